What follows belongs to an exercise in optimizing a design on an open flow for small area, a short achievable clock period and few clock cycles per item; a production flow would make more cautious choices.
At most, simulation tests tie the RTL to the original design; equivalence was not proved.
Runs are listed by start time; runs that overlapped did not see each other's results, and the first one shown may already differ from the original design.
The series may have gaps, and a smaller design here may also do less where the tests do not look.
Function not checked in runs 7 to 10, 16 and 21: the RTL went through the layout flow alone.

===== flow/run.sh =====
#!/bin/bash
# synth_recipe.tcl (not shown) runs the flow's synth.tcl, then flattens the netlist and writes it again
# the make line also repeats each setting of config.mk as NAME=value (left out here)
make -C /OpenROAD-flow-scripts/flow DESIGN_CONFIG=/design/flow/config.mk WORK_HOME=/design/flow/orfs CLKGATE_MAP_FILE= SYNTH_SCRIPT=/design/flow/synth_recipe.tcl finish

===== flow/constraint.sdc =====
create_clock -name core_clock -period 38.0 [get_ports {clk}]
set_input_delay 7.6000 -clock core_clock [delete_from_list [all_inputs] [get_ports {clk}]]
set_output_delay 7.6000 -clock core_clock [all_outputs]
set_load 0.01 [all_outputs]

===== flow/config.mk =====
export PLATFORM = sky130hd
export DESIGN_NAME = st4_temporal
export DESIGN_NICKNAME = st4_temporal
export VERILOG_FILES = /design/flow/design.v
export SDC_FILE = /design/flow/constraint.sdc
export NUM_CORES = 4
export LEC_CHECK = 0
export CAP_MARGIN = 20
export CORE_MARGIN = 2
export CORE_UTILIZATION = 40
export SLEW_MARGIN = 20

===== flow/design.v =====
module st4_temporal (
    input  wire        clk,
    input  wire        rst,
    input  wire        in_valid,
    output wire        in_ready,
    input  wire [19:0] in_c,         
    input  wire [23:0] in_hist,      
    input  wire [7:0]  in_tau,       
    input  wire        in_pad,       
    input  wire        in_restart,   
    input  wire        in_tnr,       
    input  wire        in_rtc,       
    input  wire        in_gap_k0,    
    input  wire [8:0]  in_amin,      
    input  wire [15:0] in_tlo,       
    input  wire [15:0] in_thi,       
    input  wire [11:0] in_kmax,      
    input  wire [17:0] in_rate,      
    output reg         out_valid,
    output reg  [19:0] out_z,        
    output reg  [23:0] out_hist,     
    output reg         out_sat,      
    output reg         out_clamp     
);
    localparam signed [22:0] V_MAX = 23'sd524287;
    localparam signed [22:0] V_MIN = -23'sd524288;
    assign in_ready = 1'b1;
    reg        s0_valid;
    reg [19:0] s0_c;
    reg [23:0] s0_hist;
    reg [7:0]  s0_tau;
    reg        s0_pad, s0_restart, s0_tnr, s0_rtc, s0_gap_k0;
    reg [8:0]  s0_amin;
    reg [15:0] s0_tlo, s0_thi;
    reg [11:0] s0_kmax;
    reg [17:0] s0_rate;
    always @(posedge clk) begin
        if (rst)
            s0_valid <= 1'b0;
        else
            s0_valid <= in_valid;
        s0_c       <= in_c;
        s0_hist    <= in_hist;
        s0_tau     <= in_tau;
        s0_pad     <= in_pad;
        s0_restart <= in_restart;
        s0_tnr     <= in_tnr;
        s0_rtc     <= in_rtc;
        s0_gap_k0  <= in_gap_k0;
        s0_amin    <= in_amin;
        s0_tlo     <= in_tlo;
        s0_thi     <= in_thi;
        s0_kmax    <= in_kmax;
        s0_rate    <= in_rate;
    end
    wire signed [19:0] c_val   = s0_c;
    wire signed [19:0] h_read  = s0_hist[23:4];
    wire        [3:0]  age     = s0_restart ? 4'd0 : s0_hist[3:0];
    wire signed [19:0] h_val   = (age == 4'd0) ? c_val : h_read;
    wire signed [20:0] d       = c_val - h_val;
    wire        [20:0] m       = d[20] ? -d : d;
    reg [8:0] age_lo;
    always @(*) begin
        case (age)
            4'd0:  age_lo = 9'd256;
            4'd1:  age_lo = 9'd128;
            4'd2:  age_lo = 9'd85;
            4'd3:  age_lo = 9'd64;
            4'd4:  age_lo = 9'd51;
            4'd5:  age_lo = 9'd43;
            4'd6:  age_lo = 9'd37;
            4'd7:  age_lo = 9'd32;
            4'd8:  age_lo = 9'd28;
            4'd9:  age_lo = 9'd26;
            4'd10: age_lo = 9'd23;
            4'd11: age_lo = 9'd21;
            4'd12: age_lo = 9'd20;
            4'd13: age_lo = 9'd18;
            4'd14: age_lo = 9'd17;
            default: age_lo = 9'd16;
        endcase
    end
    wire [8:0] a_lo = (s0_amin > age_lo) ? s0_amin : age_lo;
    wire [8:0]  a_span   = 9'd256 - a_lo;
    wire [15:0] m_off    = m[15:0] - s0_tlo;
    wire [16:0] t_span   = {1'b0, s0_thi} - {1'b0, s0_tlo};
    wire [24:0] a_num    = a_span * m_off;
    wire [25:0] div_n    = {a_num, 1'b0} + {9'd0, t_span};
    wire [17:0] div_d    = {t_span, 1'b0};
    reg  [25:0] div_r;
    reg  [7:0]  div_q;
    integer     i;
    always @(*) begin
        div_r = div_n;
        for (i = 7; i >= 0; i = i - 1) begin
            if (div_r >= ({8'd0, div_d} << i)) begin
                div_r = div_r - ({8'd0, div_d} << i);
                div_q[i] = 1'b1;
            end else begin
                div_q[i] = 1'b0;
            end
        end
    end
    reg [8:0] alpha;
    always @(*) begin
        if (!s0_tnr)
            alpha = 9'd256;
        else if (m <= {5'd0, s0_tlo})
            alpha = a_lo;
        else if (m >= {5'd0, s0_thi})
            alpha = 9'd256;
        else
            alpha = a_lo + {1'b0, div_q};
    end
    wire [35:0] k_num    = {s0_tau, 9'd0} * s0_rate + 36'd10000000;
    reg  [35:0] k_r;
    reg  [10:0] k_q;
    integer     j;
    always @(*) begin
        k_r = k_num;
        for (j = 10; j >= 0; j = j - 1) begin
            if (k_r >= (36'd20000000 << j)) begin
                k_r = k_r - (36'd20000000 << j);
                k_q[j] = 1'b1;
            end else begin
                k_q[j] = 1'b0;
            end
        end
    end
    wire [35:0] k_unclmp = {25'd0, k_q};
    wire        k_over   = k_unclmp > {24'd0, s0_kmax};
    wire [11:0] k_val    = (!s0_rtc || s0_gap_k0) ? 12'd0 :
                           k_over ? s0_kmax : k_unclmp[11:0];
    wire [3:0] age_next  = (age == 4'd0) ? 4'd1 :
                           (age == 4'd15) ? 4'd15 : age + 4'd1;
    reg               s1_valid;
    reg        [8:0]  s1_alpha;
    reg        [11:0] s1_k;
    reg signed [20:0] s1_d;
    reg signed [19:0] s1_h;
    reg signed [19:0] s1_c;
    reg        [19:0] s1_h_read;
    reg               s1_pad;
    reg               s1_restart;
    reg        [3:0]  s1_age_next;
    reg               s1_clamp;
    always @(posedge clk) begin
        if (rst)
            s1_valid <= 1'b0;
        else
            s1_valid <= s0_valid;
        s1_alpha    <= alpha;
        s1_k        <= k_val;
        s1_d        <= d;
        s1_h        <= h_val;
        s1_c        <= c_val;
        s1_h_read   <= s0_hist[23:4];
        s1_pad      <= s0_pad;
        s1_restart  <= s0_restart;
        s1_age_next <= age_next;
        s1_clamp    <= k_over;
    end
    wire signed [30:0] ad      = $signed({1'b0, s1_alpha}) * s1_d;
    wire signed [22:0] y_full  = s1_h + ((ad + 31'sd128) >>> 8);
    wire signed [19:0] y_val   = (y_full > V_MAX) ? V_MAX[19:0] :
                                 (y_full < V_MIN) ? V_MIN[19:0] : y_full[19:0];
    wire signed [20:0] dy      = y_val - s1_h;
    wire signed [33:0] kd      = $signed({1'b0, s1_k}) * dy;
    wire signed [26:0] z_full  = y_val + ((kd + 34'sd128) >>> 8);
    wire               z_hi    = z_full > V_MAX;
    wire               z_lo    = z_full < V_MIN;
    wire signed [19:0] z_val   = z_hi ? V_MAX[19:0] : z_lo ? V_MIN[19:0] : z_full[19:0];
    always @(posedge clk) begin
        if (rst)
            out_valid <= 1'b0;
        else
            out_valid <= s1_valid;
        out_clamp <= s1_clamp;
        if (s1_pad) begin
            out_z    <= s1_c;
            out_hist <= {(s1_restart ? 20'd0 : s1_h_read), 4'd0};
            out_sat  <= 1'b0;
        end else begin
            out_z    <= z_val;
            out_hist <= {y_val, s1_age_next};
            out_sat  <= z_hi | z_lo;
        end
    end
endmodule

==> flow_summary.ini, run 1 <==
[finish]
fin_util_pct = 45.5
drive_above_1_share_pct = 9.80
syn_to_final_growth_pct = 13.0
mostFrequentLayoutCell = inv_1
fillers = 13709
layout_common_cells = 856 x inv_1, 591 x fa_1, 590 x ha_1, 544 x nand2_1, 458 x nor2_1
multi_input_area_um2 = 47100
fin_nets = 8323
regArea_um2 = 5730

[floorplanning]
io_pins = 179
die-area_um2 = 143000
coreArea_um2 = 139000
rows = 137
initial_core_util_pct = 40.2
die-width_um = 378
die_y_um = 378

[worst_setup_path]
slowest_stage = fa_1
crit_top_cell = a21o_1
start_kind = register
worstPathRequired_ns = 38.50
endpoint_kind = register
crit_path_max_fanout = 6
cpPeakStageDelay_ns = 0.51
worstPathArrival_ns = 36.58
crit_type = register to register

[logic_synthesis]
syn_area_per_cell_um2 = 8.32
synth_cell_types = 148
syn_area_um2 = 56000
yosys_warnings = 1
synthArstFlopShare_pct = 0
syn_inst = 6736
ys.flop_type = dfxtp_1
yosysSeqAreaShare_pct = 10.2
yosys_register_bits = 286
synth_nets = 8068
synth_enable_flop_cells = 0

[hold_path]
worstHoldPathType = register to register

[route]
ant_nets = 0
drc = 0
wl_mm = 163
first_iter_violations = 3099
drt-pass1-iter-count = 6
vias_per_cell = 5.39
dr_total_vias = 47964
wl_per_cell_um = 18.4

[run_status]
status = timing/DRC/antenna clean

[sta]
drv_slew = 0
fmax_mhz = 27.7
hold_violations = 0
period_share_pct = 94.9
tightestPinTransition_ns = 1.13
relSlewSlack_pct = 24.2
worst_slack_ns = 1.92
skew_ns = 0.0465
setup_viol = 0
tns_ns = 0
fin_crit_ns = 36.08

[clock_network]
cts_buffer_depth = 3
cts.htree.levels = 2
path_clk_slew_ns = 0.06
cts_tree = done
root_buffer = clkbuf_16
clk-insertion-delay-late_ns = 0.62
cts_buffers = 38
cts_sinks = 286

[flow_run]
drv_cap = 0

[placed_design]
dpl_worst_slack_ns = -0.363
post-dp-hpwl_mm = 136
gp_congestion = 0.923
io_buffers = 177

[grt]
grt_pass1_vias = 48006
grt_usage_pct = 22.7
grt_pass1_wl_mm = 263
antenna_found_initial = 2
grt_overflow = 0
grt_max_degree = 49
==> worst paths after layout <==
check	start	to	slack [ns]	depth (start not counted)
setup / recovery	s0_hist[1]	s1_alpha[8]	1.92	222
hold reg to reg	s0_pad	s1_pad	0.33	0
setup reg to reg	s0_hist[1]	s1_alpha[8]	1.92	222
hold / removal	s0_pad	s1_pad	0.33	0
==> timing repair <==
item	4_1_cts	5_1_grt
resized for setup	11	178
setup buffers	8	55
hold buffers	0	0
pin swaps	3	195
setup endpoints to repair	5	9
endpoints found under the hold margin	0	0
==> metrics by stage <==
step                hold WS (ns)  cells  cell area, um2
floorplan                  0.310   6736           56300
global placement           0.312   8764           60700
detailed placement         0.317   8764           60700
CTS                        0.330   8842           62100
global route               0.330   8897           63300
finish                     0.328   8898           63300
==> cells in the mapped netlist, types with 23 or more instances <==
master    instances  area, um2
a21o_1          247       1850
nor2_1          465       1750
nor2b_1          89        557
or3_1            32        200
and2_1          351       2200
fa_1            594      11900
xor2_1          137       1200
o21bai_1         95        713
mux2_2           37        417
nand3_1          93        465
dfxtp_1         286       5730
inv_1           866       3250
a211oi_1         51        383
nor3_1          118        591
or2_2            24        150
and3_1           41        257
nand2_1         550       2060
a21oi_1         387       1940
nand4_1          68        425
clkbuf_1        140        526
a31oi_1          45        282
nor4_1           25        156
ha_1            607       7590
o211ai_1         23        173
o21ai_0         180        901
o21a_1           81        608
xnor2_1         370       3240
nand2b_1         97        607
mux2i_1          60        601
o21ai_1          38        190
==> kinds of logic (layout without fill, tap and decap cells) <==
logic type	after synthesis	count (layout)	synth area share (%)
compound gates	1498	1498	18.6
mux	105	105	2.00
xor+xnor	518	518	8.27
buf+inv	1065	1350	7.45
simple gates	2061	2061	18.6
fa+ha+maj	1201	1201	34.8
other cells	2	3	0.0134
flops	286	286	10.2
==> layout make-up <==
cell class | instances | share of cell area (%)
clock inverters | 24 | 0.407
well taps | 1876 | 3.71
flip-flops and latches | 286 | 9.05
multi-input cells | 5385 | 74.4
clock buffers | 46 | 1.63
inverters | 875 | 5.22
repair buffers | 405 | 5.58
diodes | 1 | 0.00395
==> registers in the layout (all words and copies together), names as in the netlist, 18 cells and up <==
register / count
out_hist: 24
s1_h: 20
out_z: 20
s1_d: 21
s0_c: 20
s1_c: 20
s0_rate: 18
s0_hist: 24
s1_h_read: 20
==> worst max-delay path: cells and delay by family (launching register included) <==
kind | cells | cell delay, ns
AOI/OAI and AO/OA | 127 | 19.55
xor gates and xnor gates | 5 | 0.74
adders and majority gates | 20 | 5.99
buffers and inverters | 12 | 0.81
DFF | 1 | 0.32
muxes | 7 | 1.91
and+or+nand+nor | 51 | 6.56
==> routing by layer <==
metal / global-route usage, % / wire, um / vias to the layer above
met2: 37.3 / 74700 / 1116
met3: 2.76 / 7600 / 198
met5: 0 / 0 / -
met4: 5.20 / 4000 / 0
li1: - / - / 23261
met1: 31.8 / 77100 / 23389
Testbench counts, summed over its fixed seeds: cycles 32,024, items 32,000.
Power of run 1 is not shown: default switching activity piles up to over one toggle a cycle in this logic, so the estimate is an artifact.
==> run 2: changes to the inputs <==
==> flow/design.v (replaced) <==
module st4_temporal (
    input  wire        clk,
    input  wire        rst,
    input  wire        in_valid,
    output wire        in_ready,
    input  wire [19:0] in_c,         
    input  wire [23:0] in_hist,      
    input  wire [7:0]  in_tau,       
    input  wire        in_pad,       
    input  wire        in_restart,   
    input  wire        in_tnr,       
    input  wire        in_rtc,       
    input  wire        in_gap_k0,    
    input  wire [8:0]  in_amin,      
    input  wire [15:0] in_tlo,       
    input  wire [15:0] in_thi,       
    input  wire [11:0] in_kmax,      
    input  wire [17:0] in_rate,      
    output reg         out_valid,
    output reg  [19:0] out_z,        
    output reg  [23:0] out_hist,     
    output reg         out_sat,      
    output reg         out_clamp     
);
    assign in_ready = 1'b1;
    localparam [16:0] KD = 17'd78125;
    reg        r0_valid;
    reg [19:0] r0_c;
    reg [19:0] r0_h;         
    reg [3:0]  r0_age;       
    reg [7:0]  r0_tau;
    reg        r0_pad, r0_tnr, r0_kon;
    reg [8:0]  r0_amin;
    reg [15:0] r0_tlo, r0_thi;
    reg [11:0] r0_kmax;
    reg [17:0] r0_rate;
    always @(posedge clk) begin
        if (rst) r0_valid <= 1'b0;
        else     r0_valid <= in_valid;
        r0_c    <= in_c;
        r0_h    <= in_restart ? 20'd0 : in_hist[23:4];
        r0_age  <= in_restart ? 4'd0 : in_hist[3:0];
        r0_tau  <= in_tau;
        r0_pad  <= in_pad;
        r0_tnr  <= in_tnr;
        r0_kon  <= in_rtc & ~in_gap_k0;
        r0_amin <= in_amin;
        r0_tlo  <= in_tlo;
        r0_thi  <= in_thi;
        r0_kmax <= in_kmax;
        r0_rate <= in_rate;
    end
    wire        s1_a0   = (r0_age == 4'd0);
    wire signed [20:0] s1_dr = $signed({r0_c[19], r0_c}) - $signed({r0_h[19], r0_h});
    wire signed [20:0] s1_d  = s1_a0 ? 21'sd0 : s1_dr;
    wire        [20:0] s1_m  = s1_d[20] ? -s1_d : s1_d;
    wire        [15:0] s1_tspan = r0_thi - r0_tlo;
    wire        [21:0] s1_hm    = {6'd0, r0_thi} - {1'b0, s1_m};
    wire        [21:0] s1_lm    = {6'd0, r0_tlo} - {1'b0, s1_m};
    wire               s1_ge_hi = s1_hm[21] | (s1_hm == 22'd0);   
    wire               s1_le_lo = ~s1_lm[21];                     
    wire        [15:0] s1_u     = (!r0_tnr || s1_ge_hi) ? 16'd0 :
                                  s1_le_lo ? s1_tspan : s1_hm[15:0];
    reg [8:0] s1_agelo;
    always @(*) begin
        case (r0_age)
            4'd0:  s1_agelo = 9'd256;
            4'd1:  s1_agelo = 9'd128;
            4'd2:  s1_agelo = 9'd85;
            4'd3:  s1_agelo = 9'd64;
            4'd4:  s1_agelo = 9'd51;
            4'd5:  s1_agelo = 9'd43;
            4'd6:  s1_agelo = 9'd37;
            4'd7:  s1_agelo = 9'd32;
            4'd8:  s1_agelo = 9'd28;
            4'd9:  s1_agelo = 9'd26;
            4'd10: s1_agelo = 9'd23;
            4'd11: s1_agelo = 9'd21;
            4'd12: s1_agelo = 9'd20;
            4'd13: s1_agelo = 9'd18;
            4'd14: s1_agelo = 9'd17;
            default: s1_agelo = 9'd16;
        endcase
    end
    wire [8:0] s1_alo   = (r0_amin > s1_agelo) ? r0_amin : s1_agelo;
    wire [8:0] s1_aspan = 9'd256 - s1_alo;
    wire [26:0] s1_n = {r0_tau, 1'b0} * r0_rate + 27'd39062;
    wire [3:0] s1_agen = r0_pad ? 4'd0 : s1_a0 ? 4'd1 :
                         (r0_age == 4'd15) ? 4'd15 : r0_age + 4'd1;
    reg        r1_valid;
    reg [19:0] r1_c;
    reg [20:0] r1_dh;        
    reg [15:0] r1_u;
    reg [7:0]  r1_aspan;
    reg [15:0] r1_tspan;
    reg [3:0]  r1_agen;
    reg        r1_pad;
    reg [26:0] r1_n;
    reg [11:0] r1_kmax;
    reg        r1_kon;
    always @(posedge clk) begin
        if (rst) r1_valid <= 1'b0;
        else     r1_valid <= r0_valid;
        r1_c     <= r0_c;
        r1_dh    <= r0_pad ? {1'b0, r0_h} : s1_d;
        r1_u     <= s1_u;
        r1_aspan <= s1_aspan[7:0];
        r1_tspan <= s1_tspan;
        r1_agen  <= s1_agen;
        r1_pad   <= r0_pad;
        r1_n     <= s1_n;
        r1_kmax  <= r0_kmax;
        r1_kon   <= r0_kon;
    end
    wire [23:0] s2_x = r1_aspan * r1_u + {9'd0, r1_tspan[15:1]} - {23'd0, ~r1_tspan[0]};
    reg [26:0] s2_kr;
    reg [10:5] s2_kq;
    integer j;
    always @(*) begin
        s2_kr = r1_n;
        for (j = 10; j >= 5; j = j - 1) begin
            if (s2_kr >= ({10'd0, KD} << j)) begin
                s2_kr = s2_kr - ({10'd0, KD} << j);
                s2_kq[j] = 1'b1;
            end else
                s2_kq[j] = 1'b0;
        end
    end
    reg        r2_valid;
    reg [19:0] r2_c;
    reg [20:0] r2_dh;
    reg [23:0] r2_x;
    reg [15:0] r2_tspan;
    reg [3:0]  r2_agen;
    reg        r2_pad;
    reg [21:0] r2_kr;
    reg [10:5] r2_kq;
    reg [11:0] r2_kmax;
    reg        r2_kon;
    always @(posedge clk) begin
        if (rst) r2_valid <= 1'b0;
        else     r2_valid <= r1_valid;
        r2_c     <= r1_c;
        r2_dh    <= r1_dh;
        r2_x     <= s2_x;
        r2_tspan <= r1_tspan;
        r2_agen  <= r1_agen;
        r2_pad   <= r1_pad;
        r2_kr    <= s2_kr[21:0];
        r2_kq    <= s2_kq;
        r2_kmax  <= r1_kmax;
        r2_kon   <= r1_kon;
    end
    reg [23:0] s3_x;
    reg [7:5]  s3_q;
    integer i3;
    always @(*) begin
        s3_x = r2_x;
        for (i3 = 7; i3 >= 5; i3 = i3 - 1) begin
            if (s3_x >= ({8'd0, r2_tspan} << i3)) begin
                s3_x = s3_x - ({8'd0, r2_tspan} << i3);
                s3_q[i3] = 1'b1;
            end else
                s3_q[i3] = 1'b0;
        end
    end
    reg [21:0] s3_kr;
    reg [4:0]  s3_kq;
    integer j3;
    always @(*) begin
        s3_kr = r2_kr;
        for (j3 = 4; j3 >= 0; j3 = j3 - 1) begin
            if (s3_kr >= ({5'd0, KD} << j3)) begin
                s3_kr = s3_kr - ({5'd0, KD} << j3);
                s3_kq[j3] = 1'b1;
            end else
                s3_kq[j3] = 1'b0;
        end
    end
    wire [10:0] s3_ku    = {r2_kq, s3_kq};
    wire        s3_clamp = {1'b0, s3_ku} > r2_kmax;
    wire [10:0] s3_k     = !r2_kon ? 11'd0 : s3_clamp ? r2_kmax[10:0] : s3_ku;
    reg        r3_valid;
    reg [19:0] r3_c;
    reg [20:0] r3_dh;
    reg [20:0] r3_x;
    reg [7:5]  r3_q;
    reg [15:0] r3_tspan;
    reg [3:0]  r3_agen;
    reg        r3_pad;
    reg [10:0] r3_k;
    reg        r3_clamp;
    always @(posedge clk) begin
        if (rst) r3_valid <= 1'b0;
        else     r3_valid <= r2_valid;
        r3_c     <= r2_c;
        r3_dh    <= r2_dh;
        r3_x     <= s3_x[20:0];
        r3_q     <= s3_q;
        r3_tspan <= r2_tspan;
        r3_agen  <= r2_agen;
        r3_pad   <= r2_pad;
        r3_k     <= s3_k;
        r3_clamp <= s3_clamp;
    end
    reg [20:0] s4_x;
    reg [4:2]  s4_q;
    integer i4;
    always @(*) begin
        s4_x = r3_x;
        for (i4 = 4; i4 >= 2; i4 = i4 - 1) begin
            if (s4_x >= ({5'd0, r3_tspan} << i4)) begin
                s4_x = s4_x - ({5'd0, r3_tspan} << i4);
                s4_q[i4] = 1'b1;
            end else
                s4_q[i4] = 1'b0;
        end
    end
    reg        r4_valid;
    reg [19:0] r4_c;
    reg [20:0] r4_dh;
    reg [17:0] r4_x;
    reg [7:2]  r4_q;
    reg [15:0] r4_tspan;
    reg [3:0]  r4_agen;
    reg        r4_pad;
    reg [10:0] r4_k;
    reg        r4_clamp;
    always @(posedge clk) begin
        if (rst) r4_valid <= 1'b0;
        else     r4_valid <= r3_valid;
        r4_c     <= r3_c;
        r4_dh    <= r3_dh;
        r4_x     <= s4_x[17:0];
        r4_q     <= {r3_q, s4_q};
        r4_tspan <= r3_tspan;
        r4_agen  <= r3_agen;
        r4_pad   <= r3_pad;
        r4_k     <= r3_k;
        r4_clamp <= r3_clamp;
    end
    reg [17:0] s5_x;
    reg [1:0]  s5_q;
    integer i5;
    always @(*) begin
        s5_x = r4_x;
        for (i5 = 1; i5 >= 0; i5 = i5 - 1) begin
            if (s5_x >= ({2'd0, r4_tspan} << i5)) begin
                s5_x = s5_x - ({2'd0, r4_tspan} << i5);
                s5_q[i5] = 1'b1;
            end else
                s5_q[i5] = 1'b0;
        end
    end
    reg        r5_valid;
    reg [19:0] r5_c;
    reg [20:0] r5_dh;
    reg [7:0]  r5_cq;
    reg [3:0]  r5_agen;
    reg        r5_pad;
    reg [10:0] r5_k;
    reg        r5_clamp;
    always @(posedge clk) begin
        if (rst) r5_valid <= 1'b0;
        else     r5_valid <= r4_valid;
        r5_c     <= r4_c;
        r5_dh    <= r4_dh;
        r5_cq    <= {r4_q, s5_q};
        r5_agen  <= r4_agen;
        r5_pad   <= r4_pad;
        r5_k     <= r4_k;
        r5_clamp <= r4_clamp;
    end
    wire signed [20:0] s6_d  = r5_dh;
    wire signed [29:0] s6_cd = $signed({1'b0, r5_cq}) * s6_d;
    wire signed [29:0] s6_wf = 30'sd128 - s6_cd;
    wire signed [21:0] s6_w  = s6_wf >>> 8;
    wire signed [19:0] s6_y  = $signed(r5_c) + s6_w[19:0];
    wire signed [20:0] s6_t  = s6_d + s6_w[20:0];
    reg        r6_valid;
    reg [19:0] r6_y;         
    reg [20:0] r6_t;         
    reg [3:0]  r6_agen;
    reg        r6_pad;
    reg [10:0] r6_k;
    reg        r6_clamp;
    always @(posedge clk) begin
        if (rst) r6_valid <= 1'b0;
        else     r6_valid <= r5_valid;
        r6_y     <= r5_pad ? r5_dh[19:0] : s6_y;
        r6_t     <= r5_pad ? {1'b0, r5_c} : s6_t;
        r6_agen  <= r5_agen;
        r6_pad   <= r5_pad;
        r6_k     <= r5_k;
        r6_clamp <= r5_clamp;
    end
    wire signed [32:0] s7_kt = $signed({1'b0, r6_k}) * $signed(r6_t);
    wire signed [32:0] s7_zf = s7_kt + $signed({r6_y, 8'd128});
    wire signed [24:0] s7_z  = s7_zf >>> 8;
    wire               s7_hi = (s7_z > 25'sd524287);
    wire               s7_lo = (s7_z < -25'sd524288);
    always @(posedge clk) begin
        if (rst) out_valid <= 1'b0;
        else     out_valid <= r6_valid;
        out_clamp <= r6_clamp;
        out_hist  <= {r6_y, r6_agen};
        if (r6_pad) begin
            out_z   <= r6_t[19:0];
            out_sat <= 1'b0;
        end else begin
            out_z   <= s7_hi ? 20'h7FFFF : s7_lo ? 20'h80000 : s7_z[19:0];
            out_sat <= s7_hi | s7_lo;
        end
    end
endmodule
--- a/flow/config.mk
+++ b/flow/config.mk
@@ -5,7 +5,8 @@
 export SDC_FILE = /design/flow/constraint.sdc
 export NUM_CORES = 4
 export LEC_CHECK = 0
+export ABC_AREA = 1
 export CAP_MARGIN = 20
 export CORE_MARGIN = 2
-export CORE_UTILIZATION = 40
+export CORE_UTILIZATION = 55
 export SLEW_MARGIN = 20
==> run 2 against run 1 <==
Critical path depth is 166 lower. Maximum frequency rose to 3.4 times the previous value. Utilization rose by 15 points. Clock-buffer cell count grew 59. Worst hold slack lost 0.013 ns. Synthesized area up 9.3%. First-iteration DRC count down 7.2%. Via count is 3.1% higher. Setup slack better by 25 ns. Non-clock buffer count is 203 lower.
==> flow_summary.ini, run 2 <==
[finish]
fin_nets = 9328
mostFrequentLayoutCell = nand2_1
layout_common_cells = 2007 x nand2_1, 1536 x inv_1, 759 x dfxtp_1, 567 x fa_1, 542 x ha_1
regMostFlops = r1_n
syn_to_final_growth_pct = 9.39
reg_top3 = r1_n: 26 flops, out_hist: 24 flops, r2_x: 24 flops
drive_above_1_share_pct = 4.54
largest_reg_flops = 26
final_cells = 9648

[sta]
fin_crit_ns = 10.65
rsz0062_at_grt = no
period_share_pct = 28.0
setup_viol = 0
skew_ns = 0.0241
relSlewSlack_pct = 26.1
hold_violations = 0
worst_slack_ns = 27.35
tightestPinTransition_ns = 1.11
tns_ns = 0
fmax_mhz = 93.9
drv_slew = 0

[floorplanning]
io_pins = 179
rows = 122
coreArea_um2 = 111000
die-width_um = 338
initial_core_util_pct = 55.4
die_y_um = 338
die-area_um2 = 114000

[placed_design]
placed_cells = 9490
io_buffers = 177
gp_congestion = 0.932
dpl_worst_slack_ns = 27.31
post-dp-hpwl_mm = 127

[clock_network]
cts_tree = done
cts_buffers = 84
postCtsResizedCells = 0
cts_buffer_depth = 3
cts_hold_buf = 0
clk-insertion-delay-late_ns = 0.67
root_buffer = clkbuf_16
postCtsSetupBuffers = 0
cts.htree.levels = 3
cts_sinks = 760
path_clk_slew_ns = 0.07

[logic_synthesis]
synth_cell_types = 67
yosys_warnings = 1
yosysSeqAreaShare_pct = 24.8
ys.flop_type = dfxtp_1
synth_nets = 9265
synthTopCellsByArea = dfxtp_1 25%, fa_1 19%, nand2_1 12%, ha_1 11%, inv_1 9.4%
syn_area_per_cell_um2 = 7.63
synth_enable_flop_cells = 0
synthTopCellsByCount = 2007 x nand2_1, 1536 x inv_1, 760 x dfxtp_1
syn_area_um2 = 61200
yosys_register_bits = 760
synth_top_cell_area_share_pct = 24.8
yosysMostFrequentCell = nand2_1
syn_inst = 8025
synth_top_cell_by_area = dfxtp_1
synthArstFlopShare_pct = 0

[worst_setup_path]
crit_path_end = r4_x[17]
reg2regPathDepth = 56
start_kind = register
crit_path_max_fanout = 28
worstPathRequired_ns = 38.57
slowest_stage = clkinv_1
cpPeakStageDelay_ns = 0.53
r2r-start = r3_tspan[1]
crit_top_cell = a21oi_1
cp-startpoint = r3_tspan[1]
endpoint_kind = register
r2r-end = r4_x[17]
worstPathArrival_ns = 11.22
r2r_setup_slack_ns = 27.35
crit_type = register to register

[route]
wl_mm = 153
first_iter_violations = 2876
wl_per_cell_um = 15.9
vias_per_cell = 5.12
drt-pass1-iter-count = 6
drc = 0
dr_total_vias = 49437
ant_nets = 0

[grt]
grt_max_degree = 69
antenna_found_initial = 9
grt_overflow = 0
grt_usage_pct = 27.5
grt_pass1_vias = 49415
grt_pass1_wl_mm = 251

[hold_path]
worstHoldPathType = register to register

[run_status]
status = timing/DRC/antenna clean

[flow_run]
drv_cap = 0
==> run 2: cell count changes in the layout (fill, tap and decap cells not counted), sizes merged, moves of 96 or more <==
| cell | previous run | this run |
|---|---|---|
| xnor2 | 376 | 105 |
| nand2 | 553 | 2075 |
| and2 | 354 | 6 |
| xor2 | 142 | 243 |
| nand3 | 96 | 315 |
| a21o | 248 | 12 |
| inv | 885 | 1604 |
| o21ai | 227 | 345 |
| dfxtp | 286 | 760 |
| buf | 228 | 25 |
| nand2b | 97 | 1 |
==> run 2: routing by layer <==
layer | GRT usage, % | up-vias | wire length, um
li1 | - | 24773 | -
met1 | 34.5 | 23240 | 67000
met2 | 48.5 | 1110 | 74400
met3 | 3.30 | 310 | 6680
met4 | 9.62 | 4 | 5220
met5 | 0 | - | 24
==> run 2: final cells by class <==
| class | instances | area, um2 |
|---|---|---|
| Antenna cell | 3 | 7.51 |
| Multi-Input combinational cell | 5448 | 39100 |
| Fill cell | 10205 | 43500 |
| Clock buffer | 105 | 2310 |
| Inverter | 1592 | 5980 |
| Timing Repair Buffer | 202 | 1960 |
| Clock inverter | 50 | 581 |
| Sequential cell | 760 | 15200 |
| Tap cell | 1488 | 1860 |
==> run 2: cell families after synthesis <==
| logic type | count (synthesis) | share of synthesized area (%) |
|---|---|---|
| AND/OR/NAND/NOR | 3113 | 21.3 |
| buffers and inverters | 1817 | 11.4 |
| adder cells (fa/ha/maj) | 1109 | 29.6 |
| AO/OA/AOI/OAI | 877 | 7.92 |
| flip-flops | 760 | 24.8 |
| XOR/XNOR | 348 | 4.98 |
| other | 1 | 0.00612 |
==> run 2: per-stage QoR <==
step / instance area [um2] / hold slack [ns] / utilization [%]
after floorplan: 61200 / 0.310 / -
after global placement: 64100 / 0.310 / 58.0
after detailed placement: 64100 / 0.312 / 58.0
after CTS: 67000 / 0.309 / 60.6
after global routing: 67000 / 0.320 / 60.6
final: 67000 / 0.316 / 60.6
==> run 2: critical path, delay by kind of cell, from the launching register on <==
kind / cells / cell delay (ns)
AOI/OAI and AO/OA: 31 / 5.73
DFF: 1 / 0.37
and+or+nand+nor: 15 / 1.75
adders and majority gates: 3 / 0.92
buffers and inverters: 7 / 1.77
==> run 2: worst min path at each step <==
stage          depth (start not counted)   endpoint  slack, ns     start
2_1_floorplan                          0  out_clamp       0.31  r6_clamp
6_report                               0    r2_c[3]       0.32   r1_c[3]
5_1_grt                                0   r5_dh[6]       0.32  r4_dh[6]
3_3_place_gp                           0    r6_k[5]       0.31   r5_k[5]
3_5_place_dp                           0    r2_c[5]       0.31   r1_c[5]
4_1_cts                                0   r4_c[17]       0.31  r3_c[17]
Testbench counts for the RTL of run 2, summed over its fixed seeds: cycles 32,064, items 32,000.
Power of run 2 is left out for the same reason.
==> run 3: changes to the inputs <==
--- a/flow/config.mk
+++ b/flow/config.mk
@@ -6,7 +6,7 @@
 export NUM_CORES = 4
 export LEC_CHECK = 0
 export ABC_AREA = 1
-export CAP_MARGIN = 20
+export CAP_MARGIN = 50
 export CORE_MARGIN = 2
 export CORE_UTILIZATION = 55
-export SLEW_MARGIN = 20
+export SLEW_MARGIN = 80
==> run 3 against run 2 <==
First-iteration DRC count increased by 0.90%. Setup slack improved by 1.4 ns. Worst hold slack got worse by 0.0075 ns. Die area unchanged. Highest routed layer unchanged. Wire length increased by 0.95%. Clock-buffer cell count increased by 1. Synthesized cell count unchanged. Final cell count increased by 0.51%. Global-route usage increased by 0.27 points. Non-clock buffer count increased by 48. Still clean.
==> flow_summary.ini, run 3 <==
[run_status]
status = timing/DRC/antenna clean

[worst_setup_path]
crit_chain = clkdlybuf4s50_1
start_kind = register
r2r-end = r3_k[5]
crit_path_max_fanout = 1
r2r-start = r2_kr[9]
critPathBufInv = 1
endpoint_kind = output pin
slowest_stage = clkdlybuf4s50_1
path_depth = 1
cpPeakStageDelay_ns = 0.56
path_delay_family = buffers and inverters
r2r_setup_slack_ns = 29.07
worstPathArrival_ns = 1.60
worstPathRequired_ns = 30.40
crit_type = register to output pin
reg2regPathDepth = 55

[clock_network]
cts_buffer_depth = 3
cts_hold_buf = 0
root_buffer = clkbuf_16
clk-insertion-delay-late_ns = 0.67
cts.htree.levels = 3
cts_buffers = 84
postCtsResizedCells = 0
postCtsSetupBuffers = 0
cts_sinks = 760
cts_tree = done
path_clk_slew_ns = 0.06

[hold_path]
whs_endpoint = r5_c[7]
hold_depth = 0
worstHoldPathType = register to register
hp-start = r4_c[7]

[route]
dr_total_vias = 49573
drc = 0
wl_per_cell_um = 16.0
wl_mm = 155
ant_nets = 0
vias_per_cell = 5.11
first_iter_violations = 2902
drt-pass1-iter-count = 6

[finish]
mostFrequentLayoutCell = nand2_1
drive_above_1_share_pct = 9.09
largest_reg_flops = 26
reg_top3 = r1_n: 26 flops, out_hist: 24 flops, r2_x: 24 flops
syn_to_final_growth_pct = 13.3
regMostFlops = r1_n
layout_common_cells = 1986 x nand2_1, 1526 x inv_1, 650 x dfxtp_1, 563 x fa_1, 542 x ha_1
fin_nets = 9376

[logic_synthesis]
synth_enable_flop_cells = 0
synthArstFlopShare_pct = 0
synthTopCellsByArea = dfxtp_1 25%, fa_1 19%, nand2_1 12%, ha_1 11%, inv_1 9.4%
synth_top_cell_area_share_pct = 24.8
synth_nets = 9265
ys.flop_type = dfxtp_1
yosysMostFrequentCell = nand2_1
syn_area_per_cell_um2 = 7.63
yosys_warnings = 1
synth_cell_types = 67
synth_top_cell_by_area = dfxtp_1
synthTopCellsByCount = 2007 x nand2_1, 1536 x inv_1, 760 x dfxtp_1
yosys_register_bits = 760
yosysSeqAreaShare_pct = 24.8
syn_area_um2 = 61200
syn_inst = 8025

[floorplanning]
die-width_um = 338
coreArea_um2 = 111000
die-area_um2 = 114000
die_y_um = 338
rows = 122
initial_core_util_pct = 55.4
io_pins = 179

[grt]
grt_pass1_wl_mm = 253
grt_max_degree = 35
antenna_found_initial = 11
grt_usage_pct = 27.7
grt_overflow = 0
grt_pass1_vias = 49765

[sta]
skew_ns = 0.0353
period_share_pct = 24.2
fmax_mhz = 109
fin_crit_ns = 9.20
hold_violations = 0
drv_slew = 0
rsz0062_at_grt = no
tns_ns = 0
setup_viol = 0

[placed_design]
io_buffers = 177
post-dp-hpwl_mm = 128
gp_congestion = 0.932

[flow_run]
drv_cap = 0
## run 3: cell count changes in the layout (fill, tap and decap cells not counted), moves of 21 or more
cell and delta:
nor3_1 -24, xor2_1 -38, dfxtp_1 -109, dfxtp_4 +46
o21ai_2 +25, a21oi_1 -21, xor2_2 +27, dfxtp_2 +63
nor3_2 +21, o21ai_1 +95, o21ai_0 -134, nand2_1 -21
buf_6 +28
## run 3: worst max-delay path by stage
stage,to,startpoint,slack (ns)
after detailed placement,s1_agelo[4],in_restart,28.82
after CTS,out_hist[3],out_hist[3],28.74
after floorplan,s1_agelo[4],in_restart,29.32
after global placement,r4_x[17],r3_tspan[1],27.55
after global routing,r4_x[6],r3_tspan[1],28.01
final,out_hist[3],out_hist[3],28.80
## run 3: cell families after synthesis
group	count (synthesis)	share of synthesized area, %
compound gates	877	7.92
other cells	1	0.00612
simple gates	3113	21.3
flops	760	24.8
fa+ha+maj	1109	29.6
buf+inv	1817	11.4
xor+xnor	348	4.98
## run 3: routing by layer
metal / global-route usage (%) / part of all wire (%) / up-vias
li1: - / - / 24857
met1: 35.2 / 43 / 23267
met2: 49.1 / 49 / 1141
met3: 3.20 / 4.4 / 300
met4: 8.95 / 3.2 / 8
met5: 0 / 0.036 / -
## run 3: layout make-up
class / instances / area, um2
fillers: 10003 / 41100
multi-input cells: 5448 / 40700
flip-flops and latches: 760 / 15500
inverters: 1592 / 6010
repair buffers: 250 / 2400
clock buffers: 106 / 2350
well taps: 1488 / 1860
clock inverters: 50 / 647
diodes: 3 / 7.51
## run 3: metrics by stage
step           instances  util [%]  setup slack [ns]  instance area, um2  hold slack [ns]
2_1_floorplan       8025         -             29.32               61200            0.310
3_3_place_gp        9490      58.0             27.55               64100            0.310
3_5_place_dp        9532      59.6             28.82               65800            0.312
4_1_cts             9688      62.3             28.74               68800            0.309
5_1_grt             9696      62.8             28.01               69400            0.310
6_report            9697      62.8             28.80               69400            0.308
Power of run 3 is left out for the same reason.
==> run 4: changes to the inputs <==
--- a/flow/config.mk
+++ b/flow/config.mk
@@ -6,7 +6,8 @@
 export NUM_CORES = 4
 export LEC_CHECK = 0
 export ABC_AREA = 1
-export CAP_MARGIN = 50
+export CAP_MARGIN = 30
 export CORE_MARGIN = 2
 export CORE_UTILIZATION = 55
-export SLEW_MARGIN = 80
+export PLACE_DENSITY = 0.8
+export SLEW_MARGIN = 60
==> run 4 against run 3 <==
Still clean. Design area fell by 3.0%. Sequential cell count is the same. Wire length down 2.4%. Synthesized cell count did not move. Final cell count shrank 0.58%. Critical path type is now register to register.
==> flow_summary.ini, run 4 <==
[worst_setup_path]
r2r-end = r4_x[13]
crit_type = register to register
critPathBufInv = 7
r2r_setup_slack_ns = 28.04
cp-startpoint = r3_tspan[1]
cpPeakStageDelay_ns = 0.48
start_kind = register
endpoint_kind = register
r2r-start = r3_tspan[1]
worstPathArrival_ns = 10.48
path_delay_family = compound AO/OA/AOI/OAI gates
worstPathRequired_ns = 38.52
reg2regPathDepth = 58
crit_path_max_fanout = 28
crit_path_end = r4_x[13]
path_depth = 58
slowest_stage = fa_1

[finish]
fin_nets = 9323
postLayoutCellArea_um2 = 67300
syn_to_final_growth_pct = 9.89
mostFrequentLayoutCell = nand2_1
largest_reg_flops = 26
reg_top3 = r1_n: 26 flops, out_hist: 24 flops, r2_x: 24 flops
drive_above_1_share_pct = 5.04
fin_util_pct = 60.9
regMostFlops = r1_n
layout_common_cells = 2005 x nand2_1, 1532 x inv_1, 731 x dfxtp_1, 567 x fa_1, 542 x ha_1

[logic_synthesis]
yosysMostFrequentCell = nand2_1
syn_area_per_cell_um2 = 7.63
ys.flop_type = dfxtp_1
synth_enable_flop_cells = 0
yosys_warnings = 1
synth_top_cell_area_share_pct = 24.8
syn_area_um2 = 61200
synthTopCellsByCount = 2007 x nand2_1, 1536 x inv_1, 760 x dfxtp_1
synth_nets = 9265
synthArstFlopShare_pct = 0
synth_cell_types = 67
synthTopCellsByArea = dfxtp_1 25%, fa_1 19%, nand2_1 12%, ha_1 11%, inv_1 9.4%
yosys_register_bits = 760
synth_top_cell_by_area = dfxtp_1
syn_inst = 8025
yosysSeqAreaShare_pct = 24.8

[clock_network]
cts_buffer_depth = 3
postCtsSetupBuffers = 0
cts_buffers = 82
clk-insertion-delay-late_ns = 0.67
path_clk_slew_ns = 0.06
cts_tree = done
root_buffer = clkbuf_16
cts_sinks = 760
postCtsResizedCells = 0
cts_hold_buf = 0
cts.htree.levels = 3

[sta]
relSlewSlack_pct = 61.0
fmax_mhz = 100
setup_viol = 0
skew_ns = 0.0274
tns_ns = 0
rsz0062_at_grt = no
hold_violations = 0
tightestPinTransition_ns = 0.584
drv_slew = 0
period_share_pct = 26.2
fin_crit_ns = 9.96

[grt]
grt_max_degree = 69
grt_overflow = 0
grt_usage_pct = 26.9
grt_pass1_wl_mm = 248
grt_pass1_vias = 50669
antenna_found_initial = 11

[floorplanning]
die-width_um = 338
die_y_um = 338
initial_core_util_pct = 55.4
coreArea_um2 = 111000
rows = 122
die-area_um2 = 114000
io_pins = 179

[run_status]
status = timing/DRC/antenna clean

[placed_design]
gp_congestion = 0.939
io_buffers = 177
dpl_cell_area_um2 = 64100
post-dp-hpwl_mm = 122

[route]
first_iter_violations = 3271
drc = 0
ant_nets = 0
dr_total_vias = 50599
wl_mm = 151
wl_per_cell_um = 15.7
drt-pass1-iter-count = 5
vias_per_cell = 5.25

[flow_run]
drv_cap = 0

[hold_path]
hp-start = r3_agen[1]
worstHoldPathType = register to register
run 4: cell counts after synthesis:
No cell type changed its count.
run 4: cells by family (layout without fill, tap and decap cells):
kind of cell	after synthesis	after routing	share of synthesized area (%)
AO/OA/AOI/OAI	877	877	7.92
XOR/XNOR	348	348	4.98
adder cells (fa/ha/maj)	1109	1109	29.6
buffers and inverters	1817	1943	11.4
flip-flops	760	760	24.8
other	1	3	0.00612
AND/OR/NAND/NOR	3113	3113	21.3
run 4: worst min-delay path by stage:
stage	to	slack, ns	depth (start not counted)
2_1_floorplan	out_clamp	0.31	0
3_3_place_gp	r5_c[5]	0.31	0
3_5_place_dp	out_hist[3]	0.31	0
4_1_cts	r6_k[8]	0.31	0
5_1_grt	r4_agen[1]	0.32	0
6_report	r4_agen[1]	0.32	0
run 4: metrics by stage:
stage | setup WS, ns | instances | hold WS [ns]
global route | 26.83 | 9641 | 0.324
global placement | 27.71 | 9485 | 0.310
detailed placement | 27.33 | 9487 | 0.312
floorplan | 29.32 | 8025 | 0.310
CTS | 27.26 | 9639 | 0.314
finish | 28.04 | 9641 | 0.319
run 4: area by class of cell:
class / instances / area (um2)
timing repair buffer: 199 / 1930
clock buffer: 104 / 2300
clock inverter: 48 / 836
inverter: 1592 / 5980
sequential: 760 / 15300
multi-input combinational: 5448 / 39100
antenna: 2 / 5.00
fill: 9610 / 43200
tap: 1488 / 1860
run 4: routing by layer:
metal | up-vias | GRT usage (%) | share of wire (%)
met3 | 346 | 4.32 | 7.0
li1 | 24764 | - | -
met5 | - | 0 | 0.028
met2 | 1653 | 46.1 | 47
met1 | 23830 | 34.5 | 42
met4 | 6 | 8.64 | 3.1
Power of run 4 is left out for the same reason.
## Run 5: large edit since run 4, in outline
flow/design.v: 315 -> 2357 lines; modules unchanged: 0
  st4_temporal: edited, 315 -> 2357 lines, shown in part
==> module st4_temporal, changes in run 5, first 44 of 2342 lines <==
@@ -23,7 +23,6 @@
     output reg         out_clamp     
 );
     assign in_ready = 1'b1;
-    localparam [16:0] KD = 17'd78125;
     reg        r0_valid;
     reg [19:0] r0_c;
     reg [19:0] r0_h;         
@@ -84,9 +83,379 @@
     end
     wire [8:0] s1_alo   = (r0_amin > s1_agelo) ? r0_amin : s1_agelo;
     wire [8:0] s1_aspan = 9'd256 - s1_alo;
-    wire [26:0] s1_n = {r0_tau, 1'b0} * r0_rate + 27'd39062;
     wire [3:0] s1_agen = r0_pad ? 4'd0 : s1_a0 ? 4'd1 :
                          (r0_age == 4'd15) ? 4'd15 : r0_age + 4'd1;
+    wire s1n_0 = r0_tau[0] & r0_rate[0];
+    wire s1n_1 = r0_tau[0] & r0_rate[1];
+    wire s1n_2 = r0_tau[0] & r0_rate[2];
+    wire s1n_3 = r0_tau[0] & r0_rate[3];
+    wire s1n_4 = r0_tau[0] & r0_rate[4];
+    wire s1n_5 = r0_tau[0] & r0_rate[5];
+    wire s1n_6 = r0_tau[0] & r0_rate[6];
+    wire s1n_7 = r0_tau[0] & r0_rate[7];
+    wire s1n_8 = r0_tau[0] & r0_rate[8];
+    wire s1n_9 = r0_tau[0] & r0_rate[9];
+    wire s1n_10 = r0_tau[0] & r0_rate[10];
+    wire s1n_11 = r0_tau[0] & r0_rate[11];
+    wire s1n_12 = r0_tau[0] & r0_rate[12];
+    wire s1n_13 = r0_tau[0] & r0_rate[13];
+    wire s1n_14 = r0_tau[0] & r0_rate[14];
+    wire s1n_15 = r0_tau[0] & r0_rate[15];
+    wire s1n_16 = r0_tau[0] & r0_rate[16];
+    wire s1n_17 = r0_tau[0] & r0_rate[17];
+    wire s1n_18 = r0_tau[1] & r0_rate[0];
+    wire s1n_19 = r0_tau[1] & r0_rate[1];
+    wire s1n_20 = r0_tau[1] & r0_rate[2];
+    wire s1n_21 = r0_tau[1] & r0_rate[3];
+    wire s1n_22 = r0_tau[1] & r0_rate[4];
+    wire s1n_23 = r0_tau[1] & r0_rate[5];
+    wire s1n_24 = r0_tau[1] & r0_rate[6];
+    wire s1n_25 = r0_tau[1] & r0_rate[7];
+    wire s1n_26 = r0_tau[1] & r0_rate[8];
+    wire s1n_27 = r0_tau[1] & r0_rate[9];
+    wire s1n_28 = r0_tau[1] & r0_rate[10];
--- a/flow/config.mk
+++ b/flow/config.mk
@@ -6,8 +6,7 @@
 export NUM_CORES = 4
 export LEC_CHECK = 0
 export ABC_AREA = 1
-export CAP_MARGIN = 30
+export CAP_MARGIN = 50
 export CORE_MARGIN = 2
 export CORE_UTILIZATION = 55
-export PLACE_DENSITY = 0.8
-export SLEW_MARGIN = 60
+export SLEW_MARGIN = 80
==> run 5 against run 4 <==
Still clean on timing, DRC and antenna. Sequential share of layout area grew 1.7 points. Sequential cell count grew 1. Utilization grew 1.7 points. Clock skew grew 0.0044 ns. Die area shrank 7.9%. Synthesized area shrank 8.0%. Maximum frequency grew 9.2%. Design area shrank 5.3%. Critical path type is now register to output pin. Critical endpoint is now out_hist[22]. Largest cell class unchanged.
==> flow_summary.ini, run 5 <==
[sta]
fmax_mhz = 110
period_share_pct = 24.0
drv_slew = 0
hold_violations = 0
whs_ns = 0.302
tns_ns = 0
skew_ns = 0.0318
worst_slack_ns = 28.88
rsz0062_at_grt = no
setup_viol = 0
fin_crit_ns = 9.12

[logic_synthesis]
synthArstFlopShare_pct = 0
yosysMostFrequentCell = nand2_1
yosysSeqAreaShare_pct = 27.0
synth_top_cell_area_share_pct = 27.0
ys.flop_type = dfxtp_1
synth_top_cell_by_area = dfxtp_1
yosys_warnings = 1
synth_nets = 8158
syn_area_um2 = 56300
syn_area_per_cell_um2 = 8.13
synthTopCellsByCount = 1552 x nand2_1, 1463 x inv_1, 761 x dfxtp_1
syn_inst = 6927
synth_cell_types = 64
yosys_register_bits = 761
synth_enable_flop_cells = 0
synthTopCellsByArea = dfxtp_1 27%, fa_1 21%, ha_1 12%, nand2_1 10%, inv_1 9.8%

[clock_network]
root_buffer = clkbuf_16
clk-insertion-delay-late_ns = 0.66
postCtsSetupBuffers = 0
cts_tree = done
postCtsResizedCells = 0
cts_buffers = 80
cts_hold_buf = 0
cts.htree.levels = 3
path_clk_slew_ns = 0.07
cts_buffer_depth = 3
cts_sinks = 761

[route]
drc = 0
drt-pass1-iter-count = 5
vias_per_cell = 5.08
dr_total_vias = 43061
first_iter_violations = 2448
ant_nets = 0
wl_mm = 139
wl_per_cell_um = 16.4

[worst_setup_path]
critPathBufInv = 1
r2r_setup_slack_ns = 30.97
worstPathArrival_ns = 1.52
crit_chain = clkdlybuf4s50_1
start_kind = register
endpoint_kind = output pin
cpPeakStageDelay_ns = 0.54
r2r-start = r5_q[0]
reg2regPathDepth = 31
path_delay_family = buffers and inverters
worstPathRequired_ns = 30.40
r2r-end = r6_y[19]
slowest_stage = clkdlybuf4s50_1
crit_path_max_fanout = 1
crit_type = register to output pin

[placed_design]
io_buffers = 177
post-dp-hpwl_mm = 113
gp_congestion = 0.924
dpl_worst_slack_ns = 28.71

[finish]
reg_top3 = r1_n: 26 flops, out_hist: 24 flops, r2_x: 24 flops
largest_reg_flops = 26
diodes = 0
syn_to_final_growth_pct = 13.1
drive_above_1_share_pct = 8.61
fin_util_pct = 62.6
regMostFlops = r1_n
mostFrequentLayoutCell = nand2_1
fillers = 9007
layout_common_cells = 1550 x nand2_1, 1451 x inv_1, 633 x dfxtp_1, 580 x fa_1, 517 x ha_1
fin_nets = 8278

[flow_run]
drv_cap = 0

[floorplanning]
die_y_um = 324
initial_core_util_pct = 55.4
coreArea_um2 = 102000
die-width_um = 324
die-area_um2 = 105000
rows = 117
io_pins = 179

[grt]
grt_usage_pct = 26.9
grt_pass1_wl_mm = 224
antenna_found_initial = 2
grt_max_degree = 39
grt_pass1_vias = 42667
grt_overflow = 0

[hold_path]
hold_depth = 0
worstHoldPathType = register to register
whs_endpoint = r5_c[12]
hp-start = r4_c[12]

[run_status]
status = timing/DRC/antenna clean
[run 5: cell types whose count changed after synthesis, sizes merged, moves of 29 or more]
cell,previous run,this run
nor2,518,301
inv,1584,1480
nand2,2075,1580
nand4,95,51
o21bai,49,20
o21ai,345,280
xor2,243,159
nand3,315,208
a21oi,368,425
[run 5: cells by family (layout without fill, tap and decap cells)]
kind of cell	after synthesis	count (layout)	synth area share, %
flip-flops	761	761	27.0
XOR/XNOR	253	253	3.93
buffers and inverters	1683	1867	11.4
AO/OA/AOI/OAI	869	869	8.57
AND/OR/NAND/NOR	2260	2260	16.8
other	1	1	0.00666
adder cells (fa/ha/maj)	1100	1100	32.2
[run 5: cell type report]
type / count / area, um2 / share of cell area, %
sequential: 761 / 15500 / 24.4
multi-input combinational: 4483 / 35700 / 56.0
inverter: 1485 / 5590 / 8.78
clock inverter: 36 / 529 / 0.831
clock buffer: 110 / 2300 / 3.61
timing repair buffer: 236 / 2350 / 3.69
tap: 1368 / 1710 / 2.69
[run 5: worst max path at each step]
stage / cells after the start / to / from / slack [ns]
finish: 1 / out_hist[22] / out_hist[22] / 28.88
floorplan: 5 / s1_agelo[4] / in_restart / 29.32
detailed placement: 6 / s1_agelo[4] / in_restart / 28.71
CTS: 1 / out_hist[22] / out_hist[22] / 28.82
global route: 1 / out_z[19] / out_z[19] / 28.81
global placement: 6 / s1_agelo[4] / in_restart / 28.65
[run 5: through the flow]
| stage | area (um2) | instances |
|---|---|---|
| finish | 63700 | 8479 |
| global route | 63700 | 8479 |
| CTS | 63200 | 8467 |
| detailed placement | 60400 | 8321 |
| global placement | 59100 | 8292 |
| floorplan | 56300 | 6927 |
[run 5: layer usage]
layer	vias to the layer above	GRT usage, %	wire length, um
met5	-	0	0
met4	0	5.64	2660
met3	178	3.28	7020
met2	1030	42.9	61800
met1	20403	39.3	67700
li1	21450	-	-
Testbench counts for the RTL of run 5, summed over its fixed seeds: cycles 32,064, items 32,000.
Power of run 5 is left out for the same reason.
==> run 6: changes to the inputs <==
--- a/flow/config.mk
+++ b/flow/config.mk
@@ -6,7 +6,7 @@
 export NUM_CORES = 4
 export LEC_CHECK = 0
 export ABC_AREA = 1
-export CAP_MARGIN = 50
+export CAP_MARGIN = 40
 export CORE_MARGIN = 2
 export CORE_UTILIZATION = 55
-export SLEW_MARGIN = 80
+export SLEW_MARGIN = 70
==> run 6 against run 5 <==
Sequential cell count is the same. Via count shrank 0.56%. Synthesized cell count is the same. Wire length shrank 0.93%. Synthesized area is the same. Maximum frequency grew 0.15%. Utilization shrank 1.5 points. Critical path depth is the same. Clock skew grew 0.011 ns. Global-route usage shrank 0.21 points. Critical path type unchanged. Critical endpoint is now out_hist[1].
==> flow_summary.ini, run 6 <==
[logic_synthesis]
syn_inst = 6927
yosysSeqAreaShare_pct = 27.0
synth_enable_flop_cells = 0
yosys_warnings = 1
synthTopCellsByCount = 1552 x nand2_1, 1463 x inv_1, 761 x dfxtp_1
synth_top_cell_by_area = dfxtp_1
synth_cell_types = 64
ys.flop_type = dfxtp_1
synthArstFlopShare_pct = 0
yosys_register_bits = 761
syn_area_per_cell_um2 = 8.13
synth_nets = 8158
yosysMostFrequentCell = nand2_1
syn_area_um2 = 56300
synth_top_cell_area_share_pct = 27.0
synthTopCellsByArea = dfxtp_1 27%, fa_1 21%, ha_1 12%, nand2_1 10%, inv_1 9.8%

[clock_network]
postCtsResizedCells = 0
cts.htree.levels = 3
cts_hold_buf = 0
root_buffer = clkbuf_16
path_clk_slew_ns = 0.06
cts_buffer_depth = 3
postCtsSetupBuffers = 0
cts_tree = done
cts_sinks = 761
cts_buffers = 83
clk-insertion-delay-late_ns = 0.66

[grt]
grt_overflow = 0
grt_pass1_wl_mm = 222
grt_pass1_vias = 42026
grt_usage_pct = 26.7
grt_max_degree = 51
antenna_found_initial = 2

[worst_setup_path]
cpPeakStageDelay_ns = 0.54
r2r-start = r5_q[1]
worstPathArrival_ns = 1.50
slowest_stage = clkdlybuf4s50_1
path_delay_family = buffers and inverters
endpoint_kind = output pin
crit_type = register to output pin
start_kind = register
reg2regPathDepth = 30
crit_path_max_fanout = 1
r2r_setup_slack_ns = 30.75
critPathBufInv = 1
r2r-end = r6_y[19]
crit_chain = clkdlybuf4s50_1
worstPathRequired_ns = 30.40

[finish]
fillers = 9214
fin_nets = 8243
drive_above_1_share_pct = 5.48
largest_reg_flops = 26
syn_to_final_growth_pct = 10.4
mostFrequentLayoutCell = nand2_1
multi_input_area_um2 = 34800
regMostFlops = r1_n
layout_common_cells = 1551 x nand2_1, 1456 x inv_1, 690 x dfxtp_1, 581 x fa_1, 519 x ha_1
regArea_um2 = 15400
final_cells = 8443
reg_top3 = r1_n: 26 flops, out_hist: 24 flops, r2_x: 24 flops

[route]
dr_total_vias = 42822
wl_per_cell_um = 16.3
drc = 0
ant_nets = 0
drt-pass1-iter-count = 6
wl_mm = 138
vias_per_cell = 5.07
first_iter_violations = 2568

[floorplanning]
io_pins = 179
initial_core_util_pct = 55.4
coreArea_um2 = 102000
die-width_um = 324
rows = 117
die-area_um2 = 105000
die_y_um = 324

[placed_design]
post-dp-hpwl_mm = 112
io_buffers = 177
placed_cells = 8294
dpl_worst_slack_ns = 28.67
gp_congestion = 0.924

[sta]
setup_viol = 0
fin_crit_ns = 9.10
hold_violations = 0
drv_slew = 0
period_share_pct = 24.0
worst_slack_ns = 28.90
skew_ns = 0.0427
rsz0062_at_grt = no
fmax_mhz = 110
tns_ns = 0

[flow_run]
drv_cap = 0

[hold_path]
worstHoldPathType = register to register
hold_depth = 0
hp-start = r1_n[11]
whs_endpoint = r2_nlo[11]

[run_status]
status = timing/DRC/antenna clean
[run 6: stage by stage]
stage	utilization, %	hold WS (ns)	instance area, um2
floorplan	-	0.310	56300
global placement	58.1	0.310	59100
detailed placement	58.3	0.312	59400
CTS	61.1	0.316	62100
global route	61.1	0.320	62200
finish	61.1	0.313	62200
[run 6: worst max path at each step]
| stage | startpoint | to | cells past startpoint |
|---|---|---|---|
| after CTS | out_hist[1] | out_hist[1] | 1 |
| after global placement | in_restart | s1_agelo[4] | 6 |
| after detailed placement | in_restart | s1_agelo[4] | 6 |
| after floorplan | in_restart | s1_agelo[4] | 5 |
| final | out_hist[1] | out_hist[1] | 1 |
| after global routing | out_hist[1] | out_hist[1] | 1 |
[run 6: metal layers]
layer | vias to the layer above | wire length [um] | share of wire, % | GRT usage [%]
met3 | 169 | 7130 | 5.2 | 3.16
met1 | 20192 | 67500 | 49 | 39.2
met2 | 1078 | 60600 | 44 | 42.5
met4 | 0 | 2660 | 1.9 | 5.39
met5 | - | 0 | 0 | 0
li1 | 21383 | - | - | -
[run 6: worst reg2reg max path: cells and delay by family (launching register included)]
family / cells / cell delay (ns)
AO/OA/AOI/OAI: 10 / 2.02
XOR/XNOR: 2 / 0.35
adder cells (fa/ha/maj): 6 / 2.59
buffers and inverters: 5 / 0.61
flip-flops: 1 / 0.31
AND/OR/NAND/NOR: 7 / 1.27
[run 6: logic make-up (layout without fill, tap and decap cells)]
logic type | after synthesis | in the layout | synth area share (%)
AO/OA/AOI/OAI | 869 | 869 | 8.57
adder cells (fa/ha/maj) | 1100 | 1100 | 32.2
XOR/XNOR | 253 | 253 | 3.93
AND/OR/NAND/NOR | 2260 | 2260 | 16.8
buffers and inverters | 1683 | 1830 | 11.4
flip-flops | 761 | 761 | 27.0
other | 1 | 2 | 0.00666
[run 6: cell type report]
cell class	count	share of cell area, %
antenna	1	0.00402
tap	1368	2.75
clock inverter	40	0.766
clock buffer	107	3.71
sequential	761	24.7
timing repair buffer	198	3.13
inverter	1485	8.97
multi-input combinational	4483	56.0
Power of run 6 is left out for the same reason.
==> run 7: changes to the inputs <==
--- a/flow/design.v
+++ b/flow/design.v
@@ -974,7 +974,7 @@
     reg [19:0] r2_c;
     reg [20:0] r2_dh;
     reg [23:0] r2_x;
-    reg [15:0] r2_tspan;
+    reg [15:0] r2_tn;        
     reg [3:0]  r2_agen;
     reg        r2_pad;
     reg [17:0] r2_nlo;
@@ -987,7 +987,7 @@
         r2_c     <= r1_c;
         r2_dh    <= r1_dh;
         r2_x     <= s2_x;
-        r2_tspan <= r1_tspan;
+        r2_tn    <= ~r1_tspan;
         r2_agen  <= r1_agen;
         r2_pad   <= r1_pad;
         r2_nlo   <= r1_n[17:0];
@@ -1118,22 +1118,23 @@
     wire [10:0] s3_k    = !r2_kon ? 11'd0 : s3_clamp ? r2_kmax[10:0] : s3_ku;
     reg [23:0] sd0_x;
     reg [7:5] sd0_q;
+    reg [24:0] sd0_df;
+    reg [23:0] sd0_tt;
     integer sd0_i;
     always @(*) begin
         sd0_x = r2_x;
         for (sd0_i = 7; sd0_i >= 5; sd0_i = sd0_i - 1) begin
-            if (sd0_x >= ({8'd0, r2_tspan} << sd0_i)) begin
-                sd0_x = sd0_x - ({8'd0, r2_tspan} << sd0_i);
-                sd0_q[sd0_i] = 1'b1;
-            end else
-                sd0_q[sd0_i] = 1'b0;
+            sd0_tt = ({{8{1'b1}}, r2_tn} << sd0_i) | ((24'd1 << sd0_i) - 24'd1);
+            sd0_df = {1'b0, sd0_x} + {1'b0, sd0_tt} + 25'd1;
+            sd0_q[sd0_i] = sd0_df[24];
+            if (sd0_df[24]) sd0_x = sd0_df[23:0];
         end
     end
     reg        r3_valid;
     reg [19:0] r3_c;
     reg [20:0] r3_dh;
     reg [20:0] r3_x;
-    reg [15:0] r3_tspan;
+    reg [15:0] r3_tn;
     reg [7:5]  r3_q;
     reg [3:0]  r3_agen;
     reg        r3_pad;
@@ -1145,7 +1146,7 @@
         r3_c     <= r2_c;
         r3_dh    <= r2_dh;
         r3_x     <= sd0_x[20:0];
-        r3_tspan <= r2_tspan;
+        r3_tn    <= r2_tn;
         r3_q     <= sd0_q;
         r3_k     <= s3_k;
         r3_clamp <= s3_clamp;
@@ -1154,22 +1155,23 @@
     end
     reg [20:0] sd1_x;
     reg [4:2] sd1_q;
+    reg [21:0] sd1_df;
+    reg [20:0] sd1_tt;
     integer sd1_i;
     always @(*) begin
         sd1_x = r3_x;
         for (sd1_i = 4; sd1_i >= 2; sd1_i = sd1_i - 1) begin
-            if (sd1_x >= ({5'd0, r3_tspan} << sd1_i)) begin
-                sd1_x = sd1_x - ({5'd0, r3_tspan} << sd1_i);
-                sd1_q[sd1_i] = 1'b1;
-            end else
-                sd1_q[sd1_i] = 1'b0;
+            sd1_tt = ({{5{1'b1}}, r3_tn} << sd1_i) | ((21'd1 << sd1_i) - 21'd1);
+            sd1_df = {1'b0, sd1_x} + {1'b0, sd1_tt} + 22'd1;
+            sd1_q[sd1_i] = sd1_df[21];
+            if (sd1_df[21]) sd1_x = sd1_df[20:0];
         end
     end
     reg        r4_valid;
     reg [19:0] r4_c;
     reg [20:0] r4_dh;
     reg [17:0] r4_x;
-    reg [15:0] r4_tspan;
+    reg [15:0] r4_tn;
     reg [7:2]  r4_q;
     reg [3:0]  r4_agen;
     reg        r4_pad;
@@ -1181,7 +1183,7 @@
         r4_c     <= r3_c;
         r4_dh    <= r3_dh;
         r4_x     <= sd1_x[17:0];
-        r4_tspan <= r3_tspan;
+        r4_tn    <= r3_tn;
         r4_q     <= {r3_q, sd1_q};
         r4_k     <= r3_k;
         r4_clamp <= r3_clamp;
@@ -1190,15 +1192,16 @@
     end
     reg [17:0] sd2_x;
     reg [1:0] sd2_q;
+    reg [18:0] sd2_df;
+    reg [17:0] sd2_tt;
     integer sd2_i;
     always @(*) begin
         sd2_x = r4_x;
         for (sd2_i = 1; sd2_i >= 0; sd2_i = sd2_i - 1) begin
-            if (sd2_x >= ({2'd0, r4_tspan} << sd2_i)) begin
-                sd2_x = sd2_x - ({2'd0, r4_tspan} << sd2_i);
-                sd2_q[sd2_i] = 1'b1;
-            end else
-                sd2_q[sd2_i] = 1'b0;
+            sd2_tt = ({{2{1'b1}}, r4_tn} << sd2_i) | ((18'd1 << sd2_i) - 18'd1);
+            sd2_df = {1'b0, sd2_x} + {1'b0, sd2_tt} + 19'd1;
+            sd2_q[sd2_i] = sd2_df[18];
+            if (sd2_df[18]) sd2_x = sd2_df[17:0];
         end
     end
     reg        r5_valid;
==> run 7 against run 6 <==
Sequential cell count is the same. Via count fell by 1.2%. Sequential share of layout area is 0.052 points lower. Critical path depth unchanged. Design area up 0.30%. Register-to-register slack improved by 0.11 ns. First-iteration DRC count is 0.74% lower. Wire length fell by 5.9%. Critical path type unchanged. Highest routed layer unchanged.
==> flow_summary.ini, run 7 <==
[worst_setup_path]
start_kind = register
endpoint_kind = output pin
crit_chain = clkdlybuf4s50_1
crit_path_max_fanout = 1
crit_type = register to output pin
worstPathRequired_ns = 30.40
slowest_stage = clkdlybuf4s50_1
cpPeakStageDelay_ns = 0.53
path_delay_family = buffers and inverters
critPathBufInv = 1
worstPathArrival_ns = 1.53

[logic_synthesis]
syn_area_per_cell_um2 = 8.05
synth_cell_types = 58
yosys_warnings = 1
yosys_register_bits = 761
syn_inst = 7009
yosysSeqAreaShare_pct = 27.0
synthArstFlopShare_pct = 0
synthTopCellsByCount = 1578 x nand2_1, 1547 x inv_1, 761 x dfxtp_1
ys.flop_type = dfxtp_1
synth_top_cell_by_area = dfxtp_1
synth_nets = 8247
yosysMostFrequentCell = nand2_1
synth_top_cell_area_share_pct = 27.0
synth_enable_flop_cells = 0
syn_area_um2 = 56400
synthTopCellsByArea = dfxtp_1 27%, fa_1 21%, ha_1 12%, nand2_1 11%, inv_1 10%

[floorplanning]
rows = 117
die-width_um = 324
io_pins = 179
initial_core_util_pct = 55.4
die_y_um = 324
coreArea_um2 = 102000
die-area_um2 = 105000

[route]
ant_nets = 0
first_iter_violations = 2549
wl_mm = 130
dr_total_vias = 42299
wl_per_cell_um = 15.2
drc = 0
drt-pass1-iter-count = 5
vias_per_cell = 4.96

[finish]
syn_to_final_growth_pct = 10.6
mostFrequentLayoutCell = nand2_1
fin_nets = 8327
reg_top3 = r1_n: 26 flops, out_hist: 24 flops, r2_x: 24 flops
fillers = 9250
largest_reg_flops = 26
drive_above_1_share_pct = 4.92
regMostFlops = r1_n
regArea_um2 = 15400
diodes = 0
layout_common_cells = 1576 x nand2_1, 1540 x inv_1, 687 x dfxtp_1, 580 x fa_1, 527 x ha_1
multi_input_area_um2 = 34700

[sta]
fin_crit_ns = 9.13
rsz0062_at_grt = no
fmax_mhz = 110
setup_viol = 0
period_share_pct = 24.0
hold_violations = 0
drv_slew = 0
tns_ns = 0
skew_ns = 0.0258

[clock_network]
cts_buffers = 83
cts_buffer_depth = 3
cts_hold_buf = 0
cts.htree.levels = 3
cts_sinks = 761
path_clk_slew_ns = 0.06
clk-insertion-delay-late_ns = 0.68
postCtsSetupBuffers = 0
root_buffer = clkbuf_16
postCtsResizedCells = 0
cts_tree = done

[grt]
grt_pass1_wl_mm = 216
grt_max_degree = 53
antenna_found_initial = 0
grt_overflow = 0
grt_usage_pct = 25.5
grt_pass1_vias = 42900

[placed_design]
io_buffers = 177
post-dp-hpwl_mm = 104
gp_congestion = 0.903

[hold_path]
worstHoldPathType = register to register

[flow_run]
drv_cap = 0

[run_status]
status = timing/DRC/antenna clean
==> run 7: cell count changes after synthesis, moves of 12 or more <==
cell / delta
a21oi_1: -19
nor2_2: +12
inv_1: +84
nand2_1: +26
o21ai_1: +13
nand3_1: +19
==> run 7: layout make-up <==
class | count | area share, %
clock inverters | 43 | 0.913
repair buffers | 194 | 3.05
inverters | 1556 | 9.38
clock buffers | 107 | 3.72
multi-input cells | 4493 | 55.6
well taps | 1368 | 2.74
flip-flops and latches | 761 | 24.6
==> run 7: logic make-up after synthesis <==
logic type | share of synthesized area (%)
buffers and inverters | 11.8
flip-flops | 27.0
other | 0.00665
AND/OR/NAND/NOR | 16.6
adder cells (fa/ha/maj) | 32.3
XOR/XNOR | 4.04
AO/OA/AOI/OAI | 8.24
==> run 7: worst paths after layout <==
kind,start,end,slack [ns],depth (start not counted)
worst min register to register,r4_dh[4],r5_dh[4],0.31,0
worst min-delay path,r4_dh[4],r5_dh[4],0.31,0
worst max register to register,r3_tn[0],r4_x[16],30.86,35
worst max-delay path,out_hist[1],out_hist[1],28.87,1
==> run 7: layer usage <==
| layer | share of wire, % | global-route usage, % | up-vias |
|---|---|---|---|
| li1 | - | - | 21518 |
| met1 | 49 | 36.1 | 19700 |
| met2 | 45 | 41.2 | 890 |
| met3 | 4.7 | 3.54 | 191 |
| met4 | 2.2 | 6.36 | 0 |
| met5 | 0 | 0 | - |
==> run 7: stage by stage <==
step                hold slack [ns]  utilization, %  instance area (um2)  setup slack [ns]  cells
floorplan                     0.310               -                56400             29.40   7009
global placement              0.310            58.2                59200             28.16   8369
detailed placement            0.312            58.4                59400             28.84   8371
CTS                           0.310            61.3                62300             28.83   8521
global route                  0.316            61.3                62400             28.81   8522
finish                        0.312            61.3                62400             28.87   8522
Power of run 7 is left out for the same reason.
==> run 8: changes to the inputs <==
--- a/flow/config.mk
+++ b/flow/config.mk
@@ -9,4 +9,4 @@
 export CAP_MARGIN = 40
 export CORE_MARGIN = 2
 export CORE_UTILIZATION = 55
-export SLEW_MARGIN = 70
+export SLEW_MARGIN = 93
==> run 8 against run 7 <==
The run now fails in 3_5_place_dp. Synthesized cell count is the same. Synthesized area is the same.
==> flow_summary.ini, run 8 <==
[logic_synthesis]
yosys_warnings = 1
syn_inst = 7009
synth_top_cell_by_area = dfxtp_1
syn_area_per_cell_um2 = 8.05
synthTopCellsByArea = dfxtp_1 27%, fa_1 21%, ha_1 12%, nand2_1 11%, inv_1 10%
syn_area_um2 = 56400
synthArstFlopShare_pct = 0
ys.flop_type = dfxtp_1
synthTopCellsByCount = 1578 x nand2_1, 1547 x inv_1, 761 x dfxtp_1
synth_top_cell_area_share_pct = 27.0
synth_cell_types = 58
yosysSeqAreaShare_pct = 27.0
yosys_register_bits = 761
yosysMostFrequentCell = nand2_1
synth_enable_flop_cells = 0
synth_nets = 8247

[placed_design]
io_buffers = 177
gp_congestion = 0.903

[floorplanning]
initial_core_util_pct = 55.4
io_pins = 179
rows = 117
die-width_um = 324
die_y_um = 324

[run_status]
stop_stage = 3_5_place_dp
status = aborted with a tool error
first-error = [ERROR DPL-0038] Utilization greater than 100%, impossible to legalize
-- run 8: cell counts after synthesis --
No cell type changed its count.
-- run 8: worst max path at each step --
stage / slack [ns] / from / to / cells past startpoint
after global placement: 28.16 / in_restart / s1_agelo[0] / 8
after floorplan: 29.40 / in_restart / s1_agelo[0] / 8
-- run 8: cells by family after synthesis --
family | synth area share (%)
other | 0.00665
AND/OR/NAND/NOR | 16.6
XOR/XNOR | 4.04
AO/OA/AOI/OAI | 8.24
flip-flops | 27.0
buffers and inverters | 11.8
adder cells (fa/ha/maj) | 32.3
-- run 8: through the flow --
stage | setup slack [ns] | cells | instance area (um2)
after floorplan | 29.40 | 7009 | 56400
after global placement | 28.16 | 8369 | 59200
--- run 9: outline of the changes from run 8 ---
flow/design.v: 2360 -> 4659 lines; modules unchanged: 0
  st4_temporal: edited, 2360 -> 4659 lines, shown in part
==> module st4_temporal, changes in run 9, first 42 of 2481 lines <==
@@ -50,12 +50,483 @@
         r0_rate <= in_rate;
     end
     wire        s1_a0   = (r0_age == 4'd0);
-    wire signed [20:0] s1_dr = $signed({r0_c[19], r0_c}) - $signed({r0_h[19], r0_h});
-    wire signed [20:0] s1_d  = s1_a0 ? 21'sd0 : s1_dr;
-    wire        [20:0] s1_m  = s1_d[20] ? -s1_d : s1_d;
-    wire        [15:0] s1_tspan = r0_thi - r0_tlo;
-    wire        [21:0] s1_hm    = {6'd0, r0_thi} - {1'b0, s1_m};
-    wire        [21:0] s1_lm    = {6'd0, r0_tlo} - {1'b0, s1_m};
+    wire s1ad_0 = r0_c[0] & ~r0_h[0];
+    wire s1ad_1 = r0_c[0] ^ ~r0_h[0];
+    wire s1ad_2 = r0_c[1] & ~r0_h[1];
+    wire s1ad_3 = r0_c[1] ^ ~r0_h[1];
+    wire s1ad_4 = r0_c[2] & ~r0_h[2];
+    wire s1ad_5 = r0_c[2] ^ ~r0_h[2];
+    wire s1ad_6 = r0_c[3] & ~r0_h[3];
+    wire s1ad_7 = r0_c[3] ^ ~r0_h[3];
+    wire s1ad_8 = r0_c[4] & ~r0_h[4];
+    wire s1ad_9 = r0_c[4] ^ ~r0_h[4];
+    wire s1ad_10 = r0_c[5] & ~r0_h[5];
+    wire s1ad_11 = r0_c[5] ^ ~r0_h[5];
+    wire s1ad_12 = r0_c[6] & ~r0_h[6];
+    wire s1ad_13 = r0_c[6] ^ ~r0_h[6];
+    wire s1ad_14 = r0_c[7] & ~r0_h[7];
+    wire s1ad_15 = r0_c[7] ^ ~r0_h[7];
+    wire s1ad_16 = r0_c[8] & ~r0_h[8];
+    wire s1ad_17 = r0_c[8] ^ ~r0_h[8];
+    wire s1ad_18 = r0_c[9] & ~r0_h[9];
+    wire s1ad_19 = r0_c[9] ^ ~r0_h[9];
+    wire s1ad_20 = r0_c[10] & ~r0_h[10];
+    wire s1ad_21 = r0_c[10] ^ ~r0_h[10];
+    wire s1ad_22 = r0_c[11] & ~r0_h[11];
+    wire s1ad_23 = r0_c[11] ^ ~r0_h[11];
+    wire s1ad_24 = r0_c[12] & ~r0_h[12];
+    wire s1ad_25 = r0_c[12] ^ ~r0_h[12];
+    wire s1ad_26 = r0_c[13] & ~r0_h[13];
+    wire s1ad_27 = r0_c[13] ^ ~r0_h[13];
+    wire s1ad_28 = r0_c[14] & ~r0_h[14];
+    wire s1ad_29 = r0_c[14] ^ ~r0_h[14];
+    wire s1ad_30 = r0_c[15] & ~r0_h[15];
+    wire s1ad_31 = r0_c[15] ^ ~r0_h[15];
--- a/flow/config.mk
+++ b/flow/config.mk
@@ -8,5 +8,7 @@
 export ABC_AREA = 1
 export CAP_MARGIN = 40
 export CORE_MARGIN = 2
-export CORE_UTILIZATION = 55
-export SLEW_MARGIN = 93
+export CORE_UTILIZATION = 68
+export CTS_CLUSTER_SIZE = 30
+export PLACE_DENSITY = 0.76
+export SLEW_MARGIN = 70
==> run 9 against run 8 <==
Now clean on timing, DRC and antenna. Synthesized area decreased by 3.8%. Synthesized cell count decreased by 13%.
==> flow_summary.ini, run 9 <==
[run_status]
status = timing/DRC/antenna clean

[sta]
period_share_pct = 24.0
drv_slew = 0
hold_violations = 0
tns_ns = 0
fin_crit_ns = 9.12
fmax_mhz = 110
skew_ns = 0.0364
rsz0062_at_grt = no
setup_viol = 0

[floorplanning]
io_pins = 179
die-area_um2 = 82000
die_y_um = 286
rows = 103
initial_core_util_pct = 68.7
coreArea_um2 = 79000
die-width_um = 286

[logic_synthesis]
yosysMostFrequentCell = inv_1
synthArstFlopShare_pct = 0
synth_enable_flop_cells = 0
synth_compound_area_share_pct = 5.53
synth_nets = 7485
synth_cell_types = 63
synth_mux_area_share_pct = 0
synth_comb_area_leader = adder cells
synthTopCellsByArea = dfxtp_1 28%, fa_1 26%, ha_1 12%, inv_1 11%, nand2_1 8.8%
synth_fa_ha_area_share_pct = 38.4
synth-simple-area-share_pct = 12.8
syn_area_um2 = 54200
yosys_register_bits = 761
synthTopCellsByCount = 1542 x inv_1, 1266 x nand2_1, 761 x dfxtp_1
synth_top_cell_area_share_pct = 28.1
ys.flop_type = dfxtp_1
synth-xor-area-share_pct = 2.94
yosys_warnings = 1
synth_top_cell_by_area = dfxtp_1
syn_area_per_cell_um2 = 8.87
yosysSeqAreaShare_pct = 28.1
syn_inst = 6118

[worst_setup_path]
worstPathRequired_ns = 30.40
cpPeakStageDelay_ns = 0.54
endpoint_kind = output pin
path_delay_family = buffers and inverters
crit_path_max_fanout = 1
worstPathArrival_ns = 1.52
start_kind = register
crit_chain = clkdlybuf4s50_1
path_depth = 1
crit_type = register to output pin
reg2regPathDepth = 38
slowest_stage = clkdlybuf4s50_1
critPathBufInv = 1

[finish]
layout_common_cells = 1537 x inv_1, 1264 x nand2_1, 713 x fa_1, 693 x dfxtp_1, 522 x ha_1
drive_above_1_share_pct = 5.17
regMostFlops = r1_n
reg_top3 = r1_n: 26 flops, out_hist: 24 flops, r2_x: 24 flops
syn_to_final_growth_pct = 10.1
largest_reg_flops = 26
mostFrequentLayoutCell = inv_1
fin_nets = 7567
postLayoutCellArea_um2 = 59700
fin_util_pct = 75.6

[grt]
grt_max_degree = 68
grt_pass1_vias = 39937
grt_pass1_wl_mm = 194
grt_overflow = 0
grt_usage_pct = 29.2
antenna_found_initial = 1

[clock_network]
cts_hold_buf = 0
postCtsResizedCells = 0
cts_sinks = 761
cts_buffer_depth = 3
cts_buffers = 78
root_buffer = clkbuf_16
path_clk_slew_ns = 0.07
cts.htree.levels = 3
cts_tree = done
clk-insertion-delay-late_ns = 0.65
postCtsSetupBuffers = 0

[route]
first_iter_violations = 2117
drc = 0
dr_total_vias = 37947
wl_mm = 116
drt-pass1-iter-count = 5
ant_nets = 0
wl_per_cell_um = 15.8
vias_per_cell = 5.19

[placed_design]
post-dp-hpwl_mm = 89.9
gp_congestion = 0.892
dpl_cell_area_um2 = 56800
io_buffers = 177

[hold_path]
hold_depth = 0
worstHoldPathType = register to register

[flow_run]
drv_cap = 0
-- run 9: per-stage QoR --
step / hold WS (ns) / setup WS, ns / instances
2_1_floorplan: 0.310 / 29.27 / 6118
3_3_place_gp: 0.310 / 28.44 / 7163
3_5_place_dp: 0.312 / 28.57 / 7167
4_1_cts: 0.297 / 28.84 / 7309
5_1_grt: 0.307 / 28.83 / 7312
6_report: 0.301 / 28.88 / 7313
-- run 9: cells by family (layout without fill, tap and decap cells) --
family,Yosys count,in the layout
buffers and inverters,1745,1889
other,1,2
flip-flops,761,761
adder cells (fa/ha/maj),1236,1236
AND/OR/NAND/NOR,1685,1685
XOR/XNOR,180,180
AO/OA/AOI/OAI,510,510
-- run 9: final timing paths --
kind | slack [ns] | endpoint | from
setup / recovery | 28.88 | out_hist[4] | out_hist[4]
hold / removal | 0.30 | r6_k[10] | r5_k[10]
setup reg to reg | 30.52 | r1_u[0] | r0_h[1]
hold reg to reg | 0.30 | r6_k[10] | r5_k[10]
-- run 9: per-layer routing --
metal | up-vias | wire (um) | track usage, %
met5 | - | 0 | 0
met4 | 0 | 3440 | 8.98
met3 | 267 | 6980 | 4.44
met2 | 1153 | 55500 | 49.8
met1 | 18221 | 49600 | 38.6
li1 | 18306 | - | -
-- run 9: cell type report --
class                           instances  area (um2)
Tap cell                             1050        1310
Antenna cell                            1        2.50
Clock buffer                          101        2180
Inverter                             1544        5800
Timing Repair Buffer                  203        1970
Multi-Input combinational cell       3612       32500
Sequential cell                       761       15300
Fill cell                            5592       19300
Clock inverter                         41         607
Power of run 9 is left out for the same reason.
==> run 10: changes to the inputs <==
--- a/flow/config.mk
+++ b/flow/config.mk
@@ -8,7 +8,5 @@
 export ABC_AREA = 1
 export CAP_MARGIN = 40
 export CORE_MARGIN = 2
-export CORE_UTILIZATION = 68
-export CTS_CLUSTER_SIZE = 30
-export PLACE_DENSITY = 0.76
+export CORE_UTILIZATION = 55
 export SLEW_MARGIN = 70
==> run 10 against run 9 <==
Still clean. Synthesized cell count unchanged. Register-to-register slack gained 0.21 ns. Final cell count is 3.4% higher. Critical path depth unchanged. Synthesized area stayed put. First-iteration DRC count decreased by 9.8%. Largest cell class unchanged.
==> flow_summary.ini, run 10 <==
[clock_network]
cts.htree.levels = 3
postCtsResizedCells = 0
cts_buffer_depth = 3
path_clk_slew_ns = 0.07
postCtsSetupBuffers = 0
cts_hold_buf = 0
clk-insertion-delay-late_ns = 0.67
cts_sinks = 761
cts_tree = done
cts_buffers = 82
root_buffer = clkbuf_16

[finish]
regMostFlops = r1_n
syn_to_final_growth_pct = 10.7
mostFrequentLayoutCell = inv_1
fin_nets = 7571
drive_above_1_share_pct = 5.33
layout_common_cells = 1537 x inv_1, 1264 x nand2_1, 713 x fa_1, 690 x dfxtp_1, 522 x ha_1
largest_reg_flops = 26
reg_top3 = r1_n: 26 flops, out_hist: 24 flops, r2_x: 24 flops

[floorplanning]
io_pins = 179
die-area_um2 = 101000
coreArea_um2 = 98100
rows = 115
die_y_um = 318
die-width_um = 318
initial_core_util_pct = 55.3

[logic_synthesis]
yosysMostFrequentCell = inv_1
synth_top_cell_area_share_pct = 28.1
synthArstFlopShare_pct = 0
synth_top_cell_by_area = dfxtp_1
ys.flop_type = dfxtp_1
syn_area_per_cell_um2 = 8.87
synth_nets = 7485
synth_cell_types = 63
syn_inst = 6118
synthTopCellsByArea = dfxtp_1 28%, fa_1 26%, ha_1 12%, inv_1 11%, nand2_1 8.8%
yosysSeqAreaShare_pct = 28.1
yosys_register_bits = 761
synthTopCellsByCount = 1542 x inv_1, 1266 x nand2_1, 761 x dfxtp_1
synth_enable_flop_cells = 0
syn_area_um2 = 54200
yosys_warnings = 1

[worst_setup_path]
crit_chain = clkdlybuf4s50_1
endpoint_kind = output pin
crit_path_max_fanout = 1
worstPathRequired_ns = 30.40
worstPathArrival_ns = 1.52
crit_type = register to output pin
path_delay_family = buffers and inverters
cpPeakStageDelay_ns = 0.53
slowest_stage = clkdlybuf4s50_1
critPathBufInv = 1
start_kind = register

[grt]
grt_max_degree = 68
grt_usage_pct = 23.9
antenna_found_initial = 3
grt_overflow = 0
grt_pass1_wl_mm = 195
grt_pass1_vias = 38072

[route]
drt-pass1-iter-count = 7
ant_nets = 0
dr_total_vias = 36650
first_iter_violations = 1910
drc = 0
wl_per_cell_um = 15.3
wl_mm = 116
vias_per_cell = 4.85

[placed_design]
gp_congestion = 0.859
io_buffers = 177
post-dp-hpwl_mm = 93.4

[sta]
period_share_pct = 24.0
fin_crit_ns = 9.12
drv_slew = 0
setup_viol = 0
hold_violations = 0
rsz0062_at_grt = no
fmax_mhz = 110
skew_ns = 0.0343
tns_ns = 0

[hold_path]
worstHoldPathType = register to register

[flow_run]
drv_cap = 0

[run_status]
status = timing/DRC/antenna clean
-- run 10: cell types whose count changed in the layout (fill, tap and decap cells not counted), moves of 2 or more --
cell / previous run / this run
clkinv_2: 7 / 15
clkbuf_16: 80 / 83
dfxtp_1: 693 / 690
dfxtp_2: 60 / 64
clkinvlp_4: 6 / 8
buf_2: 2 / 0
clkinv_4: 7 / 2
buf_6: 0 / 2
bufinv_16: 7 / 5
inv_6: 5 / 8
-- run 10: worst reg2reg max path: cells and delay by family, from the launching register on --
family	cells	cell delay (ns)
xor+xnor	1	0.19
fa+ha+maj	5	1.74
simple gates	18	2.81
flops	1	0.39
compound gates	8	1.68
buf+inv	4	0.33
-- run 10: area by class of cell --
| class | count | area [um2] |
|---|---|---|
| fillers | 8657 | 38100 |
| multi-input cells | 3612 | 32500 |
| flip-flops and latches | 761 | 15300 |
| inverters | 1544 | 5800 |
| clock buffers | 103 | 2250 |
| repair buffers | 203 | 1990 |
| well taps | 1287 | 1610 |
| clock inverters | 47 | 561 |
| diodes | 1 | 2.50 |
-- run 10: kinds of logic (layout without fill, tap and decap cells) --
kind of cell | Yosys count | after routing | synth area share (%)
buf+inv | 1745 | 1897 | 12.3
other cells | 1 | 2 | 0.00691
fa+ha+maj | 1236 | 1236 | 38.4
flops | 761 | 761 | 28.1
simple gates | 1685 | 1685 | 12.8
xor+xnor | 180 | 180 | 2.94
compound gates | 510 | 510 | 5.53
-- run 10: stage by stage --
step	instances	hold slack [ns]	instance area (um2)	util, %	worst slack [ns]
after global routing	7557	0.322	60000	61.2	28.83
after floorplan	6118	0.310	54200	-	29.27
after detailed placement	7403	0.312	57100	58.2	28.59
after global placement	7403	0.310	56900	58.0	28.61
after CTS	7553	0.311	59900	61.1	28.82
final	7558	0.309	60000	61.2	28.88
-- run 10: final timing paths --
| kind | depth (start not counted) | slack (ns) | startpoint | to |
|---|---|---|---|---|
| worst min-delay path | 0 | 0.31 | r4_dh[8] | r5_dh[8] |
| worst max register to register | 36 | 30.73 | r0_h[4] | r1_u[7] |
| worst min register to register | 0 | 0.31 | r4_dh[8] | r5_dh[8] |
| worst max-delay path | 1 | 28.88 | out_hist[3] | out_hist[3] |
-- run 10: per-layer routing --
metal	GRT usage [%]	vias to the layer above	part of all wire, %
met2	38.5	752	45
met3	3.06	168	4.8
met4	6.51	2	2.7
met5	0	-	0.011
met1	34.1	17409	48
li1	-	18319	-
Power of run 10 is left out for the same reason.
==> run 11: too many edits to list; what changed since run 10 <==
flow/design.v: 4659 -> 4370 lines; modules unchanged: 0
  st4_temporal: edited, 4659 -> 4370 lines, shown in part
==> module st4_temporal as of run 11, first 55 of 4370 lines <==
module st4_temporal (
    input  wire        clk,
    input  wire        rst,
    input  wire        in_valid,
    output wire        in_ready,
    input  wire [19:0] in_c,         
    input  wire [23:0] in_hist,      
    input  wire [7:0]  in_tau,       
    input  wire        in_pad,       
    input  wire        in_restart,   
    input  wire        in_tnr,       
    input  wire        in_rtc,       
    input  wire        in_gap_k0,    
    input  wire [8:0]  in_amin,      
    input  wire [15:0] in_tlo,       
    input  wire [15:0] in_thi,       
    input  wire [11:0] in_kmax,      
    input  wire [17:0] in_rate,      
    output reg         out_valid,
    output reg  [19:0] out_z,        
    output reg  [23:0] out_hist,     
    output reg         out_sat,      
    output reg         out_clamp     
);
    assign in_ready = 1'b1;
    reg        r0_valid;
    reg [19:0] r0_c;
    reg [19:0] r0_h;         
    reg [3:0]  r0_age;       
    reg [7:0]  r0_tau;
    reg        r0_pad, r0_tnr, r0_kon;
    reg [8:0]  r0_amin;
    reg [15:0] r0_tlo, r0_thi;
    reg [11:0] r0_kmax;
    reg [17:0] r0_rate;
    always @(posedge clk) begin
        if (rst) r0_valid <= 1'b0;
        else     r0_valid <= in_valid;
        r0_c    <= in_c;
        r0_h    <= in_restart ? 20'd0 : in_hist[23:4];
        r0_age  <= in_restart ? 4'd0 : in_hist[3:0];
        r0_tau  <= in_tau;
        r0_pad  <= in_pad;
        r0_tnr  <= in_tnr;
        r0_kon  <= in_rtc & ~in_gap_k0;
        r0_amin <= in_amin;
        r0_tlo  <= in_tlo;
        r0_thi  <= in_thi;
        r0_kmax <= in_kmax;
        r0_rate <= in_rate;
    end
    wire        s1_a0   = (r0_age == 4'd0);
    wire s1ad_0 = r0_c[0] & ~r0_h[0];
    wire s1ad_1 = r0_c[0] ^ ~r0_h[0];
    wire s1ad_2 = r0_c[1] & ~r0_h[1];
==> run 11 against run 10 <==
Largest cell class unchanged. Via count shrank 1.7%. Still clean on timing, DRC and antenna. Maximum frequency grew 0.12%. Die area shrank 5.8%. Global-route usage grew 1.1 points. Clock skew grew 0.011 ns. Critical path type unchanged. Sequential cell count is the same.
==> flow_summary.ini, run 11 <==
[run_status]
status = timing/DRC/antenna clean

[logic_synthesis]
synth-xor-area-share_pct = 8.99
synthTopCellsByArea = dfxtp_1 30%, fa_1 19%, ha_1 13%, inv_1 7.8%, xor2_1 7.3%
syn_area_per_cell_um2 = 9.10
synthArstFlopShare_pct = 0
yosys_warnings = 1
synth_comb_area_leader = adder cells
synth_nets = 6741
yosysMostFrequentCell = inv_1
synth_enable_flop_cells = 0
synth-simple-area-share_pct = 10.4
synth_top_cell_area_share_pct = 29.8
synth_fa_ha_area_share_pct = 31.6
syn_inst = 5609
synth_mux_area_share_pct = 0.0392
synthTopCellsByCount = 1062 x inv_1, 761 x dfxtp_1, 707 x nand2_1
yosys_register_bits = 761
synth_compound_area_share_pct = 9.69
ys.flop_type = dfxtp_1
synth_top_cell_by_area = dfxtp_1
synth_cell_types = 61
yosysSeqAreaShare_pct = 29.8
syn_area_um2 = 51100

[finish]
syn_to_final_growth_pct = 11.8
drive_above_1_share_pct = 5.57
regMostFlops = r1_n
fin_util_pct = 62.2
largest_reg_flops = 26
layout_common_cells = 1027 x inv_1, 739 x dfxtp_1, 693 x nand2_1, 523 x ha_1, 477 x fa_1
mostFrequentLayoutCell = inv_1
diodes = 0
fin_nets = 6864
reg_top3 = r1_n: 26 flops, out_hist: 24 flops, r2_x: 24 flops
fillers = 7899

[clock_network]
cts_buffer_depth = 3
postCtsSetupBuffers = 0
root_buffer = clkbuf_16
cts_tree = done
postCtsResizedCells = 0
cts.htree.levels = 3
clk-insertion-delay-late_ns = 0.66
cts_hold_buf = 0
cts_sinks = 761
cts_buffers = 81
path_clk_slew_ns = 0.06

[sta]
period_share_pct = 24.0
tns_ns = 0
fmax_mhz = 110
hold_violations = 0
worst_slack_ns = 28.89
drv_slew = 0
setup_viol = 0
fin_crit_ns = 9.11
rsz0062_at_grt = no
skew_ns = 0.0451

[worst_setup_path]
start_kind = register
slowest_stage = clkdlybuf4s50_1
critPathBufInv = 1
crit_type = register to output pin
worstPathRequired_ns = 30.40
crit_path_max_fanout = 1
worstPathArrival_ns = 1.51
crit_chain = clkdlybuf4s50_1
endpoint_kind = output pin
path_delay_family = buffers and inverters
cpPeakStageDelay_ns = 0.53

[grt]
grt_usage_pct = 25.0
antenna_found_initial = 0
grt_pass1_wl_mm = 191
grt_max_degree = 61
grt_overflow = 0
grt_pass1_vias = 35795

[floorplanning]
die-area_um2 = 95300
io_pins = 179
rows = 111
coreArea_um2 = 91800
die_y_um = 309
initial_core_util_pct = 55.6
die-width_um = 309

[placed_design]
post-dp-hpwl_mm = 93.0
io_buffers = 177
dpl_worst_slack_ns = 28.67
gp_congestion = 0.887

[route]
drc = 0
wl_per_cell_um = 16.5
drt-pass1-iter-count = 7
vias_per_cell = 5.12
first_iter_violations = 2271
wl_mm = 116
dr_total_vias = 36031
ant_nets = 0

[flow_run]
drv_cap = 0

[hold_path]
worstHoldPathType = register to register
## run 11: cell types whose count changed after synthesis, sizes merged, moves of 18 or more
cell,delta
nand4,+47
fa,-236
nand2,-569
nor2,+69
xnor2,+18
inv,-471
xor2,+322
o22ai,+324
clkinv,+21
clkbuf,-43
## run 11: metal layers
metal  part of all wire, %  track usage (%)  vias up
li1                      -                -    18145
met1                    48             35.6    16964
met2                    45             39.9      762
met3                   4.3             3.17      160
met4                   2.5             7.10        0
met5                     0                0        -
## run 11: worst paths after layout
check                end  depth (start not counted)  slack [ns]        start
min              r5_c[3]                          0        0.31      r4_c[3]
max          out_hist[3]                          1       28.89  out_hist[3]
max reg2reg     out_z[0]                         29       30.21      r6_k[3]
min reg2reg      r5_c[3]                          0        0.31      r4_c[3]
## run 11: layout make-up
cell class	count	area (um2)	area share, %
clock inverter	42	583	1.02
multi-input combinational	3587	31200	54.8
tap	1243	1560	2.73
inverter	1094	4130	7.24
timing repair buffer	207	2000	3.50
sequential	761	15300	26.8
clock buffer	103	2280	4.00
## run 11: logic make-up (layout without fill, tap and decap cells)
logic type,after synthesis,count (layout)
buf+inv,1261,1446
simple gates,1227,1227
fa+ha+maj,1003,1003
compound gates,834,834
flops,761,761
xor+xnor,520,520
mux,2,2
other cells,1,1
## run 11: per-stage QoR
stage | area (um2) | cells | hold slack (ns)
2_1_floorplan | 51100 | 5609 | 0.310
3_3_place_gp | 53900 | 6884 | 0.310
3_5_place_dp | 54200 | 6892 | 0.312
4_1_cts | 57000 | 7037 | 0.305
5_1_grt | 57100 | 7037 | 0.309
6_report | 57100 | 7037 | 0.307
Testbench counts for the RTL of run 11, summed over its fixed seeds: cycles 32,064, items 32,000.
Power of run 11 is left out for the same reason.
==> run 12: changes to the inputs <==
--- a/flow/config.mk
+++ b/flow/config.mk
@@ -6,7 +6,7 @@
 export NUM_CORES = 4
 export LEC_CHECK = 0
 export ABC_AREA = 1
-export CAP_MARGIN = 40
+export CAP_MARGIN = 30
 export CORE_MARGIN = 2
 export CORE_UTILIZATION = 55
-export SLEW_MARGIN = 70
+export SLEW_MARGIN = 55
==> run 12 against run 11 <==
Design area decreased by 0.36%. Sequential cell count did not move. Synthesized cell count unchanged. Via count about the same. Still clean.
==> flow_summary.ini, run 12 <==
[grt]
grt_max_degree = 61
grt_pass1_wl_mm = 190
grt_overflow = 0
grt_pass1_vias = 35671
grt_usage_pct = 24.9
antenna_found_initial = 1

[floorplanning]
initial_core_util_pct = 55.6
rows = 111
die-area_um2 = 95300
coreArea_um2 = 91800
die_y_um = 309
die-width_um = 309
io_pins = 179

[clock_network]
cts_tree = done
path_clk_slew_ns = 0.06
clk-insertion-delay-late_ns = 0.64
cts_sinks = 761
postCtsSetupBuffers = 0
cts.htree.levels = 3
root_buffer = clkbuf_16
cts_hold_buf = 0
cts_buffer_depth = 3
postCtsResizedCells = 0
cts_buffers = 81

[route]
ant_nets = 0
dr_total_vias = 36055
vias_per_cell = 5.12
first_iter_violations = 2370
drc = 0
wl_per_cell_um = 16.5
drt-pass1-iter-count = 5
wl_mm = 116

[worst_setup_path]
crit_type = register to output pin
critPathBufInv = 1
path_delay_family = buffers and inverters
crit_chain = clkdlybuf4s50_1
slowest_stage = clkdlybuf4s50_1
start_kind = register
crit_path_max_fanout = 1
worstPathRequired_ns = 30.40
endpoint_kind = output pin
cpPeakStageDelay_ns = 0.53
worstPathArrival_ns = 1.49

[flow_run]
drv_cap = 0

[finish]
regMostFlops = r1_n
layout_common_cells = 1057 x inv_1, 753 x dfxtp_1, 697 x nand2_1, 523 x ha_1, 478 x fa_1
fin_nets = 6858
syn_to_final_growth_pct = 11.4
mostFrequentLayoutCell = inv_1
reg_top3 = r1_n: 26 flops, out_hist: 24 flops, r2_x: 24 flops
postLayoutCellArea_um2 = 56900
diodes = 0
fillers = 7975
largest_reg_flops = 26
final_cells = 7037
drive_above_1_share_pct = 4.56

[sta]
hold_violations = 0
period_share_pct = 23.9
fmax_mhz = 110
whs_ns = 0.309
tightestPinTransition_ns = 0.675
relSlewSlack_pct = 54.6
setup_viol = 0
fin_crit_ns = 9.09
rsz0062_at_grt = no
drv_slew = 0
tns_ns = 0
skew_ns = 0.0236

[logic_synthesis]
synthArstFlopShare_pct = 0
yosysSeqAreaShare_pct = 29.8
syn_area_um2 = 51100
synthTopCellsByCount = 1062 x inv_1, 761 x dfxtp_1, 707 x nand2_1
syn_inst = 5609
synth_nets = 6741
synth_top_cell_by_area = dfxtp_1
yosys_register_bits = 761
synthTopCellsByArea = dfxtp_1 30%, fa_1 19%, ha_1 13%, inv_1 7.8%, xor2_1 7.3%
synth_cell_types = 61
synth_enable_flop_cells = 0
syn_area_per_cell_um2 = 9.10
ys.flop_type = dfxtp_1
synth_top_cell_area_share_pct = 29.8
yosysMostFrequentCell = inv_1
yosys_warnings = 1

[placed_design]
placed_cells = 6886
post-dp-hpwl_mm = 92.8
io_buffers = 177
dpl_cell_area_um2 = 53900
gp_congestion = 0.887

[run_status]
status = timing/DRC/antenna clean

[hold_path]
worstHoldPathType = register to register
[run 12: cell counts after synthesis]
Identical to the previous run, type by type.
[run 12: routing by layer]
layer / share of wire, % / vias up / GRT usage, %
met5: 0.010 / - / 0
met4: 2.3 / 2 / 6.66
met3: 4.8 / 139 / 3.25
met2: 45 / 788 / 39.8
met1: 48 / 16999 / 35.5
li1: - / 18127 / -
[run 12: area by class of cell]
type                            count  area [um2]  share of cell area (%)
Inverter                         1094        4110                    7.23
Clock inverter                     52         658                    1.16
Clock buffer                       99        2250                    3.95
Tap cell                         1243        1560                    2.73
Timing Repair Buffer              201        1950                    3.43
Multi-Input combinational cell   3587       31100                    54.7
Sequential cell                   761       15200                    26.8
[run 12: through the flow]
stage	utilization [%]	setup WS [ns]
2_1_floorplan	-	29.27
3_3_place_gp	58.7	28.67
3_5_place_dp	58.7	28.66
4_1_cts	61.9	28.86
5_1_grt	61.9	28.85
6_report	61.9	28.91
[run 12: path summary, 6_finish.rpt]
check	slack [ns]	to	startpoint	depth (start not counted)
setup / recovery	28.91	out_hist[1]	out_hist[1]	1
hold / removal	0.31	r2_kmax[6]	r1_kmax[6]	0
setup reg to reg	29.97	r6_t[20]	r5_q[0]	31
hold reg to reg	0.31	r2_kmax[6]	r1_kmax[6]	0
[run 12: cell families (layout without fill, tap and decap cells)]
logic type	Yosys count	in the layout	synth area share [%]
AOI/OAI and AO/OA	834	834	9.69
xor gates and xnor gates	520	520	8.99
adders and majority gates	1003	1003	31.6
buffers and inverters	1261	1446	9.46
DFF	761	761	29.8
muxes	2	2	0.0392
other	1	1	0.00734
and+or+nand+nor	1227	1227	10.4
Power of run 12 is left out for the same reason.
==> run 13: changes to the inputs <==
--- a/flow/config.mk
+++ b/flow/config.mk
@@ -6,7 +6,7 @@
 export NUM_CORES = 4
 export LEC_CHECK = 0
 export ABC_AREA = 1
-export CAP_MARGIN = 30
+export CAP_MARGIN = 20
 export CORE_MARGIN = 2
 export CORE_UTILIZATION = 55
-export SLEW_MARGIN = 55
+export SLEW_MARGIN = 20
==> run 13 against run 12 <==
Final cell count barely moved. Critical endpoint is now out_sat. Still clean. Design area is 0.20% lower. Critical path type unchanged. Critical path depth unchanged. Register-to-register slack got worse by 1.0 ns. Clock-buffer cell count rose by 5. First-iteration DRC count fell by 11%. Wire length is 0.22% higher. Clock skew increased by 0.010 ns. Sequential share of layout area barely moved.
==> flow_summary.ini, run 13 <==
[route]
first_iter_violations = 2117
dr_total_vias = 36099
wl_per_cell_um = 16.5
drc = 0
drt-pass1-iter-count = 5
met3_length_mm = 5.55
vias_per_cell = 5.13
m1WireLength_mm = 55.4
top_layer = met5
ant_nets = 0
wl_mm = 116
dr_wl_met2_mm = 52.1

[floorplanning]
die-area_um2 = 95300
die-width_um = 309
coreArea_um2 = 91800
rows = 111
io_pins = 179
initial_core_util_pct = 55.6
die_y_um = 309

[finish]
reg_top3 = r1_n: 26 flops, out_hist: 24 flops, r2_x: 24 flops
syn_to_final_growth_pct = 11.1
largest_reg_flops = 26
layout_common_cells = 1062 x inv_1, 759 x dfxtp_1, 707 x nand2_1, 523 x ha_1, 478 x fa_1
diodes = 0
fin_util_pct = 61.8
mostFrequentLayoutCell = inv_1
fin_nets = 6856
postLayoutCellArea_um2 = 56800
regMostFlops = r1_n
fillers = 8057
drive_above_1_share_pct = 3.96

[worst_setup_path]
path_delay_family = buffers and inverters
slowest_stage = clkdlybuf4s50_1
worstPathRequired_ns = 30.40
crit_path_max_fanout = 1
crit_chain = clkdlybuf4s50_1
critPathBufInv = 1
cpPeakStageDelay_ns = 0.53
r2r-end = r6_t[20]
crit_type = register to output pin
r2r-start = r5_q[5]
endpoint_kind = output pin
start_kind = register
worstPathArrival_ns = 1.50
r2r_setup_slack_ns = 28.95
reg2regPathDepth = 30

[logic_synthesis]
syn_area_um2 = 51100
yosys_warnings = 1
synthTopCellsByArea = dfxtp_1 30%, fa_1 19%, ha_1 13%, inv_1 7.8%, xor2_1 7.3%
synth_top_cell_area_share_pct = 29.8
synthTopCellsByCount = 1062 x inv_1, 761 x dfxtp_1, 707 x nand2_1
synthArstFlopShare_pct = 0
yosys_register_bits = 761
synth_top_cell_by_area = dfxtp_1
ys.flop_type = dfxtp_1
syn_area_per_cell_um2 = 9.10
synth_cell_types = 61
syn_inst = 5609
synth_enable_flop_cells = 0
synth_nets = 6741
yosysMostFrequentCell = inv_1
yosysSeqAreaShare_pct = 29.8

[hold_path]
hp-start = r0_kon
worstHoldPathType = register to register
hold_depth = 0
whs_endpoint = r1_kon

[run_status]
status = timing/DRC/antenna clean

[sta]
skew_ns = 0.0336
hold_violations = 0
fmax_mhz = 110
tns_ns = 0
relSlewSlack_pct = 24.3
tightestPinTransition_ns = 1.13
fin_crit_ns = 9.10
drv_slew = 0
period_share_pct = 23.9
setup_viol = 0
rsz0062_at_grt = no

[clock_network]
clk-insertion-delay-late_ns = 0.66
cts_hold_buf = 0
postCtsSetupBuffers = 0
postCtsResizedCells = 0
cts_sinks = 761
cts.htree.levels = 3
path_clk_slew_ns = 0.06
cts_buffer_depth = 3
cts_tree = done
root_buffer = clkbuf_16
cts_buffers = 81

[placed_design]
dpl_cell_area_um2 = 53900
post-dp-hpwl_mm = 92.9
io_buffers = 177
gp_congestion = 0.887

[grt]
grt_usage_pct = 24.9
antenna_found_initial = 1
grt_pass1_wl_mm = 190
grt_max_degree = 61
grt_pass1_vias = 36071
grt_overflow = 0

[flow_run]
drv_cap = 0
## run 13: cell count changes in the layout (fill, tap and decap cells not counted), moves of 5 or more
cell,change
clkbuf_1,+5
dfxtp_1,+6
dfxtp_2,-6
inv_1,+5
inv_6,-8
nand2_1,+10
nand2_2,-10
o21ai_1,+5
## run 13: layout make-up
cell class                 instances  area [um2]  share of cell area [%]
tap                             1243        1560                    2.74
clock inverter                    45         642                    1.13
clock buffer                     104        2250                    3.97
timing repair buffer             199        1940                    3.41
sequential                       761       15200                    26.8
inverter                        1094        4110                    7.24
multi-input combinational       3587       31000                    54.7
## run 13: logic make-up after synthesis
kind of cell,Yosys count,share of synthesized area (%)
other,1,0.00734
buffers and inverters,1261,9.46
flip-flops,761,29.8
XOR/XNOR,520,8.99
multiplexers,2,0.0392
AO/OA/AOI/OAI,834,9.69
adder cells (fa/ha/maj),1003,31.6
AND/OR/NAND/NOR,1227,10.4
## run 13: how the worst max path moves through the flow
stage | cells past startpoint | end | from
floorplan | 5 | s1_agelo[4] | in_restart
finish | 1 | out_sat | out_sat
global route | 30 | r6_t[20] | r5_q[5]
global placement | 9 | s1_agelo[1] | in_restart
CTS | 1 | out_sat | out_sat
detailed placement | 9 | s1_agelo[1] | in_restart
## run 13: through the flow
step / worst slack (ns) / cells / hold WS (ns)
finish: 28.90 / 7033 / 0.308
global route: 28.28 / 7033 / 0.322
CTS: 28.84 / 7033 / 0.316
detailed placement: 28.67 / 6884 / 0.312
global placement: 28.67 / 6884 / 0.310
floorplan: 29.27 / 5609 / 0.310
## run 13: routing by layer
metal	GRT usage, %	vias up
met4	7.39	2
met5	0	-
met3	3.17	155
li1	-	18120
met1	35.4	17019
met2	39.9	803
Power of run 13 is left out for the same reason.
==> run 14: changes to the inputs <==
--- a/flow/design.v
+++ b/flow/design.v
@@ -168,65 +168,6 @@
     wire s1_dr_co = s1ad_82;
     wire        [20:0] s1_d  = s1_a0 ? 21'd0 : s1_dr;
     wire               s1_s  = s1_d[20];
-    wire s1am_0 = (s1_d[0] ^ s1_s) & s1_s;
-    wire s1am_1 = (s1_d[2] ^ s1_s) & (s1_d[1] ^ s1_s);
-    wire s1am_2 = (s1_d[4] ^ s1_s) & (s1_d[3] ^ s1_s);
-    wire s1am_3 = (s1_d[6] ^ s1_s) & (s1_d[5] ^ s1_s);
-    wire s1am_4 = (s1_d[8] ^ s1_s) & (s1_d[7] ^ s1_s);
-    wire s1am_5 = (s1_d[10] ^ s1_s) & (s1_d[9] ^ s1_s);
-    wire s1am_6 = (s1_d[12] ^ s1_s) & (s1_d[11] ^ s1_s);
-    wire s1am_7 = (s1_d[14] ^ s1_s) & (s1_d[13] ^ s1_s);
-    wire s1am_8 = (s1_d[16] ^ s1_s) & (s1_d[15] ^ s1_s);
-    wire s1am_9 = (s1_d[18] ^ s1_s) & (s1_d[17] ^ s1_s);
-    wire s1am_10 = (s1_d[20] ^ s1_s) & (s1_d[19] ^ s1_s);
-    wire s1am_11 = s1am_1 & s1am_0;
-    wire s1am_12 = s1am_3 & s1am_2;
-    wire s1am_13 = s1am_5 & s1am_4;
-    wire s1am_14 = s1am_7 & s1am_6;
-    wire s1am_15 = s1am_9 & s1am_8;
-    wire s1am_16 = s1am_12 & s1am_11;
-    wire s1am_17 = s1am_14 & s1am_13;
-    wire s1am_18 = s1am_17 & s1am_16;
-    wire s1am_19 = s1am_13 & s1am_16;
-    wire s1am_20 = s1am_15 & s1am_18;
-    wire s1am_21 = s1am_2 & s1am_11;
-    wire s1am_22 = s1am_4 & s1am_16;
-    wire s1am_23 = s1am_6 & s1am_19;
-    wire s1am_24 = s1am_8 & s1am_18;
-    wire s1am_25 = s1am_10 & s1am_20;
-    wire s1am_26 = (s1_d[1] ^ s1_s) & s1am_0;
-    wire s1am_27 = (s1_d[3] ^ s1_s) & s1am_11;
-    wire s1am_28 = (s1_d[5] ^ s1_s) & s1am_21;
-    wire s1am_29 = (s1_d[7] ^ s1_s) & s1am_16;
-    wire s1am_30 = (s1_d[9] ^ s1_s) & s1am_22;
-    wire s1am_31 = (s1_d[11] ^ s1_s) & s1am_19;
-    wire s1am_32 = (s1_d[13] ^ s1_s) & s1am_23;
-    wire s1am_33 = (s1_d[15] ^ s1_s) & s1am_18;
-    wire s1am_34 = (s1_d[17] ^ s1_s) & s1am_24;
-    wire s1am_35 = (s1_d[19] ^ s1_s) & s1am_20;
-    wire s1am_36 = (s1_d[0] ^ s1_s) ^ s1_s;
-    wire s1am_37 = (s1_d[1] ^ s1_s) ^ s1am_0;
-    wire s1am_38 = (s1_d[2] ^ s1_s) ^ s1am_26;
-    wire s1am_39 = (s1_d[3] ^ s1_s) ^ s1am_11;
-    wire s1am_40 = (s1_d[4] ^ s1_s) ^ s1am_27;
-    wire s1am_41 = (s1_d[5] ^ s1_s) ^ s1am_21;
-    wire s1am_42 = (s1_d[6] ^ s1_s) ^ s1am_28;
-    wire s1am_43 = (s1_d[7] ^ s1_s) ^ s1am_16;
-    wire s1am_44 = (s1_d[8] ^ s1_s) ^ s1am_29;
-    wire s1am_45 = (s1_d[9] ^ s1_s) ^ s1am_22;
-    wire s1am_46 = (s1_d[10] ^ s1_s) ^ s1am_30;
-    wire s1am_47 = (s1_d[11] ^ s1_s) ^ s1am_19;
-    wire s1am_48 = (s1_d[12] ^ s1_s) ^ s1am_31;
-    wire s1am_49 = (s1_d[13] ^ s1_s) ^ s1am_23;
-    wire s1am_50 = (s1_d[14] ^ s1_s) ^ s1am_32;
-    wire s1am_51 = (s1_d[15] ^ s1_s) ^ s1am_18;
-    wire s1am_52 = (s1_d[16] ^ s1_s) ^ s1am_33;
-    wire s1am_53 = (s1_d[17] ^ s1_s) ^ s1am_24;
-    wire s1am_54 = (s1_d[18] ^ s1_s) ^ s1am_34;
-    wire s1am_55 = (s1_d[19] ^ s1_s) ^ s1am_20;
-    wire s1am_56 = (s1_d[20] ^ s1_s) ^ s1am_35;
-    wire [20:0] s1_m = {s1am_56, s1am_55, s1am_54, s1am_53, s1am_52, s1am_51, s1am_50, s1am_49, s1am_48, s1am_47, s1am_46, s1am_45, s1am_44, s1am_43, s1am_42, s1am_41, s1am_40, s1am_39, s1am_38, s1am_37, s1am_36};
-    wire s1_m_co = s1am_25;
     wire s1at_0 = r0_thi[0] & ~r0_tlo[0];
     wire s1at_1 = r0_thi[0] ^ ~r0_tlo[0];
     wire s1at_2 = r0_thi[1] & ~r0_tlo[1];
@@ -315,39 +256,39 @@
     wire s1at_85 = s1at_31 ^ s1at_57;
     wire [15:0] s1_tspan = {s1at_85, s1at_84, s1at_83, s1at_82, s1at_81, s1at_80, s1at_79, s1at_78, s1at_77, s1at_76, s1at_75, s1at_74, s1at_73, s1at_72, s1at_71, s1at_70};
     wire s1_tspan_co = s1at_69;
-    wire s1ah_0 = r0_thi[0] & ~s1_m[0];
-    wire s1ah_1 = r0_thi[0] ^ ~s1_m[0];
-    wire s1ah_2 = r0_thi[1] & ~s1_m[1];
-    wire s1ah_3 = r0_thi[1] ^ ~s1_m[1];
-    wire s1ah_4 = r0_thi[2] & ~s1_m[2];
-    wire s1ah_5 = r0_thi[2] ^ ~s1_m[2];
-    wire s1ah_6 = r0_thi[3] & ~s1_m[3];
-    wire s1ah_7 = r0_thi[3] ^ ~s1_m[3];
-    wire s1ah_8 = r0_thi[4] & ~s1_m[4];
-    wire s1ah_9 = r0_thi[4] ^ ~s1_m[4];
-    wire s1ah_10 = r0_thi[5] & ~s1_m[5];
-    wire s1ah_11 = r0_thi[5] ^ ~s1_m[5];
-    wire s1ah_12 = r0_thi[6] & ~s1_m[6];
-    wire s1ah_13 = r0_thi[6] ^ ~s1_m[6];
-    wire s1ah_14 = r0_thi[7] & ~s1_m[7];
-    wire s1ah_15 = r0_thi[7] ^ ~s1_m[7];
-    wire s1ah_16 = r0_thi[8] & ~s1_m[8];
-    wire s1ah_17 = r0_thi[8] ^ ~s1_m[8];
-    wire s1ah_18 = r0_thi[9] & ~s1_m[9];
-    wire s1ah_19 = r0_thi[9] ^ ~s1_m[9];
-    wire s1ah_20 = r0_thi[10] & ~s1_m[10];
-    wire s1ah_21 = r0_thi[10] ^ ~s1_m[10];
-    wire s1ah_22 = r0_thi[11] & ~s1_m[11];
-    wire s1ah_23 = r0_thi[11] ^ ~s1_m[11];
-    wire s1ah_24 = r0_thi[12] & ~s1_m[12];
-    wire s1ah_25 = r0_thi[12] ^ ~s1_m[12];
-    wire s1ah_26 = r0_thi[13] & ~s1_m[13];
-    wire s1ah_27 = r0_thi[13] ^ ~s1_m[13];
-    wire s1ah_28 = r0_thi[14] & ~s1_m[14];
-    wire s1ah_29 = r0_thi[14] ^ ~s1_m[14];
-    wire s1ah_30 = r0_thi[15] & ~s1_m[15];
-    wire s1ah_31 = r0_thi[15] ^ ~s1_m[15];
-    wire s1ah_32 = s1ah_0 | (s1ah_1 & 1'b1);
+    wire s1ah_0 = r0_thi[0] & (s1_d[0] ^ ~s1_s);
+    wire s1ah_1 = r0_thi[0] ^ (s1_d[0] ^ ~s1_s);
+    wire s1ah_2 = r0_thi[1] & (s1_d[1] ^ ~s1_s);
+    wire s1ah_3 = r0_thi[1] ^ (s1_d[1] ^ ~s1_s);
+    wire s1ah_4 = r0_thi[2] & (s1_d[2] ^ ~s1_s);
+    wire s1ah_5 = r0_thi[2] ^ (s1_d[2] ^ ~s1_s);
+    wire s1ah_6 = r0_thi[3] & (s1_d[3] ^ ~s1_s);
+    wire s1ah_7 = r0_thi[3] ^ (s1_d[3] ^ ~s1_s);
+    wire s1ah_8 = r0_thi[4] & (s1_d[4] ^ ~s1_s);
+    wire s1ah_9 = r0_thi[4] ^ (s1_d[4] ^ ~s1_s);
+    wire s1ah_10 = r0_thi[5] & (s1_d[5] ^ ~s1_s);
+    wire s1ah_11 = r0_thi[5] ^ (s1_d[5] ^ ~s1_s);
+    wire s1ah_12 = r0_thi[6] & (s1_d[6] ^ ~s1_s);
+    wire s1ah_13 = r0_thi[6] ^ (s1_d[6] ^ ~s1_s);
+    wire s1ah_14 = r0_thi[7] & (s1_d[7] ^ ~s1_s);
+    wire s1ah_15 = r0_thi[7] ^ (s1_d[7] ^ ~s1_s);
+    wire s1ah_16 = r0_thi[8] & (s1_d[8] ^ ~s1_s);
+    wire s1ah_17 = r0_thi[8] ^ (s1_d[8] ^ ~s1_s);
+    wire s1ah_18 = r0_thi[9] & (s1_d[9] ^ ~s1_s);
+    wire s1ah_19 = r0_thi[9] ^ (s1_d[9] ^ ~s1_s);
+    wire s1ah_20 = r0_thi[10] & (s1_d[10] ^ ~s1_s);
+    wire s1ah_21 = r0_thi[10] ^ (s1_d[10] ^ ~s1_s);
+    wire s1ah_22 = r0_thi[11] & (s1_d[11] ^ ~s1_s);
+    wire s1ah_23 = r0_thi[11] ^ (s1_d[11] ^ ~s1_s);
+    wire s1ah_24 = r0_thi[12] & (s1_d[12] ^ ~s1_s);
+    wire s1ah_25 = r0_thi[12] ^ (s1_d[12] ^ ~s1_s);
+    wire s1ah_26 = r0_thi[13] & (s1_d[13] ^ ~s1_s);
+    wire s1ah_27 = r0_thi[13] ^ (s1_d[13] ^ ~s1_s);
+    wire s1ah_28 = r0_thi[14] & (s1_d[14] ^ ~s1_s);
+    wire s1ah_29 = r0_thi[14] ^ (s1_d[14] ^ ~s1_s);
+    wire s1ah_30 = r0_thi[15] & (s1_d[15] ^ ~s1_s);
+    wire s1ah_31 = r0_thi[15] ^ (s1_d[15] ^ ~s1_s);
+    wire s1ah_32 = s1ah_0 | (s1ah_1 & ~s1_s);
     wire s1ah_33 = s1ah_4 | (s1ah_5 & s1ah_2);
     wire s1ah_34 = s1ah_5 & s1ah_3;
     wire s1ah_35 = s1ah_8 | (s1ah_9 & s1ah_6);
@@ -362,10 +303,10 @@
     wire s1ah_44 = s1ah_25 & s1ah_23;
     wire s1ah_45 = s1ah_28 | (s1ah_29 & s1ah_26);
     wire s1ah_46 = s1ah_29 & s1ah_27;
-    wire s1ah_47 = ~s1_m[16] & s1ah_30;
-    wire s1ah_48 = ~s1_m[16] & s1ah_31;
-    wire s1ah_49 = ~s1_m[18] & ~s1_m[17];
-    wire s1ah_50 = ~s1_m[20] & ~s1_m[19];
+    wire s1ah_47 = (s1_d[16] ^ ~s1_s) & s1ah_30;
+    wire s1ah_48 = (s1_d[16] ^ ~s1_s) & s1ah_31;
+    wire s1ah_49 = (s1_d[18] ^ ~s1_s) & (s1_d[17] ^ ~s1_s);
+    wire s1ah_50 = (s1_d[20] ^ ~s1_s) & (s1_d[19] ^ ~s1_s);
     wire s1ah_51 = s1ah_33 | (s1ah_34 & s1ah_32);
     wire s1ah_52 = s1ah_37 | (s1ah_38 & s1ah_35);
     wire s1ah_53 = s1ah_38 & s1ah_36;
@@ -394,10 +335,10 @@
     wire s1ah_76 = s1ah_22 | (s1ah_23 & s1ah_64);
     wire s1ah_77 = s1ah_26 | (s1ah_27 & s1ah_68);
     wire s1ah_78 = s1ah_30 | (s1ah_31 & s1ah_63);
-    wire s1ah_79 = ~s1_m[17] & s1ah_69;
-    wire s1ah_80 = ~s1_m[19] & s1ah_65;
-    wire s1ah_81 = 1'b1 & s1ah_70;
-    wire s1ah_82 = s1ah_1 ^ 1'b1;
+    wire s1ah_79 = (s1_d[17] ^ ~s1_s) & s1ah_69;
+    wire s1ah_80 = (s1_d[19] ^ ~s1_s) & s1ah_65;
+    wire s1ah_81 = (s1_d[20] ^ ~s1_s) & s1ah_70;
+    wire s1ah_82 = s1ah_1 ^ ~s1_s;
     wire s1ah_83 = s1ah_3 ^ s1ah_32;
     wire s1ah_84 = s1ah_5 ^ s1ah_71;
     wire s1ah_85 = s1ah_7 ^ s1ah_51;
@@ -413,47 +354,47 @@
     wire s1ah_95 = s1ah_27 ^ s1ah_68;
     wire s1ah_96 = s1ah_29 ^ s1ah_77;
     wire s1ah_97 = s1ah_31 ^ s1ah_63;
-    wire s1ah_98 = ~s1_m[16] ^ s1ah_78;
-    wire s1ah_99 = ~s1_m[17] ^ s1ah_69;
-    wire s1ah_100 = ~s1_m[18] ^ s1ah_79;
-    wire s1ah_101 = ~s1_m[19] ^ s1ah_65;
-    wire s1ah_102 = ~s1_m[20] ^ s1ah_80;
-    wire s1ah_103 = 1'b1 ^ s1ah_70;
+    wire s1ah_98 = (s1_d[16] ^ ~s1_s) ^ s1ah_78;
+    wire s1ah_99 = (s1_d[17] ^ ~s1_s) ^ s1ah_69;
+    wire s1ah_100 = (s1_d[18] ^ ~s1_s) ^ s1ah_79;
+    wire s1ah_101 = (s1_d[19] ^ ~s1_s) ^ s1ah_65;
+    wire s1ah_102 = (s1_d[20] ^ ~s1_s) ^ s1ah_80;
+    wire s1ah_103 = (s1_d[20] ^ ~s1_s) ^ s1ah_70;
     wire [21:0] s1_hm = {s1ah_103, s1ah_102, s1ah_101, s1ah_100, s1ah_99, s1ah_98, s1ah_97, s1ah_96, s1ah_95, s1ah_94, s1ah_93, s1ah_92, s1ah_91, s1ah_90, s1ah_89, s1ah_88, s1ah_87, s1ah_86, s1ah_85, s1ah_84, s1ah_83, s1ah_82};
     wire s1_hm_co = s1ah_81;
-    wire s1al_0 = r0_tlo[0] & ~s1_m[0];
-    wire s1al_1 = r0_tlo[0] ^ ~s1_m[0];
-    wire s1al_2 = r0_tlo[1] & ~s1_m[1];
-    wire s1al_3 = r0_tlo[1] ^ ~s1_m[1];
-    wire s1al_4 = r0_tlo[2] & ~s1_m[2];
-    wire s1al_5 = r0_tlo[2] ^ ~s1_m[2];
-    wire s1al_6 = r0_tlo[3] & ~s1_m[3];
-    wire s1al_7 = r0_tlo[3] ^ ~s1_m[3];
-    wire s1al_8 = r0_tlo[4] & ~s1_m[4];
-    wire s1al_9 = r0_tlo[4] ^ ~s1_m[4];
-    wire s1al_10 = r0_tlo[5] & ~s1_m[5];
-    wire s1al_11 = r0_tlo[5] ^ ~s1_m[5];
-    wire s1al_12 = r0_tlo[6] & ~s1_m[6];
-    wire s1al_13 = r0_tlo[6] ^ ~s1_m[6];
-    wire s1al_14 = r0_tlo[7] & ~s1_m[7];
-    wire s1al_15 = r0_tlo[7] ^ ~s1_m[7];
-    wire s1al_16 = r0_tlo[8] & ~s1_m[8];
-    wire s1al_17 = r0_tlo[8] ^ ~s1_m[8];
-    wire s1al_18 = r0_tlo[9] & ~s1_m[9];
-    wire s1al_19 = r0_tlo[9] ^ ~s1_m[9];
-    wire s1al_20 = r0_tlo[10] & ~s1_m[10];
-    wire s1al_21 = r0_tlo[10] ^ ~s1_m[10];
-    wire s1al_22 = r0_tlo[11] & ~s1_m[11];
-    wire s1al_23 = r0_tlo[11] ^ ~s1_m[11];
-    wire s1al_24 = r0_tlo[12] & ~s1_m[12];
-    wire s1al_25 = r0_tlo[12] ^ ~s1_m[12];
-    wire s1al_26 = r0_tlo[13] & ~s1_m[13];
-    wire s1al_27 = r0_tlo[13] ^ ~s1_m[13];
-    wire s1al_28 = r0_tlo[14] & ~s1_m[14];
-    wire s1al_29 = r0_tlo[14] ^ ~s1_m[14];
-    wire s1al_30 = r0_tlo[15] & ~s1_m[15];
-    wire s1al_31 = r0_tlo[15] ^ ~s1_m[15];
-    wire s1al_32 = s1al_0 | (s1al_1 & 1'b1);
+    wire s1al_0 = r0_tlo[0] & (s1_d[0] ^ ~s1_s);
+    wire s1al_1 = r0_tlo[0] ^ (s1_d[0] ^ ~s1_s);
+    wire s1al_2 = r0_tlo[1] & (s1_d[1] ^ ~s1_s);
+    wire s1al_3 = r0_tlo[1] ^ (s1_d[1] ^ ~s1_s);
+    wire s1al_4 = r0_tlo[2] & (s1_d[2] ^ ~s1_s);
+    wire s1al_5 = r0_tlo[2] ^ (s1_d[2] ^ ~s1_s);
+    wire s1al_6 = r0_tlo[3] & (s1_d[3] ^ ~s1_s);
+    wire s1al_7 = r0_tlo[3] ^ (s1_d[3] ^ ~s1_s);
+    wire s1al_8 = r0_tlo[4] & (s1_d[4] ^ ~s1_s);
+    wire s1al_9 = r0_tlo[4] ^ (s1_d[4] ^ ~s1_s);
+    wire s1al_10 = r0_tlo[5] & (s1_d[5] ^ ~s1_s);
+    wire s1al_11 = r0_tlo[5] ^ (s1_d[5] ^ ~s1_s);
+    wire s1al_12 = r0_tlo[6] & (s1_d[6] ^ ~s1_s);
+    wire s1al_13 = r0_tlo[6] ^ (s1_d[6] ^ ~s1_s);
+    wire s1al_14 = r0_tlo[7] & (s1_d[7] ^ ~s1_s);
+    wire s1al_15 = r0_tlo[7] ^ (s1_d[7] ^ ~s1_s);
+    wire s1al_16 = r0_tlo[8] & (s1_d[8] ^ ~s1_s);
+    wire s1al_17 = r0_tlo[8] ^ (s1_d[8] ^ ~s1_s);
+    wire s1al_18 = r0_tlo[9] & (s1_d[9] ^ ~s1_s);
+    wire s1al_19 = r0_tlo[9] ^ (s1_d[9] ^ ~s1_s);
+    wire s1al_20 = r0_tlo[10] & (s1_d[10] ^ ~s1_s);
+    wire s1al_21 = r0_tlo[10] ^ (s1_d[10] ^ ~s1_s);
+    wire s1al_22 = r0_tlo[11] & (s1_d[11] ^ ~s1_s);
+    wire s1al_23 = r0_tlo[11] ^ (s1_d[11] ^ ~s1_s);
+    wire s1al_24 = r0_tlo[12] & (s1_d[12] ^ ~s1_s);
+    wire s1al_25 = r0_tlo[12] ^ (s1_d[12] ^ ~s1_s);
+    wire s1al_26 = r0_tlo[13] & (s1_d[13] ^ ~s1_s);
+    wire s1al_27 = r0_tlo[13] ^ (s1_d[13] ^ ~s1_s);
+    wire s1al_28 = r0_tlo[14] & (s1_d[14] ^ ~s1_s);
+    wire s1al_29 = r0_tlo[14] ^ (s1_d[14] ^ ~s1_s);
+    wire s1al_30 = r0_tlo[15] & (s1_d[15] ^ ~s1_s);
+    wire s1al_31 = r0_tlo[15] ^ (s1_d[15] ^ ~s1_s);
+    wire s1al_32 = s1al_0 | (s1al_1 & ~s1_s);
     wire s1al_33 = s1al_4 | (s1al_5 & s1al_2);
     wire s1al_34 = s1al_5 & s1al_3;
     wire s1al_35 = s1al_8 | (s1al_9 & s1al_6);
@@ -468,10 +409,10 @@
     wire s1al_44 = s1al_25 & s1al_23;
     wire s1al_45 = s1al_28 | (s1al_29 & s1al_26);
     wire s1al_46 = s1al_29 & s1al_27;
-    wire s1al_47 = ~s1_m[16] & s1al_30;
-    wire s1al_48 = ~s1_m[16] & s1al_31;
-    wire s1al_49 = ~s1_m[18] & ~s1_m[17];
-    wire s1al_50 = ~s1_m[20] & ~s1_m[19];
+    wire s1al_47 = (s1_d[16] ^ ~s1_s) & s1al_30;
+    wire s1al_48 = (s1_d[16] ^ ~s1_s) & s1al_31;
+    wire s1al_49 = (s1_d[18] ^ ~s1_s) & (s1_d[17] ^ ~s1_s);
+    wire s1al_50 = (s1_d[20] ^ ~s1_s) & (s1_d[19] ^ ~s1_s);
     wire s1al_51 = s1al_33 | (s1al_34 & s1al_32);
     wire s1al_52 = s1al_37 | (s1al_38 & s1al_35);
     wire s1al_53 = s1al_38 & s1al_36;
@@ -500,10 +441,10 @@
     wire s1al_76 = s1al_22 | (s1al_23 & s1al_64);
     wire s1al_77 = s1al_26 | (s1al_27 & s1al_68);
     wire s1al_78 = s1al_30 | (s1al_31 & s1al_63);
-    wire s1al_79 = ~s1_m[17] & s1al_69;
-    wire s1al_80 = ~s1_m[19] & s1al_65;
-    wire s1al_81 = 1'b1 & s1al_70;
-    wire s1al_82 = s1al_1 ^ 1'b1;
+    wire s1al_79 = (s1_d[17] ^ ~s1_s) & s1al_69;
+    wire s1al_80 = (s1_d[19] ^ ~s1_s) & s1al_65;
+    wire s1al_81 = (s1_d[20] ^ ~s1_s) & s1al_70;
+    wire s1al_82 = s1al_1 ^ ~s1_s;
     wire s1al_83 = s1al_3 ^ s1al_32;
     wire s1al_84 = s1al_5 ^ s1al_71;
     wire s1al_85 = s1al_7 ^ s1al_51;
@@ -519,12 +460,12 @@
     wire s1al_95 = s1al_27 ^ s1al_68;
     wire s1al_96 = s1al_29 ^ s1al_77;
     wire s1al_97 = s1al_31 ^ s1al_63;
-    wire s1al_98 = ~s1_m[16] ^ s1al_78;
-    wire s1al_99 = ~s1_m[17] ^ s1al_69;
-    wire s1al_100 = ~s1_m[18] ^ s1al_79;
-    wire s1al_101 = ~s1_m[19] ^ s1al_65;
-    wire s1al_102 = ~s1_m[20] ^ s1al_80;
-    wire s1al_103 = 1'b1 ^ s1al_70;
+    wire s1al_98 = (s1_d[16] ^ ~s1_s) ^ s1al_78;
+    wire s1al_99 = (s1_d[17] ^ ~s1_s) ^ s1al_69;
+    wire s1al_100 = (s1_d[18] ^ ~s1_s) ^ s1al_79;
+    wire s1al_101 = (s1_d[19] ^ ~s1_s) ^ s1al_65;
+    wire s1al_102 = (s1_d[20] ^ ~s1_s) ^ s1al_80;
+    wire s1al_103 = (s1_d[20] ^ ~s1_s) ^ s1al_70;
     wire [21:0] s1_lm = {s1al_103, s1al_102, s1al_101, s1al_100, s1al_99, s1al_98, s1al_97, s1al_96, s1al_95, s1al_94, s1al_93, s1al_92, s1al_91, s1al_90, s1al_89, s1al_88, s1al_87, s1al_86, s1al_85, s1al_84, s1al_83, s1al_82};
     wire s1_lm_co = s1al_81;
     wire               s1_ge_hi = s1_hm[21] | (s1_hm == 22'd0);   
--- a/flow/config.mk
+++ b/flow/config.mk
@@ -6,7 +6,7 @@
 export NUM_CORES = 4
 export LEC_CHECK = 0
 export ABC_AREA = 1
-export CAP_MARGIN = 20
+export CAP_MARGIN = 30
 export CORE_MARGIN = 2
 export CORE_UTILIZATION = 55
-export SLEW_MARGIN = 20
+export SLEW_MARGIN = 55
==> run 14 against run 13 <==
Die area decreased by 0.61%. Final cell count decreased by 1.1%. First-iteration DRC count increased by 13%. Clock-buffer cell count decreased by 1. Wire length decreased by 0.96%. Largest cell class unchanged.
==> flow_summary.ini, run 14 <==
[run_status]
status = timing/DRC/antenna clean

[logic_synthesis]
synth-simple-area-share_pct = 10.3
synth_top_cell_by_area = dfxtp_1
ys.flop_type = dfxtp_1
synth_mux_area_share_pct = 0.0394
synth_cell_types = 57
synth_fa_ha_area_share_pct = 31.5
yosysSeqAreaShare_pct = 30.0
synthTopCellsByCount = 1055 x inv_1, 761 x dfxtp_1, 742 x nand2_1
synth_comb_area_leader = adder cells
synth-xor-area-share_pct = 8.73
yosysMostFrequentCell = inv_1
syn_inst = 5587
yosys_warnings = 1
syn_area_per_cell_um2 = 9.08
synth_enable_flop_cells = 0
synth_nets = 6707
syn_area_um2 = 50700
synth_compound_area_share_pct = 9.97
synth_top_cell_area_share_pct = 30.0
yosys_register_bits = 761
synthArstFlopShare_pct = 0
synthTopCellsByArea = dfxtp_1 30%, fa_1 19%, ha_1 13%, inv_1 7.8%, xor2_1 7.2%

[route]
wl_mm = 115
vias_per_cell = 5.17
first_iter_violations = 2399
wl_per_cell_um = 16.5
dr_total_vias = 35929
ant_nets = 0
drt-pass1-iter-count = 5
drc = 0

[clock_network]
clk-insertion-delay-late_ns = 0.65
root_buffer = clkbuf_16
cts_tree = done
path_clk_slew_ns = 0.07
cts_buffers = 80
cts_hold_buf = 0
postCtsSetupBuffers = 0
cts.htree.levels = 3
postCtsResizedCells = 0
cts_buffer_depth = 3
cts_sinks = 761

[floorplanning]
rows = 111
initial_core_util_pct = 55.4
coreArea_um2 = 91500
die-width_um = 308
die-area_um2 = 94700
die_y_um = 308
io_pins = 179

[sta]
setup_viol = 0
relSlewSlack_pct = 57.1
skew_ns = 0.0265
fin_crit_ns = 9.09
period_share_pct = 23.9
fmax_mhz = 110
hold_violations = 0
tightestPinTransition_ns = 0.643
worst_slack_ns = 28.91
drv_slew = 0
tns_ns = 0
rsz0062_at_grt = no

[worst_setup_path]
path_depth = 1
slowest_stage = clkdlybuf4s50_1
path_delay_family = buffers and inverters
r2r_setup_slack_ns = 29.90
worstPathRequired_ns = 30.40
reg2regPathDepth = 28
crit_chain = clkdlybuf4s50_1
cp-startpoint = out_hist[1]
cpPeakStageDelay_ns = 0.53
start_kind = register
crit_path_max_fanout = 1
endpoint_kind = output pin
crit_path_end = out_hist[1]
worstPathArrival_ns = 1.49
r2r-end = out_z[0]
crit_type = register to output pin
critPathBufInv = 1
r2r-start = r6_k[3]

[grt]
grt_max_degree = 61
grt_pass1_vias = 35400
antenna_found_initial = 4
grt_overflow = 0
grt_pass1_wl_mm = 187
grt_usage_pct = 24.7

[finish]
fin_nets = 6825
syn_to_final_growth_pct = 10.9
drive_above_1_share_pct = 4.33
final_cells = 6955
diodes = 0
postLayoutCellArea_um2 = 56300
regMostFlops = r1_n
reg_top3 = r1_n: 26 flops, out_hist: 24 flops, r2_x: 24 flops
mostFrequentLayoutCell = inv_1
layout_common_cells = 1051 x inv_1, 756 x dfxtp_1, 732 x nand2_1, 511 x ha_1, 478 x fa_1
largest_reg_flops = 26

[flow_run]
drv_cap = 0

[placed_design]
placed_cells = 6808
dpl_worst_slack_ns = 28.77
dpl_cell_area_um2 = 53500
io_buffers = 177
gp_congestion = 0.887
post-dp-hpwl_mm = 92.0

[hold_path]
worstHoldPathType = register to register
hold_depth = 0
[run 14: cell count changes in the layout (fill, tap and decap cells not counted), sizes merged, moves of 6 or more]
cell | before | now
nand4 | 69 | 59
nand3b | 12 | 6
nand2 | 721 | 763
ha | 523 | 511
o21ai | 150 | 164
a21boi | 5 | 13
nor2 | 224 | 214
xnor2 | 94 | 88
a21o | 33 | 39
a21oi | 218 | 194
nand3 | 149 | 139
xor2 | 426 | 418
[run 14: worst reg2reg max path, delay by kind of cell (launching register included)]
family	cells	cell delay, ns
AND/OR/NAND/NOR	10	1.76
AO/OA/AOI/OAI	6	1.66
XOR/XNOR	2	0.40
flip-flops	1	0.57
adder cells (fa/ha/maj)	6	2.89
buffers and inverters	4	0.71
[run 14: area by class of cell]
cell class                      instances  area (um2)
Clock buffer                          103        2220
Tap cell                             1186        1480
Multi-Input combinational cell       3572       30800
Fill cell                            8059       35300
Timing Repair Buffer                  202        1970
Inverter                             1088        4090
Sequential cell                       761       15200
Clock inverter                         43         469
[run 14: cell families after synthesis]
family / after synthesis
mux: 2
simple gates: 1227
compound gates: 845
buf+inv: 1254
other cells: 1
xor+xnor: 506
flops: 761
fa+ha+maj: 991
[run 14: worst min-delay path by stage]
stage | startpoint | endpoint | slack, ns
3_5_place_dp | r4_q[5] | r5_q[5] | 0.31
6_report | r4_q[5] | r5_q[5] | 0.31
4_1_cts | r4_q[5] | r5_q[5] | 0.32
3_3_place_gp | r1_pad | r2_pad | 0.31
2_1_floorplan | r6_clamp | out_clamp | 0.31
5_1_grt | r3_dh[4] | r4_dh[4] | 0.33
[run 14: routing by layer]
| layer | part of all wire [%] | vias up | GRT usage [%] |
|---|---|---|---|
| li1 | - | 18040 | - |
| met5 | 0.023 | - | 0 |
| met1 | 48 | 16909 | 35.4 |
| met2 | 44 | 817 | 38.9 |
| met3 | 5.2 | 159 | 3.46 |
| met4 | 2.4 | 4 | 6.72 |
[run 14: per-stage QoR]
step           hold WS [ns]  util (%)
2_1_floorplan         0.310         -
3_3_place_gp          0.310      58.4
3_5_place_dp          0.312      58.4
4_1_cts               0.315      61.4
5_1_grt               0.326      61.5
6_report              0.313      61.5
Testbench counts for the RTL of run 14, summed over its fixed seeds: cycles 32,064, items 32,000.
Power of run 14 is left out for the same reason.
==> run 15: changes to the inputs <==
--- a/flow/config.mk
+++ b/flow/config.mk
@@ -9,4 +9,5 @@
 export CAP_MARGIN = 30
 export CORE_MARGIN = 2
 export CORE_UTILIZATION = 55
+export CTS_BUF_LIST = sky130_fd_sc_hd__clkbuf_8
 export SLEW_MARGIN = 55
==> run 15 against run 14 <==
Synthesized cell count unchanged. Final cell count increased by 1.0%. Utilization decreased by 0.062 points. Non-clock buffer count stayed put. Sequential share of layout area about the same. Highest routed layer unchanged.
==> flow_summary.ini, run 15 <==
[worst_setup_path]
cpPeakStageDelay_ns = 0.54
crit_chain = clkdlybuf4s50_1
worstPathArrival_ns = 1.63
path_delay_family = buffers and inverters
slowest_stage = clkdlybuf4s50_1
crit_type = register to output pin
critPathBufInv = 1
path_depth = 1
reg2regPathDepth = 28
start_kind = register
worstPathRequired_ns = 30.40
endpoint_kind = output pin
crit_path_max_fanout = 1

[grt]
grt_pass1_vias = 35845
grt_overflow = 0
antenna_found_initial = 5
grt_pass1_wl_mm = 188
grt_max_degree = 61
grt_usage_pct = 24.7

[logic_synthesis]
yosys_warnings = 1
yosys_register_bits = 761
synth_top_cell_area_share_pct = 30.0
synth_top_cell_by_area = dfxtp_1
syn_area_um2 = 50700
syn_area_per_cell_um2 = 9.08
synth_cell_types = 57
synthTopCellsByArea = dfxtp_1 30%, fa_1 19%, ha_1 13%, inv_1 7.8%, xor2_1 7.2%
synth_nets = 6707
yosysSeqAreaShare_pct = 30.0
synthArstFlopShare_pct = 0
yosysMostFrequentCell = inv_1
synth_enable_flop_cells = 0
ys.flop_type = dfxtp_1
syn_inst = 5587
synthTopCellsByCount = 1055 x inv_1, 761 x dfxtp_1, 742 x nand2_1

[finish]
syn_to_final_growth_pct = 10.7
fin_nets = 6865
fillers = 8125
mostFrequentLayoutCell = inv_1
layout_common_cells = 1076 x inv_1, 756 x dfxtp_1, 732 x nand2_1, 511 x ha_1, 478 x fa_1
fin_util_pct = 61.4
largest_reg_flops = 26
regMostFlops = r1_n
reg_top3 = r1_n: 26 flops, out_hist: 24 flops, r2_x: 24 flops
drive_above_1_share_pct = 5.19

[placed_design]
io_buffers = 177
post-dp-hpwl_mm = 92.0
dpl_worst_slack_ns = 28.77
gp_congestion = 0.887

[clock_network]
cts_buffers = 120
path_clk_slew_ns = 0.06
cts_hold_buf = 0
cts.htree.levels = 3
cts_buffer_depth = 3
root_buffer = clkbuf_8
cts_tree = done
postCtsResizedCells = 0
cts_sinks = 761
postCtsSetupBuffers = 0
clk-insertion-delay-late_ns = 0.78

[sta]
tns_ns = 0
whs_ns = 0.303
fin_crit_ns = 9.23
setup_viol = 0
period_share_pct = 24.3
drv_slew = 0
hold_violations = 0
fmax_mhz = 108
skew_ns = 0.0522
relSlewSlack_pct = 55.9
worst_slack_ns = 28.77
rsz0062_at_grt = no
tightestPinTransition_ns = 0.654

[route]
wl_mm = 115
drc = 0
ant_nets = 0
wl_per_cell_um = 16.3
first_iter_violations = 2383
vias_per_cell = 5.13
dr_total_vias = 36052
drt-pass1-iter-count = 6

[hold_path]
worstHoldPathType = register to register
hold_depth = 0

[run_status]
status = timing/DRC/antenna clean

[floorplanning]
coreArea_um2 = 91500
io_pins = 179
initial_core_util_pct = 55.4
die_y_um = 308
die-width_um = 308
rows = 111
die-area_um2 = 94700

[flow_run]
drv_cap = 0
==> run 15: final timing paths <==
kind | start | to | slack (ns)
setup / recovery | out_z[4] | out_z[4] | 28.77
setup reg to reg | r6_k[3] | out_z[0] | 29.94
hold reg to reg | r1_kmax[10] | r2_kmax[10] | 0.30
hold / removal | r1_kmax[10] | r2_kmax[10] | 0.30
==> run 15: layout make-up <==
type / count / area, um2 / area share (%)
multi-input combinational: 3572 / 30800 / 54.8
sequential: 761 / 15200 / 27.1
inverter: 1088 / 4090 / 7.27
clock buffer: 145 / 2000 / 3.55
timing repair buffer: 202 / 1960 / 3.49
tap: 1186 / 1480 / 2.64
clock inverter: 68 / 637 / 1.13
antenna: 3 / 7.51 / 0.0134
==> run 15: cells by family after synthesis <==
logic type	Yosys count	share of synthesized area (%)
other cells	1	0.00739
xor+xnor	506	8.73
compound gates	845	9.97
mux	2	0.0394
flops	761	30.0
fa+ha+maj	991	31.5
simple gates	1227	10.3
buf+inv	1254	9.47
==> run 15: metrics by stage <==
| step | instances | instance area [um2] |
|---|---|---|
| 2_1_floorplan | 5587 | 50700 |
| 3_3_place_gp | 6807 | 53500 |
| 3_5_place_dp | 6808 | 53500 |
| 4_1_cts | 7021 | 56100 |
| 5_1_grt | 7024 | 56200 |
| 6_report | 7025 | 56200 |
==> run 15: layer usage <==
layer  vias up  GRT usage [%]  wire length (um)
met4         6           7.16              2820
met2       798           38.9             51100
li1      18143              -                 -
met3       173           3.75              5720
met5         -              0                45
met1     16932           35.2             55100
Power of run 15 is left out for the same reason.
==> run 16: changes to the inputs <==
--- a/flow/design.v
+++ b/flow/design.v
@@ -1747,91 +1747,66 @@
     wire [25:0] s2_qp = {s2aq_139, s2aq_138, s2aq_137, s2aq_136, s2aq_135, s2aq_134, s2aq_133, s2aq_132, s2aq_131, s2aq_130, s2aq_129, s2aq_128, s2aq_127, s2aq_126, s2aq_125, s2aq_124, s2aq_123, s2aq_122, s2aq_121, s2aq_120, s2aq_119, s2aq_118, s2aq_117, s2aq_116, s2aq_115, s2aq_1};
     wire s2_qp_co = s2aq_114;
     wire [10:0] s2_q0 = s2_qp[25:15];
-    reg        r2_valid;
-    reg [19:0] r2_c;
-    reg [20:0] r2_dh;
-    reg [23:0] r2_x;
-    reg [15:0] r2_tn;        
-    reg [3:0]  r2_agen;
-    reg        r2_pad;
-    reg [17:0] r2_nlo;
-    reg [10:0] r2_q0;
-    reg [11:0] r2_kmax;
-    reg        r2_kon;
-    always @(posedge clk) begin
-        if (rst) r2_valid <= 1'b0;
-        else     r2_valid <= r1_valid;
-        r2_c     <= r1_c;
-        r2_dh    <= r1_dh;
-        r2_x     <= s2_x;
-        r2_tn    <= ~r1_tspan;
-        r2_agen  <= r1_agen;
-        r2_pad   <= r1_pad;
-        r2_nlo   <= r1_n[17:0];
-        r2_q0    <= s2_q0;
-        r2_kmax  <= r1_kmax;
-        r2_kon   <= r1_kon;
-    end
-    wire s3r_0 = r2_nlo[4] ^ ~r2_q0[4];
-    wire s3r_1 = r2_nlo[4] & ~r2_q0[4];
-    wire s3r_2 = r2_nlo[5] ^ ~r2_q0[5];
-    wire s3r_3 = r2_nlo[5] & ~r2_q0[5];
-    wire s3r_4 = r2_nlo[6] ^ ~r2_q0[6] ^ r2_q0[4];
-    wire s3r_5 = (r2_nlo[6] & ~r2_q0[6]) | (r2_nlo[6] & r2_q0[4]) | (~r2_q0[6] & r2_q0[4]);
-    wire s3r_6 = r2_nlo[7] ^ ~r2_q0[7] ^ r2_q0[5];
-    wire s3r_7 = (r2_nlo[7] & ~r2_q0[7]) | (r2_nlo[7] & r2_q0[5]) | (~r2_q0[7] & r2_q0[5]);
-    wire s3r_8 = r2_nlo[8] ^ ~r2_q0[8] ^ r2_q0[6];
-    wire s3r_9 = (r2_nlo[8] & ~r2_q0[8]) | (r2_nlo[8] & r2_q0[6]) | (~r2_q0[8] & r2_q0[6]);
-    wire s3r_10 = r2_q0[4] ^ ~r2_q0[2];
-    wire s3r_11 = r2_q0[4] & ~r2_q0[2];
-    wire s3r_12 = r2_nlo[9] ^ ~r2_q0[9] ^ r2_q0[7];
-    wire s3r_13 = (r2_nlo[9] & ~r2_q0[9]) | (r2_nlo[9] & r2_q0[7]) | (~r2_q0[9] & r2_q0[7]);
-    wire s3r_14 = r2_q0[5] ^ ~r2_q0[3] ^ ~r2_q0[1];
-    wire s3r_15 = (r2_q0[5] & ~r2_q0[3]) | (r2_q0[5] & ~r2_q0[1]) | (~r2_q0[3] & ~r2_q0[1]);
-    wire s3r_16 = r2_nlo[10] ^ ~r2_q0[10] ^ r2_q0[8];
-    wire s3r_17 = (r2_nlo[10] & ~r2_q0[10]) | (r2_nlo[10] & r2_q0[8]) | (~r2_q0[10] & r2_q0[8]);
-    wire s3r_18 = r2_q0[6] ^ ~r2_q0[4] ^ ~r2_q0[2];
-    wire s3r_19 = (r2_q0[6] & ~r2_q0[4]) | (r2_q0[6] & ~r2_q0[2]) | (~r2_q0[4] & ~r2_q0[2]);
-    wire s3r_20 = r2_nlo[11] ^ r2_q0[9] ^ r2_q0[7];
-    wire s3r_21 = (r2_nlo[11] & r2_q0[9]) | (r2_nlo[11] & r2_q0[7]) | (r2_q0[9] & r2_q0[7]);
-    wire s3r_22 = ~r2_q0[5] ^ ~r2_q0[3] ^ 1'b1;
-    wire s3r_23 = (~r2_q0[5] & ~r2_q0[3]) | (~r2_q0[5] & 1'b1) | (~r2_q0[3] & 1'b1);
-    wire s3r_24 = r2_nlo[12] ^ r2_q0[10] ^ r2_q0[8];
-    wire s3r_25 = (r2_nlo[12] & r2_q0[10]) | (r2_nlo[12] & r2_q0[8]) | (r2_q0[10] & r2_q0[8]);
-    wire s3r_26 = ~r2_q0[6] ^ ~r2_q0[4] ^ r2_q0[0];
-    wire s3r_27 = (~r2_q0[6] & ~r2_q0[4]) | (~r2_q0[6] & r2_q0[0]) | (~r2_q0[4] & r2_q0[0]);
-    wire s3r_28 = r2_nlo[13] ^ r2_q0[9] ^ ~r2_q0[7];
-    wire s3r_29 = (r2_nlo[13] & r2_q0[9]) | (r2_nlo[13] & ~r2_q0[7]) | (r2_q0[9] & ~r2_q0[7]);
-    wire s3r_30 = ~r2_q0[5] ^ r2_q0[1];
-    wire s3r_31 = ~r2_q0[5] & r2_q0[1];
-    wire s3r_32 = r2_nlo[14] ^ r2_q0[10] ^ ~r2_q0[8];
-    wire s3r_33 = (r2_nlo[14] & r2_q0[10]) | (r2_nlo[14] & ~r2_q0[8]) | (r2_q0[10] & ~r2_q0[8]);
-    wire s3r_34 = ~r2_q0[6] ^ r2_q0[2] ^ ~r2_q0[0];
-    wire s3r_35 = (~r2_q0[6] & r2_q0[2]) | (~r2_q0[6] & ~r2_q0[0]) | (r2_q0[2] & ~r2_q0[0]);
-    wire s3r_36 = r2_nlo[15] ^ ~r2_q0[9] ^ ~r2_q0[7];
-    wire s3r_37 = (r2_nlo[15] & ~r2_q0[9]) | (r2_nlo[15] & ~r2_q0[7]) | (~r2_q0[9] & ~r2_q0[7]);
-    wire s3r_38 = r2_q0[3] ^ ~r2_q0[1];
-    wire s3r_39 = r2_q0[3] & ~r2_q0[1];
-    wire s3r_40 = r2_nlo[16] ^ ~r2_q0[10] ^ ~r2_q0[8];
-    wire s3r_41 = (r2_nlo[16] & ~r2_q0[10]) | (r2_nlo[16] & ~r2_q0[8]) | (~r2_q0[10] & ~r2_q0[8]);
-    wire s3r_42 = r2_q0[4] ^ ~r2_q0[2] ^ ~r2_q0[0];
-    wire s3r_43 = (r2_q0[4] & ~r2_q0[2]) | (r2_q0[4] & ~r2_q0[0]) | (~r2_q0[2] & ~r2_q0[0]);
-    wire s3r_44 = r2_nlo[17] ^ ~r2_q0[9] ^ r2_q0[5];
-    wire s3r_45 = (r2_nlo[17] & ~r2_q0[9]) | (r2_nlo[17] & r2_q0[5]) | (~r2_q0[9] & r2_q0[5]);
-    wire s3r_46 = ~r2_q0[3] ^ ~r2_q0[1] ^ 1'b1;
-    wire s3r_47 = (~r2_q0[3] & ~r2_q0[1]) | (~r2_q0[3] & 1'b1) | (~r2_q0[1] & 1'b1);
-    wire s3r_48 = r2_nlo[2] ^ ~r2_q0[2];
-    wire s3r_49 = r2_nlo[2] & ~r2_q0[2];
-    wire s3r_50 = r2_nlo[3] ^ ~r2_q0[3];
-    wire s3r_51 = r2_nlo[3] & ~r2_q0[3];
-    wire s3r_52 = s3r_0 ^ r2_q0[2] ^ r2_q0[0];
-    wire s3r_53 = (s3r_0 & r2_q0[2]) | (s3r_0 & r2_q0[0]) | (r2_q0[2] & r2_q0[0]);
-    wire s3r_54 = s3r_1 ^ s3r_2 ^ r2_q0[3];
-    wire s3r_55 = (s3r_1 & s3r_2) | (s3r_1 & r2_q0[3]) | (s3r_2 & r2_q0[3]);
-    wire s3r_56 = s3r_3 ^ s3r_4 ^ r2_q0[2];
-    wire s3r_57 = (s3r_3 & s3r_4) | (s3r_3 & r2_q0[2]) | (s3r_4 & r2_q0[2]);
-    wire s3r_58 = s3r_5 ^ s3r_6 ^ r2_q0[3];
-    wire s3r_59 = (s3r_5 & s3r_6) | (s3r_5 & r2_q0[3]) | (s3r_6 & r2_q0[3]);
+    wire s3r_0 = r1_n[4] ^ ~s2_q0[4];
+    wire s3r_1 = r1_n[4] & ~s2_q0[4];
+    wire s3r_2 = r1_n[5] ^ ~s2_q0[5];
+    wire s3r_3 = r1_n[5] & ~s2_q0[5];
+    wire s3r_4 = r1_n[6] ^ ~s2_q0[6] ^ s2_q0[4];
+    wire s3r_5 = (r1_n[6] & ~s2_q0[6]) | (r1_n[6] & s2_q0[4]) | (~s2_q0[6] & s2_q0[4]);
+    wire s3r_6 = r1_n[7] ^ ~s2_q0[7] ^ s2_q0[5];
+    wire s3r_7 = (r1_n[7] & ~s2_q0[7]) | (r1_n[7] & s2_q0[5]) | (~s2_q0[7] & s2_q0[5]);
+    wire s3r_8 = r1_n[8] ^ ~s2_q0[8] ^ s2_q0[6];
+    wire s3r_9 = (r1_n[8] & ~s2_q0[8]) | (r1_n[8] & s2_q0[6]) | (~s2_q0[8] & s2_q0[6]);
+    wire s3r_10 = s2_q0[4] ^ ~s2_q0[2];
+    wire s3r_11 = s2_q0[4] & ~s2_q0[2];
+    wire s3r_12 = r1_n[9] ^ ~s2_q0[9] ^ s2_q0[7];
+    wire s3r_13 = (r1_n[9] & ~s2_q0[9]) | (r1_n[9] & s2_q0[7]) | (~s2_q0[9] & s2_q0[7]);
+    wire s3r_14 = s2_q0[5] ^ ~s2_q0[3] ^ ~s2_q0[1];
+    wire s3r_15 = (s2_q0[5] & ~s2_q0[3]) | (s2_q0[5] & ~s2_q0[1]) | (~s2_q0[3] & ~s2_q0[1]);
+    wire s3r_16 = r1_n[10] ^ ~s2_q0[10] ^ s2_q0[8];
+    wire s3r_17 = (r1_n[10] & ~s2_q0[10]) | (r1_n[10] & s2_q0[8]) | (~s2_q0[10] & s2_q0[8]);
+    wire s3r_18 = s2_q0[6] ^ ~s2_q0[4] ^ ~s2_q0[2];
+    wire s3r_19 = (s2_q0[6] & ~s2_q0[4]) | (s2_q0[6] & ~s2_q0[2]) | (~s2_q0[4] & ~s2_q0[2]);
+    wire s3r_20 = r1_n[11] ^ s2_q0[9] ^ s2_q0[7];
+    wire s3r_21 = (r1_n[11] & s2_q0[9]) | (r1_n[11] & s2_q0[7]) | (s2_q0[9] & s2_q0[7]);
+    wire s3r_22 = ~s2_q0[5] ^ ~s2_q0[3] ^ 1'b1;
+    wire s3r_23 = (~s2_q0[5] & ~s2_q0[3]) | (~s2_q0[5] & 1'b1) | (~s2_q0[3] & 1'b1);
+    wire s3r_24 = r1_n[12] ^ s2_q0[10] ^ s2_q0[8];
+    wire s3r_25 = (r1_n[12] & s2_q0[10]) | (r1_n[12] & s2_q0[8]) | (s2_q0[10] & s2_q0[8]);
+    wire s3r_26 = ~s2_q0[6] ^ ~s2_q0[4] ^ s2_q0[0];
+    wire s3r_27 = (~s2_q0[6] & ~s2_q0[4]) | (~s2_q0[6] & s2_q0[0]) | (~s2_q0[4] & s2_q0[0]);
+    wire s3r_28 = r1_n[13] ^ s2_q0[9] ^ ~s2_q0[7];
+    wire s3r_29 = (r1_n[13] & s2_q0[9]) | (r1_n[13] & ~s2_q0[7]) | (s2_q0[9] & ~s2_q0[7]);
+    wire s3r_30 = ~s2_q0[5] ^ s2_q0[1];
+    wire s3r_31 = ~s2_q0[5] & s2_q0[1];
+    wire s3r_32 = r1_n[14] ^ s2_q0[10] ^ ~s2_q0[8];
+    wire s3r_33 = (r1_n[14] & s2_q0[10]) | (r1_n[14] & ~s2_q0[8]) | (s2_q0[10] & ~s2_q0[8]);
+    wire s3r_34 = ~s2_q0[6] ^ s2_q0[2] ^ ~s2_q0[0];
+    wire s3r_35 = (~s2_q0[6] & s2_q0[2]) | (~s2_q0[6] & ~s2_q0[0]) | (s2_q0[2] & ~s2_q0[0]);
+    wire s3r_36 = r1_n[15] ^ ~s2_q0[9] ^ ~s2_q0[7];
+    wire s3r_37 = (r1_n[15] & ~s2_q0[9]) | (r1_n[15] & ~s2_q0[7]) | (~s2_q0[9] & ~s2_q0[7]);
+    wire s3r_38 = s2_q0[3] ^ ~s2_q0[1];
+    wire s3r_39 = s2_q0[3] & ~s2_q0[1];
+    wire s3r_40 = r1_n[16] ^ ~s2_q0[10] ^ ~s2_q0[8];
+    wire s3r_41 = (r1_n[16] & ~s2_q0[10]) | (r1_n[16] & ~s2_q0[8]) | (~s2_q0[10] & ~s2_q0[8]);
+    wire s3r_42 = s2_q0[4] ^ ~s2_q0[2] ^ ~s2_q0[0];
+    wire s3r_43 = (s2_q0[4] & ~s2_q0[2]) | (s2_q0[4] & ~s2_q0[0]) | (~s2_q0[2] & ~s2_q0[0]);
+    wire s3r_44 = r1_n[17] ^ ~s2_q0[9] ^ s2_q0[5];
+    wire s3r_45 = (r1_n[17] & ~s2_q0[9]) | (r1_n[17] & s2_q0[5]) | (~s2_q0[9] & s2_q0[5]);
+    wire s3r_46 = ~s2_q0[3] ^ ~s2_q0[1] ^ 1'b1;
+    wire s3r_47 = (~s2_q0[3] & ~s2_q0[1]) | (~s2_q0[3] & 1'b1) | (~s2_q0[1] & 1'b1);
+    wire s3r_48 = r1_n[2] ^ ~s2_q0[2];
+    wire s3r_49 = r1_n[2] & ~s2_q0[2];
+    wire s3r_50 = r1_n[3] ^ ~s2_q0[3];
+    wire s3r_51 = r1_n[3] & ~s2_q0[3];
+    wire s3r_52 = s3r_0 ^ s2_q0[2] ^ s2_q0[0];
+    wire s3r_53 = (s3r_0 & s2_q0[2]) | (s3r_0 & s2_q0[0]) | (s2_q0[2] & s2_q0[0]);
+    wire s3r_54 = s3r_1 ^ s3r_2 ^ s2_q0[3];
+    wire s3r_55 = (s3r_1 & s3r_2) | (s3r_1 & s2_q0[3]) | (s3r_2 & s2_q0[3]);
+    wire s3r_56 = s3r_3 ^ s3r_4 ^ s2_q0[2];
+    wire s3r_57 = (s3r_3 & s3r_4) | (s3r_3 & s2_q0[2]) | (s3r_4 & s2_q0[2]);
+    wire s3r_58 = s3r_5 ^ s3r_6 ^ s2_q0[3];
+    wire s3r_59 = (s3r_5 & s3r_6) | (s3r_5 & s2_q0[3]) | (s3r_6 & s2_q0[3]);
     wire s3r_60 = s3r_7 ^ s3r_8 ^ s3r_10;
     wire s3r_61 = (s3r_7 & s3r_8) | (s3r_7 & s3r_10) | (s3r_8 & s3r_10);
     wire s3r_62 = s3r_9 ^ s3r_11 ^ s3r_12;
@@ -1852,20 +1827,20 @@
     wire s3r_77 = (s3r_37 & s3r_39) | (s3r_37 & s3r_40) | (s3r_39 & s3r_40);
     wire s3r_78 = s3r_41 ^ s3r_43 ^ s3r_44;
     wire s3r_79 = (s3r_41 & s3r_43) | (s3r_41 & s3r_44) | (s3r_43 & s3r_44);
-    wire s3r_80 = s3r_48 ^ r2_q0[0];
-    wire s3r_81 = s3r_48 & r2_q0[0];
-    wire s3r_82 = s3r_49 ^ s3r_50 ^ r2_q0[1];
-    wire s3r_83 = (s3r_49 & s3r_50) | (s3r_49 & r2_q0[1]) | (s3r_50 & r2_q0[1]);
+    wire s3r_80 = s3r_48 ^ s2_q0[0];
+    wire s3r_81 = s3r_48 & s2_q0[0];
+    wire s3r_82 = s3r_49 ^ s3r_50 ^ s2_q0[1];
+    wire s3r_83 = (s3r_49 & s3r_50) | (s3r_49 & s2_q0[1]) | (s3r_50 & s2_q0[1]);
     wire s3r_84 = s3r_51 ^ s3r_52 ^ 1'b1;
     wire s3r_85 = (s3r_51 & s3r_52) | (s3r_51 & 1'b1) | (s3r_52 & 1'b1);
-    wire s3r_86 = s3r_53 ^ s3r_54 ^ r2_q0[1];
-    wire s3r_87 = (s3r_53 & s3r_54) | (s3r_53 & r2_q0[1]) | (s3r_54 & r2_q0[1]);
-    wire s3r_88 = s3r_55 ^ s3r_56 ^ ~r2_q0[0];
-    wire s3r_89 = (s3r_55 & s3r_56) | (s3r_55 & ~r2_q0[0]) | (s3r_56 & ~r2_q0[0]);
-    wire s3r_90 = s3r_57 ^ s3r_58 ^ ~r2_q0[1];
-    wire s3r_91 = (s3r_57 & s3r_58) | (s3r_57 & ~r2_q0[1]) | (s3r_58 & ~r2_q0[1]);
-    wire s3r_92 = s3r_59 ^ s3r_60 ^ ~r2_q0[0];
-    wire s3r_93 = (s3r_59 & s3r_60) | (s3r_59 & ~r2_q0[0]) | (s3r_60 & ~r2_q0[0]);
+    wire s3r_86 = s3r_53 ^ s3r_54 ^ s2_q0[1];
+    wire s3r_87 = (s3r_53 & s3r_54) | (s3r_53 & s2_q0[1]) | (s3r_54 & s2_q0[1]);
+    wire s3r_88 = s3r_55 ^ s3r_56 ^ ~s2_q0[0];
+    wire s3r_89 = (s3r_55 & s3r_56) | (s3r_55 & ~s2_q0[0]) | (s3r_56 & ~s2_q0[0]);
+    wire s3r_90 = s3r_57 ^ s3r_58 ^ ~s2_q0[1];
+    wire s3r_91 = (s3r_57 & s3r_58) | (s3r_57 & ~s2_q0[1]) | (s3r_58 & ~s2_q0[1]);
+    wire s3r_92 = s3r_59 ^ s3r_60 ^ ~s2_q0[0];
+    wire s3r_93 = (s3r_59 & s3r_60) | (s3r_59 & ~s2_q0[0]) | (s3r_60 & ~s2_q0[0]);
     wire s3r_94 = s3r_61 ^ s3r_62 ^ s3r_14;
     wire s3r_95 = (s3r_61 & s3r_62) | (s3r_61 & s3r_14) | (s3r_62 & s3r_14);
     wire s3r_96 = s3r_63 ^ s3r_64 ^ s3r_18;
@@ -1884,8 +1859,8 @@
     wire s3r_109 = (s3r_75 & s3r_76) | (s3r_75 & s3r_42) | (s3r_76 & s3r_42);
     wire s3r_110 = s3r_77 ^ s3r_78 ^ s3r_46;
     wire s3r_111 = (s3r_77 & s3r_78) | (s3r_77 & s3r_46) | (s3r_78 & s3r_46);
-    wire [17:0] s3_ra = {s3r_109, s3r_107, s3r_105, s3r_103, s3r_101, s3r_99, s3r_97, s3r_95, s3r_93, s3r_91, s3r_89, s3r_87, s3r_85, s3r_83, s3r_81, s3r_80, r2_nlo[1], r2_nlo[0]};
-    wire [17:0] s3_rb = {s3r_110, s3r_108, s3r_106, s3r_104, s3r_102, s3r_100, s3r_98, s3r_96, s3r_94, s3r_92, s3r_90, s3r_88, s3r_86, s3r_84, s3r_82, 1'b1, ~r2_q0[1], ~r2_q0[0]};
+    wire [17:0] s3_ra = {s3r_109, s3r_107, s3r_105, s3r_103, s3r_101, s3r_99, s3r_97, s3r_95, s3r_93, s3r_91, s3r_89, s3r_87, s3r_85, s3r_83, s3r_81, s3r_80, r1_n[1], r1_n[0]};
+    wire [17:0] s3_rb = {s3r_110, s3r_108, s3r_106, s3r_104, s3r_102, s3r_100, s3r_98, s3r_96, s3r_94, s3r_92, s3r_90, s3r_88, s3r_86, s3r_84, s3r_82, 1'b1, ~s2_q0[1], ~s2_q0[0]};
     wire s3ar_0 = s3_ra[0] & s3_rb[0];
     wire s3ar_1 = s3_ra[0] ^ s3_rb[0];
     wire s3ar_2 = s3_ra[1] & s3_rb[1];
@@ -1983,11 +1958,33 @@
     wire [17:0] s3_r = {s3ar_93, s3ar_92, s3ar_91, s3ar_90, s3ar_89, s3ar_88, s3ar_87, s3ar_86, s3ar_85, s3ar_84, s3ar_83, s3ar_82, s3ar_81, s3ar_80, s3ar_79, s3ar_78, s3ar_77, s3ar_1};
     wire s3_r_co = s3ar_76;
     wire        s3_inc  = ~s3_r[17];
-    wire [10:0] s3_ku   = r2_q0 + {10'd0, s3_inc};
-    wire        s3_gt0  = {1'b0, r2_q0} > r2_kmax;
-    wire        s3_ge0  = {1'b0, r2_q0} >= r2_kmax;
+    wire [10:0] s3_q1   = s2_q0 + 11'd1;
+    wire [10:0] s3_ku   = s3_inc ? s3_q1 : s2_q0;
+    wire        s3_gt0  = {1'b0, s2_q0} > r1_kmax;
+    wire        s3_ge0  = {1'b0, s2_q0} >= r1_kmax;
     wire        s3_clamp = s3_inc ? s3_ge0 : s3_gt0;
-    wire [10:0] s3_k    = !r2_kon ? 11'd0 : s3_clamp ? r2_kmax[10:0] : s3_ku;
+    wire [10:0] s3_k    = !r1_kon ? 11'd0 : s3_clamp ? r1_kmax[10:0] : s3_ku;
+    reg        r2_valid;
+    reg [19:0] r2_c;
+    reg [20:0] r2_dh;
+    reg [23:0] r2_x;
+    reg [15:0] r2_tn;        
+    reg [3:0]  r2_agen;
+    reg        r2_pad;
+    reg [10:0] r2_k;
+    reg        r2_clamp;
+    always @(posedge clk) begin
+        if (rst) r2_valid <= 1'b0;
+        else     r2_valid <= r1_valid;
+        r2_c     <= r1_c;
+        r2_dh    <= r1_dh;
+        r2_x     <= s2_x;
+        r2_tn    <= ~r1_tspan;
+        r2_agen  <= r1_agen;
+        r2_pad   <= r1_pad;
+        r2_k     <= s3_k;
+        r2_clamp <= s3_clamp;
+    end
     wire sd0s7_0 = r2_x[7] & r2_tn[0];
     wire sd0s7_1 = r2_x[7] ^ r2_tn[0];
     wire sd0s7_2 = r2_x[8] & r2_tn[1];
@@ -2303,8 +2300,8 @@
         r3_x     <= sd0_x[20:0];
         r3_tn    <= r2_tn;
         r3_q     <= sd0_q;
-        r3_k     <= s3_k;
-        r3_clamp <= s3_clamp;
+        r3_k     <= r2_k;
+        r3_clamp <= r2_clamp;
         r3_agen  <= r2_agen;
         r3_pad   <= r2_pad;
     end
--- a/flow/config.mk
+++ b/flow/config.mk
@@ -9,5 +9,4 @@
 export CAP_MARGIN = 30
 export CORE_MARGIN = 2
 export CORE_UTILIZATION = 55
-export CTS_BUF_LIST = sky130_fd_sc_hd__clkbuf_8
 export SLEW_MARGIN = 55
==> run 16 against run 15 <==
Non-clock buffer count rose by 2. Synthesized area fell by 0.43%. Maximum frequency rose by 0.73%. Register-to-register slack got worse by 0.22 ns. Utilization rose by 0.13 points. Critical path depth did not move. Final cell count fell by 0.47%. Sequential cell count fell by 29. Global-route usage rose by 0.77 points. Clock skew fell by 0.023 ns. Highest routed layer is now met4.
==> flow_summary.ini, run 16 <==
[run_status]
status = timing/DRC/antenna clean

[grt]
grt_max_degree = 67
grt_overflow = 0
grt_pass1_vias = 36366
antenna_found_initial = 0
grt_pass1_wl_mm = 193
grt_usage_pct = 25.5

[logic_synthesis]
synth_top_cell_area_share_pct = 29.0
synthTopCellsByArea = dfxtp_1 29%, fa_1 19%, ha_1 13%, inv_1 7.8%, xor2_1 7.3%
yosysSeqAreaShare_pct = 29.0
syn_inst = 5629
yosys_register_bits = 732
synthTopCellsByCount = 1055 x inv_1, 758 x nand2_1, 732 x dfxtp_1
synth_top_cell_by_area = dfxtp_1
syn_area_per_cell_um2 = 8.98
yosys_warnings = 1
synth_enable_flop_cells = 0
ys.flop_type = dfxtp_1
syn_area_um2 = 50500
yosysMostFrequentCell = inv_1
synthArstFlopShare_pct = 0
synth_cell_types = 62
synth_nets = 6743

[clock_network]
cts_tree = done
root_buffer = clkbuf_16
cts_buffer_depth = 3
path_clk_slew_ns = 0.06
clk-insertion-delay-late_ns = 0.67
cts_hold_buf = 0
cts.htree.levels = 3
postCtsSetupBuffers = 0
cts_sinks = 732
cts_buffers = 79
postCtsResizedCells = 0

[sta]
period_share_pct = 24.1
rsz0062_at_grt = no
setup_viol = 0
fin_crit_ns = 9.16
drv_slew = 0
hold_violations = 0
relSlewSlack_pct = 52.7
fmax_mhz = 109
tightestPinTransition_ns = 0.703
skew_ns = 0.0296
tns_ns = 0

[placed_design]
post-dp-hpwl_mm = 92.6
io_buffers = 177
gp_congestion = 0.869

[worst_setup_path]
critPathBufInv = 1
worstPathArrival_ns = 1.56
crit_type = register to output pin
worstPathRequired_ns = 30.40
cpPeakStageDelay_ns = 0.55
crit_path_max_fanout = 1
slowest_stage = clkdlybuf4s50_1
crit_chain = clkdlybuf4s50_1
start_kind = register
path_delay_family = buffers and inverters
endpoint_kind = output pin

[finish]
syn_to_final_growth_pct = 11.3
layout_common_cells = 1050 x inv_1, 749 x nand2_1, 727 x dfxtp_1, 510 x ha_1, 472 x fa_1
regMostFlops = r1_n
diodes = 0
reg_top3 = r1_n: 26 flops, out_hist: 24 flops, r2_x: 24 flops
drive_above_1_share_pct = 4.87
largest_reg_flops = 26
mostFrequentLayoutCell = inv_1
fin_nets = 6858
fillers = 8106

[hold_path]
worstHoldPathType = register to register

[route]
first_iter_violations = 2227
wl_mm = 117
dr_total_vias = 36546
wl_per_cell_um = 16.7
vias_per_cell = 5.23
ant_nets = 0
drc = 0
drt-pass1-iter-count = 6

[floorplanning]
initial_core_util_pct = 55.3
rows = 111
die_y_um = 307
die-area_um2 = 94300
coreArea_um2 = 91400
io_pins = 179
die-width_um = 307

[flow_run]
drv_cap = 0
## run 16: cell types whose count changed after synthesis, sizes merged, moves of 8 or more
cell / delta
nor2: +19
xnor2: -11
nand2: +28
o22ai: -18
o21ai: +45
buf: +8
dfxtp: -29
## run 16: layout make-up
cell class	count	area, um2	area share (%)
clock buffer	103	2190	3.89
clock inverter	40	713	1.27
inverter	1086	4080	7.25
multi-input combinational	3641	31100	55.4
sequential	732	14700	26.1
tap	1186	1480	2.64
timing repair buffer	204	1970	3.50
## run 16: cell families after synthesis
kind of cell | count (synthesis) | share of synthesized area, %
AOI/OAI and AO/OA | 878 | 10.4
xor gates and xnor gates | 500 | 8.68
adders and majority gates | 985 | 31.4
buffers and inverters | 1256 | 9.59
DFF | 732 | 29.0
muxes | 1 | 0.0198
other | 1 | 0.00742
and+or+nand+nor | 1276 | 10.9
## run 16: path summary, 6_finish.rpt
kind         cells past startpoint        end  slack [ns]       from
max                              1  out_z[16]       28.84  out_z[16]
min                              0   r2_c[14]        0.30   r1_c[14]
max reg2reg                     38    r2_k[8]       29.72   r1_n[24]
min reg2reg                      0   r2_c[14]        0.30   r1_c[14]
## run 16: metal layers
metal	track usage (%)	vias to the layer above	routed length (um)
met5	0	-	0
met4	8.08	0	3870
met3	3.54	179	5460
met2	42.2	853	54200
met1	34.5	17353	53400
li1	-	18161	-
## run 16: per-stage QoR
| stage | worst slack (ns) | hold slack, ns | instances | instance area [um2] | utilization (%) |
|---|---|---|---|---|---|
| after floorplan | 29.27 | 0.310 | 5629 | 50500 | - |
| after global placement | 28.07 | 0.310 | 6848 | 53200 | 58.2 |
| after detailed placement | 28.74 | 0.312 | 6849 | 53300 | 58.3 |
| after CTS | 28.77 | 0.300 | 6992 | 56200 | 61.5 |
| after global routing | 28.77 | 0.308 | 6992 | 56200 | 61.5 |
| final | 28.84 | 0.299 | 6992 | 56200 | 61.5 |
Power of run 16 is left out for the same reason.
==> run 17: changes to the inputs <==
==> flow/design.v: back to that of run 14 <==
--- a/flow/config.mk
+++ b/flow/config.mk
@@ -9,4 +9,4 @@
 export CAP_MARGIN = 30
 export CORE_MARGIN = 2
 export CORE_UTILIZATION = 55
-export SLEW_MARGIN = 55
+export SLEW_MARGIN = 45
==> run 17 against run 16 <==
Still clean on timing, DRC and antenna. Clock-buffer cell count down 4. Sequential share of layout area is 0.93 points higher. Maximum frequency up 0.34%. Critical path depth did not move. Wire length shrank 1.5%. Non-clock buffer count decreased by 3. Die area rose by 0.43%. Setup slack better by 0.031 ns. Clock skew rose by 0.014 ns. Critical path type unchanged.
==> flow_summary.ini, run 17 <==
[route]
drt-pass1-iter-count = 6
dr_total_vias = 35970
first_iter_violations = 2591
vias_per_cell = 5.17
ant_nets = 0
wl_mm = 115
drc = 0
wl_per_cell_um = 16.6

[sta]
rsz0062_at_grt = no
tightestPinTransition_ns = 0.800
tns_ns = 0
hold_violations = 0
setup_viol = 0
period_share_pct = 24.0
skew_ns = 0.0435
relSlewSlack_pct = 46.4
drv_slew = 0
fin_crit_ns = 9.13
fmax_mhz = 110

[logic_synthesis]
synth_top_cell_by_area = dfxtp_1
synth_top_cell_area_share_pct = 30.0
synthTopCellsByArea = dfxtp_1 30%, fa_1 19%, ha_1 13%, inv_1 7.8%, xor2_1 7.2%
synth_enable_flop_cells = 0
synth_cell_types = 57
yosys_register_bits = 761
synthArstFlopShare_pct = 0
ys.flop_type = dfxtp_1
yosys_warnings = 1
syn_inst = 5587
yosysSeqAreaShare_pct = 30.0
syn_area_um2 = 50700
syn_area_per_cell_um2 = 9.08
synthTopCellsByCount = 1055 x inv_1, 761 x dfxtp_1, 742 x nand2_1
synth_nets = 6707
yosysMostFrequentCell = inv_1

[hold_path]
worstHoldPathType = register to register
hp-start = r1_kmax[10]

[finish]
regMostFlops = r1_n
fin_nets = 6825
drive_above_1_share_pct = 4.18
syn_to_final_growth_pct = 11.2
layout_common_cells = 1051 x inv_1, 760 x dfxtp_1, 738 x nand2_1, 511 x ha_1, 478 x fa_1
largest_reg_flops = 26
mostFrequentLayoutCell = inv_1
reg_top3 = r1_n: 26 flops, out_hist: 24 flops, r2_x: 24 flops
diodes = 0
final_cells = 6957

[floorplanning]
rows = 111
io_pins = 179
coreArea_um2 = 91500
die-width_um = 308
die-area_um2 = 94700
die_y_um = 308
initial_core_util_pct = 55.4

[worst_setup_path]
cpPeakStageDelay_ns = 0.53
path_delay_family = buffers and inverters
crit_chain = clkdlybuf4s50_1
worstPathRequired_ns = 30.40
crit_path_max_fanout = 1
critPathBufInv = 1
worstPathArrival_ns = 1.53
cp-startpoint = out_hist[11]
crit_type = register to output pin
slowest_stage = clkdlybuf4s50_1
r2r-start = r6_k[3]
endpoint_kind = output pin
start_kind = register

[clock_network]
cts_buffer_depth = 3
cts.htree.levels = 3
path_clk_slew_ns = 0.06
root_buffer = clkbuf_16
postCtsResizedCells = 0
cts_buffers = 81
cts_tree = done
postCtsSetupBuffers = 0
cts_sinks = 761
cts_hold_buf = 0
clk-insertion-delay-late_ns = 0.68

[run_status]
status = timing/DRC/antenna clean

[grt]
grt_max_degree = 61
grt_pass1_vias = 35331
grt_usage_pct = 24.7
grt_overflow = 0
grt_pass1_wl_mm = 187
antenna_found_initial = 8

[placed_design]
gp_congestion = 0.887
io_buffers = 177
placed_cells = 6807
post-dp-hpwl_mm = 92.1

[flow_run]
drv_cap = 0
==> run 17: cell families after synthesis <==
kind of cell             after synthesis  synth area share (%)
AO/OA/AOI/OAI                        845                  9.97
flip-flops                           761                  30.0
adder cells (fa/ha/maj)              991                  31.5
other                                  1               0.00739
buffers and inverters               1254                  9.47
XOR/XNOR                             506                  8.73
multiplexers                           2                0.0394
AND/OR/NAND/NOR                     1227                  10.3
==> run 17: final timing paths <==
path | to | depth (start not counted) | slack (ns)
setup reg to reg | out_z[0] | 28 | 29.45
hold reg to reg | r2_kmax[10] | 0 | 0.30
setup / recovery | out_hist[11] | 1 | 28.87
hold / removal | r2_kmax[10] | 0 | 0.30
==> run 17: cell type report <==
class | count | area, um2
clock buffers | 99 | 2190
clock inverters | 50 | 766
fillers | 8034 | 35100
inverters | 1088 | 4080
multi-input cells | 3572 | 30700
flip-flops and latches | 761 | 15200
well taps | 1186 | 1480
repair buffers | 201 | 1940
==> run 17: worst register-to-register path, delay by kind of cell (launching register included) <==
| family | cells | cell delay [ns] |
|---|---|---|
| buffers and inverters | 4 | 0.80 |
| adder cells (fa/ha/maj) | 6 | 2.89 |
| AO/OA/AOI/OAI | 5 | 1.15 |
| AND/OR/NAND/NOR | 11 | 2.45 |
| XOR/XNOR | 2 | 0.39 |
| flip-flops | 1 | 0.78 |
==> run 17: layer usage <==
| layer | GRT usage (%) | vias to the layer above | wire [um] |
|---|---|---|---|
| met3 | 4.02 | 189 | 6540 |
| li1 | - | 18016 | - |
| met2 | 38.7 | 911 | 50600 |
| met5 | 0 | - | 30 |
| met1 | 35.1 | 16850 | 54500 |
| met4 | 7.80 | 4 | 3430 |
==> run 17: stage by stage <==
stage / setup slack (ns) / hold WS, ns / instance area [um2] / util [%]
floorplan: 29.27 / 0.310 / 50700 / -
detailed placement: 28.77 / 0.312 / 53500 / 58.4
global route: 28.82 / 0.307 / 56400 / 61.7
global placement: 28.14 / 0.310 / 53500 / 58.4
finish: 28.87 / 0.301 / 56400 / 61.7
CTS: 28.81 / 0.293 / 56400 / 61.7
Testbench counts for the RTL of run 17, summed over its fixed seeds: cycles 32,064, items 32,000.
Power of run 17 is left out for the same reason.
==> run 18: changes to the inputs <==
--- a/flow/config.mk
+++ b/flow/config.mk
@@ -9,4 +9,6 @@
 export CAP_MARGIN = 30
 export CORE_MARGIN = 2
 export CORE_UTILIZATION = 55
-export SLEW_MARGIN = 45
+export CTS_CLUSTER_DIAMETER = 160
+export CTS_CLUSTER_SIZE = 20
+export SLEW_MARGIN = 55
==> run 18 against run 17 <==
Still clean. Clock skew down 0.0059 ns. Maximum frequency is 0.77% higher. First-iteration DRC count is 7.8% lower. Synthesized cell count is the same. Synthesized area did not move. Non-clock buffer count up 1. Design area shrank 3.0%. Sequential share of layout area grew 0.84 points. Utilization down 1.9 points. Die area is the same. Sequential cell count unchanged. Setup slack improved by 0.070 ns.
==> flow_summary.ini, run 18 <==
[finish]
largest_reg_flops = 26
layout_common_cells = 1051 x inv_1, 756 x dfxtp_1, 732 x nand2_1, 511 x ha_1, 478 x fa_1
diodes = 0
drive_above_1_share_pct = 2.89
syn_to_final_growth_pct = 7.89
multi_input_area_um2 = 30800
regArea_um2 = 15200
final_cells = 6859
fin_nets = 6789
reg_top3 = r1_n: 26 flops, out_hist: 24 flops, r2_x: 24 flops
mostFrequentLayoutCell = inv_1
fillers = 8186
regMostFlops = r1_n

[logic_synthesis]
yosysSeqAreaShare_pct = 30.0
yosys_register_bits = 761
synthArstFlopShare_pct = 0
syn_inst = 5587
synth_cell_types = 57
synthTopCellsByArea = dfxtp_1 30%, fa_1 19%, ha_1 13%, inv_1 7.8%, xor2_1 7.2%
synth_top_cell_by_area = dfxtp_1
synth_enable_flop_cells = 0
synth_top_cell_area_share_pct = 30.0
yosysMostFrequentCell = inv_1
syn_area_um2 = 50700
ys.flop_type = dfxtp_1
syn_area_per_cell_um2 = 9.08
synth_nets = 6707
yosys_warnings = 1
synthTopCellsByCount = 1055 x inv_1, 761 x dfxtp_1, 742 x nand2_1

[flow_run]
drv_cap = 0

[floorplanning]
rows = 111
die_y_um = 308
io_pins = 179
coreArea_um2 = 91500
die-area_um2 = 94700
die-width_um = 308
initial_core_util_pct = 55.4

[clock_network]
cts_buffers = 44
clk-insertion-delay-late_ns = 0.61
postCtsResizedCells = 0
cts.htree.levels = 2
cts_hold_buf = 0
cts_buffer_depth = 3
root_buffer = clkbuf_16
cts_tree = done
path_clk_slew_ns = 0.08
postCtsSetupBuffers = 0
cts_sinks = 761

[hold_path]
worstHoldPathType = register to register

[route]
drt-pass1-iter-count = 5
drc = 0
first_iter_violations = 2390
wl_per_cell_um = 16.6
wl_mm = 114
vias_per_cell = 5.17
ant_nets = 0
dr_total_vias = 35484

[worst_setup_path]
critPathBufInv = 1
start_kind = register
path_delay_family = buffers and inverters
worstPathArrival_ns = 1.46
crit_path_max_fanout = 1
worstPathRequired_ns = 30.40
endpoint_kind = output pin
cpPeakStageDelay_ns = 0.53
slowest_stage = clkdlybuf4s50_1
crit_chain = clkdlybuf4s50_1
crit_type = register to output pin

[sta]
tightestPinTransition_ns = 0.650
period_share_pct = 23.8
fmax_mhz = 110
tns_ns = 0
hold_violations = 0
drv_slew = 0
fin_crit_ns = 9.06
rsz0062_at_grt = no
setup_viol = 0
relSlewSlack_pct = 56.6
skew_ns = 0.0376
whs_ns = 0.304

[placed_design]
placed_cells = 6808
post-dp-hpwl_mm = 92.0
io_buffers = 177
gp_congestion = 0.887

[grt]
grt_pass1_vias = 34990
grt_pass1_wl_mm = 186
antenna_found_initial = 4
grt_overflow = 0
grt_max_degree = 61
grt_usage_pct = 24.4

[run_status]
status = timing/DRC/antenna clean
## run 18: cell counts after synthesis
Identical to the previous run, type by type.
## run 18: final timing paths
kind | to | cells after the start | start | slack (ns)
max | out_z[15] | 1 | out_z[15] | 28.94
min | r4_dh[4] | 0 | r3_dh[4] | 0.30
max reg2reg | out_z[0] | 28 | r6_k[3] | 29.93
min reg2reg | r4_dh[4] | 0 | r3_dh[4] | 0.30
## run 18: kinds of logic after synthesis
kind of cell	count (synthesis)	synth area share [%]
buffers and inverters	1254	9.47
other	1	0.00739
multiplexers	2	0.0394
adder cells (fa/ha/maj)	991	31.5
AO/OA/AOI/OAI	845	9.97
XOR/XNOR	506	8.73
flip-flops	761	30.0
AND/OR/NAND/NOR	1227	10.3
## run 18: metal layers
layer	GRT usage (%)	wire (um)	vias to the layer above	share of wire, %
met1	35.5	55300	16697	49
li1	-	-	17891	-
met5	0	30	-	0.026
met2	38.5	50400	754	44
met3	3.01	5330	138	4.7
met4	5.84	2650	4	2.3
## run 18: final cells by class
class	instances	area share (%)
Clock buffer	47	2.11
Sequential cell	761	27.8
Clock inverter	3	0.0754
Tap cell	1186	2.71
Multi-Input combinational cell	3572	56.2
Timing Repair Buffer	202	3.59
Inverter	1088	7.46
## run 18: stage by stage
stage / util [%] / setup WS, ns / area (um2)
final: 59.8 / 28.94 / 54800
after global routing: 59.8 / 28.86 / 54800
after CTS: 59.8 / 28.87 / 54700
after detailed placement: 58.4 / 28.77 / 53500
after global placement: 58.4 / 28.14 / 53500
after floorplan: - / 29.27 / 50700
Power of run 18 is left out for the same reason.
==> run 19: changes to the inputs <==
--- a/flow/config.mk
+++ b/flow/config.mk
@@ -9,6 +9,6 @@
 export CAP_MARGIN = 30
 export CORE_MARGIN = 2
 export CORE_UTILIZATION = 55
-export CTS_CLUSTER_DIAMETER = 160
-export CTS_CLUSTER_SIZE = 20
+export CTS_CLUSTER_DIAMETER = 200
+export CTS_CLUSTER_SIZE = 25
 export SLEW_MARGIN = 55
==> run 19 against run 18 <==
Still clean. Critical path depth unchanged. Utilization down 0.27 points. Synthesized cell count unchanged. Via count about the same. Register-to-register slack worse by 0.04 ns. Worst hold slack better by 0.0032 ns. Sequential cell count unchanged. Critical path type unchanged.
==> flow_summary.ini, run 19 <==
[run_status]
status = timing/DRC/antenna clean

[worst_setup_path]
endpoint_kind = output pin
path_delay_family = buffers and inverters
crit_type = register to output pin
worstPathRequired_ns = 30.40
critPathBufInv = 1
slowest_stage = clkdlybuf4s50_1
cpPeakStageDelay_ns = 0.53
crit_chain = clkdlybuf4s50_1
worstPathArrival_ns = 1.47
start_kind = register
crit_path_max_fanout = 1

[route]
first_iter_violations = 2484
drc = 0
drt-pass1-iter-count = 6
ant_nets = 0
vias_per_cell = 5.18
wl_per_cell_um = 16.6
wl_mm = 113
dr_total_vias = 35510

[logic_synthesis]
synth_top_cell_by_area = dfxtp_1
synthArstFlopShare_pct = 0
yosys_register_bits = 761
syn_inst = 5587
yosysMostFrequentCell = inv_1
synth_cell_types = 57
yosys_warnings = 1
ys.flop_type = dfxtp_1
synth_nets = 6707
synthTopCellsByArea = dfxtp_1 30%, fa_1 19%, ha_1 13%, inv_1 7.8%, xor2_1 7.2%
syn_area_per_cell_um2 = 9.08
synth_enable_flop_cells = 0
synth_top_cell_area_share_pct = 30.0
yosysSeqAreaShare_pct = 30.0
syn_area_um2 = 50700
synthTopCellsByCount = 1055 x inv_1, 761 x dfxtp_1, 742 x nand2_1

[floorplanning]
rows = 111
die-width_um = 308
die-area_um2 = 94700
initial_core_util_pct = 55.4
coreArea_um2 = 91500
die_y_um = 308
io_pins = 179

[placed_design]
io_buffers = 177
post-dp-hpwl_mm = 92.0
gp_congestion = 0.887

[clock_network]
postCtsResizedCells = 0
root_buffer = clkbuf_16
cts_hold_buf = 0
postCtsSetupBuffers = 0
clk-insertion-delay-late_ns = 0.61
path_clk_slew_ns = 0.11
cts_buffer_depth = 3
cts_sinks = 761
cts_tree = done
cts_buffers = 36
cts.htree.levels = 2

[sta]
rsz0062_at_grt = no
drv_slew = 0
period_share_pct = 23.9
relSlewSlack_pct = 55.4
fin_crit_ns = 9.07
tightestPinTransition_ns = 0.669
setup_viol = 0
tns_ns = 0
skew_ns = 0.0397
fmax_mhz = 110
hold_violations = 0

[flow_run]
drv_cap = 0

[grt]
grt_pass1_vias = 34932
grt_pass1_wl_mm = 185
grt_overflow = 0
grt_usage_pct = 24.4
antenna_found_initial = 4
grt_max_degree = 61

[hold_path]
worstHoldPathType = register to register

[finish]
layout_common_cells = 1051 x inv_1, 756 x dfxtp_1, 732 x nand2_1, 511 x ha_1, 478 x fa_1
fillers = 8229
largest_reg_flops = 26
fin_nets = 6781
syn_to_final_growth_pct = 7.40
mostFrequentLayoutCell = inv_1
diodes = 0
regMostFlops = r1_n
reg_top3 = r1_n: 26 flops, out_hist: 24 flops, r2_x: 24 flops
drive_above_1_share_pct = 2.72
[run 19: cell count changes in the layout (fill, tap and decap cells not counted), sizes merged]
cell / change
clkinv: -1
inv: +1
clkbuf: -10
[run 19: cell type report]
| class | count | area [um2] | area share (%) |
|---|---|---|---|
| Clock buffer | 37 | 905 | 1.66 |
| Clock inverter | 3 | 41.3 | 0.0758 |
| Inverter | 1088 | 4090 | 7.50 |
| Multi-Input combinational cell | 3572 | 30800 | 56.5 |
| Sequential cell | 761 | 15200 | 28.0 |
| Tap cell | 1186 | 1480 | 2.72 |
| Timing Repair Buffer | 202 | 1960 | 3.60 |
[run 19: through the flow]
step	setup slack, ns	hold WS [ns]	cells	utilization, %	cell area [um2]
3_5_place_dp	28.77	0.312	6808	58.4	53500
6_report	28.93	0.307	6849	59.5	54500
4_1_cts	28.86	0.308	6848	59.5	54400
2_1_floorplan	29.27	0.310	5587	-	50700
5_1_grt	28.86	0.324	6849	59.5	54500
3_3_place_gp	28.14	0.310	6807	58.4	53500
[run 19: worst paths after layout]
path | startpoint | endpoint | slack, ns | cells past startpoint
min reg2reg | r4_q[5] | r5_q[5] | 0.31 | 0
max reg2reg | r6_k[3] | out_z[0] | 29.89 | 28
min | r4_q[5] | r5_q[5] | 0.31 | 0
max | out_z[15] | out_z[15] | 28.93 | 1
[run 19: cell families after synthesis]
kind of cell               synth area share [%]
and+or+nand+nor                            10.3
buffers and inverters                      9.47
xor gates and xnor gates                   8.73
DFF                                        30.0
AOI/OAI and AO/OA                          9.97
other                                   0.00739
muxes                                    0.0394
adders and majority gates                  31.5
[run 19: routing by layer]
metal | global-route usage, % | routed length [um] | vias up
li1 | - | - | 17863
met1 | 35.7 | 55400 | 16756
met2 | 38.5 | 50400 | 758
met3 | 2.86 | 5100 | 129
met4 | 5.66 | 2580 | 4
met5 | 0 | 30 | -
Power of run 19 is left out for the same reason.
==> run 20: changes to the inputs <==
--- a/flow/config.mk
+++ b/flow/config.mk
@@ -10,5 +10,5 @@
 export CORE_MARGIN = 2
 export CORE_UTILIZATION = 55
 export CTS_CLUSTER_DIAMETER = 200
-export CTS_CLUSTER_SIZE = 25
+export CTS_CLUSTER_SIZE = 30
 export SLEW_MARGIN = 55
==> run 20 against run 19 <==
Highest routed layer unchanged. Global-route usage shrank 0.25 points. First-iteration DRC count shrank 0.12%. Largest cell class unchanged. Synthesized cell count is the same. Design area shrank 0.38%. Synthesized area is the same. Setup slack lost 0.045 ns. Register-to-register slack gained 0.02 ns. Still clean. Via count shrank 0.64%. Maximum frequency shrank 0.50%.
==> flow_summary.ini, run 20 <==
[worst_setup_path]
critPathBufInv = 1
endpoint_kind = output pin
r2r-start = r6_k[3]
path_delay_family = buffers and inverters
worstPathRequired_ns = 30.40
reg2regPathDepth = 28
crit_path_max_fanout = 1
worstPathArrival_ns = 1.51
cpPeakStageDelay_ns = 0.53
slowest_stage = clkdlybuf4s50_1
crit_type = register to output pin
crit_chain = clkdlybuf4s50_1
start_kind = register
r2r_setup_slack_ns = 29.91
r2r-end = out_z[0]

[sta]
tns_ns = 0
relSlewSlack_pct = 56.1
worst_slack_ns = 28.89
period_share_pct = 24.0
drv_slew = 0
fmax_mhz = 110
skew_ns = 0.0332
setup_viol = 0
rsz0062_at_grt = no
hold_violations = 0
tightestPinTransition_ns = 0.652
fin_crit_ns = 9.11

[clock_network]
cts_sinks = 761
cts_tree = done
cts_buffers = 29
path_clk_slew_ns = 0.12
cts_buffer_depth = 3
root_buffer = clkbuf_16
postCtsSetupBuffers = 0
cts_hold_buf = 0
cts.htree.levels = 1
postCtsResizedCells = 0
clk-insertion-delay-late_ns = 0.64

[grt]
grt_max_degree = 61
antenna_found_initial = 4
grt_usage_pct = 24.1
grt_pass1_vias = 34749
grt_pass1_wl_mm = 184
grt_overflow = 0

[logic_synthesis]
synth_comb_area_leader = adder cells
syn_area_um2 = 50700
synth_cell_types = 57
synth_fa_ha_area_share_pct = 31.5
synth_top_cell_by_area = dfxtp_1
ys.flop_type = dfxtp_1
synth_top_cell_area_share_pct = 30.0
yosysSeqAreaShare_pct = 30.0
yosys_register_bits = 761
yosysMostFrequentCell = inv_1
synth-xor-area-share_pct = 8.73
yosys_warnings = 1
synthArstFlopShare_pct = 0
synthTopCellsByArea = dfxtp_1 30%, fa_1 19%, ha_1 13%, inv_1 7.8%, xor2_1 7.2%
synth-simple-area-share_pct = 10.3
synth_compound_area_share_pct = 9.97
syn_inst = 5587
synth_mux_area_share_pct = 0.0394
synthTopCellsByCount = 1055 x inv_1, 761 x dfxtp_1, 742 x nand2_1
syn_area_per_cell_um2 = 9.08
synth_nets = 6707
synth_enable_flop_cells = 0

[finish]
reg_top3 = r1_n: 26 flops, out_hist: 24 flops, r2_x: 24 flops
layout_common_cells = 1051 x inv_1, 756 x dfxtp_1, 732 x nand2_1, 511 x ha_1, 478 x fa_1
diodes = 0
regMostFlops = r1_n
largest_reg_flops = 26
fin_nets = 6773
syn_to_final_growth_pct = 6.99
mostFrequentLayoutCell = inv_1
drive_above_1_share_pct = 2.56

[route]
vias_per_cell = 5.16
ant_nets = 0
drc = 0
wl_per_cell_um = 16.5
dr_total_vias = 35284
wl_mm = 113
drt-pass1-iter-count = 5
first_iter_violations = 2481

[hold_path]
hp-start = r3_dh[4]
hold_depth = 0
worstHoldPathType = register to register
whs_endpoint = r4_dh[4]

[run_status]
status = timing/DRC/antenna clean

[floorplanning]
initial_core_util_pct = 55.4
io_pins = 179
rows = 111
die-width_um = 308
coreArea_um2 = 91500
die_y_um = 308
die-area_um2 = 94700

[placed_design]
gp_congestion = 0.887
io_buffers = 177
dpl_worst_slack_ns = 28.77
post-dp-hpwl_mm = 92.0

[flow_run]
drv_cap = 0
==> run 20: cell counts after synthesis <==
Identical to the previous run, type by type.
==> run 20: logic make-up (layout without fill, tap and decap cells) <==
kind of cell             after synthesis  after routing
AND/OR/NAND/NOR                     1227           1227
other                                  1              1
flip-flops                           761            761
multiplexers                           2              2
buffers and inverters               1254           1321
adder cells (fa/ha/maj)              991            991
AO/OA/AOI/OAI                        845            845
XOR/XNOR                             506            506
==> run 20: worst max path at each step <==
stage                 from           to  slack [ns]  depth (start not counted)
3_5_place_dp    in_hist[1]  s1_agelo[1]       28.77                          9
3_3_place_gp    in_restart  s1_agelo[1]       28.14                          8
4_1_cts          out_z[15]    out_z[15]       28.81                          1
6_report       out_hist[1]  out_hist[1]       28.89                          1
5_1_grt           out_z[3]     out_z[3]       28.81                          1
2_1_floorplan   in_restart  s1_agelo[4]       29.27                          5
==> run 20: layout make-up <==
class / count / area [um2]
clock inverters: 2 / 28.8
well taps: 1186 / 1480
repair buffers: 201 / 1940
flip-flops and latches: 761 / 15200
inverters: 1088 / 4090
fillers: 8253 / 37200
clock buffers: 30 / 729
multi-input cells: 3572 / 30800
==> run 20: per-stage QoR <==
step / util [%] / hold slack, ns / instances / cell area [um2]
after floorplan: - / 0.310 / 5587 / 50700
after global placement: 58.4 / 0.310 / 6807 / 53500
after detailed placement: 58.4 / 0.312 / 6808 / 53500
after CTS: 59.3 / 0.303 / 6840 / 54300
after global routing: 59.3 / 0.314 / 6840 / 54300
final: 59.3 / 0.309 / 6840 / 54300
==> run 20: per-layer routing <==
metal | track usage, % | share of wire, %
met5 | 0 | 0.026
met4 | 5.01 | 2.0
met3 | 2.48 | 4.4
met2 | 38.4 | 45
met1 | 35.5 | 49
Power of run 20 is left out for the same reason.
==> run 21: changes to the inputs <==
==> flow/design.v: back to that of run 16 <==
--- a/flow/config.mk
+++ b/flow/config.mk
@@ -10,5 +10,5 @@
 export CORE_MARGIN = 2
 export CORE_UTILIZATION = 55
 export CTS_CLUSTER_DIAMETER = 200
-export CTS_CLUSTER_SIZE = 30
+export CTS_CLUSTER_SIZE = 25
 export SLEW_MARGIN = 55
==> run 21 against run 20 <==
Still clean on timing, DRC and antenna. Global-route usage rose by 0.95 points. Non-clock buffer count rose by 3. Clock-buffer cell count rose by 5. Sequential share of layout area fell by 1.1 points. Register-to-register slack got worse by 0.20 ns. Wire length rose by 2.4%. Worst hold slack improved by 0.0018 ns. Via count rose by 2.3%. Utilization rose by 0.078 points. Critical endpoint is now out_z[18]. Largest cell class unchanged.
==> flow_summary.ini, run 21 <==
[run_status]
status = timing/DRC/antenna clean

[worst_setup_path]
worstPathRequired_ns = 30.40
worstPathArrival_ns = 1.51
start_kind = register
endpoint_kind = output pin
crit_type = register to output pin
critPathBufInv = 1
slowest_stage = clkdlybuf4s50_1
crit_path_max_fanout = 1
cpPeakStageDelay_ns = 0.55
crit_chain = clkdlybuf4s50_1
path_delay_family = buffers and inverters

[floorplanning]
initial_core_util_pct = 55.3
die-area_um2 = 94300
io_pins = 179
die_y_um = 307
die-width_um = 307
coreArea_um2 = 91400
rows = 111

[sta]
fin_crit_ns = 9.11
rsz0062_at_grt = no
skew_ns = 0.0236
period_share_pct = 24.0
setup_viol = 0
tightestPinTransition_ns = 0.775
tns_ns = 0
hold_violations = 0
relSlewSlack_pct = 47.8
drv_slew = 0
fmax_mhz = 110

[grt]
grt_max_degree = 67
grt_pass1_wl_mm = 190
grt_usage_pct = 25.1
grt_overflow = 0
grt_pass1_vias = 35779
antenna_found_initial = 0

[clock_network]
path_clk_slew_ns = 0.11
cts_sinks = 732
clk-insertion-delay-late_ns = 0.62
cts_hold_buf = 0
root_buffer = clkbuf_16
postCtsResizedCells = 0
cts_tree = done
postCtsSetupBuffers = 0
cts_buffer_depth = 3
cts_buffers = 35
cts.htree.levels = 2

[logic_synthesis]
yosys_warnings = 1
syn_area_per_cell_um2 = 8.98
syn_inst = 5629
synth_nets = 6743
synth_top_cell_area_share_pct = 29.0
synthArstFlopShare_pct = 0
yosys_register_bits = 732
yosysMostFrequentCell = inv_1
synthTopCellsByCount = 1055 x inv_1, 758 x nand2_1, 732 x dfxtp_1
ys.flop_type = dfxtp_1
synth_top_cell_by_area = dfxtp_1
synthTopCellsByArea = dfxtp_1 29%, fa_1 19%, ha_1 13%, inv_1 7.8%, xor2_1 7.3%
syn_area_um2 = 50500
synth_enable_flop_cells = 0
synth_cell_types = 62
yosysSeqAreaShare_pct = 29.0

[finish]
largest_reg_flops = 26
fin_nets = 6814
regMostFlops = r1_n
diodes = 0
postLayoutCellArea_um2 = 54300
final_cells = 6888
layout_common_cells = 1051 x inv_1, 749 x nand2_1, 727 x dfxtp_1, 510 x ha_1, 472 x fa_1
syn_to_final_growth_pct = 7.43
reg_top3 = r1_n: 26 flops, out_hist: 24 flops, r2_x: 24 flops
fin_util_pct = 59.4
mostFrequentLayoutCell = inv_1
drive_above_1_share_pct = 3.37

[route]
wl_mm = 115
wl_per_cell_um = 16.8
vias_per_cell = 5.24
drt-pass1-iter-count = 6
first_iter_violations = 2126
ant_nets = 0
dr_total_vias = 36098
drc = 0

[hold_path]
worstHoldPathType = register to register

[flow_run]
drv_cap = 0

[placed_design]
placed_cells = 6849
gp_congestion = 0.869
post-dp-hpwl_mm = 92.6
dpl_cell_area_um2 = 53300
io_buffers = 177
## run 21: layout make-up
class,instances,area (um2)
fill,8270,37100
multi-input combinational,3641,31100
sequential,732,14700
inverter,1086,4080
timing repair buffer,204,1970
tap,1186,1480
clock buffer,35,876
clock inverter,4,75.1
## run 21: stage by stage
step | setup WS, ns | hold WS (ns)
floorplan | 29.27 | 0.310
global placement | 28.07 | 0.310
detailed placement | 28.74 | 0.312
CTS | 28.82 | 0.316
global route | 28.82 | 0.315
finish | 28.89 | 0.310
## run 21: cell families (layout without fill, tap and decap cells)
family | after synthesis | count (layout) | synth area share (%)
flops | 732 | 732 | 29.0
other cells | 1 | 1 | 0.00742
simple gates | 1276 | 1276 | 10.9
buf+inv | 1256 | 1329 | 9.59
compound gates | 878 | 878 | 10.4
mux | 1 | 1 | 0.0198
xor+xnor | 500 | 500 | 8.68
fa+ha+maj | 985 | 985 | 31.4
## run 21: final timing paths
check / cells past startpoint / slack (ns) / end / start
worst max register to register: 38 / 29.71 / r2_k[9] / r1_n[24]
worst max-delay path: 1 / 28.89 / out_z[18] / out_z[18]
worst min-delay path: 0 / 0.31 / r5_dh[20] / r4_dh[20]
worst min register to register: 0 / 0.31 / r5_dh[20] / r4_dh[20]
## run 21: layer usage
layer | up-vias | part of all wire, % | track usage [%]
li1 | 18011 | - | -
met1 | 17155 | 46 | 34.4
met2 | 780 | 46 | 42.1
met3 | 152 | 4.4 | 2.79
met4 | 0 | 2.9 | 6.78
met5 | - | 0 | 0
Power of run 21 is left out for the same reason.

## afterwards: timing with drivers on the ports
The results above use ideal ports. As a check the final layouts listed here were re-extracted and re-timed, cells and wires unchanged. Step 1 assumes that a clkbuf_16 drives the clock port and a buf_2 every other input. Step 2 also shifts input and output timing later by t, the mid clock arrival at the registers, as if the neighbouring blocks saw the same clock. Three values: ideal, step 1, step 2; two values: the first two.
| run | shift t [ns] | setup slack, ns | worst hold slack (ns) |
|---|---|---|---|
| run 1 | 0.671 | 1.922 / 1.922 / 1.922 | 0.328 / 0.328 / 0.328 |
| run 2 | 0.734 | 27.355 / 27.355 / 27.355 | 0.316 / 0.316 / 0.316 |
| run 3 | 0.727 | 28.801 / 28.726 / 28.778 | 0.308 / 0.308 / 0.308 |
| run 4 | 0.735 | 28.041 / 28.041 / 28.041 | 0.319 / 0.319 / 0.319 |
| run 5 | 0.721 | 28.882 / 28.810 / 28.790 | 0.302 / 0.302 / 0.302 |
| run 6 | 0.711 | 28.896 / 28.825 / 28.653 | 0.313 / 0.313 / 0.313 |
| run 7 | 0.737 | 28.873 / 28.804 / 28.840 | 0.312 / 0.312 / 0.312 |
| run 9 | 0.706 | 28.879 / 28.810 / 28.580 | 0.301 / 0.301 / 0.301 |
| run 10 | 0.718 | 28.881 / 28.811 / 28.672 | 0.309 / 0.309 / 0.309 |
| run 11 | 0.710 | 28.892 / 28.819 / 28.673 | 0.307 / 0.307 / 0.307 |
| run 12 | 0.703 | 28.914 / 28.842 / 28.636 | 0.309 / 0.309 / 0.309 |
| run 13 | 0.712 | 28.905 / 28.833 / 28.625 | 0.308 / 0.308 / 0.308 |
| run 14 | 0.704 | 28.913 / 28.846 / 28.753 | 0.313 / 0.313 / 0.313 |
| run 15 | 0.817 | 28.772 / 28.705 / 28.762 | 0.303 / 0.303 / 0.303 |
| run 16 | 0.718 | 28.839 / 28.773 / 28.716 | 0.299 / 0.299 / 0.299 |
| run 17 | 0.730 | 28.870 / 28.798 / 28.747 | 0.301 / 0.301 / 0.301 |
| run 18 | 0.663 | 28.940 / 28.873 / 28.769 | 0.304 / 0.304 / 0.304 |
| run 19 | 0.655 | 28.932 / 28.865 / 28.773 | 0.307 / 0.307 / 0.307 |
| run 20 | 0.698 | 28.887 / 28.818 / 28.769 | 0.309 / 0.309 / 0.309 |
| run 21 | 0.669 | 28.888 / 28.823 / 28.715 | 0.310 / 0.310 / 0.310 |
After both steps setup and hold are still met in every run listed. The setup slack of run 9, which loses most, moves by -0.069 ns with the drivers and by -0.299 ns with both steps.
